This design comes from an exercise in tuning for small area on the open sky130 flow, not from production work.
In this exercise RTL edits were held to simulation tests only and were not proved equivalent to the original.
Order is by start time. A run may have started before the one above it ended, and the first run may already hold edits.
Not every run is shown, and edits may drop behaviour that the tests do not exercise.
Power is estimated from default activity; no workload was simulated.

--- design/flow/constraint.sdc ---
create_clock -name core_clock -period 25.0 [get_ports {clk}]
set_input_delay 5.0000 -clock core_clock [delete_from_list [all_inputs] [get_ports {clk}]]
set_output_delay 5.0000 -clock core_clock [all_outputs]
set_load 0.01 [all_outputs]
--- design/flow/run.sh ---
#!/bin/bash
# synth_recipe.tcl (not shown) runs the flow's synth.tcl, then flattens the netlist and writes it again
# the make line also repeats each setting of config.mk as NAME=value (left out here)
make -C /OpenROAD-flow-scripts/flow DESIGN_CONFIG=/design/flow/config.mk WORK_HOME=/design/flow/orfs CLKGATE_MAP_FILE= SYNTH_SCRIPT=/design/flow/synth_recipe.tcl finish
--- design/flow/config.mk ---
export PLATFORM = sky130hd
export DESIGN_NAME = hb_decim
export DESIGN_NICKNAME = hb_decim
export VERILOG_FILES = /design/flow/design.v
export SDC_FILE = /design/flow/constraint.sdc
export NUM_CORES = 4
export LEC_CHECK = 0
export CAP_MARGIN = 20
export CORE_MARGIN = 2
export CORE_UTILIZATION = 40
export PLACE_DENSITY = 0.6
export SLEW_MARGIN = 20
--- design/flow/design.v ---
module hb_stage #(
    parameter integer W = 32,
    parameter integer L = 5
) (
    input  wire         clk,
    input  wire         wr,
    input  wire [W-1:0] din,
    output wire [W-1:0] head
);
    reg [W*L-1:0] r;
    assign head = r[W*L-1 -: W];
    generate
        if (L == 1) begin : g1
            always @(posedge clk) r <= wr ? din : head;
        end else begin : gn
            always @(posedge clk) r <= {r[W*(L-1)-1:0], wr ? din : head};
        end
    endgenerate
endmodule
module hb_decim (
    input  wire        clk,
    input  wire        rst,
    input  wire        in_valid,
    input  wire [31:0] in_data,
    output wire        t2_valid,
    output wire [31:0] t2_data,
    output wire        t3_valid,
    output wire [31:0] t3_data,
    output wire        t4_valid,
    output wire [31:0] t4_data,
    output wire        t5_valid,
    output wire [31:0] t5_data
);
    function integer m_of(input integer s);
        m_of = (s == 0) ? 5 : (s == 1) ? 7 : (s == 2) ? 11 : 19;
    endfunction
    function signed [22:0] coef(input [1:0] s, input [3:0] k);
        begin
            coef = 23'sd0;
            case (s)
                2'd0: case (k)
                    4'd0: coef =  23'sd2338087;
                    4'd1: coef = -23'sd241832;
                    4'd2: coef =  23'sd2887;
                    default: coef = 23'sd0;
                   endcase
                2'd1: case (k)
                    4'd0: coef =  23'sd2447711;
                    4'd1: coef = -23'sd393584;
                    4'd2: coef =  23'sd43147;
                    4'd3: coef = -23'sd349;
                    default: coef = 23'sd0;
                   endcase
                2'd2: case (k)
                    4'd0: coef =  23'sd2554595;
                    4'd1: coef = -23'sd593787;
                    4'd2: coef =  23'sd166659;
                    4'd3: coef = -23'sd33685;
                    4'd4: coef =  23'sd3382;
                    4'd5: coef = -23'sd28;
                    default: coef = 23'sd0;
                   endcase
                default: case (k)
                    4'd0: coef =  23'sd2639330;
                    4'd1: coef = -23'sd801240;
                    4'd2: coef =  23'sd397538;
                    4'd3: coef = -23'sd211800;
                    4'd4: coef =  23'sd109571;
                    4'd5: coef = -23'sd52170;
                    4'd6: coef =  23'sd21749;
                    4'd7: coef = -23'sd7383;
                    4'd8: coef =  23'sd1745;
                    4'd9: coef = -23'sd141;
                    default: coef = 23'sd0;
                   endcase
            endcase
        end
    endfunction
    reg  [31:0] x;           
    reg         busy;        
    reg   [1:0] stg;         
    reg   [4:0] k;           
    reg  [55:0] acc;
    reg   [3:0] tv;          
    reg   [3:0] pend;        
    reg   [3:0] wdone;       
    wire [31:0] e_head [0:3];
    wire [31:0] o_head [0:3];
    wire  [3:0] e_wr, o_wr;
    wire  [4:0] pa   [0:3];   
    wire  [3:0] e_ok, c_ok;   
    wire  [3:0] o_old;        
    wire  [3:0] in_s;         
    wire  [3:0] in_even;      
    wire pass_end = busy && (k == m_of(stg));
    genvar s;
    generate
        for (s = 0; s < 4; s = s + 1) begin : g_st
            localparam integer M = (s == 0) ? 5 : (s == 1) ? 7 : (s == 2) ? 11 : 19;
            localparam integer K = (M + 1) / 2;
            localparam integer CW = 6;
            reg [CW-1:0] cnt;    
            reg    [4:0] ea;     
            reg    [3:0] oa;     
            wire [CW-1:0] cnt_n = (cnt == 2*M + 2) ? 2*M + 1 : cnt + 1'b1;
            assign in_s[s]    = (s == 0) ? in_valid
                                         : (pass_end && stg == s - 1);
            assign in_even[s] = in_s[s] && !cnt_n[0];
            wire act = busy && (stg == s);
            assign e_wr[s]  = act && (k < M) && (ea == M - 1) && !wdone[s];
            assign o_wr[s]  = pend[s] && (oa == K - 1);
            assign o_old[s] = (oa == K - 1);
            assign pa[s]    = wdone[s] ? ea : ea + 1'b1;
            assign e_ok[s]  = (cnt >= 2 * pa[s] + 1);
            assign c_ok[s]  = (cnt >= M + 1);
            always @(posedge clk) begin
                if (rst) begin
                    cnt <= 0;
                    ea  <= M - 1;
                    oa  <= K - 1;
                end else begin
                    if (in_s[s]) cnt <= cnt_n;
                    if (!e_wr[s]) ea <= (ea == 0) ? M - 1 : ea - 1'b1;
                    if (!o_wr[s]) oa <= (oa == 0) ? K - 1 : oa - 1'b1;
                end
            end
            hb_stage #(.W(32), .L(M)) u_e (.clk(clk), .wr(e_wr[s]), .din(x), .head(e_head[s]));
            hb_stage #(.W(32), .L(K)) u_o (.clk(clk), .wr(o_wr[s]), .din(x), .head(o_head[s]));
        end
    endgenerate
    wire        xcyc = (k == m_of(stg));           
    wire  [4:0] pa_s = pa[stg];
    wire signed [31:0] opnd = xcyc ? x : (e_ok[stg] ? e_head[stg] : 32'd0);
    wire  [4:0] t    = xcyc ? m_of(stg) : (m_of(stg) > 2 * pa_s ? m_of(stg) - 2 * pa_s : 2 * pa_s - m_of(stg));
    wire signed [22:0] c = coef(stg, t[4:1]);
    wire signed [54:0] prod = opnd * c;
    wire        ctr  = (k < (m_of(stg) + 1) / 2) && o_old[stg] && c_ok[stg];
    wire signed [55:0] cterm = ctr ? {{2{o_head[stg][31]}}, o_head[stg], 22'd0} : 56'sd0;
    wire [55:0] acc_in   = (k == 0) ? 56'd4194304 : acc;
    wire [55:0] acc_next = acc_in + {prod[54], prod} + cterm;
    wire [32:0] sh  = acc_next[55:23];
    wire [31:0] y   = (sh[32] != sh[31]) ? {sh[32], {31{~sh[32]}}} : sh[31:0];
    always @(posedge clk) begin
        acc <= acc_next;
        if (rst) begin
            busy  <= 1'b0;
            stg   <= 2'd0;
            k     <= 5'd0;
            tv    <= 4'd0;
            pend  <= 4'd0;
            wdone <= 4'd0;
        end else begin
            tv <= 4'd0;
            pend <= (pend & ~o_wr) | (in_s & ~in_even);
            wdone <= (wdone | e_wr) & ~in_even;
            if (in_s[0])
                x <= in_data;
            if (busy) begin
                k <= k + 1'b1;
                if (pass_end) begin
                    x <= y;
                    tv[stg] <= 1'b1;
                    busy <= 1'b0;
                end
            end
            if (|in_even) begin
                busy <= 1'b1;
                k    <= 5'd0;
                stg  <= in_even[0] ? 2'd0 : in_even[1] ? 2'd1 : in_even[2] ? 2'd2 : 2'd3;
            end
        end
    end
    assign t2_valid = tv[0];
    assign t3_valid = tv[1];
    assign t4_valid = tv[2];
    assign t5_valid = tv[3];
    assign t2_data = x;
    assign t3_data = x;
    assign t4_data = x;
    assign t5_data = x;
endmodule
==> impl_metrics.xml, run 1 <==
<?xml version="1.0" encoding="UTF-8"?>
<metrics>
  <group name="setup_path">
    <metric name="critical_path_peak_fanout" unit="">32</metric>
    <metric name="r2r-end" unit="">x[29]</metric>
    <metric name="crit_slowest_cell" unit="">ha_1</metric>
    <metric name="worst_setup_path_start_kind" unit="">flop</metric>
    <metric name="critical_path_depth" unit="">59</metric>
    <metric name="worst-setup-path-type" unit="">flop to flop</metric>
    <metric name="arrival" unit="ns">19.11</metric>
    <metric name="endpoint_class_of_the_critical_path" unit="">flop</metric>
    <metric name="setup.worst_path.start" unit="">stg[1]</metric>
    <metric name="crit-reg2reg-launch" unit="">stg[1]</metric>
    <metric name="max_stage_delay" unit="ns">0.86</metric>
    <metric name="critical_path_required" unit="ns">25.48</metric>
    <metric name="worstRegToRegCells" unit="">59</metric>
    <metric name="timing.critical_path.max_delay_family" unit="">adder cells</metric>
    <metric name="cp.buffers_inverters" unit="">9</metric>
    <metric name="critPathCapture" unit="">x[29]</metric>
    <metric name="crit_top_cell" unit="">fa_1</metric>
    <metric name="worst_r2r_setup_slack" unit="ns">6.37</metric>
  </group>
  <group name="timing">
    <metric name="clock_skew" unit="ns">0.0979</metric>
    <metric name="fmax" unit="GHz">0.0537</metric>
    <metric name="fin_setup_tns" unit="ns">0</metric>
    <metric name="final_max_slew_viol_count" unit="">0</metric>
    <metric name="rsz0062_at_grt" unit="">false</metric>
    <metric name="min_period_over_period" unit="">0.745</metric>
    <metric name="hold_violations" unit="">0</metric>
    <metric name="worst_pin_slew" unit="ns">1.21</metric>
    <metric name="relSlewSlack" unit="">0.193</metric>
    <metric name="finalSetupViolCount" unit="">0</metric>
    <metric name="min_period" unit="ns">18.63</metric>
  </group>
  <group name="clock_network">
    <metric name="cts_tree" unit="">done</metric>
    <metric name="root_buffer" unit="">clkbuf_16</metric>
    <metric name="cts-root-to-sink-buffers" unit="">3</metric>
    <metric name="clock_tree.htree_level_count" unit="">4</metric>
    <metric name="clock_sinks" unit="">2248</metric>
    <metric name="cts_made_buffers" unit="">191</metric>
    <metric name="postCtsResizedCells" unit="">0</metric>
    <metric name="cts.reportedPaths.clkPinSlew" unit="ns">0.07</metric>
    <metric name="insertion_delay" unit="ns">0.84</metric>
    <metric name="cts_setup_buffers" unit="">0</metric>
    <metric name="cts_hold_buffers" unit="">0</metric>
  </group>
  <group name="place">
    <metric name="gp_congestion" unit="">0.923</metric>
    <metric name="numPortBuffers" unit="">166</metric>
    <metric name="half_perimeter_wire_length_of_the_detailed_placement_result" unit="um">153000</metric>
  </group>
  <group name="synth">
    <metric name="synth_enable_flop_cells" unit="">32</metric>
    <metric name="syn-num-nets" unit="">8588</metric>
    <metric name="post_synth_inst_count" unit="">7468</metric>
    <metric name="ys_types" unit="">96</metric>
    <metric name="synth_largest_type_area_fraction" unit="">0.509</metric>
    <metric name="synth_seq_area_share" unit="">0.520</metric>
    <metric name="yosys_register_bits" unit="">2248</metric>
    <metric name="synth_flop_cell" unit="">dfxtp_1</metric>
    <metric name="syn_avg_cell_area" unit="um2">11.7</metric>
    <metric name="ys_top_cells_by_area" unit="">dfxtp_1 (51%), fa_1 (18%), ha_1 (4.2%), inv_1 (4.0%), mux2_2 (3.4%)</metric>
    <metric name="synthArstFlopShare" unit="">0</metric>
    <metric name="cell_type_with_the_largest_total_area_after_synthesis" unit="">dfxtp_1</metric>
    <metric name="synth_warnings" unit="">9</metric>
    <metric name="syn-cell-area" unit="um2">87200</metric>
  </group>
  <group name="hold_path">
    <metric name="hp-class" unit="">flop to flop</metric>
  </group>
  <group name="grt">
    <metric name="grt_max_degree" unit="">68</metric>
    <metric name="antenna_violations_before_repair" unit="">13</metric>
    <metric name="global_route.overflow_total" unit="">0</metric>
    <metric name="grt_pass1_vias" unit="">53686</metric>
    <metric name="grt_first_pass_wirelength" unit="um">328000</metric>
    <metric name="grt_util_all_layers" unit="">0.194</metric>
  </group>
  <group name="drt">
    <metric name="first_iter_violations" unit="">3661</metric>
    <metric name="dr.pass1.iters" unit="">6</metric>
    <metric name="routed_via_count" unit="">51654</metric>
    <metric name="drt.antenna.violating_nets" unit="">0</metric>
    <metric name="post_drt_wl_per_cell" unit="um">20.3</metric>
    <metric name="finalWirelength" unit="um">214000</metric>
    <metric name="drcViolationCount" unit="">0</metric>
    <metric name="post_drt_via_cell_ratio" unit="">4.89</metric>
  </group>
  <group name="floorplan">
    <metric name="die_h" unit="um">471</metric>
    <metric name="die_area" unit="um2">222000</metric>
    <metric name="design.core.area" unit="um2">217000</metric>
    <metric name="initial_utilization" unit="">0.402</metric>
    <metric name="pin_count" unit="">167</metric>
    <metric name="row_cnt" unit="">171</metric>
    <metric name="chipWidth" unit="um">471</metric>
  </group>
  <group name="power_and_ir_drop">
    <metric name="ir_drop" unit="mV">0.140</metric>
    <metric name="cell_area_power_density" unit="nW/um2">101</metric>
    <metric name="post-layout-total-power" unit="mW">9.98</metric>
    <metric name="power.static_leakage" unit="nW">42.5</metric>
  </group>
  <group name="flow_run">
    <metric name="timing.max_cap.violations" unit="">0</metric>
  </group>
  <group name="layout">
    <metric name="layout_net_count" unit="">8669</metric>
    <metric name="area.growth.synth_to_final" unit="%">12.8</metric>
    <metric name="layout-drive-gt1-share" unit="">0.103</metric>
    <metric name="layout.cells.most_common" unit="">dfxtp_1</metric>
    <metric name="final_cell_mix" unit="">dfxtp_1 (2,216), inv_1 (939), fa_1 (790), nand2_1 (667), nor2_1 (490)</metric>
  </group>
  <group name="run_status">
    <metric name="run_status" unit="">finished clean</metric>
  </group>
</metrics>
logic make-up (layout without fill, tap and decap cells):
| family | count (synthesis) | in the layout | share of synthesized area |
|---|---|---|---|
| AO/OA/AOI/OAI | 814 | 814 | 0.0630 |
| XOR/XNOR | 157 | 157 | 0.0158 |
| adder cells (fa/ha/maj) | 1085 | 1085 | 0.224 |
| buffers and inverters | 1344 | 1584 | 0.0640 |
| flip-flops | 2248 | 2248 | 0.520 |
| multiplexers | 286 | 286 | 0.0367 |
| other | 0 | 3 | 0 |
| AND/OR/NAND/NOR | 1534 | 1534 | 0.0767 |
power by group:
part | switching (mW) | leakage [nW] | internal, mW
registers | 0.0904 | 18.3 | 3.84
logic | 2.12 | 20.9 | 0.862
clock network | 1.33 | 3.31 | 1.74
total | 3.54 | 42.5 | 6.44
sequential cells by signal, summed over array words and instances (netlist names):
| register | cells |
|---|---|
| g_st.ea | 20 |
| g_st.u_o.r | 736 |
| x | 32 |
| acc | 56 |
| tv | 4 |
| busy | 1 |
| pend | 4 |
| g_st.u_e.r | 1344 |
| k | 5 |
| g_st.oa | 16 |
| g_st.cnt | 24 |
| wdone | 4 |
| stg | 2 |
layer usage:
metal / global-route usage / wire length, um / vias up
met4: 0.0824 / 9180 / 6
met2: 0.311 / 99000 / 1573
met3: 0.0379 / 14000 / 423
met1: 0.255 / 92200 / 25928
met5: 0 / 47 / -
li1: - / - / 23724
Yosys cell counts (62+ instances only):
cell type  count
a222oi_1      65
buf_4        102
a21oi_1      189
a21o_1        68
clkbuf_1     205
buf_2         62
mux2_2       261
ha_1         295
xor2_1        63
nand2_1      669
xnor2_1       94
o21ai_0      172
inv_1        940
nor2_1       498
fa_1         790
dfxtp_1     2216
area by class of cell:
cell class | instances | area, um2
tap | 2854 | 3570
fill | 19920 | 119000
timing repair buffer | 290 | 2580
sequential | 2248 | 45300
clock inverter | 78 | 1120
clock buffer | 274 | 5670
multi-input combinational | 3876 | 36500
antenna | 3 | 7.51
inverter | 942 | 3540
how the worst min path moves through the flow:
stage | start | end | depth (start not counted)
floorplan | g_st[0].u_e.r[68] | g_st[0].u_e.r[100] | 0
global placement | g_st[3].u_o.r[2] | g_st[3].u_o.r[34] | 0
detailed placement | g_st[2].u_e.r[302] | g_st[2].u_e.r[334] | 0
CTS | g_st[2].u_o.r[124] | g_st[2].u_o.r[156] | 0
global route | g_st[2].u_o.r[124] | g_st[2].u_o.r[156] | 0
finish | g_st[2].u_o.r[124] | g_st[2].u_o.r[156] | 0
metrics by stage:
stage / utilization / instance area, um2 / hold WS [ns] / cells / worst slack (ns)
finish: 0.453 / 98300 / 0.248 / 10565 / 6.37
global route: 0.453 / 98300 / 0.250 / 10563 / 5.06
CTS: 0.453 / 98300 / 0.244 / 10562 / 6.56
detailed placement: 0.422 / 91500 / 0.312 / 10210 / 6.68
global placement: 0.422 / 91500 / 0.310 / 10210 / 6.97
floorplan: - / 87200 / 0.310 / 7468 / 8.73
==> run 2: changes to the inputs <==
==> design/flow/design.v (replaced) <==
module hb_stage #(
    parameter integer W = 32,
    parameter integer L = 5,
    parameter integer P = 0
) (
    input  wire         clk,
    input  wire         wr,
    input  wire         wr2,
    input  wire [W-1:0] din,
    output wire [W-1:0] head
);
    reg [W*L-1:0] r;
    assign head = r[W*L-1 -: W];
    generate
        if (L == 1) begin : g1
            always @(posedge clk) r <= wr ? din : head;
        end else if (P == 0) begin : gn
            always @(posedge clk) r <= {r[W*(L-1)-1:0], wr ? din : head};
        end else begin : gp
            always @(posedge clk)
                r <= {r[W*(L-1)-1:W*P], wr2 ? din : r[W*P-1 -: W],
                      r[W*(P-1)-1:0], wr ? din : head};
        end
    endgenerate
endmodule
module hb_decim (
    input  wire        clk,
    input  wire        rst,
    input  wire        in_valid,
    input  wire [31:0] in_data,
    output wire        t2_valid,
    output wire [31:0] t2_data,
    output wire        t3_valid,
    output wire [31:0] t3_data,
    output wire        t4_valid,
    output wire [31:0] t4_data,
    output wire        t5_valid,
    output wire [31:0] t5_data
);
    function integer m_of(input integer s);
        m_of = (s == 0) ? 5 : (s == 1) ? 7 : (s == 2) ? 11 : 19;
    endfunction
    function signed [22:0] coef(input [1:0] s, input [3:0] k);
        begin
            coef = 23'sd0;
            case (s)
                2'd0: case (k)
                    4'd0: coef =  23'sd2338087;
                    4'd1: coef = -23'sd241832;
                    4'd2: coef =  23'sd2887;
                    default: coef = 23'sd0;
                   endcase
                2'd1: case (k)
                    4'd0: coef =  23'sd2447711;
                    4'd1: coef = -23'sd393584;
                    4'd2: coef =  23'sd43147;
                    4'd3: coef = -23'sd349;
                    default: coef = 23'sd0;
                   endcase
                2'd2: case (k)
                    4'd0: coef =  23'sd2554595;
                    4'd1: coef = -23'sd593787;
                    4'd2: coef =  23'sd166659;
                    4'd3: coef = -23'sd33685;
                    4'd4: coef =  23'sd3382;
                    4'd5: coef = -23'sd28;
                    default: coef = 23'sd0;
                   endcase
                default: case (k)
                    4'd0: coef =  23'sd2639330;
                    4'd1: coef = -23'sd801240;
                    4'd2: coef =  23'sd397538;
                    4'd3: coef = -23'sd211800;
                    4'd4: coef =  23'sd109571;
                    4'd5: coef = -23'sd52170;
                    4'd6: coef =  23'sd21749;
                    4'd7: coef = -23'sd7383;
                    4'd8: coef =  23'sd1745;
                    4'd9: coef = -23'sd141;
                    default: coef = 23'sd0;
                   endcase
            endcase
        end
    endfunction
    reg  [31:0] x;           
    reg  [55:0] acc;
    reg  [55:0] p4;          
    reg         busy;        
    reg         pre;         
    reg   [1:0] stg;         
    reg         xp;          
    reg         hi;          
    reg         first;       
    reg   [4:0] kk;          
    reg         wdone;       
    reg   [3:0] tv;          
    reg   [3:0] pend;        
    reg         epend;       
    reg         prereq;      
    wire [31:0] e_head [0:3];
    wire [31:0] o_head [0:3];
    wire  [3:0] e_wr, e_wr2, o_wr;
    wire  [4:0] ea_v [0:3];
    wire  [5:0] cnt_v [0:3];
    wire  [3:0] o_old;
    wire  [3:0] in_s;        
    wire  [3:0] in_even;     
    wire [4:0] m_s   = m_of(stg);
    wire       rlast = (kk == m_s - 1);
    wire       t_end = busy && (xp ? hi : (rlast && hi && pre));
    wire       p_end = busy && !pre && xp && hi;       
    genvar s;
    generate
        for (s = 0; s < 4; s = s + 1) begin : g_st
            localparam integer M = (s == 0) ? 5 : (s == 1) ? 7 : (s == 2) ? 11 : 19;
            localparam integer K = (M + 1) / 2;
            reg [5:0] cnt;    
            reg [4:0] ea;     
            reg [3:0] oa;     
            wire [5:0] cnt_n = (cnt == 2*M + 2) ? 2*M + 1 : cnt + 1'b1;
            assign in_s[s]    = (s == 0) ? in_valid : (p_end && stg == s - 1);
            assign in_even[s] = in_s[s] && !cnt_n[0];
            assign cnt_v[s]   = cnt;
            assign ea_v[s]    = ea;
            if (s < 3) begin : g_wr
                assign e_wr[s]  = busy && (stg == s) && hi && !xp && (ea == M - 1) && !wdone;
                assign e_wr2[s] = 1'b0;
            end else begin : g_wr4
                assign e_wr[s]  = epend && (ea == M - 1);
                assign e_wr2[s] = epend && (ea == 8);
            end
            assign o_wr[s]  = pend[s] && (oa == K - 1);
            assign o_old[s] = (oa == K - 1);
            always @(posedge clk) begin
                if (rst) begin
                    cnt <= 6'd0;
                    ea  <= M - 1;
                    oa  <= K - 1;
                end else begin
                    if (in_s[s]) cnt <= cnt_n;
                    if (!e_wr[s] && !e_wr2[s]) ea <= (ea == 0) ? M - 1 : ea - 1'b1;
                    if (!o_wr[s]) oa <= (oa == 0) ? K - 1 : oa - 1'b1;
                end
            end
            hb_stage #(.W(32), .L(M), .P(s == 3 ? 10 : 0)) u_e (
                .clk(clk), .wr(e_wr[s]), .wr2(e_wr2[s]), .din(x), .head(e_head[s]));
            hb_stage #(.W(32), .L(K), .P(0)) u_o (
                .clk(clk), .wr(o_wr[s]), .wr2(1'b0), .din(x), .head(o_head[s]));
        end
    endgenerate
    wire  [4:0] ea_s  = ea_v[stg];
    wire  [5:0] cnt_s = cnt_v[stg] + pre;           
    wire  [4:0] pa    = wdone ? ea_s : ea_s + 1'b1;  
    wire        e_ok  = (cnt_s >= 2 * pa + 1);
    wire        c_ok  = (cnt_s >= m_s + 1);
    wire signed [31:0] opnd = !busy ? 32'sd0 : xp ? x : e_ok ? e_head[stg] : 32'sd0;
    wire  [4:0] t     = xp ? m_s : (m_s > 2 * pa ? m_s - 2 * pa : 2 * pa - m_s);
    wire signed [22:0] c  = coef(stg, t[4:1]);
    wire signed [11:0] ch = hi ? c[22:11] : {1'b0, c[10:0]};
    wire signed [43:0] prod = opnd * ch;
    wire [55:0] term  = hi ? {{1{prod[43]}}, prod, 11'd0} : {{12{prod[43]}}, prod};
    wire        ctr   = busy && !xp && !hi && (kk < (m_s + 1) / 2) && o_old[stg] && c_ok;
    wire [55:0] cterm = ctr ? {{2{o_head[stg][31]}}, o_head[stg], 22'd0} : 56'd0;
    wire [55:0] acc_in   = !first ? acc : (xp ? p4 : 56'd4194304);
    wire [55:0] acc_next = acc_in + term + cterm;
    function [31:0] sat(input [32:0] v);
        sat = (v[32] != v[31]) ? {v[32], {31{~v[32]}}} : v[31:0];
    endfunction
    always @(posedge clk) begin
        acc <= acc_next;
        if (busy && pre && t_end)
            p4 <= acc_next;
        if (rst) begin
            busy   <= 1'b0;
            pre    <= 1'b0;
            stg    <= 2'd0;
            xp     <= 1'b0;
            hi     <= 1'b0;
            first  <= 1'b0;
            kk     <= 5'd0;
            wdone  <= 1'b0;
            tv     <= 4'd0;
            pend   <= 4'd0;
            epend  <= 1'b0;
            prereq <= 1'b0;
        end else begin
            tv    <= 4'd0;
            first <= 1'b0;
            pend  <= (pend & ~o_wr) | (in_s & ~in_even);
            wdone <= wdone | (|e_wr[2:0]);
            if (e_wr[3] || e_wr2[3]) epend <= 1'b0;
            if (in_s[3] && !in_even[3]) prereq <= 1'b1;
            if (in_s[0])
                x <= in_data;
            if (busy) begin
                if (xp) begin
                    hi <= 1'b1;
                end else if (rlast) begin
                    kk <= 5'd0;
                    hi <= 1'b1;
                    if (hi) begin
                        xp <= 1'b1;
                        hi <= 1'b0;
                    end
                end else begin
                    kk <= kk + 1'b1;
                end
                if (t_end) begin
                    busy <= 1'b0;
                    if (!pre) tv[stg] <= 1'b1;
                end
                if (p_end && stg != 2'd3)
                    x <= sat(acc_next[55:23]);
            end
            if (|in_even) begin
                busy  <= 1'b1;
                pre   <= 1'b0;
                first <= 1'b1;
                kk    <= 5'd0;
                hi    <= 1'b0;
                wdone <= 1'b0;
                xp    <= in_even[3];
                stg   <= in_even[0] ? 2'd0 : in_even[1] ? 2'd1 : in_even[2] ? 2'd2 : 2'd3;
                if (in_even[3]) epend <= 1'b1;
            end else if (!busy && prereq && !pend[3]) begin
                busy   <= 1'b1;
                pre    <= 1'b1;
                first  <= 1'b1;
                kk     <= 5'd0;
                hi     <= 1'b0;
                wdone  <= 1'b0;
                xp     <= 1'b0;
                stg    <= 2'd3;
                prereq <= 1'b0;
            end
        end
    end
    assign t2_valid = tv[0];
    assign t3_valid = tv[1];
    assign t4_valid = tv[2];
    assign t5_valid = tv[3];
    assign t2_data = x;
    assign t3_data = x;
    assign t4_data = x;
    assign t5_data = sat(acc[55:23]);
endmodule
==> run 2 against run 1 <==
Effect of this change:
- design area shrank 9.9%
- register-to-register slack got worse by 0.25 ns
- core utilization up 0.79 points
- clock skew shrank 0.045 ns
- via count shrank 14%
- still clean
- hold slack gained 0.051 ns
- area after synthesis decreased by 11%
- non-clock buffer count is 43 lower
==> impl_metrics.xml, run 2 <==
<?xml version="1.0" encoding="UTF-8"?>
<metrics>
  <group name="power_and_ir_drop">
    <metric name="combinationalPowerShare" unit="">0.177</metric>
    <metric name="p_sw_frac" unit="">0.285</metric>
    <metric name="ir_drop" unit="mV">0.0763</metric>
    <metric name="p_int" unit="mW">6.26</metric>
    <metric name="clock_power_share" unit="">0.376</metric>
    <metric name="power.static_leakage" unit="nW">37.5</metric>
    <metric name="power_frac_seq" unit="">0.447</metric>
    <metric name="net-switching-power" unit="mW">2.50</metric>
    <metric name="cell_area_power_density" unit="nW/um2">98.9</metric>
  </group>
  <group name="timing">
    <metric name="worst_pin_slew" unit="ns">1.17</metric>
    <metric name="relSlewSlack" unit="">0.213</metric>
    <metric name="clock_skew" unit="ns">0.0526</metric>
    <metric name="min_period_over_period" unit="">0.755</metric>
    <metric name="min_period" unit="ns">18.88</metric>
    <metric name="hold_violations" unit="">0</metric>
    <metric name="rsz0062_at_grt" unit="">false</metric>
    <metric name="fmax" unit="GHz">0.0530</metric>
    <metric name="final_max_slew_viol_count" unit="">0</metric>
    <metric name="finalSetupViolCount" unit="">0</metric>
    <metric name="fin_setup_tns" unit="ns">0</metric>
  </group>
  <group name="clock_network">
    <metric name="insertion_delay" unit="ns">0.86</metric>
    <metric name="cts_tree" unit="">done</metric>
    <metric name="clock_sinks" unit="">2307</metric>
    <metric name="cts_made_buffers" unit="">210</metric>
    <metric name="clock_tree.htree_level_count" unit="">4</metric>
    <metric name="cts.reportedPaths.clkPinSlew" unit="ns">0.07</metric>
    <metric name="cts_setup_buffers" unit="">0</metric>
    <metric name="cts_hold_buffers" unit="">0</metric>
    <metric name="root_buffer" unit="">clkbuf_16</metric>
    <metric name="postCtsResizedCells" unit="">0</metric>
    <metric name="cts-root-to-sink-buffers" unit="">3</metric>
  </group>
  <group name="grt">
    <metric name="grt_util_all_layers" unit="">0.189</metric>
    <metric name="grt_pass1_vias" unit="">45887</metric>
    <metric name="antenna_violations_before_repair" unit="">7</metric>
    <metric name="grt_max_degree" unit="">62</metric>
    <metric name="global_route.overflow_total" unit="">0</metric>
    <metric name="grt_first_pass_wirelength" unit="um">283000</metric>
  </group>
  <group name="layout">
    <metric name="layout_net_count" unit="">7129</metric>
    <metric name="largest_register" unit="">g_st.u_e.r</metric>
    <metric name="largest_register_ffs" unit="">1344</metric>
    <metric name="final_cell_mix" unit="">dfxtp_1 (2,217), nand2_1 (709), inv_1 (577), fa_1 (375), mux2_2 (236)</metric>
    <metric name="layout.core_utilization" unit="">0.461</metric>
    <metric name="area.growth.synth_to_final" unit="%">14.7</metric>
    <metric name="layout.cells.most_common" unit="">dfxtp_1</metric>
    <metric name="reg_top3" unit="">g_st.u_e.r: 1344 flops, g_st.u_o.r: 736 flops</metric>
    <metric name="layout-drive-gt1-share" unit="">0.113</metric>
    <metric name="layout.filler_cells" unit="">17331</metric>
  </group>
  <group name="floorplan">
    <metric name="design.core.area" unit="um2">192000</metric>
    <metric name="initial_utilization" unit="">0.402</metric>
    <metric name="row_cnt" unit="">161</metric>
    <metric name="chipWidth" unit="um">443</metric>
    <metric name="die_area" unit="um2">197000</metric>
    <metric name="pin_count" unit="">167</metric>
    <metric name="die_h" unit="um">443</metric>
  </group>
  <group name="synth">
    <metric name="syn-num-nets" unit="">7021</metric>
    <metric name="synth_largest_type_area_fraction" unit="">0.575</metric>
    <metric name="ys_types" unit="">98</metric>
    <metric name="synthArstFlopShare" unit="">0</metric>
    <metric name="post_synth_most_frequent_cells" unit="">dfxtp_1 (2,219), nand2_1 (711), inv_1 (580)</metric>
    <metric name="cell_type_with_the_largest_total_area_after_synthesis" unit="">dfxtp_1</metric>
    <metric name="synth_seq_area_share" unit="">0.609</metric>
    <metric name="synthMostInstantiatedCell" unit="">dfxtp_1</metric>
    <metric name="synth_flop_cell" unit="">dfxtp_1</metric>
    <metric name="ys_top_cells_by_area" unit="">dfxtp_1 (58%), fa_1 (9.7%), ha_1 (3.8%), nand2_1 (3.5%), mux2_2 (3.4%)</metric>
    <metric name="synth_enable_flop_cells" unit="">88</metric>
    <metric name="synth_warnings" unit="">9</metric>
    <metric name="post_synth_inst_count" unit="">6378</metric>
    <metric name="syn-cell-area" unit="um2">77200</metric>
    <metric name="yosys_register_bits" unit="">2307</metric>
    <metric name="syn_avg_cell_area" unit="um2">12.1</metric>
  </group>
  <group name="setup_path">
    <metric name="arrival" unit="ns">19.42</metric>
    <metric name="worst_setup_path_start_kind" unit="">flop</metric>
    <metric name="cp.buffers_inverters" unit="">7</metric>
    <metric name="worst_r2r_setup_slack" unit="ns">6.12</metric>
    <metric name="endpoint_class_of_the_critical_path" unit="">flop</metric>
    <metric name="crit-reg2reg-launch" unit="">stg[0]</metric>
    <metric name="worst-setup-path-type" unit="">flop to flop</metric>
    <metric name="max_stage_delay" unit="ns">0.74</metric>
    <metric name="critical_path_peak_fanout" unit="">48</metric>
    <metric name="timing.critical_path.max_delay_family" unit="">adder cells</metric>
    <metric name="crit_slowest_cell" unit="">mux2_2</metric>
    <metric name="r2r-end" unit="">x[1]</metric>
    <metric name="worstRegToRegCells" unit="">57</metric>
    <metric name="critical_path_required" unit="ns">25.54</metric>
  </group>
  <group name="drt">
    <metric name="met3WireLength" unit="um">9740</metric>
    <metric name="dr.pass1.iters" unit="">9</metric>
    <metric name="first_iter_violations" unit="">3212</metric>
    <metric name="met2_length" unit="um">83200</metric>
    <metric name="finalWirelength" unit="um">185000</metric>
    <metric name="drcViolationCount" unit="">0</metric>
    <metric name="route.top_layer_used" unit="">met5</metric>
    <metric name="route.layer.met1.wl" unit="um">82100</metric>
    <metric name="post_drt_via_cell_ratio" unit="">4.86</metric>
    <metric name="drt.antenna.violating_nets" unit="">0</metric>
    <metric name="routed_via_count" unit="">44632</metric>
    <metric name="post_drt_wl_per_cell" unit="um">20.2</metric>
  </group>
  <group name="hold_path">
    <metric name="hp-class" unit="">flop to flop</metric>
    <metric name="holdPathStages" unit="">0</metric>
    <metric name="timing.hold.worst.start" unit="">g_st[0].u_o.r[62]</metric>
    <metric name="min_delay_worst_endpoint" unit="">g_st[0].u_o.r[94]</metric>
  </group>
  <group name="place">
    <metric name="half_perimeter_wire_length_of_the_detailed_placement_result" unit="um">128000</metric>
    <metric name="gp_congestion" unit="">0.934</metric>
    <metric name="numPortBuffers" unit="">166</metric>
  </group>
  <group name="run_status">
    <metric name="run_status" unit="">finished clean</metric>
  </group>
  <group name="flow_run">
    <metric name="timing.max_cap.violations" unit="">0</metric>
  </group>
</metrics>
run 2: changes by cell type in the layout (fill, tap and decap cells not counted), sizes merged, moves of 25 or more:
cell,previous run,this run
o21a,45,14
inv,950,597
edfxtp,32,88
ha,295,233
fa,790,375
a22o,0,31
buf,126,83
nand2,670,711
o21ai,194,159
nor2,499,170
nor2b,60,86
o211ai,16,41
run 2: area by class of cell:
cell class	instances	area, um2	share of cell area
Inverter	582	2180	0.0247
Antenna cell	1	2.50	0.0000282
Sequential cell	2307	47100	0.531
Clock inverter	103	1310	0.0147
Tap cell	2526	3160	0.0357
Timing Repair Buffer	247	2280	0.0257
Multi-Input combinational cell	3138	26500	0.300
Clock buffer	288	6050	0.0683
run 2: how the worst max path moves through the flow:
stage                start  endpoint  slack, ns  depth (start not counted)
floorplan           stg[1]     x[11]       9.25                         65
global placement    stg[0]      x[1]       6.96                         56
detailed placement  stg[0]     x[30]       6.44                         59
CTS                 stg[0]      x[1]       6.33                         57
global route        stg[0]      x[3]       4.84                         61
finish              stg[0]      x[1]       6.12                         57
run 2: power groups by stage:
stage	Combinational [mW]	Clock, mW	Sequential [mW]
final	1.55	3.30	3.91
after CTS	1.51	3.37	3.91
after global placement	1.51	0	3.99
after global routing	1.64	3.52	3.92
after detailed placement	1.50	0	3.99
after floorplan	0.939	0	3.97
run 2: logic make-up (layout without fill, tap and decap cells):
kind of cell | count (synthesis) | after routing | share of synthesized area
flip-flops | 2307 | 2307 | 0.609
AND/OR/NAND/NOR | 1292 | 1292 | 0.0767
buffers and inverters | 933 | 1220 | 0.0494
AO/OA/AOI/OAI | 827 | 827 | 0.0745
adder cells (fa/ha/maj) | 608 | 608 | 0.135
multiplexers | 283 | 283 | 0.0407
XOR/XNOR | 128 | 128 | 0.0145
other | 0 | 1 | 0
run 2: metrics by stage:
stage	hold slack, ns	setup slack, ns	total power, mW	instances	cell area [um2]
after CTS	0.300	6.33	8.80	9190	88500
after detailed placement	0.312	6.44	5.50	8799	81200
after global placement	0.310	6.96	5.50	8799	81200
final	0.299	6.12	8.76	9192	88600
after global routing	0.301	4.84	9.08	9192	88600
after floorplan	0.310	9.25	4.91	6378	77200
run 2: per-layer routing:
metal,track usage,vias up
met5,0,-
met4,0.101,4
met3,0.0353,365
met2,0.297,1144
met1,0.247,22056
li1,-,21063
==> run 3: changes to the inputs <==
--- a/design/flow/config.mk
+++ b/design/flow/config.mk
@@ -6,7 +6,10 @@
 export NUM_CORES = 4
 export LEC_CHECK = 0
+export ABC_AREA = 1
 export CAP_MARGIN = 20
 export CORE_MARGIN = 2
-export CORE_UTILIZATION = 40
-export PLACE_DENSITY = 0.6
+export CORE_UTILIZATION = 60
+export CTS_BUF_LIST = sky130_fd_sc_hd__clkbuf_8
+export CTS_CLUSTER_SIZE = 30
+export PLACE_DENSITY = 0.75
 export SLEW_MARGIN = 20
==> run 3 against run 2 <==
Effect of this change:
- still clean on timing, DRC and antenna
- non-clock buffer count is 11 lower
- sequential power hardly changed
- first-iteration DRC count is 31% higher
- core utilization is 22 points higher
- clock power is about 10% lower
- setup slack better by 2.8 ns
- clock-buffer cell count is 143 higher
- via count is 11% higher
- cell count is 1.3% higher
- largest cell class unchanged
==> impl_metrics.xml, run 3 <==
<?xml version="1.0" encoding="UTF-8"?>
<metrics>
  <group name="run_status">
    <metric name="run_status" unit="">finished clean</metric>
  </group>
  <group name="setup_path">
    <metric name="max_stage_delay" unit="ns">0.70</metric>
    <metric name="worstRegToRegCells" unit="">67</metric>
    <metric name="crit_top_cell" unit="">nand2_1</metric>
    <metric name="worst_setup_path_start_kind" unit="">flop</metric>
    <metric name="worst-setup-path-type" unit="">flop to flop</metric>
    <metric name="critical_path_required" unit="ns">25.65</metric>
    <metric name="endpoint_class_of_the_critical_path" unit="">flop</metric>
    <metric name="critical_path_peak_fanout" unit="">38</metric>
    <metric name="arrival" unit="ns">16.74</metric>
    <metric name="crit_slowest_cell" unit="">nand2_1</metric>
  </group>
  <group name="power_and_ir_drop">
    <metric name="cell_area_power_density" unit="nW/um2">98.5</metric>
    <metric name="power_frac_seq" unit="">0.460</metric>
    <metric name="p_int" unit="mW">5.96</metric>
    <metric name="clock_power_share" unit="">0.346</metric>
    <metric name="net-switching-power" unit="mW">2.58</metric>
    <metric name="combinationalPowerShare" unit="">0.194</metric>
    <metric name="power.static_leakage" unit="nW">37.3</metric>
    <metric name="p_sw_frac" unit="">0.302</metric>
    <metric name="ir_drop" unit="mV">0.0868</metric>
  </group>
  <group name="synth">
    <metric name="post_synth_most_frequent_cells" unit="">dfxtp_1 (2,219), nand2_1 (1,234), inv_1 (819)</metric>
    <metric name="ys_types" unit="">60</metric>
    <metric name="synth_largest_type_area_fraction" unit="">0.577</metric>
    <metric name="synthMostInstantiatedCell" unit="">dfxtp_1</metric>
    <metric name="synthArstFlopShare" unit="">0</metric>
    <metric name="syn-num-nets" unit="">7781</metric>
    <metric name="syn_avg_cell_area" unit="um2">10.8</metric>
    <metric name="synth_warnings" unit="">9</metric>
    <metric name="post_synth_inst_count" unit="">7138</metric>
    <metric name="synth_flop_cell" unit="">dfxtp_1</metric>
    <metric name="ys_top_cells_by_area" unit="">dfxtp_1 (58%), fa_1 (9.7%), nand2_1 (6.0%), inv_1 (4.0%), ha_1 (3.8%)</metric>
    <metric name="syn-cell-area" unit="um2">77000</metric>
    <metric name="yosys_register_bits" unit="">2307</metric>
    <metric name="synth_seq_area_share" unit="">0.611</metric>
    <metric name="synth_enable_flop_cells" unit="">88</metric>
    <metric name="cell_type_with_the_largest_total_area_after_synthesis" unit="">dfxtp_1</metric>
  </group>
  <group name="layout">
    <metric name="layout_net_count" unit="">8047</metric>
    <metric name="layout.filler_cells" unit="">9380</metric>
    <metric name="layout.cells.most_common" unit="">dfxtp_1</metric>
    <metric name="final_cell_mix" unit="">dfxtp_1 (2,216), nand2_1 (1,232), inv_1 (913), o21ai_0 (490), clkbuf_8 (431)</metric>
    <metric name="reg_top3" unit="">g_st.u_e.r: 1344 flops, g_st.u_o.r: 736 flops</metric>
    <metric name="multiInputGateArea" unit="um2">25400</metric>
    <metric name="layoutNonFillerInstCount" unit="">9314</metric>
    <metric name="area.growth.synth_to_final" unit="%">12.5</metric>
    <metric name="layout-drive-gt1-share" unit="">0.0865</metric>
    <metric name="largest_register" unit="">g_st.u_e.r</metric>
    <metric name="seqCellArea" unit="um2">47100</metric>
    <metric name="largest_register_ffs" unit="">1344</metric>
  </group>
  <group name="grt">
    <metric name="antenna_violations_before_repair" unit="">5</metric>
    <metric name="global_route.overflow_total" unit="">0</metric>
    <metric name="grt_first_pass_wirelength" unit="um">291000</metric>
    <metric name="grt_util_all_layers" unit="">0.291</metric>
    <metric name="grt_pass1_vias" unit="">50693</metric>
    <metric name="grt_max_degree" unit="">81</metric>
  </group>
  <group name="timing">
    <metric name="min_period" unit="ns">16.09</metric>
    <metric name="timing.hold.ws" unit="ns">0.261</metric>
    <metric name="relSlewSlack" unit="">0.204</metric>
    <metric name="min_period_over_period" unit="">0.644</metric>
    <metric name="worst_pin_slew" unit="ns">1.19</metric>
    <metric name="clock_skew" unit="ns">0.125</metric>
    <metric name="fin_setup_tns" unit="ns">0</metric>
    <metric name="final_max_slew_viol_count" unit="">0</metric>
    <metric name="fmax" unit="GHz">0.0622</metric>
    <metric name="finalSetupViolCount" unit="">0</metric>
    <metric name="hold_violations" unit="">0</metric>
    <metric name="rsz0062_at_grt" unit="">false</metric>
  </group>
  <group name="clock_network">
    <metric name="root_buffer" unit="">clkbuf_8</metric>
    <metric name="cts_setup_buffers" unit="">0</metric>
    <metric name="cts-root-to-sink-buffers" unit="">4</metric>
    <metric name="cts_made_buffers" unit="">342</metric>
    <metric name="postCtsResizedCells" unit="">0</metric>
    <metric name="cts_hold_buffers" unit="">0</metric>
    <metric name="clock_sinks" unit="">2307</metric>
    <metric name="cts.reportedPaths.clkPinSlew" unit="ns">0.07</metric>
    <metric name="cts_tree" unit="">done</metric>
    <metric name="insertion_delay" unit="ns">1.02</metric>
    <metric name="clock_tree.htree_level_count" unit="">5</metric>
  </group>
  <group name="drt">
    <metric name="post_drt_wl_per_cell" unit="um">20.5</metric>
    <metric name="drcViolationCount" unit="">0</metric>
    <metric name="finalWirelength" unit="um">191000</metric>
    <metric name="routed_via_count" unit="">49534</metric>
    <metric name="post_drt_via_cell_ratio" unit="">5.32</metric>
    <metric name="dr.pass1.iters" unit="">6</metric>
    <metric name="drt.antenna.violating_nets" unit="">0</metric>
    <metric name="first_iter_violations" unit="">4207</metric>
  </group>
  <group name="place">
    <metric name="numPortBuffers" unit="">166</metric>
    <metric name="gp_congestion" unit="">0.995</metric>
    <metric name="instance_count_after_placement_with_tap_cells_included" unit="">8721</metric>
    <metric name="half_perimeter_wire_length_of_the_detailed_placement_result" unit="um">131000</metric>
  </group>
  <group name="floorplan">
    <metric name="design.core.area" unit="um2">128000</metric>
    <metric name="initial_utilization" unit="">0.604</metric>
    <metric name="die_area" unit="um2">131000</metric>
    <metric name="die_h" unit="um">362</metric>
    <metric name="chipWidth" unit="um">362</metric>
    <metric name="pin_count" unit="">167</metric>
    <metric name="row_cnt" unit="">131</metric>
  </group>
  <group name="hold_path">
    <metric name="hp-class" unit="">flop to flop</metric>
    <metric name="holdPathStages" unit="">0</metric>
  </group>
  <group name="flow_run">
    <metric name="timing.max_cap.violations" unit="">0</metric>
  </group>
</metrics>
## run 3: cells by family (layout without fill, tap and decap cells)
family,after synthesis,after routing,synth area share
AOI/OAI and AO/OA,1044,1044,0.0758
xor gates and xnor gates,118,118,0.0134
adders and majority gates,608,608,0.135
buffers and inverters,1153,1661,0.0610
DFF,2307,2307,0.611
muxes,4,4,0.000520
other,0,6,0
and+or+nand+nor,1904,1904,0.103
## run 3: metal layers
| layer | vias up | global-route usage | part of all wire |
|---|---|---|---|
| li1 | 23127 | - | - |
| met1 | 24066 | 0.390 | 0.43 |
| met2 | 1870 | 0.465 | 0.46 |
| met3 | 469 | 0.0579 | 0.071 |
| met4 | 2 | 0.120 | 0.039 |
| met5 | - | 0 | 0.000068 |
## run 3: cell type report
type,count,area share
tap,1662,0.0240
multi-input combinational,3678,0.293
sequential,2307,0.543
timing repair buffer,236,0.0252
clock inverter,155,0.00973
inverter,839,0.0364
clock buffer,431,0.0684
antenna,6,0.000173
## run 3: final timing paths
path,from,to,slack (ns)
worst max-delay path,stg[0],x[3],8.91
worst min-delay path,g_st[0].u_o.r[0],g_st[0].u_o.r[32],0.26
worst min register to register,g_st[0].u_o.r[0],g_st[0].u_o.r[32],0.26
worst max register to register,stg[0],x[3],8.91
## run 3: critical path, delay by kind of cell (launching register included)
family | cells | cell delay [ns]
xor gates and xnor gates | 2 | 0.51
adders and majority gates | 13 | 5.62
DFF | 1 | 0.41
buffers and inverters | 11 | 1.94
and+or+nand+nor | 25 | 4.21
AOI/OAI and AO/OA | 16 | 3.04
## run 3: metrics by stage
| step | util | setup WS (ns) | power [mW] | cell area, um2 |
|---|---|---|---|---|
| after floorplan | - | 11.93 | 5.04 | 77000 |
| after global placement | 0.626 | 9.65 | 5.60 | 79800 |
| after detailed placement | 0.626 | 9.21 | 5.62 | 79900 |
| after CTS | 0.679 | 9.19 | 8.56 | 86600 |
| after global routing | 0.680 | 7.73 | 8.88 | 86700 |
| final | 0.680 | 8.91 | 8.54 | 86700 |
## run 3: power groups by stage
| stage | registers [mW] | logic [mW] | clock network [mW] |
|---|---|---|---|
| 6_report | 3.93 | 1.66 | 2.96 |
| 5_1_grt | 3.94 | 1.77 | 3.18 |
| 4_1_cts | 3.92 | 1.62 | 3.01 |
| 3_5_place_dp | 4.00 | 1.61 | 0 |
| 3_3_place_gp | 4.00 | 1.60 | 0 |
| 2_1_floorplan | 3.98 | 1.06 | 0 |
==> run 4: changes to the inputs <==
==> design/flow/config.mk (replaced) <==
export PLATFORM = sky130hd
export DESIGN_NAME = hb_decim
export DESIGN_NICKNAME = hb_decim
export VERILOG_FILES = /design/flow/design.v
export SDC_FILE = /design/flow/constraint.sdc
export NUM_CORES = 4
export LEC_CHECK = 0
export CAP_MARGIN = 20
export CORE_MARGIN = 2
export CORE_UTILIZATION = 40
export CTS_CLUSTER_DIAMETER = 80
export CTS_CLUSTER_SIZE = 30
export PLACE_DENSITY = 0.6
export SLEW_MARGIN = 20
==> run 4 against run 3 <==
Effect of this change:
- still clean
- sequential power is essentially flat
- sequential cell count is the same
- combinational power shrank 7%
- first-iteration DRC count shrank 23%
- critical path depth shrank 10
- non-clock buffer count grew 11
==> impl_metrics.xml, run 4 <==
<?xml version="1.0" encoding="UTF-8"?>
<metrics>
  <group name="run_status">
    <metric name="run_status" unit="">finished clean</metric>
  </group>
  <group name="layout">
    <metric name="layout_net_count" unit="">7022</metric>
    <metric name="layout.cells.most_common" unit="">dfxtp_1</metric>
    <metric name="largest_register" unit="">g_st.u_e.r</metric>
    <metric name="area.growth.synth_to_final" unit="%">9.43</metric>
    <metric name="layoutNonFillerInstCount" unit="">8947</metric>
    <metric name="final_cell_mix" unit="">dfxtp_1 (2,217), nand2_1 (709), inv_1 (577), fa_1 (375), mux2_2 (236)</metric>
    <metric name="largest_register_ffs" unit="">1344</metric>
    <metric name="layout.core_utilization" unit="">0.440</metric>
    <metric name="summed_area_of_non_filler_cells_in_the_final_layout" unit="um2">84500</metric>
    <metric name="layout-drive-gt1-share" unit="">0.0827</metric>
    <metric name="reg_top3" unit="">g_st.u_e.r: 1344 flops, g_st.u_o.r: 736 flops</metric>
  </group>
  <group name="power_and_ir_drop">
    <metric name="ir_drop" unit="mV">0.0792</metric>
    <metric name="clock_power_share" unit="">0.268</metric>
    <metric name="cell_area_power_density" unit="nW/um2">88.2</metric>
    <metric name="p_int" unit="mW">5.19</metric>
    <metric name="combinationalPowerShare" unit="">0.208</metric>
    <metric name="net-switching-power" unit="mW">2.26</metric>
    <metric name="post-layout-total-power" unit="mW">7.46</metric>
    <metric name="p_sw_frac" unit="">0.304</metric>
    <metric name="power_frac_seq" unit="">0.524</metric>
    <metric name="power.static_leakage" unit="nW">35.5</metric>
  </group>
  <group name="clock_network">
    <metric name="postCtsResizedCells" unit="">0</metric>
    <metric name="cts-root-to-sink-buffers" unit="">3</metric>
    <metric name="clock_tree.htree_level_count" unit="">3</metric>
    <metric name="cts_made_buffers" unit="">103</metric>
    <metric name="cts_setup_buffers" unit="">0</metric>
    <metric name="cts.reportedPaths.clkPinSlew" unit="ns">0.10</metric>
    <metric name="cts_hold_buffers" unit="">0</metric>
    <metric name="root_buffer" unit="">clkbuf_16</metric>
    <metric name="clock_sinks" unit="">2307</metric>
    <metric name="insertion_delay" unit="ns">0.82</metric>
    <metric name="cts_tree" unit="">done</metric>
  </group>
  <group name="floorplan">
    <metric name="initial_utilization" unit="">0.402</metric>
    <metric name="design.core.area" unit="um2">192000</metric>
    <metric name="row_cnt" unit="">161</metric>
    <metric name="chipWidth" unit="um">443</metric>
    <metric name="pin_count" unit="">167</metric>
    <metric name="die_h" unit="um">443</metric>
    <metric name="die_area" unit="um2">197000</metric>
  </group>
  <group name="setup_path">
    <metric name="worst_setup_path_start_kind" unit="">flop</metric>
    <metric name="critical_path_required" unit="ns">25.49</metric>
    <metric name="endpoint_class_of_the_critical_path" unit="">flop</metric>
    <metric name="cp.buffers_inverters" unit="">7</metric>
    <metric name="crit_slowest_cell" unit="">mux2_2</metric>
    <metric name="crit-reg2reg-launch" unit="">stg[0]</metric>
    <metric name="setup.worst_path.start" unit="">stg[0]</metric>
    <metric name="timing.critical_path.max_delay_family" unit="">adder cells</metric>
    <metric name="worst-setup-path-type" unit="">flop to flop</metric>
    <metric name="arrival" unit="ns">19.46</metric>
    <metric name="max_stage_delay" unit="ns">0.74</metric>
    <metric name="critical_path_peak_fanout" unit="">48</metric>
  </group>
  <group name="synth">
    <metric name="syn_avg_cell_area" unit="um2">12.1</metric>
    <metric name="cell_type_with_the_largest_total_area_after_synthesis" unit="">dfxtp_1</metric>
    <metric name="synthMostInstantiatedCell" unit="">dfxtp_1</metric>
    <metric name="ys_types" unit="">98</metric>
    <metric name="synth_largest_type_area_fraction" unit="">0.575</metric>
    <metric name="yosys_register_bits" unit="">2307</metric>
    <metric name="synth_warnings" unit="">9</metric>
    <metric name="synthArstFlopShare" unit="">0</metric>
    <metric name="syn-num-nets" unit="">7021</metric>
    <metric name="post_synth_most_frequent_cells" unit="">dfxtp_1 (2,219), nand2_1 (711), inv_1 (580)</metric>
    <metric name="syn-cell-area" unit="um2">77200</metric>
    <metric name="synth_flop_cell" unit="">dfxtp_1</metric>
    <metric name="synth_seq_area_share" unit="">0.609</metric>
    <metric name="synth_enable_flop_cells" unit="">88</metric>
    <metric name="post_synth_inst_count" unit="">6378</metric>
    <metric name="ys_top_cells_by_area" unit="">dfxtp_1 (58%), fa_1 (9.7%), ha_1 (3.8%), nand2_1 (3.5%), mux2_2 (3.4%)</metric>
  </group>
  <group name="timing">
    <metric name="final_max_slew_viol_count" unit="">0</metric>
    <metric name="clock_skew" unit="ns">0.0622</metric>
    <metric name="min_period" unit="ns">18.97</metric>
    <metric name="relSlewSlack" unit="">0.207</metric>
    <metric name="timing.hold.ws" unit="ns">0.290</metric>
    <metric name="hold_violations" unit="">0</metric>
    <metric name="worst_pin_slew" unit="ns">1.18</metric>
    <metric name="rsz0062_at_grt" unit="">false</metric>
    <metric name="finalSetupViolCount" unit="">0</metric>
    <metric name="postLayoutSetupSlackWorst" unit="ns">6.03</metric>
    <metric name="fmax" unit="GHz">0.0527</metric>
    <metric name="fin_setup_tns" unit="ns">0</metric>
    <metric name="min_period_over_period" unit="">0.759</metric>
  </group>
  <group name="grt">
    <metric name="grt_pass1_vias" unit="">44435</metric>
    <metric name="grt_first_pass_wirelength" unit="um">276000</metric>
    <metric name="global_route.overflow_total" unit="">0</metric>
    <metric name="grt_max_degree" unit="">62</metric>
    <metric name="grt_util_all_layers" unit="">0.184</metric>
    <metric name="antenna_violations_before_repair" unit="">5</metric>
  </group>
  <group name="drt">
    <metric name="finalWirelength" unit="um">182000</metric>
    <metric name="drcViolationCount" unit="">0</metric>
    <metric name="first_iter_violations" unit="">3245</metric>
    <metric name="dr.pass1.iters" unit="">7</metric>
    <metric name="post_drt_wl_per_cell" unit="um">20.3</metric>
    <metric name="drt.antenna.violating_nets" unit="">0</metric>
    <metric name="routed_via_count" unit="">43749</metric>
    <metric name="post_drt_via_cell_ratio" unit="">4.89</metric>
  </group>
  <group name="place">
    <metric name="numPortBuffers" unit="">166</metric>
    <metric name="pre_cts_ws" unit="ns">6.44</metric>
    <metric name="gp_congestion" unit="">0.934</metric>
    <metric name="half_perimeter_wire_length_of_the_detailed_placement_result" unit="um">128000</metric>
    <metric name="instance_count_after_placement_with_tap_cells_included" unit="">8799</metric>
    <metric name="dpl_cell_area" unit="um2">81200</metric>
  </group>
  <group name="hold_path">
    <metric name="hp-class" unit="">flop to flop</metric>
    <metric name="timing.hold.worst.start" unit="">g_st[0].u_e.r[119]</metric>
  </group>
  <group name="flow_run">
    <metric name="timing.max_cap.violations" unit="">0</metric>
  </group>
</metrics>
run 4: changes by cell type after synthesis, sizes merged, moves of 64 or more:
cell,change
nand2,-544
o21ai,-349
inv,-249
mux2,+237
nand3,-163
nor2,-140
nor2b,+86
a21oi,-83
a222oi,+75
and2,+64
run 4: area by class of cell:
class / count / area [um2]
fill: 17736 / 108000
sequential: 2307 / 47100
multi-input combinational: 3138 / 26500
tap: 2526 / 3160
clock buffer: 112 / 2650
timing repair buffer: 247 / 2280
inverter: 582 / 2180
clock inverter: 34 / 646
antenna: 1 / 2.50
run 4: worst paths after layout:
kind / to / cells past startpoint / slack, ns
worst min register to register: g_st[0].u_e.r[151] / 0 / 0.29
worst max-delay path: x[1] / 57 / 6.03
worst min-delay path: g_st[0].u_e.r[151] / 0 / 0.29
worst max register to register: x[1] / 57 / 6.03
run 4: power by group through the flow:
stage	Sequential (mW)	Combinational [mW]	Clock (mW)
2_1_floorplan	3.97	0.939	0
3_3_place_gp	3.99	1.51	0
3_5_place_dp	3.99	1.50	0
4_1_cts	3.91	1.51	2.06
5_1_grt	3.92	1.64	2.18
6_report	3.91	1.55	2.00
run 4: logic make-up (layout without fill, tap and decap cells):
kind of cell	Yosys count	count (layout)	share of synthesized area
other	0	1	0
adders and majority gates	608	608	0.135
and+or+nand+nor	1292	1292	0.0767
AOI/OAI and AO/OA	827	827	0.0745
xor gates and xnor gates	128	128	0.0145
buffers and inverters	933	975	0.0494
muxes	283	283	0.0407
DFF	2307	2307	0.609
run 4: metal layers:
metal  wire length, um  track usage
met1             81700        0.245
met2             81600        0.292
met3              8660       0.0274
met4              9840       0.0942
met5                27            0
run 4: worst register-to-register path: cells and delay by family, from the launching register on:
kind / cells / cell delay (ns)
buf+inv: 7 / 0.91
mux: 5 / 2.07
xor+xnor: 2 / 0.53
compound gates: 15 / 4.61
flops: 1 / 0.42
simple gates: 15 / 3.78
fa+ha+maj: 13 / 6.33
==> run 5: changes to the inputs <==
--- a/design/flow/config.mk
+++ b/design/flow/config.mk
@@ -9,6 +9,6 @@
 export CORE_MARGIN = 2
 export CORE_UTILIZATION = 40
-export CTS_CLUSTER_DIAMETER = 80
-export CTS_CLUSTER_SIZE = 30
+export CTS_CLUSTER_DIAMETER = 60
+export CTS_CLUSTER_SIZE = 24
 export PLACE_DENSITY = 0.6
 export SLEW_MARGIN = 20
==> run 5 against run 4 <==
Effect of this change:
- global-route usage is 0.19 points higher
- hold slack gained 0.016 ns
- sequential power hardly changed
- design area rose by 1.6%
- sequential share of layout area fell by 0.88 points
- total power rose by 6.0%
- via count up 0.63%
- setup slack gained 0.021 ns
- first-iteration DRC count grew 6.2%
- largest power group unchanged
==> impl_metrics.xml, run 5 <==
<?xml version="1.0" encoding="UTF-8"?>
<metrics>
  <group name="layout">
    <metric name="layout_net_count" unit="">7058</metric>
    <metric name="largest_register" unit="">g_st.u_e.r</metric>
    <metric name="area.growth.synth_to_final" unit="%">11.2</metric>
    <metric name="largest_register_ffs" unit="">1344</metric>
    <metric name="reg_top3" unit="">g_st.u_e.r: 1344 flops, g_st.u_o.r: 736 flops</metric>
    <metric name="layout.cells.most_common" unit="">dfxtp_1</metric>
    <metric name="layout-drive-gt1-share" unit="">0.0922</metric>
    <metric name="final_cell_mix" unit="">dfxtp_1 (2,217), nand2_1 (709), inv_1 (577), fa_1 (375), mux2_2 (236)</metric>
  </group>
  <group name="setup_path">
    <metric name="crit_slowest_cell" unit="">ha_4</metric>
    <metric name="arrival" unit="ns">19.47</metric>
    <metric name="crit-reg2reg-launch" unit="">stg[0]</metric>
    <metric name="crit_top_cell" unit="">inv_1</metric>
    <metric name="worst_setup_path_start_kind" unit="">flop</metric>
    <metric name="endpoint_class_of_the_critical_path" unit="">flop</metric>
    <metric name="worstRegToRegCells" unit="">61</metric>
    <metric name="max_stage_delay" unit="ns">0.71</metric>
    <metric name="critical_path_required" unit="ns">25.52</metric>
    <metric name="r2r-end" unit="">x[1]</metric>
    <metric name="worst-setup-path-type" unit="">flop to flop</metric>
    <metric name="worst_r2r_setup_slack" unit="ns">6.05</metric>
    <metric name="critical_path_peak_fanout" unit="">48</metric>
  </group>
  <group name="timing">
    <metric name="timing.hold.ws" unit="ns">0.306</metric>
    <metric name="fmax" unit="GHz">0.0528</metric>
    <metric name="min_period" unit="ns">18.95</metric>
    <metric name="finalSetupViolCount" unit="">0</metric>
    <metric name="rsz0062_at_grt" unit="">false</metric>
    <metric name="clock_skew" unit="ns">0.0478</metric>
    <metric name="worst_pin_slew" unit="ns">1.21</metric>
    <metric name="hold_violations" unit="">0</metric>
    <metric name="final_max_slew_viol_count" unit="">0</metric>
    <metric name="relSlewSlack" unit="">0.190</metric>
    <metric name="min_period_over_period" unit="">0.758</metric>
    <metric name="fin_setup_tns" unit="ns">0</metric>
  </group>
  <group name="floorplan">
    <metric name="row_cnt" unit="">161</metric>
    <metric name="design.core.area" unit="um2">192000</metric>
    <metric name="die_area" unit="um2">197000</metric>
    <metric name="chipWidth" unit="um">443</metric>
    <metric name="pin_count" unit="">167</metric>
    <metric name="die_h" unit="um">443</metric>
    <metric name="initial_utilization" unit="">0.402</metric>
  </group>
  <group name="synth">
    <metric name="combinational_family_with_the_most_area_after_synthesis" unit="">adder cells</metric>
    <metric name="yosys_register_bits" unit="">2307</metric>
    <metric name="syn-cell-area" unit="um2">77200</metric>
    <metric name="ys_types" unit="">98</metric>
    <metric name="ys_top_cells_by_area" unit="">dfxtp_1 (58%), fa_1 (9.7%), ha_1 (3.8%), nand2_1 (3.5%), mux2_2 (3.4%)</metric>
    <metric name="cell_type_with_the_largest_total_area_after_synthesis" unit="">dfxtp_1</metric>
    <metric name="post_synth_most_frequent_cells" unit="">dfxtp_1 (2,219), nand2_1 (711), inv_1 (580)</metric>
    <metric name="syn-num-nets" unit="">7021</metric>
    <metric name="synth_seq_area_share" unit="">0.609</metric>
    <metric name="synthMuxAreaShare" unit="">0.0407</metric>
    <metric name="synth-simple-area-share" unit="">0.0767</metric>
    <metric name="synth_warnings" unit="">9</metric>
    <metric name="synth_largest_type_area_fraction" unit="">0.575</metric>
    <metric name="synth_xor_xnor_area_share" unit="">0.0145</metric>
    <metric name="synthMostInstantiatedCell" unit="">dfxtp_1</metric>
    <metric name="synth_compound_area_frac" unit="">0.0745</metric>
    <metric name="synthArstFlopShare" unit="">0</metric>
    <metric name="adder_and_majority_cell_fraction_of_the_synthesized_area" unit="">0.135</metric>
    <metric name="synth_flop_cell" unit="">dfxtp_1</metric>
    <metric name="synth_enable_flop_cells" unit="">88</metric>
    <metric name="post_synth_inst_count" unit="">6378</metric>
    <metric name="syn_avg_cell_area" unit="um2">12.1</metric>
  </group>
  <group name="drt">
    <metric name="drcViolationCount" unit="">0</metric>
    <metric name="dr.pass1.iters" unit="">8</metric>
    <metric name="finalWirelength" unit="um">183000</metric>
    <metric name="drt.antenna.violating_nets" unit="">0</metric>
    <metric name="post_drt_wl_per_cell" unit="um">20.3</metric>
    <metric name="post_drt_via_cell_ratio" unit="">4.88</metric>
    <metric name="first_iter_violations" unit="">3446</metric>
    <metric name="routed_via_count" unit="">44023</metric>
  </group>
  <group name="clock_network">
    <metric name="cts-root-to-sink-buffers" unit="">3</metric>
    <metric name="postCtsResizedCells" unit="">0</metric>
    <metric name="cts_made_buffers" unit="">139</metric>
    <metric name="cts_setup_buffers" unit="">0</metric>
    <metric name="clock_sinks" unit="">2307</metric>
    <metric name="cts.reportedPaths.clkPinSlew" unit="ns">0.09</metric>
    <metric name="cts_tree" unit="">done</metric>
    <metric name="clock_tree.htree_level_count" unit="">4</metric>
    <metric name="cts_hold_buffers" unit="">0</metric>
    <metric name="insertion_delay" unit="ns">0.84</metric>
    <metric name="root_buffer" unit="">clkbuf_16</metric>
  </group>
  <group name="power_and_ir_drop">
    <metric name="cell_area_power_density" unit="nW/um2">92.0</metric>
    <metric name="post-layout-total-power" unit="mW">7.90</metric>
    <metric name="ir_drop" unit="mV">0.0903</metric>
    <metric name="power.static_leakage" unit="nW">36.2</metric>
  </group>
  <group name="place">
    <metric name="gp_congestion" unit="">0.934</metric>
    <metric name="half_perimeter_wire_length_of_the_detailed_placement_result" unit="um">128000</metric>
    <metric name="numPortBuffers" unit="">166</metric>
  </group>
  <group name="flow_run">
    <metric name="timing.max_cap.violations" unit="">0</metric>
  </group>
  <group name="grt">
    <metric name="grt_util_all_layers" unit="">0.186</metric>
    <metric name="antenna_violations_before_repair" unit="">5</metric>
    <metric name="global_route.overflow_total" unit="">0</metric>
    <metric name="grt_first_pass_wirelength" unit="um">279000</metric>
    <metric name="grt_max_degree" unit="">62</metric>
    <metric name="grt_pass1_vias" unit="">44910</metric>
  </group>
  <group name="hold_path">
    <metric name="min_delay_worst_endpoint" unit="">g_st[2].u_o.r[132]</metric>
    <metric name="hp-class" unit="">flop to flop</metric>
    <metric name="holdPathStages" unit="">0</metric>
    <metric name="timing.hold.worst.start" unit="">g_st[2].u_o.r[100]</metric>
  </group>
  <group name="run_status">
    <metric name="run_status" unit="">finished clean</metric>
  </group>
</metrics>
## run 5: critical path: cells and delay by family (launching register included)
kind / cells / cell delay, ns
fa+ha+maj: 13 / 6.16
compound gates: 20 / 6.08
simple gates: 12 / 2.63
buf+inv: 10 / 1.42
mux: 4 / 1.33
xor+xnor: 2 / 0.54
flops: 1 / 0.43
## run 5: cells by family after synthesis
| group | after synthesis |
|---|---|
| AOI/OAI and AO/OA | 827 |
| xor gates and xnor gates | 128 |
| adders and majority gates | 608 |
| buffers and inverters | 933 |
| DFF | 2307 |
| muxes | 283 |
| and+or+nand+nor | 1292 |
## run 5: layout make-up
type / instances / area (um2)
multi-input cells: 3138 / 26500
well taps: 2526 / 3160
clock inverters: 62 / 1060
repair buffers: 247 / 2280
clock buffers: 150 / 3590
fillers: 17626 / 106000
inverters: 582 / 2180
diodes: 2 / 5.00
flip-flops and latches: 2307 / 47100
## run 5: worst max path at each step
stage	from	end	depth (start not counted)
after global placement	stg[0]	x[1]	56
final	stg[0]	x[1]	61
after detailed placement	stg[0]	x[30]	59
after global routing	stg[0]	x[3]	61
after CTS	stg[0]	x[1]	57
after floorplan	stg[1]	x[11]	65
## run 5: report_power, final
part           switching, mW  internal [mW]  leakage (nW)
sequential            0.0579           3.85          18.8
combinational           1.04          0.513          15.2
clock                   1.31           1.14          2.25
total                   2.40           5.50          36.2
## run 5: stage by stage
step | utilization | std cells | instance area (um2) | setup slack [ns]
3_5_place_dp | 0.422 | 8799 | 81200 | 6.44
3_3_place_gp | 0.422 | 8799 | 81200 | 6.96
5_1_grt | 0.447 | 9013 | 85900 | 4.85
4_1_cts | 0.447 | 9011 | 85800 | 6.32
2_1_floorplan | - | 6378 | 77200 | 9.25
6_report | 0.447 | 9014 | 85900 | 6.05
## run 5: layer usage
layer  vias to the layer above  track usage  wire, um  part of all wire
li1                      20816            -         -                 -
met1                     21727        0.246     81700              0.45
met2                      1138        0.295     82100              0.45
met3                       338       0.0331      9430             0.052
met4                         4       0.0903      9660             0.053
met5                         -            0        21           0.00011
==> run 6: changes to the inputs <==
--- a/design/flow/design.v
+++ b/design/flow/design.v
@@ -115,8 +115,11 @@
             localparam integer M = (s == 0) ? 5 : (s == 1) ? 7 : (s == 2) ? 11 : 19;
             localparam integer K = (M + 1) / 2;
-            reg [5:0] cnt;    
-            reg [4:0] ea;     
-            reg [3:0] oa;     
-            wire [5:0] cnt_n = (cnt == 2*M + 2) ? 2*M + 1 : cnt + 1'b1;
+            localparam integer CW = (s == 0) ? 4 : (s == 3) ? 6 : 5;
+            localparam integer EW = (s < 2) ? 3 : (s == 2) ? 4 : 5;
+            localparam integer OW = (s < 2) ? 2 : (s == 2) ? 3 : 4;
+            reg [CW-1:0] cnt;    
+            reg [EW-1:0] ea;     
+            reg [OW-1:0] oa;     
+            wire [CW-1:0] cnt_n = (cnt == 2*M + 2) ? 2*M + 1 : cnt + 1'b1;
             assign in_s[s]    = (s == 0) ? in_valid : (p_end && stg == s - 1);
             assign in_even[s] = in_s[s] && !cnt_n[0];
@@ -134,5 +137,5 @@
             always @(posedge clk) begin
                 if (rst) begin
-                    cnt <= 6'd0;
+                    cnt <= 0;
                     ea  <= M - 1;
                     oa  <= K - 1;
--- a/design/flow/config.mk
+++ b/design/flow/config.mk
@@ -9,6 +9,6 @@
 export CORE_MARGIN = 2
 export CORE_UTILIZATION = 40
-export CTS_CLUSTER_DIAMETER = 60
-export CTS_CLUSTER_SIZE = 24
+export CTS_CLUSTER_DIAMETER = 80
+export CTS_CLUSTER_SIZE = 30
 export PLACE_DENSITY = 0.6
 export SLEW_MARGIN = 20
==> run 6 against run 5 <==
Effect of this change:
- sequential share of layout area is 1.4 points higher
- sequential power down 1%
- setup slack got worse by 0.11 ns
- non-clock buffer count shrank 6
- first-iteration DRC count is 11% lower
- area after synthesis down 0.95%
- total power shrank 10%
- core utilization fell by 0.89 points
- critical path depth shrank 3
- critical path type unchanged
==> impl_metrics.xml, run 6 <==
<?xml version="1.0" encoding="UTF-8"?>
<metrics>
  <group name="layout">
    <metric name="final_cell_mix" unit="">dfxtp_1 (2,203), inv_1 (583), nand2_1 (485), fa_1 (375), mux2_2 (303)</metric>
    <metric name="reg_top3" unit="">g_st.u_e.r: 1344 flops, g_st.u_o.r: 736 flops</metric>
    <metric name="layout.cells.most_common" unit="">dfxtp_1</metric>
    <metric name="largest_register_ffs" unit="">1344</metric>
    <metric name="layout_net_count" unit="">6780</metric>
    <metric name="area.growth.synth_to_final" unit="%">8.87</metric>
    <metric name="summed_area_of_non_filler_cells_in_the_final_layout" unit="um2">83300</metric>
    <metric name="layout-drive-gt1-share" unit="">0.0945</metric>
    <metric name="largest_register" unit="">g_st.u_e.r</metric>
  </group>
  <group name="flow_run">
    <metric name="timing.max_cap.violations" unit="">0</metric>
  </group>
  <group name="clock_network">
    <metric name="cts_tree" unit="">done</metric>
    <metric name="cts.reportedPaths.clkPinSlew" unit="ns">0.11</metric>
    <metric name="clock_tree.htree_level_count" unit="">3</metric>
    <metric name="insertion_delay" unit="ns">0.78</metric>
    <metric name="root_buffer" unit="">clkbuf_16</metric>
    <metric name="cts-root-to-sink-buffers" unit="">3</metric>
    <metric name="cts_setup_buffers" unit="">0</metric>
    <metric name="clock_sinks" unit="">2293</metric>
    <metric name="cts_made_buffers" unit="">94</metric>
    <metric name="postCtsResizedCells" unit="">0</metric>
    <metric name="cts_hold_buffers" unit="">0</metric>
  </group>
  <group name="timing">
    <metric name="clock_skew" unit="ns">0.0459</metric>
    <metric name="worst_pin_slew" unit="ns">1.21</metric>
    <metric name="min_period_over_period" unit="">0.762</metric>
    <metric name="hold_violations" unit="">0</metric>
    <metric name="min_period" unit="ns">19.06</metric>
    <metric name="fmax" unit="GHz">0.0525</metric>
    <metric name="finalSetupViolCount" unit="">0</metric>
    <metric name="rsz0062_at_grt" unit="">false</metric>
    <metric name="fin_setup_tns" unit="ns">0</metric>
    <metric name="postLayoutSetupSlackWorst" unit="ns">5.94</metric>
    <metric name="relSlewSlack" unit="">0.172</metric>
    <metric name="final_max_slew_viol_count" unit="">0</metric>
  </group>
  <group name="setup_path">
    <metric name="crit_slowest_cell" unit="">o21ai_4</metric>
    <metric name="timing.critical_path.max_delay_family" unit="">compound AO/OA/AOI/OAI gates</metric>
    <metric name="cp.buffers_inverters" unit="">10</metric>
    <metric name="critical_path_required" unit="ns">25.44</metric>
    <metric name="crit_top_cell" unit="">inv_1</metric>
    <metric name="worst_setup_path_start_kind" unit="">flop</metric>
    <metric name="critical_path_peak_fanout" unit="">41</metric>
    <metric name="worstRegToRegCells" unit="">58</metric>
    <metric name="worst-setup-path-type" unit="">flop to flop</metric>
    <metric name="critical_path_depth" unit="">58</metric>
    <metric name="max_stage_delay" unit="ns">0.88</metric>
    <metric name="arrival" unit="ns">19.50</metric>
    <metric name="endpoint_class_of_the_critical_path" unit="">flop</metric>
  </group>
  <group name="grt">
    <metric name="grt_first_pass_wirelength" unit="um">263000</metric>
    <metric name="antenna_violations_before_repair" unit="">4</metric>
    <metric name="grt_pass1_vias" unit="">41746</metric>
    <metric name="grt_max_degree" unit="">59</metric>
    <metric name="grt_util_all_layers" unit="">0.178</metric>
    <metric name="global_route.overflow_total" unit="">0</metric>
  </group>
  <group name="drt">
    <metric name="first_iter_violations" unit="">3063</metric>
    <metric name="finalWirelength" unit="um">174000</metric>
    <metric name="dr.pass1.iters" unit="">8</metric>
    <metric name="routed_via_count" unit="">42047</metric>
    <metric name="drt.antenna.violating_nets" unit="">0</metric>
    <metric name="post_drt_via_cell_ratio" unit="">4.84</metric>
    <metric name="post_drt_wl_per_cell" unit="um">20.0</metric>
    <metric name="drcViolationCount" unit="">0</metric>
  </group>
  <group name="synth">
    <metric name="synth_largest_type_area_fraction" unit="">0.577</metric>
    <metric name="synth_seq_area_share" unit="">0.611</metric>
    <metric name="synth_enable_flop_cells" unit="">88</metric>
    <metric name="post_synth_most_frequent_cells" unit="">dfxtp_1 (2,205), inv_1 (585), nand2_1 (489)</metric>
    <metric name="synth_flop_cell" unit="">dfxtp_1</metric>
    <metric name="yosys_register_bits" unit="">2293</metric>
    <metric name="synthArstFlopShare" unit="">0</metric>
    <metric name="cell_type_with_the_largest_total_area_after_synthesis" unit="">dfxtp_1</metric>
    <metric name="syn-num-nets" unit="">6778</metric>
    <metric name="synthMostInstantiatedCell" unit="">dfxtp_1</metric>
    <metric name="syn_avg_cell_area" unit="um2">12.5</metric>
    <metric name="post_synth_inst_count" unit="">6134</metric>
    <metric name="syn-cell-area" unit="um2">76500</metric>
    <metric name="synth_warnings" unit="">9</metric>
    <metric name="ys_top_cells_by_area" unit="">dfxtp_1 (58%), fa_1 (9.8%), mux2_2 (4.5%), ha_1 (3.8%), edfxtp_1 (3.5%)</metric>
    <metric name="ys_types" unit="">99</metric>
  </group>
  <group name="floorplan">
    <metric name="die_h" unit="um">441</metric>
    <metric name="row_cnt" unit="">160</metric>
    <metric name="die_area" unit="um2">195000</metric>
    <metric name="pin_count" unit="">167</metric>
    <metric name="initial_utilization" unit="">0.402</metric>
    <metric name="design.core.area" unit="um2">190000</metric>
    <metric name="chipWidth" unit="um">441</metric>
  </group>
  <group name="run_status">
    <metric name="run_status" unit="">finished clean</metric>
  </group>
  <group name="power_and_ir_drop">
    <metric name="post-layout-total-power" unit="mW">7.08</metric>
    <metric name="power.static_leakage" unit="nW">34.8</metric>
    <metric name="cell_area_power_density" unit="nW/um2">85.0</metric>
    <metric name="ir_drop" unit="mV">0.0907</metric>
  </group>
  <group name="place">
    <metric name="pre_cts_ws" unit="ns">5.75</metric>
    <metric name="gp_congestion" unit="">0.923</metric>
    <metric name="numPortBuffers" unit="">166</metric>
    <metric name="dpl_cell_area" unit="um2">80400</metric>
    <metric name="half_perimeter_wire_length_of_the_detailed_placement_result" unit="um">123000</metric>
  </group>
  <group name="hold_path">
    <metric name="holdPathStages" unit="">0</metric>
    <metric name="hp-class" unit="">flop to flop</metric>
  </group>
</metrics>
## run 6: cell types whose count changed after synthesis, sizes merged, moves of 8 or more
cell	before	now
nand2	711	489
mux2	237	303
mux2i	45	71
a211oi	50	26
and2	70	49
dfxtp	2219	2205
a22oi	13	26
nor3	52	39
clkbuf	218	206
a221oi	12	2
a31oi	35	26
o21ai	159	150
inv	580	588
## run 6: worst reg2reg max path: cells and delay by family, from the launching register on
| family | cells | cell delay (ns) |
|---|---|---|
| AO/OA/AOI/OAI | 22 | 6.84 |
| adder cells (fa/ha/maj) | 13 | 5.90 |
| buffers and inverters | 10 | 2.12 |
| AND/OR/NAND/NOR | 7 | 1.86 |
| multiplexers | 3 | 0.86 |
| XOR/XNOR | 3 | 0.60 |
| flip-flops | 1 | 0.56 |
## run 6: worst paths after layout
check / slack, ns / end / start
worst max-delay path: 5.94 / x[24] / stg[0]
worst min-delay path: 0.30 / g_st[3].u_o.r[203] / g_st[3].u_o.r[171]
worst min register to register: 0.30 / g_st[3].u_o.r[203] / g_st[3].u_o.r[171]
worst max register to register: 5.94 / x[24] / stg[0]
## run 6: power breakdown
part           internal [mW]  switching, mW
clock network          0.730           1.11
registers               3.81         0.0472
logic                  0.439          0.936
total                   4.98           2.10
## run 6: cells by family after synthesis
| kind of cell | synth area share |
|---|---|
| multiplexers | 0.0544 |
| buffers and inverters | 0.0500 |
| AND/OR/NAND/NOR | 0.0623 |
| flip-flops | 0.611 |
| AO/OA/AOI/OAI | 0.0722 |
| adder cells (fa/ha/maj) | 0.136 |
| XOR/XNOR | 0.0133 |
## run 6: metrics by stage
stage,hold slack (ns),util,cells
final,0.301,0.438,8684
after global routing,0.295,0.438,8680
after CTS,0.292,0.438,8679
after detailed placement,0.312,0.423,8550
after global placement,0.310,0.423,8550
after floorplan,0.310,-,6134
## run 6: metal layers
| layer | vias up | track usage | wire (um) |
|---|---|---|---|
| met1 | 21032 | 0.234 | 77000 |
| met4 | 0 | 0.0782 | 7810 |
| met3 | 250 | 0.0203 | 6640 |
| met5 | - | 0 | 0 |
| li1 | 19920 | - | - |
| met2 | 845 | 0.296 | 82500 |
## run 6: final cells by class
type                       count  area (um2)
fill                       17476      107000
sequential                  2293       46800
inverter                     589        2210
tap                         2511        3140
clock inverter                24         440
timing repair buffer         241        2220
clock buffer                 105        2420
multi-input combinational   2917       26100
antenna                        4        10.0
==> run 7: changes to the inputs <==
==> design/flow/flow/run.sh (new file) <==
#!/bin/bash
# Own flow: the standard layout (standard.sh, unchanged synthesis, floorplan,
# placement, routing), with two settings passed to ORFS's own scripts:
#  - port buffers use the smallest buffer cell (buffer_ports -buffer_cell);
#  - clock tree synthesis clusters up to 30 sinks within 80 um and inserts no
#    dummy loads.
# The full output of the ORFS run goes to standard.log in the work folder;
# ORFS's per-step logs stay under orfs/logs/.
set -euo pipefail
export BUFFER_PORTS_ARGS="-buffer_cell sky130_fd_sc_hd__buf_1"
export CTS_ARGS="-sink_clustering_enable -repair_clock_nets -sink_clustering_size 30 -sink_clustering_max_diameter 80 -dont_use_dummy_load"
bash standard.sh > standard.log 2>&1
==> design/flow/standard.sh (new file) <==
#!/bin/bash
# synth_recipe.tcl (not shown) runs the flow's synth.tcl, then flattens the netlist and writes it again
# the make line also repeats each setting of config.mk as NAME=value (left out here)
make -C /OpenROAD-flow-scripts/flow DESIGN_CONFIG=/design/flow/config.mk WORK_HOME=/design/flow/orfs CLKGATE_MAP_FILE= SYNTH_SCRIPT=/design/flow/synth_recipe.tcl "${@:-finish}"
removed: design/flow/run.sh
==> run 7 against run 6 <==
Effect of this change:
- critical path depth is the same
- non-clock buffer count fell by 3
- die area is the same
- largest cell class unchanged
- synthesized cell count did not move
- wire length up 0.39%
- sequential power hardly changed
- via count is 0.16% higher
- global-route usage is 0.091 points higher
==> impl_metrics.xml, run 7 <==
<?xml version="1.0" encoding="UTF-8"?>
<metrics>
  <group name="floorplan">
    <metric name="pin_count" unit="">167</metric>
    <metric name="die_area" unit="um2">195000</metric>
    <metric name="initial_utilization" unit="">0.402</metric>
    <metric name="design.core.area" unit="um2">190000</metric>
    <metric name="row_cnt" unit="">160</metric>
    <metric name="die_h" unit="um">441</metric>
    <metric name="chipWidth" unit="um">441</metric>
  </group>
  <group name="hold_path">
    <metric name="timing.hold.worst.start" unit="">g_st[2].u_o.r[31]</metric>
    <metric name="hp-class" unit="">flop to flop</metric>
  </group>
  <group name="timing">
    <metric name="hold_violations" unit="">0</metric>
    <metric name="relSlewSlack" unit="">0.214</metric>
    <metric name="fin_setup_tns" unit="ns">0</metric>
    <metric name="min_period" unit="ns">19.67</metric>
    <metric name="worst_pin_slew" unit="ns">1.17</metric>
    <metric name="min_period_over_period" unit="">0.787</metric>
    <metric name="clock_skew" unit="ns">0.116</metric>
    <metric name="fmax" unit="GHz">0.0508</metric>
    <metric name="finalSetupViolCount" unit="">0</metric>
    <metric name="final_max_slew_viol_count" unit="">0</metric>
    <metric name="rsz0062_at_grt" unit="">false</metric>
  </group>
  <group name="layout">
    <metric name="layout.filler_cells" unit="">17634</metric>
    <metric name="final_cell_mix" unit="">dfxtp_1 (2,203), inv_1 (583), nand2_1 (485), fa_1 (375), mux2_2 (303)</metric>
    <metric name="layout-drive-gt1-share" unit="">0.0905</metric>
    <metric name="layout_net_count" unit="">6778</metric>
    <metric name="largest_register" unit="">g_st.u_e.r</metric>
    <metric name="layout.cells.most_common" unit="">dfxtp_1</metric>
    <metric name="largest_register_ffs" unit="">1344</metric>
    <metric name="reg_top3" unit="">g_st.u_e.r: 1344 flops, g_st.u_o.r: 736 flops</metric>
    <metric name="summed_area_of_non_filler_cells_in_the_final_layout" unit="um2">81800</metric>
    <metric name="area.growth.synth_to_final" unit="%">6.89</metric>
  </group>
  <group name="synth">
    <metric name="synth_largest_type_area_fraction" unit="">0.577</metric>
    <metric name="synth_enable_flop_cells" unit="">88</metric>
    <metric name="ys_top_cells_by_area" unit="">dfxtp_1 (58%), fa_1 (9.8%), mux2_2 (4.5%), ha_1 (3.8%), edfxtp_1 (3.5%)</metric>
    <metric name="synth_flop_cell" unit="">dfxtp_1</metric>
    <metric name="post_synth_most_frequent_cells" unit="">dfxtp_1 (2,205), inv_1 (585), nand2_1 (489)</metric>
    <metric name="synthMostInstantiatedCell" unit="">dfxtp_1</metric>
    <metric name="synthArstFlopShare" unit="">0</metric>
    <metric name="cell_type_with_the_largest_total_area_after_synthesis" unit="">dfxtp_1</metric>
    <metric name="yosys_register_bits" unit="">2293</metric>
    <metric name="syn-num-nets" unit="">6778</metric>
    <metric name="post_synth_inst_count" unit="">6134</metric>
    <metric name="syn-cell-area" unit="um2">76500</metric>
    <metric name="syn_avg_cell_area" unit="um2">12.5</metric>
    <metric name="ys_types" unit="">99</metric>
    <metric name="synth_warnings" unit="">9</metric>
    <metric name="synth_seq_area_share" unit="">0.611</metric>
  </group>
  <group name="grt">
    <metric name="groute.layer.met2.usage" unit="">0.296</metric>
    <metric name="globalRouteMet1Util" unit="">0.235</metric>
    <metric name="grt_max_degree" unit="">60</metric>
    <metric name="grt_first_pass_wirelength" unit="um">262000</metric>
    <metric name="grt_pass1_vias" unit="">41780</metric>
    <metric name="globalRoute.busiestLayer" unit="">met2</metric>
    <metric name="global_route.overflow_total" unit="">0</metric>
    <metric name="antenna_violations_before_repair" unit="">5</metric>
    <metric name="use_met3" unit="">0.0198</metric>
    <metric name="grt_util_all_layers" unit="">0.179</metric>
  </group>
  <group name="clock_network">
    <metric name="insertion_delay" unit="ns">0.78</metric>
    <metric name="root_buffer" unit="">clkbuf_16</metric>
    <metric name="clock_sinks" unit="">2293</metric>
    <metric name="postCtsResizedCells" unit="">0</metric>
    <metric name="cts-root-to-sink-buffers" unit="">3</metric>
    <metric name="cts_made_buffers" unit="">95</metric>
    <metric name="cts_hold_buffers" unit="">0</metric>
    <metric name="cts.reportedPaths.clkPinSlew" unit="ns">0.10</metric>
    <metric name="cts_setup_buffers" unit="">0</metric>
    <metric name="clock_tree.htree_level_count" unit="">3</metric>
    <metric name="cts_tree" unit="">done</metric>
  </group>
  <group name="setup_path">
    <metric name="arrival" unit="ns">20.08</metric>
    <metric name="worst_r2r_setup_slack" unit="ns">5.33</metric>
    <metric name="setup.worst_path.start" unit="">stg[0]</metric>
    <metric name="critPathCapture" unit="">x[14]</metric>
    <metric name="crit-reg2reg-launch" unit="">stg[0]</metric>
    <metric name="worst-setup-path-type" unit="">flop to flop</metric>
    <metric name="crit_slowest_cell" unit="">o21ai_4</metric>
    <metric name="critical_path_required" unit="ns">25.42</metric>
    <metric name="worst_setup_path_start_kind" unit="">flop</metric>
    <metric name="worstRegToRegCells" unit="">58</metric>
    <metric name="endpoint_class_of_the_critical_path" unit="">flop</metric>
    <metric name="r2r-end" unit="">x[14]</metric>
    <metric name="critical_path_peak_fanout" unit="">43</metric>
    <metric name="max_stage_delay" unit="ns">0.96</metric>
  </group>
  <group name="place">
    <metric name="dpl_cell_area" unit="um2">79400</metric>
    <metric name="gp_congestion" unit="">0.895</metric>
    <metric name="numPortBuffers" unit="">166</metric>
    <metric name="half_perimeter_wire_length_of_the_detailed_placement_result" unit="um">122000</metric>
  </group>
  <group name="flow_run">
    <metric name="timing.max_cap.violations" unit="">0</metric>
  </group>
  <group name="drt">
    <metric name="finalWirelength" unit="um">175000</metric>
    <metric name="dr.pass1.iters" unit="">7</metric>
    <metric name="drt.antenna.violating_nets" unit="">0</metric>
    <metric name="post_drt_wl_per_cell" unit="um">20.2</metric>
    <metric name="drcViolationCount" unit="">0</metric>
    <metric name="first_iter_violations" unit="">3204</metric>
    <metric name="post_drt_via_cell_ratio" unit="">4.87</metric>
    <metric name="routed_via_count" unit="">42115</metric>
  </group>
  <group name="power_and_ir_drop">
    <metric name="power.static_leakage" unit="nW">34.1</metric>
    <metric name="ir_drop" unit="mV">0.0769</metric>
    <metric name="cell_area_power_density" unit="nW/um2">84.0</metric>
  </group>
  <group name="run_status">
    <metric name="run_status" unit="">finished clean</metric>
  </group>
</metrics>
-- run 7: cell counts after synthesis --
No cell type changed its count.
-- run 7: per-layer routing --
metal,part of all wire,up-vias
met1,0.44,21131
met4,0.049,0
met3,0.037,270
met5,0,-
li1,-,19893
met2,0.47,821
-- run 7: metrics by stage --
step / utilization / hold slack [ns] / std cells / power [mW] / worst slack (ns)
detailed placement: 0.417 / 0.312 / 8548 / 5.23 / 5.56
global route: 0.430 / 0.217 / 8644 / 7.16 / 4.13
finish: 0.430 / 0.233 / 8645 / 6.87 / 5.33
global placement: 0.417 / 0.310 / 8546 / 5.23 / 5.76
CTS: 0.430 / 0.228 / 8643 / 6.92 / 5.51
floorplan: - / 0.310 / 6134 / 4.82 / 9.80
-- run 7: worst max-delay path, delay by kind of cell, from the launching register on --
family | cells | cell delay [ns]
AO/OA/AOI/OAI | 21 | 6.98
adder cells (fa/ha/maj) | 13 | 5.79
buffers and inverters | 10 | 2.41
AND/OR/NAND/NOR | 9 | 2.35
multiplexers | 3 | 0.89
flip-flops | 1 | 0.57
XOR/XNOR | 2 | 0.35
-- run 7: cell type report --
type	count	area (um2)	share of cell area
well taps	2511	3140	0.0384
diodes	2	5.00	0.0000612
repair buffers	238	1190	0.0145
flip-flops and latches	2293	46800	0.572
multi-input cells	2917	26100	0.319
inverters	589	2210	0.0270
clock buffers	95	2380	0.0291
-- run 7: cells by family after synthesis --
group                    count (synthesis)  synth area share
XOR/XNOR                               116            0.0133
adder cells (fa/ha/maj)                609             0.136
flip-flops                            2293             0.611
AND/OR/NAND/NOR                       1024            0.0623
buffers and inverters                  924            0.0500
AO/OA/AOI/OAI                          793            0.0722
multiplexers                           375            0.0544
-- run 7: where the power goes --
part | switching, mW | internal (mW) | leakage, nW | total (mW)
Combinational | 0.934 | 0.367 | 14.3 | 1.30
Sequential | 0.0507 | 3.81 | 18.7 | 3.86
Clock | 1.02 | 0.681 | 1.17 | 1.70
Total | 2.01 | 4.86 | 34.1 | 6.87
-- run 7: worst min path at each step --
stage,end,slack [ns],cells past startpoint
after floorplan,g_st[0].u_e.r[100],0.31,0
after global placement,g_st[1].u_e.r[160],0.31,0
after detailed placement,g_st[0].u_e.r[51],0.31,0
after CTS,g_st[2].u_o.r[63],0.23,0
after global routing,g_st[2].u_o.r[63],0.22,0
final,g_st[2].u_o.r[63],0.23,0
==> run 8: changes to the inputs <==
--- a/design/flow/design.v
+++ b/design/flow/design.v
@@ -114,5 +114,5 @@
         for (s = 0; s < 4; s = s + 1) begin : g_st
             localparam integer M = (s == 0) ? 5 : (s == 1) ? 7 : (s == 2) ? 11 : 19;
-            localparam integer K = (M + 1) / 2;
+            localparam integer K = (s == 3) ? (M - 1) / 2 : (M + 1) / 2;
             localparam integer CW = (s == 0) ? 4 : (s == 3) ? 6 : 5;
             localparam integer EW = (s < 2) ? 3 : (s == 2) ? 4 : 5;
@@ -153,5 +153,5 @@
     endgenerate
     wire  [4:0] ea_s  = ea_v[stg];
-    wire  [5:0] cnt_s = cnt_v[stg] + pre;           
+    wire  [5:0] cnt_s = cnt_v[stg] + {pre, 1'b0};    
     wire  [4:0] pa    = wdone ? ea_s : ea_s + 1'b1;  
     wire        e_ok  = (cnt_s >= 2 * pa + 1);
@@ -163,5 +163,5 @@
     wire signed [43:0] prod = opnd * ch;
     wire [55:0] term  = hi ? {{1{prod[43]}}, prod, 11'd0} : {{12{prod[43]}}, prod};
-    wire        ctr   = busy && !xp && !hi && (kk < (m_s + 1) / 2) && o_old[stg] && c_ok;
+    wire        ctr   = busy && !xp && !hi && (kk < (pre ? (m_s - 1) / 2 : (m_s + 1) / 2)) && o_old[stg] && c_ok;
     wire [55:0] cterm = ctr ? {{2{o_head[stg][31]}}, o_head[stg], 22'd0} : 56'd0;
     wire [55:0] acc_in   = !first ? acc : (xp ? p4 : 56'd4194304);
@@ -186,5 +186,5 @@
             pend   <= 4'd0;
             epend  <= 1'b0;
-            prereq <= 1'b0;
+            prereq <= 1'b1;
         end else begin
             tv    <= 4'd0;
@@ -193,5 +193,4 @@
             wdone <= wdone | (|e_wr[2:0]);
             if (e_wr[3] || e_wr2[3]) epend <= 1'b0;
-            if (in_s[3] && !in_even[3]) prereq <= 1'b1;
             if (in_s[0])
                 x <= in_data;
@@ -225,6 +224,9 @@
                 xp    <= in_even[3];
                 stg   <= in_even[0] ? 2'd0 : in_even[1] ? 2'd1 : in_even[2] ? 2'd2 : 2'd3;
-                if (in_even[3]) epend <= 1'b1;
-            end else if (!busy && prereq && !pend[3]) begin
+                if (in_even[3]) begin
+                    epend  <= 1'b1;
+                    prereq <= 1'b1;
+                end
+            end else if (!busy && prereq && !epend) begin
                 busy   <= 1'b1;
                 pre    <= 1'b1;
==> run 8 against run 7 <==
Effect of this change:
- core utilization down 0.098 points
- clock power about the same
- clock-buffer cell count fell by 2
- non-clock buffer count down 14
- design area shrank 1.5%
- combinational power barely moved
- highest routed layer unchanged
- sequential share of layout area increased by 0.062 points
- critical path depth rose by 1
- sequential cell count shrank 32
- critical endpoint is now x[12]
- wire length fell by 4.3%
- die area decreased by 1.2%
==> impl_metrics.xml, run 8 <==
<?xml version="1.0" encoding="UTF-8"?>
<metrics>
  <group name="run_status">
    <metric name="run_status" unit="">finished clean</metric>
  </group>
  <group name="synth">
    <metric name="synth_largest_type_area_fraction" unit="">0.576</metric>
    <metric name="synth_seq_area_share" unit="">0.611</metric>
    <metric name="synth_flop_cell" unit="">dfxtp_1</metric>
    <metric name="syn-num-nets" unit="">6763</metric>
    <metric name="ys_types" unit="">86</metric>
    <metric name="syn-cell-area" unit="um2">75600</metric>
    <metric name="post_synth_inst_count" unit="">6119</metric>
    <metric name="yosys_register_bits" unit="">2261</metric>
    <metric name="ys_top_cells_by_area" unit="">dfxtp_1 (58%), fa_1 (9.9%), mux2_2 (4.4%), ha_1 (3.9%), edfxtp_1 (3.5%)</metric>
    <metric name="synth_warnings" unit="">9</metric>
    <metric name="post_synth_most_frequent_cells" unit="">dfxtp_1 (2,173), inv_1 (589), nand2_1 (520)</metric>
    <metric name="synth_enable_flop_cells" unit="">88</metric>
    <metric name="synthMostInstantiatedCell" unit="">dfxtp_1</metric>
    <metric name="syn_avg_cell_area" unit="um2">12.3</metric>
    <metric name="synthArstFlopShare" unit="">0</metric>
    <metric name="cell_type_with_the_largest_total_area_after_synthesis" unit="">dfxtp_1</metric>
  </group>
  <group name="floorplan">
    <metric name="die_h" unit="um">439</metric>
    <metric name="initial_utilization" unit="">0.402</metric>
    <metric name="die_area" unit="um2">192000</metric>
    <metric name="design.core.area" unit="um2">188000</metric>
    <metric name="row_cnt" unit="">159</metric>
    <metric name="pin_count" unit="">167</metric>
    <metric name="chipWidth" unit="um">439</metric>
  </group>
  <group name="grt">
    <metric name="grt_max_degree" unit="">72</metric>
    <metric name="grt_pass1_vias" unit="">41594</metric>
    <metric name="grt_first_pass_wirelength" unit="um">255000</metric>
    <metric name="global_route.overflow_total" unit="">0</metric>
    <metric name="antenna_violations_before_repair" unit="">3</metric>
    <metric name="grt_util_all_layers" unit="">0.173</metric>
  </group>
  <group name="timing">
    <metric name="min_period_over_period" unit="">0.728</metric>
    <metric name="min_period" unit="ns">18.19</metric>
    <metric name="worst_pin_slew" unit="ns">1.08</metric>
    <metric name="fmax" unit="GHz">0.0550</metric>
    <metric name="hold_violations" unit="">0</metric>
    <metric name="rsz0062_at_grt" unit="">false</metric>
    <metric name="clock_skew" unit="ns">0.102</metric>
    <metric name="finalSetupViolCount" unit="">0</metric>
    <metric name="fin_setup_tns" unit="ns">0</metric>
    <metric name="relSlewSlack" unit="">0.258</metric>
    <metric name="final_max_slew_viol_count" unit="">0</metric>
  </group>
  <group name="layout">
    <metric name="largest_register_ffs" unit="">1344</metric>
    <metric name="layout.filler_cells" unit="">17394</metric>
    <metric name="area.growth.synth_to_final" unit="%">6.63</metric>
    <metric name="layout.cells.most_common" unit="">dfxtp_1</metric>
    <metric name="layout-drive-gt1-share" unit="">0.0841</metric>
    <metric name="largest_register" unit="">g_st.u_e.r</metric>
    <metric name="final_cell_mix" unit="">dfxtp_1 (2,171), inv_1 (588), nand2_1 (515), fa_1 (375), mux2_2 (298)</metric>
    <metric name="layout.core_utilization" unit="">0.429</metric>
    <metric name="reg_top3" unit="">g_st.u_e.r: 1344 flops, g_st.u_o.r: 704 flops</metric>
    <metric name="layout_net_count" unit="">6735</metric>
  </group>
  <group name="clock_network">
    <metric name="clock_tree.htree_level_count" unit="">3</metric>
    <metric name="root_buffer" unit="">clkbuf_16</metric>
    <metric name="cts_hold_buffers" unit="">0</metric>
    <metric name="cts_setup_buffers" unit="">0</metric>
    <metric name="cts_tree" unit="">done</metric>
    <metric name="insertion_delay" unit="ns">0.76</metric>
    <metric name="postCtsResizedCells" unit="">0</metric>
    <metric name="cts.reportedPaths.clkPinSlew" unit="ns">0.11</metric>
    <metric name="clock_sinks" unit="">2261</metric>
    <metric name="cts-root-to-sink-buffers" unit="">3</metric>
    <metric name="cts_made_buffers" unit="">93</metric>
  </group>
  <group name="power_and_ir_drop">
    <metric name="power.static_leakage" unit="nW">33.6</metric>
    <metric name="ir_drop" unit="mV">0.0682</metric>
    <metric name="cell_area_power_density" unit="nW/um2">84.6</metric>
  </group>
  <group name="setup_path">
    <metric name="critical_path_peak_fanout" unit="">42</metric>
    <metric name="r2r-end" unit="">x[12]</metric>
    <metric name="crit_top_cell" unit="">fa_1</metric>
    <metric name="worst-setup-path-type" unit="">flop to flop</metric>
    <metric name="worst_r2r_setup_slack" unit="ns">6.81</metric>
    <metric name="worst_setup_path_start_kind" unit="">flop</metric>
    <metric name="worstRegToRegCells" unit="">59</metric>
    <metric name="endpoint_class_of_the_critical_path" unit="">flop</metric>
    <metric name="arrival" unit="ns">18.77</metric>
    <metric name="critical_path_required" unit="ns">25.58</metric>
    <metric name="crit-reg2reg-launch" unit="">stg[0]</metric>
    <metric name="crit_slowest_cell" unit="">nor2_2</metric>
    <metric name="setup.worst_path.start" unit="">stg[0]</metric>
    <metric name="max_stage_delay" unit="ns">1.00</metric>
  </group>
  <group name="drt">
    <metric name="post_drt_wl_per_cell" unit="um">19.5</metric>
    <metric name="routed_via_count" unit="">41447</metric>
    <metric name="finalWirelength" unit="um">167000</metric>
    <metric name="drcViolationCount" unit="">0</metric>
    <metric name="first_iter_violations" unit="">2936</metric>
    <metric name="drt.antenna.violating_nets" unit="">0</metric>
    <metric name="post_drt_via_cell_ratio" unit="">4.83</metric>
    <metric name="dr.pass1.iters" unit="">18</metric>
  </group>
  <group name="place">
    <metric name="numPortBuffers" unit="">166</metric>
    <metric name="gp_congestion" unit="">0.906</metric>
    <metric name="half_perimeter_wire_length_of_the_detailed_placement_result" unit="um">118000</metric>
  </group>
  <group name="hold_path">
    <metric name="hp-class" unit="">flop to flop</metric>
    <metric name="holdPathStages" unit="">0</metric>
    <metric name="min_delay_worst_endpoint" unit="">g_st[3].u_e.r[209]</metric>
    <metric name="timing.hold.worst.start" unit="">g_st[3].u_e.r[177]</metric>
  </group>
  <group name="flow_run">
    <metric name="timing.max_cap.violations" unit="">0</metric>
  </group>
</metrics>
[run 8: changes by cell type after synthesis, sizes merged, moves of 12 or more]
cell / previous run / this run
a211oi: 26 / 39
a21oi: 193 / 214
a22oi: 26 / 13
dfxtp: 2205 / 2173
nand2: 489 / 520
nor2b: 85 / 72
o211ai: 42 / 12
o21ai: 150 / 196
xor2: 36 / 48
[run 8: worst max-delay path by stage]
stage	end	slack (ns)	cells after the start
after detailed placement	x[12]	7.05	59
after global routing	x[12]	5.51	59
after global placement	x[8]	7.57	59
after CTS	x[12]	7.00	59
final	x[12]	6.81	59
after floorplan	x[12]	9.54	63
[run 8: through the flow]
stage,area (um2),cells,power [mW],hold slack [ns],setup slack (ns)
after floorplan,75600,6119,4.74,0.310,9.54
after global placement,78200,8491,5.21,0.310,7.57
after detailed placement,78200,8491,5.20,0.312,7.05
after CTS,80600,8584,6.86,0.233,7.00
after global routing,80600,8585,7.10,0.243,5.51
final,80600,8586,6.82,0.233,6.81
[run 8: power by group]
part	leakage [nW]	internal [mW]	switching (mW)
registers	18.4	3.76	0.0611
clock network	1.15	0.668	1.01
logic	14.0	0.348	0.975
[run 8: layout make-up]
class / instances / area (um2) / area share
Tap cell: 2495 / 3120 / 0.0387
Timing Repair Buffer: 224 / 1060 / 0.0132
Antenna cell: 2 / 5.00 / 0.0000621
Clock buffer: 93 / 2330 / 0.0289
Sequential cell: 2261 / 46100 / 0.573
Inverter: 591 / 2220 / 0.0275
Multi-Input combinational cell: 2920 / 25700 / 0.319
[run 8: cell families after synthesis]
family / Yosys count / synth area share
flops: 2261 / 0.611
simple gates: 1025 / 0.0613
mux: 363 / 0.0532
fa+ha+maj: 609 / 0.138
xor+xnor: 122 / 0.0141
buf+inv: 938 / 0.0509
compound gates: 801 / 0.0717
[run 8: critical path, delay by kind of cell (launching register included)]
kind            cells  cell delay [ns]
simple gates       11             2.99
compound gates     22             5.98
buf+inv             8             1.69
fa+ha+maj          12             5.63
mux                 3             0.61
flops               1             0.51
xor+xnor            3             0.56
[run 8: metal layers]
metal / vias to the layer above / routed length (um) / GRT usage
li1: 19686 / - / -
met2: 964 / 76700 / 0.279
met1: 20556 / 75900 / 0.235
met3: 241 / 7910 / 0.0221
met5: - / 0 / 0
met4: 0 / 6700 / 0.0711
==> run 9: changes to the inputs <==
==> design/flow/flow/run.sh (replaced) <==
#!/bin/bash
# Own flow: the standard layout (standard.sh, unchanged synthesis, floorplan,
# placement, routing), with two settings passed to ORFS's own scripts:
#  - port buffers use the smallest buffer cell (buffer_ports -buffer_cell);
#  - clock tree synthesis clusters up to 36 sinks within 70 um and inserts no
#    dummy loads.
# The full output of the ORFS run goes to standard.log in the work folder;
# ORFS's per-step logs stay under orfs/logs/.
set -euo pipefail
export BUFFER_PORTS_ARGS="-buffer_cell sky130_fd_sc_hd__buf_1"
export CTS_ARGS="-sink_clustering_enable -repair_clock_nets -sink_clustering_size 36 -sink_clustering_max_diameter 70 -dont_use_dummy_load"
bash standard.sh > standard.log 2>&1
--- a/design/flow/config.mk
+++ b/design/flow/config.mk
@@ -8,7 +8,7 @@
 export CAP_MARGIN = 20
 export CORE_MARGIN = 2
-export CORE_UTILIZATION = 40
-export CTS_CLUSTER_DIAMETER = 80
-export CTS_CLUSTER_SIZE = 30
-export PLACE_DENSITY = 0.6
+export CORE_UTILIZATION = 55
+export CTS_CLUSTER_DIAMETER = 70
+export CTS_CLUSTER_SIZE = 36
+export PLACE_DENSITY = 0.75
 export SLEW_MARGIN = 20
==> run 9 against run 8 <==
Effect of this change:
- combinational power barely moved
- global-route usage rose by 6.3 points
- first-iteration DRC count rose by 11%
- largest power group unchanged
==> impl_metrics.xml, run 9 <==
<?xml version="1.0" encoding="UTF-8"?>
<metrics>
  <group name="grt">
    <metric name="grt_util_all_layers" unit="">0.236</metric>
    <metric name="globalRouteMet1Util" unit="">0.338</metric>
    <metric name="grt_first_pass_wirelength" unit="um">253000</metric>
    <metric name="antenna_violations_before_repair" unit="">5</metric>
    <metric name="use_met3" unit="">0.0424</metric>
    <metric name="global_route.overflow_total" unit="">0</metric>
    <metric name="grt_max_degree" unit="">69</metric>
    <metric name="globalRoute.busiestLayer" unit="">met2</metric>
    <metric name="grt_pass1_vias" unit="">42243</metric>
    <metric name="groute.layer.met2.usage" unit="">0.364</metric>
  </group>
  <group name="clock_network">
    <metric name="insertion_delay" unit="ns">0.76</metric>
    <metric name="cts_made_buffers" unit="">92</metric>
    <metric name="cts_tree" unit="">done</metric>
    <metric name="clock_sinks" unit="">2261</metric>
    <metric name="root_buffer" unit="">clkbuf_16</metric>
    <metric name="cts_hold_buffers" unit="">0</metric>
    <metric name="clock_tree.htree_level_count" unit="">3</metric>
    <metric name="cts_setup_buffers" unit="">0</metric>
    <metric name="cts-root-to-sink-buffers" unit="">3</metric>
    <metric name="cts.reportedPaths.clkPinSlew" unit="ns">0.10</metric>
    <metric name="postCtsResizedCells" unit="">0</metric>
  </group>
  <group name="drt">
    <metric name="dr.pass1.iters" unit="">8</metric>
    <metric name="drcViolationCount" unit="">0</metric>
    <metric name="drt.antenna.violating_nets" unit="">0</metric>
    <metric name="routed_via_count" unit="">42346</metric>
    <metric name="post_drt_wl_per_cell" unit="um">21.1</metric>
    <metric name="post_drt_via_cell_ratio" unit="">5.36</metric>
    <metric name="finalWirelength" unit="um">166000</metric>
    <metric name="first_iter_violations" unit="">3251</metric>
  </group>
  <group name="synth">
    <metric name="ys_types" unit="">86</metric>
    <metric name="synth_flop_cell" unit="">dfxtp_1</metric>
    <metric name="ys_top_cells_by_area" unit="">dfxtp_1 (58%), fa_1 (9.9%), mux2_2 (4.4%), ha_1 (3.9%), edfxtp_1 (3.5%)</metric>
    <metric name="synth_enable_flop_cells" unit="">88</metric>
    <metric name="syn-cell-area" unit="um2">75600</metric>
    <metric name="synthMostInstantiatedCell" unit="">dfxtp_1</metric>
    <metric name="post_synth_inst_count" unit="">6119</metric>
    <metric name="syn-num-nets" unit="">6763</metric>
    <metric name="synth_largest_type_area_fraction" unit="">0.576</metric>
    <metric name="synth_seq_area_share" unit="">0.611</metric>
    <metric name="synthArstFlopShare" unit="">0</metric>
    <metric name="synth_warnings" unit="">9</metric>
    <metric name="post_synth_most_frequent_cells" unit="">dfxtp_1 (2,173), inv_1 (589), nand2_1 (520)</metric>
    <metric name="cell_type_with_the_largest_total_area_after_synthesis" unit="">dfxtp_1</metric>
    <metric name="syn_avg_cell_area" unit="um2">12.3</metric>
    <metric name="yosys_register_bits" unit="">2261</metric>
  </group>
  <group name="layout">
    <metric name="layoutNonFillerInstCount" unit="">7901</metric>
    <metric name="reg_top3" unit="">g_st.u_e.r: 1344 flops, g_st.u_o.r: 704 flops</metric>
    <metric name="largest_register_ffs" unit="">1344</metric>
    <metric name="largest_register" unit="">g_st.u_e.r</metric>
    <metric name="layout-drive-gt1-share" unit="">0.0863</metric>
    <metric name="area.growth.synth_to_final" unit="%">5.60</metric>
    <metric name="layout.cells.most_common" unit="">dfxtp_1</metric>
    <metric name="layout_net_count" unit="">6751</metric>
    <metric name="layout.filler_cells" unit="">10860</metric>
    <metric name="final_cell_mix" unit="">dfxtp_1 (2,171), inv_1 (588), nand2_1 (515), fa_1 (375), mux2_2 (298)</metric>
  </group>
  <group name="floorplan">
    <metric name="initial_utilization" unit="">0.552</metric>
    <metric name="chipWidth" unit="um">375</metric>
    <metric name="design.core.area" unit="um2">137000</metric>
    <metric name="pin_count" unit="">167</metric>
    <metric name="die_h" unit="um">375</metric>
    <metric name="die_area" unit="um2">140000</metric>
    <metric name="row_cnt" unit="">136</metric>
  </group>
  <group name="setup_path">
    <metric name="crit_top_cell" unit="">fa_1</metric>
    <metric name="critical_path_required" unit="ns">25.40</metric>
    <metric name="crit_slowest_cell" unit="">ha_2</metric>
    <metric name="max_stage_delay" unit="ns">0.83</metric>
    <metric name="worst-setup-path-type" unit="">flop to flop</metric>
    <metric name="arrival" unit="ns">18.45</metric>
    <metric name="critical_path_peak_fanout" unit="">41</metric>
    <metric name="worst_setup_path_start_kind" unit="">flop</metric>
    <metric name="endpoint_class_of_the_critical_path" unit="">flop</metric>
  </group>
  <group name="timing">
    <metric name="hold_violations" unit="">0</metric>
    <metric name="rsz0062_at_grt" unit="">false</metric>
    <metric name="final_max_slew_viol_count" unit="">0</metric>
    <metric name="min_period_over_period" unit="">0.722</metric>
    <metric name="fmax" unit="GHz">0.0554</metric>
    <metric name="clock_skew" unit="ns">0.115</metric>
    <metric name="timing.hold.ws" unit="ns">0.230</metric>
    <metric name="fin_setup_tns" unit="ns">0</metric>
    <metric name="finalSetupViolCount" unit="">0</metric>
    <metric name="min_period" unit="ns">18.05</metric>
    <metric name="worst_pin_slew" unit="ns">1.19</metric>
    <metric name="relSlewSlack" unit="">0.199</metric>
  </group>
  <group name="run_status">
    <metric name="run_status" unit="">finished clean</metric>
  </group>
  <group name="place">
    <metric name="gp_congestion" unit="">0.965</metric>
    <metric name="half_perimeter_wire_length_of_the_detailed_placement_result" unit="um">118000</metric>
    <metric name="instance_count_after_placement_with_tap_cells_included" unit="">7806</metric>
    <metric name="numPortBuffers" unit="">166</metric>
  </group>
  <group name="power_and_ir_drop">
    <metric name="post-layout-total-power" unit="mW">6.80</metric>
    <metric name="ir_drop" unit="mV">0.0883</metric>
    <metric name="cell_area_power_density" unit="nW/um2">85.2</metric>
    <metric name="power.static_leakage" unit="nW">33.6</metric>
  </group>
  <group name="hold_path">
    <metric name="hp-class" unit="">flop to flop</metric>
  </group>
  <group name="flow_run">
    <metric name="timing.max_cap.violations" unit="">0</metric>
  </group>
</metrics>
-- run 9: report_power, final --
part | internal (mW) | total, mW | switching, mW
logic | 0.348 | 1.32 | 0.971
clock network | 0.660 | 1.66 | 1.00
registers | 3.76 | 3.82 | 0.0559
-- run 9: layout make-up --
type	instances	area, um2	area share
flip-flops and latches	2261	46100	0.578
multi-input cells	2920	25700	0.322
clock buffers	92	2300	0.0289
well taps	1794	2240	0.0281
inverters	591	2220	0.0278
repair buffers	241	1190	0.0149
diodes	2	5.00	0.0000627
-- run 9: routing by layer --
metal  routed length (um)  vias to the layer above  part of all wire
met5                   13                        -          0.000078
met4                 5140                        2             0.031
met3                12200                      252             0.073
met2                73200                     1375              0.44
met1                76000                    20957              0.46
li1                     -                    19760                 -
-- run 9: final timing paths --
kind	from	to	slack, ns	cells after the start
setup reg to reg	stg[0]	x[8]	6.95	58
hold / removal	g_st[0].u_o.r[2]	g_st[0].u_o.r[34]	0.23	0
hold reg to reg	g_st[0].u_o.r[2]	g_st[0].u_o.r[34]	0.23	0
setup / recovery	stg[0]	x[8]	6.95	58
-- run 9: kinds of logic (layout without fill, tap and decap cells) --
kind of cell	after synthesis	in the layout	synth area share
buf+inv	938	924	0.0509
other cells	0	2	0
fa+ha+maj	609	609	0.138
xor+xnor	122	122	0.0141
simple gates	1025	1025	0.0613
flops	2261	2261	0.611
mux	363	363	0.0532
compound gates	801	801	0.0717
-- run 9: stage by stage --
| stage | setup WS, ns | area, um2 | util |
|---|---|---|---|
| 2_1_floorplan | 9.54 | 75600 | - |
| 3_3_place_gp | 6.87 | 77500 | 0.566 |
| 3_5_place_dp | 6.49 | 77500 | 0.566 |
| 4_1_cts | 6.47 | 79800 | 0.582 |
| 5_1_grt | 5.73 | 79800 | 0.582 |
| 6_report | 6.95 | 79800 | 0.582 |
-- run 9: worst max-delay path, delay by kind of cell, from the launching register on --
family,cells,cell delay (ns)
xor gates and xnor gates,3,0.63
muxes,2,0.43
AOI/OAI and AO/OA,21,5.35
and+or+nand+nor,12,2.93
adders and majority gates,12,6.11
DFF,1,0.50
buffers and inverters,8,1.79
==> run 10: changes to the inputs <==
--- a/design/flow/design.v
+++ b/design/flow/design.v
@@ -41,4 +41,7 @@
         m_of = (s == 0) ? 5 : (s == 1) ? 7 : (s == 2) ? 11 : 19;
     endfunction
+    function integer k_of(input integer s);
+        k_of = (s == 0) ? 2 : (s == 1) ? 4 : (s == 2) ? 6 : 9;
+    endfunction
     function signed [22:0] coef(input [1:0] s, input [3:0] k);
         begin
@@ -82,4 +85,7 @@
             endcase
         end
+    endfunction
+    function [31:0] sat(input [32:0] v);
+        sat = (v[32] != v[31]) ? {v[32], {31{~v[32]}}} : v[31:0];
     endfunction
     reg  [31:0] x;           
@@ -96,9 +102,9 @@
     reg   [3:0] tv;          
     reg   [3:0] pend;        
-    reg         epend;       
-    reg         prereq;      
+    reg   [3:0] epend;       
+    reg   [3:0] prereq;      
     wire [31:0] e_head [0:3];
     wire [31:0] o_head [0:3];
-    wire  [3:0] e_wr, e_wr2, o_wr;
+    wire  [3:0] e_wr, o_wr;
     wire  [4:0] ea_v [0:3];
     wire  [5:0] cnt_v [0:3];
@@ -108,30 +114,34 @@
     wire [4:0] m_s   = m_of(stg);
     wire       rlast = (kk == m_s - 1);
-    wire       t_end = busy && (xp ? hi : (rlast && hi && pre));
-    wire       p_end = busy && !pre && xp && hi;       
+    wire       x_wait   = busy && xp && !hi && (stg == 2'd0) && epend[0] &&
+                          (ea_v[0] != 5'd4) && (ea_v[0] != 5'd0);
+    wire       pass_end = busy && !pre && xp && hi && (stg != 2'd3);
+    wire       fin4_end = busy && !pre && xp && hi && (stg == 2'd3);
+    wire       pre_end  = busy && pre && !xp && rlast && hi;
     genvar s;
     generate
         for (s = 0; s < 4; s = s + 1) begin : g_st
-            localparam integer M = (s == 0) ? 5 : (s == 1) ? 7 : (s == 2) ? 11 : 19;
-            localparam integer K = (s == 3) ? (M - 1) / 2 : (M + 1) / 2;
+            localparam integer M  = (s == 0) ? 5 : (s == 1) ? 7 : (s == 2) ? 11 : 19;
+            localparam integer K  = (s == 0) ? 2 : (s == 1) ? 4 : (s == 2) ? 6 : 9;
             localparam integer CW = (s == 0) ? 4 : (s == 3) ? 6 : 5;
             localparam integer EW = (s < 2) ? 3 : (s == 2) ? 4 : 5;
-            localparam integer OW = (s < 2) ? 2 : (s == 2) ? 3 : 4;
+            localparam integer OW = (s < 2) ? 2 : 4;
             reg [CW-1:0] cnt;    
             reg [EW-1:0] ea;     
             reg [OW-1:0] oa;     
             wire [CW-1:0] cnt_n = (cnt == 2*M + 2) ? 2*M + 1 : cnt + 1'b1;
-            assign in_s[s]    = (s == 0) ? in_valid : (p_end && stg == s - 1);
+            assign in_s[s]    = (s == 0) ? in_valid :
+                                (pass_end && stg == s - 1);
             assign in_even[s] = in_s[s] && !cnt_n[0];
             assign cnt_v[s]   = cnt;
             assign ea_v[s]    = ea;
-            if (s < 3) begin : g_wr
-                assign e_wr[s]  = busy && (stg == s) && hi && !xp && (ea == M - 1) && !wdone;
-                assign e_wr2[s] = 1'b0;
-            end else begin : g_wr4
-                assign e_wr[s]  = epend && (ea == M - 1);
-                assign e_wr2[s] = epend && (ea == 8);
-            end
-            assign o_wr[s]  = pend[s] && (oa == K - 1);
+            if (s == 1 || s == 2) begin : g_pass
+                assign e_wr[s] = busy && (stg == s) && hi && !xp && (ea == M - 1) && !wdone;
+                assign o_wr[s] = pend[s] && (oa == K - 1);
+            end else begin : g_fin
+                assign e_wr[s] = epend[s] && (ea == M - 1);
+                assign o_wr[s] = pend[s] && (oa == K - 1) && !prereq[s] &&
+                                 !(busy && pre && stg == s);
+            end
             assign o_old[s] = (oa == K - 1);
             always @(posedge clk) begin
@@ -142,20 +152,18 @@
                 end else begin
                     if (in_s[s]) cnt <= cnt_n;
-                    if (!e_wr[s] && !e_wr2[s]) ea <= (ea == 0) ? M - 1 : ea - 1'b1;
+                    if (!e_wr[s]) ea <= (ea == 0) ? M - 1 : ea - 1'b1;
                     if (!o_wr[s]) oa <= (oa == 0) ? K - 1 : oa - 1'b1;
                 end
             end
-            hb_stage #(.W(32), .L(M), .P(s == 3 ? 10 : 0)) u_e (
-                .clk(clk), .wr(e_wr[s]), .wr2(e_wr2[s]), .din(x), .head(e_head[s]));
-            hb_stage #(.W(32), .L(K), .P(0)) u_o (
-                .clk(clk), .wr(o_wr[s]), .wr2(1'b0), .din(x), .head(o_head[s]));
+            hb_stage #(.W(32), .L(M)) u_e (.clk(clk), .wr(e_wr[s]), .din(x), .head(e_head[s]));
+            hb_stage #(.W(32), .L(K)) u_o (.clk(clk), .wr(o_wr[s]), .din(x), .head(o_head[s]));
         end
     endgenerate
     wire  [4:0] ea_s  = ea_v[stg];
-    wire  [5:0] cnt_s = cnt_v[stg] + {pre, 1'b0};    
+    wire  [5:0] cnt_s = cnt_v[stg] + (!pre ? 6'd0 : (stg == 2'd0) ? 6'd1 : 6'd2);
     wire  [4:0] pa    = wdone ? ea_s : ea_s + 1'b1;  
     wire        e_ok  = (cnt_s >= 2 * pa + 1);
     wire        c_ok  = (cnt_s >= m_s + 1);
-    wire signed [31:0] opnd = !busy ? 32'sd0 : xp ? x : e_ok ? e_head[stg] : 32'sd0;
+    wire signed [31:0] opnd = (!busy || x_wait) ? 32'sd0 : xp ? x : e_ok ? e_head[stg] : 32'sd0;
     wire  [4:0] t     = xp ? m_s : (m_s > 2 * pa ? m_s - 2 * pa : 2 * pa - m_s);
     wire signed [22:0] c  = coef(stg, t[4:1]);
@@ -163,14 +171,11 @@
     wire signed [43:0] prod = opnd * ch;
     wire [55:0] term  = hi ? {{1{prod[43]}}, prod, 11'd0} : {{12{prod[43]}}, prod};
-    wire        ctr   = busy && !xp && !hi && (kk < (pre ? (m_s - 1) / 2 : (m_s + 1) / 2)) && o_old[stg] && c_ok;
+    wire        ctr   = busy && !xp && !hi && (kk < k_of(stg)) && o_old[stg] && c_ok;
     wire [55:0] cterm = ctr ? {{2{o_head[stg][31]}}, o_head[stg], 22'd0} : 56'd0;
-    wire [55:0] acc_in   = !first ? acc : (xp ? p4 : 56'd4194304);
+    wire [55:0] acc_in   = !first ? acc : xp ? (stg == 2'd3 ? p4 : acc) : 56'd4194304;
     wire [55:0] acc_next = acc_in + term + cterm;
-    function [31:0] sat(input [32:0] v);
-        sat = (v[32] != v[31]) ? {v[32], {31{~v[32]}}} : v[31:0];
-    endfunction
     always @(posedge clk) begin
         acc <= acc_next;
-        if (busy && pre && t_end)
+        if (pre_end && stg == 2'd3)
             p4 <= acc_next;
         if (rst) begin
@@ -185,17 +190,19 @@
             tv     <= 4'd0;
             pend   <= 4'd0;
-            epend  <= 1'b0;
-            prereq <= 1'b1;
+            epend  <= 4'd0;
+            prereq <= 4'b1000;
         end else begin
             tv    <= 4'd0;
             first <= 1'b0;
             pend  <= (pend & ~o_wr) | (in_s & ~in_even);
-            wdone <= wdone | (|e_wr[2:0]);
-            if (e_wr[3] || e_wr2[3]) epend <= 1'b0;
+            wdone <= wdone | e_wr[1] | e_wr[2];
+            epend <= (epend & ~e_wr) | (in_even & 4'b1001);
+            if (in_s[0] && !in_even[0]) prereq[0] <= 1'b1;
+            if (in_even[3]) prereq[3] <= 1'b1;
             if (in_s[0])
                 x <= in_data;
             if (busy) begin
                 if (xp) begin
-                    hi <= 1'b1;
+                    if (!x_wait) hi <= 1'b1;
                 end else if (rlast) begin
                     kk <= 5'd0;
@@ -208,10 +215,15 @@
                     kk <= kk + 1'b1;
                 end
-                if (t_end) begin
+                if (pass_end) begin
+                    x <= sat(acc_next[55:23]);
+                    tv[stg] <= 1'b1;
                     busy <= 1'b0;
-                    if (!pre) tv[stg] <= 1'b1;
-                end
-                if (p_end && stg != 2'd3)
-                    x <= sat(acc_next[55:23]);
+                end
+                if (fin4_end) begin
+                    tv[3] <= 1'b1;
+                    busy <= 1'b0;
+                end
+                if (pre_end)
+                    busy <= 1'b0;
             end
             if (|in_even) begin
@@ -222,20 +234,26 @@
                 hi    <= 1'b0;
                 wdone <= 1'b0;
-                xp    <= in_even[3];
+                xp    <= in_even[0] | in_even[3];
                 stg   <= in_even[0] ? 2'd0 : in_even[1] ? 2'd1 : in_even[2] ? 2'd2 : 2'd3;
-                if (in_even[3]) begin
-                    epend  <= 1'b1;
-                    prereq <= 1'b1;
-                end
-            end else if (!busy && prereq && !epend) begin
-                busy   <= 1'b1;
-                pre    <= 1'b1;
-                first  <= 1'b1;
-                kk     <= 5'd0;
-                hi     <= 1'b0;
-                wdone  <= 1'b0;
-                xp     <= 1'b0;
-                stg    <= 2'd3;
-                prereq <= 1'b0;
+            end else if (!busy && prereq[0]) begin
+                busy      <= 1'b1;
+                pre       <= 1'b1;
+                first     <= 1'b1;
+                kk        <= 5'd0;
+                hi        <= 1'b0;
+                xp        <= 1'b0;
+                wdone     <= 1'b0;
+                stg       <= 2'd0;
+                prereq[0] <= 1'b0;
+            end else if (!busy && prereq[3] && !epend[3] && !cnt_v[0][0]) begin
+                busy      <= 1'b1;
+                pre       <= 1'b1;
+                first     <= 1'b1;
+                kk        <= 5'd0;
+                hi        <= 1'b0;
+                xp        <= 1'b0;
+                wdone     <= 1'b0;
+                stg       <= 2'd3;
+                prereq[3] <= 1'b0;
             end
         end
==> design/flow/flow/run.sh (replaced) <==
#!/bin/bash
# Own flow: the standard layout (standard.sh, unchanged synthesis, floorplan,
# placement, routing), with two settings passed to ORFS's own scripts:
#  - port buffers use the smallest buffer cell (buffer_ports -buffer_cell);
#  - clock tree synthesis clusters up to 30 sinks within 80 um and inserts no
#    dummy loads.
# The full output of the ORFS run goes to standard.log in the work folder;
# ORFS's per-step logs stay under orfs/logs/.
set -euo pipefail
export BUFFER_PORTS_ARGS="-buffer_cell sky130_fd_sc_hd__buf_1"
export CTS_ARGS="-sink_clustering_enable -repair_clock_nets -sink_clustering_size 30 -sink_clustering_max_diameter 80 -dont_use_dummy_load"
bash standard.sh > standard.log 2>&1
--- a/design/flow/config.mk
+++ b/design/flow/config.mk
@@ -8,7 +8,7 @@
 export CAP_MARGIN = 20
 export CORE_MARGIN = 2
-export CORE_UTILIZATION = 55
-export CTS_CLUSTER_DIAMETER = 70
-export CTS_CLUSTER_SIZE = 36
-export PLACE_DENSITY = 0.75
+export CORE_UTILIZATION = 40
+export CTS_CLUSTER_DIAMETER = 80
+export CTS_CLUSTER_SIZE = 30
+export PLACE_DENSITY = 0.6
 export SLEW_MARGIN = 20
==> run 10 against run 9 <==
Effect of this change:
- still clean
- synthesized cell count increased by 2.0%
- total power up 15%
- via count rose by 1.4%
==> impl_metrics.xml, run 10 <==
<?xml version="1.0" encoding="UTF-8"?>
<metrics>
  <group name="drt">
    <metric name="routed_via_count" unit="">42928</metric>
    <metric name="dr.pass1.iters" unit="">10</metric>
    <metric name="post_drt_via_cell_ratio" unit="">4.92</metric>
    <metric name="drcViolationCount" unit="">0</metric>
    <metric name="post_drt_wl_per_cell" unit="um">19.7</metric>
    <metric name="first_iter_violations" unit="">3714</metric>
    <metric name="drt.antenna.violating_nets" unit="">0</metric>
    <metric name="finalWirelength" unit="um">172000</metric>
  </group>
  <group name="setup_path">
    <metric name="endpoint_class_of_the_critical_path" unit="">flop</metric>
    <metric name="crit_slowest_cell" unit="">o21ai_0</metric>
    <metric name="worst_setup_path_start_kind" unit="">flop</metric>
    <metric name="critical_path_peak_fanout" unit="">72</metric>
    <metric name="critical_path_required" unit="ns">25.52</metric>
    <metric name="max_stage_delay" unit="ns">0.74</metric>
    <metric name="worst-setup-path-type" unit="">flop to flop</metric>
    <metric name="arrival" unit="ns">18.45</metric>
  </group>
  <group name="floorplan">
    <metric name="die_h" unit="um">437</metric>
    <metric name="chipWidth" unit="um">437</metric>
    <metric name="initial_utilization" unit="">0.403</metric>
    <metric name="row_cnt" unit="">158</metric>
    <metric name="pin_count" unit="">167</metric>
    <metric name="die_area" unit="um2">191000</metric>
    <metric name="design.core.area" unit="um2">186000</metric>
  </group>
  <group name="synth">
    <metric name="syn_avg_cell_area" unit="um2">12.0</metric>
    <metric name="syn-num-nets" unit="">6882</metric>
    <metric name="synth_seq_area_share" unit="">0.608</metric>
    <metric name="synth_xor_xnor_area_share" unit="">0.0134</metric>
    <metric name="cell_type_with_the_largest_total_area_after_synthesis" unit="">dfxtp_1</metric>
    <metric name="synthArstFlopShare" unit="">0</metric>
    <metric name="ys_top_cells_by_area" unit="">dfxtp_1 (57%), fa_1 (10%), ha_1 (3.8%), nand2_1 (3.6%), edfxtp_1 (3.5%)</metric>
    <metric name="synth_flop_cell" unit="">dfxtp_1</metric>
    <metric name="adder_and_majority_cell_fraction_of_the_synthesized_area" unit="">0.138</metric>
    <metric name="synth-simple-area-share" unit="">0.0756</metric>
    <metric name="syn-cell-area" unit="um2">74900</metric>
    <metric name="post_synth_most_frequent_cells" unit="">dfxtp_1 (2,144), nand2_1 (713), inv_1 (523)</metric>
    <metric name="synth_compound_area_frac" unit="">0.0751</metric>
    <metric name="ys_types" unit="">80</metric>
    <metric name="post_synth_inst_count" unit="">6244</metric>
    <metric name="synth_enable_flop_cells" unit="">88</metric>
    <metric name="synthMostInstantiatedCell" unit="">dfxtp_1</metric>
    <metric name="yosys_register_bits" unit="">2232</metric>
    <metric name="synth_warnings" unit="">9</metric>
    <metric name="combinational_family_with_the_most_area_after_synthesis" unit="">adder cells</metric>
    <metric name="synth_largest_type_area_fraction" unit="">0.573</metric>
    <metric name="synthMuxAreaShare" unit="">0.0414</metric>
  </group>
  <group name="power_and_ir_drop">
    <metric name="ir_drop" unit="mV">0.101</metric>
    <metric name="cell_area_power_density" unit="nW/um2">97.1</metric>
    <metric name="post-layout-total-power" unit="mW">7.79</metric>
    <metric name="power.static_leakage" unit="nW">33.9</metric>
  </group>
  <group name="clock_network">
    <metric name="cts-root-to-sink-buffers" unit="">3</metric>
    <metric name="cts_hold_buffers" unit="">0</metric>
    <metric name="postCtsResizedCells" unit="">0</metric>
    <metric name="clock_tree.htree_level_count" unit="">3</metric>
    <metric name="cts_made_buffers" unit="">93</metric>
    <metric name="insertion_delay" unit="ns">0.77</metric>
    <metric name="cts_setup_buffers" unit="">0</metric>
    <metric name="cts.reportedPaths.clkPinSlew" unit="ns">0.11</metric>
    <metric name="root_buffer" unit="">clkbuf_16</metric>
    <metric name="clock_sinks" unit="">2232</metric>
    <metric name="cts_tree" unit="">done</metric>
  </group>
  <group name="timing">
    <metric name="final_max_slew_viol_count" unit="">0</metric>
    <metric name="clock_skew" unit="ns">0.108</metric>
    <metric name="finalSetupViolCount" unit="">0</metric>
    <metric name="fmax" unit="GHz">0.0558</metric>
    <metric name="min_period" unit="ns">17.93</metric>
    <metric name="hold_violations" unit="">0</metric>
    <metric name="worst_pin_slew" unit="ns">1.12</metric>
    <metric name="fin_setup_tns" unit="ns">0</metric>
    <metric name="postLayoutSetupSlackWorst" unit="ns">7.07</metric>
    <metric name="relSlewSlack" unit="">0.246</metric>
    <metric name="rsz0062_at_grt" unit="">false</metric>
    <metric name="min_period_over_period" unit="">0.717</metric>
  </group>
  <group name="layout">
    <metric name="layout-drive-gt1-share" unit="">0.0752</metric>
    <metric name="largest_register" unit="">g_st.u_e.r</metric>
    <metric name="multiInputGateArea" unit="um2">25900</metric>
    <metric name="summed_area_of_non_filler_cells_in_the_final_layout" unit="um2">80200</metric>
    <metric name="final_cell_mix" unit="">dfxtp_1 (2,143), nand2_1 (712), inv_1 (523), fa_1 (376), a21oi_1 (243)</metric>
    <metric name="largest_register_ffs" unit="">1344</metric>
    <metric name="layout.filler_cells" unit="">17257</metric>
    <metric name="area.growth.synth_to_final" unit="%">7.03</metric>
    <metric name="reg_top3" unit="">g_st.u_e.r: 1344 flops, g_st.u_o.r: 672 flops</metric>
    <metric name="layout_net_count" unit="">6890</metric>
    <metric name="layout.core_utilization" unit="">0.431</metric>
    <metric name="seqCellArea" unit="um2">45600</metric>
    <metric name="layout.cells.most_common" unit="">dfxtp_1</metric>
  </group>
  <group name="grt">
    <metric name="grt_util_all_layers" unit="">0.177</metric>
    <metric name="grt_max_degree" unit="">91</metric>
    <metric name="grt_first_pass_wirelength" unit="um">259000</metric>
    <metric name="grt_pass1_vias" unit="">41883</metric>
    <metric name="antenna_violations_before_repair" unit="">14</metric>
    <metric name="global_route.overflow_total" unit="">0</metric>
  </group>
  <group name="place">
    <metric name="half_perimeter_wire_length_of_the_detailed_placement_result" unit="um">121000</metric>
    <metric name="pre_cts_ws" unit="ns">7.28</metric>
    <metric name="gp_congestion" unit="">0.923</metric>
    <metric name="numPortBuffers" unit="">166</metric>
    <metric name="dpl_cell_area" unit="um2">77800</metric>
  </group>
  <group name="run_status">
    <metric name="run_status" unit="">finished clean</metric>
  </group>
  <group name="flow_run">
    <metric name="timing.max_cap.violations" unit="">0</metric>
  </group>
  <group name="hold_path">
    <metric name="hp-class" unit="">flop to flop</metric>
  </group>
</metrics>
[run 10: cell types whose count changed after synthesis, moves of 30 or more]
cell | before | now
nor2_1 | 164 | 227
nor3_1 | 49 | 101
a21oi_1 | 214 | 244
a21o_1 | 48 | 83
mux2_2 | 298 | 232
nand2_1 | 520 | 713
inv_1 | 589 | 523
nor2b_1 | 72 | 40
[run 10: layout make-up]
class	instances	share of cell area
flip-flops and latches	2232	0.568
well taps	2480	0.0387
diodes	1	0.0000312
multi-input cells	3149	0.324
repair buffers	249	0.0156
inverters	527	0.0247
clock buffers	93	0.0290
[run 10: kinds of logic after synthesis]
| group | Yosys count |
|---|---|
| buffers and inverters | 863 |
| AND/OR/NAND/NOR | 1302 |
| flip-flops | 2232 |
| XOR/XNOR | 114 |
| AO/OA/AOI/OAI | 849 |
| multiplexers | 281 |
| adder cells (fa/ha/maj) | 603 |
[run 10: final timing paths]
check                    startpoint           endpoint  slack, ns  depth (start not counted)
hold / removal    g_st[0].u_e.r[31]  g_st[0].u_e.r[63]       0.25                          0
hold reg to reg   g_st[0].u_e.r[31]  g_st[0].u_e.r[63]       0.25                          0
setup / recovery             stg[1]              x[25]       7.07                         57
setup reg to reg             stg[1]              x[25]       7.07                         57
[run 10: power by group]
part / internal (mW) / switching [mW] / leakage [nW]
clock: 0.666 / 1.00 / 1.15
combinational: 0.637 / 1.59 / 14.5
sequential: 3.81 / 0.0808 / 18.2
total: 5.11 / 2.68 / 33.9
[run 10: metal layers]
metal,vias up,part of all wire,global-route usage
li1,20229,-,-
met1,21243,0.46,0.254
met2,1205,0.45,0.276
met3,247,0.060,0.0284
met4,4,0.030,0.0514
met5,-,0.00016,0
[run 10: critical path, delay by kind of cell, from the launching register on]
family	cells	cell delay, ns
AND/OR/NAND/NOR	7	1.33
adder cells (fa/ha/maj)	12	5.62
AO/OA/AOI/OAI	23	6.50
flip-flops	1	0.59
XOR/XNOR	1	0.16
buffers and inverters	10	1.96
multiplexers	4	1.56
[run 10: per-stage QoR]
step                      hold slack, ns  std cells
final                              0.253       8731
after global routing               0.251       8731
after CTS                          0.251       8730
after detailed placement           0.312       8637
after global placement             0.310       8637
after floorplan                    0.310       6244
==> run 11: changes to the inputs <==
--- a/design/flow/config.mk
+++ b/design/flow/config.mk
@@ -6,5 +6,5 @@
 export NUM_CORES = 4
 export LEC_CHECK = 0
-export CAP_MARGIN = 20
+export CAP_MARGIN = 5
 export CORE_MARGIN = 2
 export CORE_UTILIZATION = 40
@@ -12,3 +12,3 @@
 export CTS_CLUSTER_SIZE = 30
 export PLACE_DENSITY = 0.6
-export SLEW_MARGIN = 20
+export SLEW_MARGIN = 5
==> run 11 against run 10 <==
Effect of this change:
- still clean on timing, DRC and antenna
- sequential power about the same
- clock skew did not move
- core utilization unchanged
- critical path type unchanged
- largest power group unchanged
==> impl_metrics.xml, run 11 <==
<?xml version="1.0" encoding="UTF-8"?>
<metrics>
  <group name="synth">
    <metric name="adder_and_majority_cell_fraction_of_the_synthesized_area" unit="">0.138</metric>
    <metric name="synthMuxAreaShare" unit="">0.0414</metric>
    <metric name="synthMostInstantiatedCell" unit="">dfxtp_1</metric>
    <metric name="synth_largest_type_area_fraction" unit="">0.573</metric>
    <metric name="synth_xor_xnor_area_share" unit="">0.0134</metric>
    <metric name="syn_avg_cell_area" unit="um2">12.0</metric>
    <metric name="synth_warnings" unit="">9</metric>
    <metric name="synth-simple-area-share" unit="">0.0756</metric>
    <metric name="yosys_register_bits" unit="">2232</metric>
    <metric name="synth_seq_area_share" unit="">0.608</metric>
    <metric name="synth_flop_cell" unit="">dfxtp_1</metric>
    <metric name="post_synth_most_frequent_cells" unit="">dfxtp_1 (2,144), nand2_1 (713), inv_1 (523)</metric>
    <metric name="combinational_family_with_the_most_area_after_synthesis" unit="">adder cells</metric>
    <metric name="ys_types" unit="">80</metric>
    <metric name="synth_compound_area_frac" unit="">0.0751</metric>
    <metric name="synth_enable_flop_cells" unit="">88</metric>
    <metric name="synthArstFlopShare" unit="">0</metric>
    <metric name="cell_type_with_the_largest_total_area_after_synthesis" unit="">dfxtp_1</metric>
    <metric name="ys_top_cells_by_area" unit="">dfxtp_1 (57%), fa_1 (10%), ha_1 (3.8%), nand2_1 (3.6%), edfxtp_1 (3.5%)</metric>
    <metric name="post_synth_inst_count" unit="">6244</metric>
    <metric name="syn-num-nets" unit="">6882</metric>
    <metric name="syn-cell-area" unit="um2">74900</metric>
  </group>
  <group name="drt">
    <metric name="dr.pass1.iters" unit="">10</metric>
    <metric name="drt.antenna.violating_nets" unit="">0</metric>
    <metric name="drcViolationCount" unit="">0</metric>
    <metric name="post_drt_wl_per_cell" unit="um">19.7</metric>
    <metric name="first_iter_violations" unit="">3714</metric>
    <metric name="routed_via_count" unit="">42928</metric>
    <metric name="finalWirelength" unit="um">172000</metric>
    <metric name="post_drt_via_cell_ratio" unit="">4.92</metric>
  </group>
  <group name="power_and_ir_drop">
    <metric name="ir_drop" unit="mV">0.101</metric>
    <metric name="post-layout-total-power" unit="mW">7.79</metric>
    <metric name="clock_power_share" unit="">0.214</metric>
    <metric name="power.static_leakage" unit="nW">33.9</metric>
    <metric name="combinationalPowerShare" unit="">0.286</metric>
    <metric name="p_sw_frac" unit="">0.344</metric>
    <metric name="cell_area_power_density" unit="nW/um2">97.1</metric>
    <metric name="p_int" unit="mW">5.11</metric>
    <metric name="net-switching-power" unit="mW">2.68</metric>
    <metric name="power_frac_seq" unit="">0.499</metric>
  </group>
  <group name="clock_network">
    <metric name="insertion_delay" unit="ns">0.77</metric>
    <metric name="cts_hold_buffers" unit="">0</metric>
    <metric name="postCtsResizedCells" unit="">0</metric>
    <metric name="clock_tree.htree_level_count" unit="">3</metric>
    <metric name="cts_made_buffers" unit="">93</metric>
    <metric name="cts-root-to-sink-buffers" unit="">3</metric>
    <metric name="cts.reportedPaths.clkPinSlew" unit="ns">0.11</metric>
    <metric name="cts_setup_buffers" unit="">0</metric>
    <metric name="root_buffer" unit="">clkbuf_16</metric>
    <metric name="cts_tree" unit="">done</metric>
    <metric name="clock_sinks" unit="">2232</metric>
  </group>
  <group name="timing">
    <metric name="finalSetupViolCount" unit="">0</metric>
    <metric name="min_period_over_period" unit="">0.717</metric>
    <metric name="clock_skew" unit="ns">0.108</metric>
    <metric name="final_max_slew_viol_count" unit="">0</metric>
    <metric name="hold_violations" unit="">0</metric>
    <metric name="fmax" unit="GHz">0.0558</metric>
    <metric name="worst_pin_slew" unit="ns">1.12</metric>
    <metric name="timing.hold.ws" unit="ns">0.253</metric>
    <metric name="min_period" unit="ns">17.93</metric>
    <metric name="rsz0062_at_grt" unit="">false</metric>
    <metric name="fin_setup_tns" unit="ns">0</metric>
    <metric name="relSlewSlack" unit="">0.246</metric>
  </group>
  <group name="floorplan">
    <metric name="chipWidth" unit="um">437</metric>
    <metric name="die_h" unit="um">437</metric>
    <metric name="pin_count" unit="">167</metric>
    <metric name="initial_utilization" unit="">0.403</metric>
    <metric name="row_cnt" unit="">158</metric>
    <metric name="design.core.area" unit="um2">186000</metric>
    <metric name="die_area" unit="um2">191000</metric>
  </group>
  <group name="flow_run">
    <metric name="timing.max_cap.violations" unit="">0</metric>
  </group>
  <group name="grt">
    <metric name="grt_first_pass_wirelength" unit="um">259000</metric>
    <metric name="grt_util_all_layers" unit="">0.177</metric>
    <metric name="grt_pass1_vias" unit="">41883</metric>
    <metric name="grt_max_degree" unit="">91</metric>
    <metric name="antenna_violations_before_repair" unit="">14</metric>
    <metric name="global_route.overflow_total" unit="">0</metric>
  </group>
  <group name="setup_path">
    <metric name="crit_slowest_cell" unit="">o21ai_0</metric>
    <metric name="critical_path_required" unit="ns">25.52</metric>
    <metric name="timing.critical_path.max_delay_family" unit="">compound AO/OA/AOI/OAI gates</metric>
    <metric name="arrival" unit="ns">18.45</metric>
    <metric name="critical_path_peak_fanout" unit="">72</metric>
    <metric name="endpoint_class_of_the_critical_path" unit="">flop</metric>
    <metric name="cp.buffers_inverters" unit="">10</metric>
    <metric name="worst_setup_path_start_kind" unit="">flop</metric>
    <metric name="max_stage_delay" unit="ns">0.74</metric>
    <metric name="worst-setup-path-type" unit="">flop to flop</metric>
  </group>
  <group name="place">
    <metric name="numPortBuffers" unit="">166</metric>
    <metric name="gp_congestion" unit="">0.923</metric>
    <metric name="half_perimeter_wire_length_of_the_detailed_placement_result" unit="um">121000</metric>
  </group>
  <group name="layout">
    <metric name="layout-drive-gt1-share" unit="">0.0752</metric>
    <metric name="layout.filler_cells" unit="">17257</metric>
    <metric name="final_cell_mix" unit="">dfxtp_1 (2,143), nand2_1 (712), inv_1 (523), fa_1 (376), a21oi_1 (243)</metric>
    <metric name="largest_register" unit="">g_st.u_e.r</metric>
    <metric name="layout.cells.most_common" unit="">dfxtp_1</metric>
    <metric name="largest_register_ffs" unit="">1344</metric>
    <metric name="reg_top3" unit="">g_st.u_e.r: 1344 flops, g_st.u_o.r: 672 flops</metric>
    <metric name="layout_net_count" unit="">6890</metric>
    <metric name="area.growth.synth_to_final" unit="%">7.03</metric>
  </group>
  <group name="hold_path">
    <metric name="hp-class" unit="">flop to flop</metric>
  </group>
  <group name="run_status">
    <metric name="run_status" unit="">finished clean</metric>
  </group>
</metrics>
==> run 11: cell counts after synthesis <==
Identical to the previous run, type by type.
==> run 11: cell type report <==
cell class,instances,area (um2),share of cell area
inverters,527,1980,0.0247
multi-input cells,3149,25900,0.324
flip-flops and latches,2232,45600,0.568
diodes,1,2.50,0.0000312
repair buffers,249,1250,0.0156
clock buffers,93,2330,0.0290
well taps,2480,3100,0.0387
==> run 11: worst reg2reg max path: cells and delay by family (launching register included) <==
kind / cells / cell delay [ns]
AO/OA/AOI/OAI: 23 / 6.50
XOR/XNOR: 1 / 0.16
adder cells (fa/ha/maj): 12 / 5.62
buffers and inverters: 10 / 1.97
flip-flops: 1 / 0.59
multiplexers: 4 / 1.57
AND/OR/NAND/NOR: 7 / 1.35
==> run 11: worst paths after layout <==
kind | startpoint | to | slack [ns] | cells past startpoint
max | stg[1] | x[25] | 7.07 | 57
min | g_st[0].u_e.r[31] | g_st[0].u_e.r[63] | 0.25 | 0
max reg2reg | stg[1] | x[25] | 7.07 | 57
min reg2reg | g_st[0].u_e.r[31] | g_st[0].u_e.r[63] | 0.25 | 0
==> run 11: logic make-up after synthesis <==
| kind of cell | after synthesis |
|---|---|
| buffers and inverters | 863 |
| XOR/XNOR | 114 |
| AND/OR/NAND/NOR | 1302 |
| flip-flops | 2232 |
| AO/OA/AOI/OAI | 849 |
| adder cells (fa/ha/maj) | 603 |
| multiplexers | 281 |
==> run 11: metrics by stage <==
step,setup WS [ns],utilization,cells,instance area (um2)
2_1_floorplan,10.51,-,6244,74900
4_1_cts,7.32,0.431,8730,80200
3_5_place_dp,7.28,0.419,8637,77800
5_1_grt,5.81,0.431,8731,80200
3_3_place_gp,7.82,0.419,8637,77800
6_report,7.07,0.431,8731,80200
==> run 11: power groups by stage <==
stage          logic, mW  clock network, mW  registers, mW
3_3_place_gp        2.18                  0           3.96
4_1_cts             2.20               1.72           3.89
3_5_place_dp        2.18                  0           3.97
2_1_floorplan       1.46                  0           3.94
6_report            2.23               1.67           3.89
5_1_grt             2.41               1.84           3.91
==> run 11: routing by layer <==
layer | global-route usage | vias to the layer above | share of wire
met5 | 0 | - | 0.00016
met4 | 0.0514 | 4 | 0.030
met3 | 0.0284 | 247 | 0.060
met2 | 0.276 | 1205 | 0.45
met1 | 0.254 | 21243 | 0.46
li1 | - | 20229 | -
==> run 12: changes to the inputs <==
==> design/flow/flow/run.sh (replaced) <==
#!/bin/bash
# Own flow: the standard layout (standard.sh: unchanged synthesis, floorplan,
# placement, clock tree, routing), with these changes:
#  - after the floorplan, OpenROAD's restructure re-maps the combinational logic
#    for area (restructure.tcl), on a liberty file without the don't-use cells
#    (libfilter.py, dont_use.txt);
#  - port buffers use the smallest buffer cell (buffer_ports -buffer_cell);
#  - clock tree synthesis clusters up to 30 sinks within 80 um and inserts no
#    dummy loads.
# Each tool's full output goes to its own log in the work folder; ORFS's
# per-step logs stay under orfs/logs/.
set -euo pipefail
export BUFFER_PORTS_ARGS="-buffer_cell sky130_fd_sc_hd__buf_1"
export CTS_ARGS="-sink_clustering_enable -repair_clock_nets -sink_clustering_size 30 -sink_clustering_max_diameter 80 -dont_use_dummy_load"
bash standard.sh floorplan > standard_floorplan.log 2>&1
python3 flow/libfilter.py "$FLOW_HOME/platforms/sky130hd/lib/sky130_fd_sc_hd__tt_025C_1v80.lib" \
    lib_nodontuse.lib $(cat flow/dont_use.txt) > libfilter.log 2>&1
mkdir -p restructure_work
openroad -no_init -exit flow/restructure.tcl > restructure.log 2>&1
bash standard.sh finish > standard_finish.log 2>&1
==> design/flow/flow/dont_use.txt (new file) <==
sky130_fd_sc_hd__lpflow_bleeder_1
sky130_fd_sc_hd__lpflow_clkbufkapwr_1
sky130_fd_sc_hd__lpflow_clkbufkapwr_16
sky130_fd_sc_hd__lpflow_clkbufkapwr_2
sky130_fd_sc_hd__lpflow_clkbufkapwr_4
sky130_fd_sc_hd__lpflow_clkbufkapwr_8
sky130_fd_sc_hd__lpflow_clkinvkapwr_1
sky130_fd_sc_hd__lpflow_clkinvkapwr_16
sky130_fd_sc_hd__lpflow_clkinvkapwr_2
sky130_fd_sc_hd__lpflow_clkinvkapwr_4
sky130_fd_sc_hd__lpflow_clkinvkapwr_8
sky130_fd_sc_hd__lpflow_decapkapwr_12
sky130_fd_sc_hd__lpflow_decapkapwr_3
sky130_fd_sc_hd__lpflow_decapkapwr_4
sky130_fd_sc_hd__lpflow_decapkapwr_6
sky130_fd_sc_hd__lpflow_decapkapwr_8
sky130_fd_sc_hd__lpflow_inputiso0n_1
sky130_fd_sc_hd__lpflow_inputiso0p_1
sky130_fd_sc_hd__lpflow_inputiso1n_1
sky130_fd_sc_hd__lpflow_inputiso1p_1
sky130_fd_sc_hd__lpflow_inputisolatch_1
sky130_fd_sc_hd__lpflow_isobufsrc_1
sky130_fd_sc_hd__lpflow_isobufsrc_16
sky130_fd_sc_hd__lpflow_isobufsrc_2
sky130_fd_sc_hd__lpflow_isobufsrc_4
sky130_fd_sc_hd__lpflow_isobufsrc_8
sky130_fd_sc_hd__lpflow_isobufsrckapwr_16
sky130_fd_sc_hd__lpflow_lsbuf_lh_hl_isowell_tap_1
sky130_fd_sc_hd__lpflow_lsbuf_lh_hl_isowell_tap_2
sky130_fd_sc_hd__lpflow_lsbuf_lh_hl_isowell_tap_4
sky130_fd_sc_hd__lpflow_lsbuf_lh_isowell_4
sky130_fd_sc_hd__lpflow_lsbuf_lh_isowell_tap_1
sky130_fd_sc_hd__lpflow_lsbuf_lh_isowell_tap_2
sky130_fd_sc_hd__lpflow_lsbuf_lh_isowell_tap_4
sky130_fd_sc_hd__probe_p_8
sky130_fd_sc_hd__probec_p_8
==> design/flow/flow/libfilter.py (new file) <==
#!/usr/bin/env python3
# libfilter.py IN.lib OUT.lib CELL...: writes OUT.lib, a copy of IN.lib without the named cells.
import sys, re
src, dst, drop = sys.argv[1], sys.argv[2], set(sys.argv[3:])
txt = open(src).read()
out = []
pos = 0
pat = re.compile(r'\n\s*cell\s*\(\s*"?([A-Za-z0-9_]+)"?\s*\)\s*\{')
for m in pat.finditer(txt):
    if m.start() < pos:
        continue
    if m.group(1) not in drop:
        continue
    # find matching closing brace
    i = m.end(); depth = 1
    while depth:
        c = txt[i]
        if c == '{': depth += 1
        elif c == '}': depth -= 1
        i += 1
    out.append(txt[pos:m.start()])
    pos = i
out.append(txt[pos:])
open(dst, 'w').write(''.join(out))
==> design/flow/flow/restructure.tcl (new file) <==
# Area recovery on the floorplanned netlist: OpenROAD's restructure (ABC, area
# script) re-maps the combinational logic between the registers and ports. The
# registers and ports stay as the standard synthesis made them. The liberty
# file given to ABC is the platform's without its don't-use cells.
set base orfs/results/sky130hd/hb_decim/base
read_liberty $::env(FLOW_HOME)/platforms/sky130hd/lib/sky130_fd_sc_hd__tt_025C_1v80.lib
read_db $base/2_floorplan.odb
read_sdc $base/2_floorplan.sdc
source $::env(FLOW_HOME)/platforms/sky130hd/setRC.tcl
report_design_area
restructure -target area -liberty_file lib_nodontuse.lib \
    -tielo_port sky130_fd_sc_hd__conb_1/LO -tiehi_port sky130_fd_sc_hd__conb_1/HI \
    -work_dir restructure_work
report_design_area
report_worst_slack
write_db $base/2_floorplan.odb
--- a/design/flow/config.mk
+++ b/design/flow/config.mk
@@ -6,5 +6,5 @@
 export NUM_CORES = 4
 export LEC_CHECK = 0
-export CAP_MARGIN = 5
+export CAP_MARGIN = 20
 export CORE_MARGIN = 2
 export CORE_UTILIZATION = 40
@@ -12,3 +12,3 @@
 export CTS_CLUSTER_SIZE = 30
 export PLACE_DENSITY = 0.6
-export SLEW_MARGIN = 5
+export SLEW_MARGIN = 20
==> run 12 against run 11 <==
Effect of this change:
- combinational power shrank 17%
- core utilization is 1.7 points lower
- hold slack is essentially flat
==> impl_metrics.xml, run 12 <==
<?xml version="1.0" encoding="UTF-8"?>
<metrics>
  <group name="timing">
    <metric name="min_period_over_period" unit="">0.829</metric>
    <metric name="fmax" unit="GHz">0.0482</metric>
    <metric name="rsz0062_at_grt" unit="">false</metric>
    <metric name="timing.hold.ws" unit="ns">0.253</metric>
    <metric name="clock_skew" unit="ns">0.110</metric>
    <metric name="fin_setup_tns" unit="ns">0</metric>
    <metric name="final_max_slew_viol_count" unit="">0</metric>
    <metric name="relSlewSlack" unit="">0.201</metric>
    <metric name="min_period" unit="ns">20.74</metric>
    <metric name="worst_pin_slew" unit="ns">1.20</metric>
    <metric name="hold_violations" unit="">0</metric>
    <metric name="finalSetupViolCount" unit="">0</metric>
  </group>
  <group name="run_status">
    <metric name="run_status" unit="">finished clean</metric>
  </group>
  <group name="drt">
    <metric name="first_iter_violations" unit="">3868</metric>
    <metric name="drt.antenna.violating_nets" unit="">0</metric>
    <metric name="post_drt_via_cell_ratio" unit="">5.18</metric>
    <metric name="drcViolationCount" unit="">0</metric>
    <metric name="routed_via_count" unit="">49714</metric>
    <metric name="dr.pass1.iters" unit="">6</metric>
    <metric name="post_drt_wl_per_cell" unit="um">19.8</metric>
    <metric name="finalWirelength" unit="um">190000</metric>
  </group>
  <group name="synth">
    <metric name="synthArstFlopShare" unit="">0</metric>
    <metric name="cell_type_with_the_largest_total_area_after_synthesis" unit="">dfxtp_1</metric>
    <metric name="yosys_register_bits" unit="">2232</metric>
    <metric name="synth_seq_area_share" unit="">0.608</metric>
    <metric name="syn_avg_cell_area" unit="um2">12.0</metric>
    <metric name="post_synth_inst_count" unit="">6244</metric>
    <metric name="synth_largest_type_area_fraction" unit="">0.573</metric>
    <metric name="synth_flop_cell" unit="">dfxtp_1</metric>
    <metric name="post_synth_most_frequent_cells" unit="">dfxtp_1 (2,144), nand2_1 (713), inv_1 (523)</metric>
    <metric name="ys_top_cells_by_area" unit="">dfxtp_1 (57%), fa_1 (10%), ha_1 (3.8%), nand2_1 (3.6%), edfxtp_1 (3.5%)</metric>
    <metric name="synthMostInstantiatedCell" unit="">dfxtp_1</metric>
    <metric name="synth_enable_flop_cells" unit="">88</metric>
    <metric name="ys_types" unit="">80</metric>
    <metric name="syn-num-nets" unit="">6882</metric>
    <metric name="syn-cell-area" unit="um2">74900</metric>
    <metric name="synth_warnings" unit="">9</metric>
  </group>
  <group name="power_and_ir_drop">
    <metric name="power.static_leakage" unit="nW">27.0</metric>
    <metric name="power_frac_seq" unit="">0.522</metric>
    <metric name="clock_power_share" unit="">0.225</metric>
    <metric name="ir_drop" unit="mV">0.0606</metric>
    <metric name="combinationalPowerShare" unit="">0.253</metric>
    <metric name="p_int" unit="mW">4.94</metric>
    <metric name="net-switching-power" unit="mW">2.44</metric>
    <metric name="cell_area_power_density" unit="nW/um2">95.8</metric>
    <metric name="p_sw_frac" unit="">0.331</metric>
  </group>
  <group name="setup_path">
    <metric name="worst_setup_path_start_kind" unit="">flop</metric>
    <metric name="worst-setup-path-type" unit="">flop to flop</metric>
    <metric name="max_stage_delay" unit="ns">1.05</metric>
    <metric name="crit_slowest_cell" unit="">a31oi_1</metric>
    <metric name="timing.critical_path.max_delay_family" unit="">compound AO/OA/AOI/OAI gates</metric>
    <metric name="crit-reg2reg-launch" unit="">stg[0]</metric>
    <metric name="endpoint_class_of_the_critical_path" unit="">flop</metric>
    <metric name="crit_top_cell" unit="">o21ai_0</metric>
    <metric name="critical_path_peak_fanout" unit="">51</metric>
    <metric name="worstRegToRegCells" unit="">77</metric>
    <metric name="cp.buffers_inverters" unit="">15</metric>
    <metric name="arrival" unit="ns">21.29</metric>
    <metric name="r2r-end" unit="">x[22]</metric>
    <metric name="worst_r2r_setup_slack" unit="ns">4.26</metric>
    <metric name="critical_path_required" unit="ns">25.55</metric>
  </group>
  <group name="grt">
    <metric name="global_route.overflow_total" unit="">0</metric>
    <metric name="grt_util_all_layers" unit="">0.192</metric>
    <metric name="grt_first_pass_wirelength" unit="um">280000</metric>
    <metric name="grt_pass1_vias" unit="">45214</metric>
    <metric name="antenna_violations_before_repair" unit="">8</metric>
    <metric name="grt_max_degree" unit="">67</metric>
  </group>
  <group name="floorplan">
    <metric name="die_h" unit="um">437</metric>
    <metric name="design.core.area" unit="um2">186000</metric>
    <metric name="pin_count" unit="">167</metric>
    <metric name="row_cnt" unit="">158</metric>
    <metric name="initial_utilization" unit="">0.403</metric>
    <metric name="die_area" unit="um2">191000</metric>
    <metric name="chipWidth" unit="um">437</metric>
  </group>
  <group name="clock_network">
    <metric name="postCtsResizedCells" unit="">0</metric>
    <metric name="clock_tree.htree_level_count" unit="">3</metric>
    <metric name="cts-root-to-sink-buffers" unit="">3</metric>
    <metric name="insertion_delay" unit="ns">0.75</metric>
    <metric name="root_buffer" unit="">clkbuf_16</metric>
    <metric name="clock_sinks" unit="">2232</metric>
    <metric name="cts_tree" unit="">done</metric>
    <metric name="cts.reportedPaths.clkPinSlew" unit="ns">0.10</metric>
    <metric name="cts_setup_buffers" unit="">0</metric>
    <metric name="cts_hold_buffers" unit="">0</metric>
    <metric name="cts_made_buffers" unit="">93</metric>
  </group>
  <group name="layout">
    <metric name="reg_top3" unit="">g_st.u_e.r: 1344 flops, g_st.u_o.r: 672 flops</metric>
    <metric name="layout_net_count" unit="">7143</metric>
    <metric name="largest_register_ffs" unit="">1344</metric>
    <metric name="layout.cells.most_common" unit="">dfxtp_1</metric>
    <metric name="area.growth.synth_to_final" unit="%">2.88</metric>
    <metric name="layout-drive-gt1-share" unit="">0.0296</metric>
    <metric name="largest_register" unit="">g_st.u_e.r</metric>
    <metric name="final_cell_mix" unit="">dfxtp_1 (2,141), nor2_1 (1,089), o21ai_0 (618), nand2_1 (386), clkinv_1 (324)</metric>
  </group>
  <group name="place">
    <metric name="gp_congestion" unit="">0.941</metric>
    <metric name="numPortBuffers" unit="">166</metric>
    <metric name="half_perimeter_wire_length_of_the_detailed_placement_result" unit="um">135000</metric>
  </group>
  <group name="hold_path">
    <metric name="hp-class" unit="">flop to flop</metric>
    <metric name="holdPathStages" unit="">0</metric>
    <metric name="min_delay_worst_endpoint" unit="">g_st[2].u_o.r[167]</metric>
    <metric name="timing.hold.worst.start" unit="">g_st[2].u_o.r[135]</metric>
  </group>
  <group name="flow_run">
    <metric name="timing.max_cap.violations" unit="">0</metric>
  </group>
</metrics>
[run 12: logic make-up after synthesis]
| kind of cell | count (synthesis) | share of synthesized area |
|---|---|---|
| buffers and inverters | 863 | 0.0477 |
| AOI/OAI and AO/OA | 849 | 0.0751 |
| xor gates and xnor gates | 114 | 0.0134 |
| adders and majority gates | 603 | 0.138 |
| DFF | 2232 | 0.608 |
| muxes | 281 | 0.0414 |
| and+or+nand+nor | 1302 | 0.0756 |
[run 12: metal layers]
layer  global-route usage  wire (um)  vias to the layer above
li1                     -          -                    24709
met1                0.252      84700                    23353
met2                0.313      86400                     1307
met3               0.0236       8900                      343
met4               0.0922       9470                        2
met5                    0         13                        -
[run 12: power groups by stage]
stage	clock [mW]	sequential (mW)	combinational, mW
2_1_floorplan	0	3.94	1.46
3_5_place_dp	0	3.93	1.84
4_1_cts	1.72	3.86	1.84
6_report	1.66	3.86	1.86
3_3_place_gp	0	3.93	1.84
5_1_grt	1.84	3.87	2.00
[run 12: final cells by class]
class | instances | area [um2]
Sequential cell | 2232 | 45600
Multi-Input combinational cell | 4197 | 23500
Clock buffer | 93 | 2330
Timing Repair Buffer | 250 | 1270
Fill cell | 17828 | 109000
Inverter | 334 | 1260
Antenna cell | 6 | 15.0
Tap cell | 2480 | 3100
[run 12: worst max-delay path by stage]
stage,startpoint,to,slack [ns],cells after the start
after floorplan,stg[0],x[25],10.51,63
after global placement,stg[0],x[22],5.68,76
after detailed placement,stg[0],x[22],4.83,77
after CTS,stg[0],x[0],4.71,77
after global routing,stg[0],x[21],2.20,76
final,stg[0],x[22],4.26,77
[run 12: per-stage QoR]
stage           util  worst slack (ns)  total power [mW]  instances  area [um2]
3_5_place_dp   0.402              4.83              5.77       9493       74700
4_1_cts        0.415              4.71              7.42       9586       77000
2_1_floorplan      -             10.51              5.39       6244       74900
5_1_grt        0.415              2.20              7.71       9590       77100
6_report       0.415              4.26              7.38       9592       77100
3_3_place_gp   0.402              5.68              5.77       9493       74700
==> run 13: changes to the inputs <==
--- a/design/flow/config.mk
+++ b/design/flow/config.mk
@@ -11,4 +11,5 @@
 export CTS_CLUSTER_DIAMETER = 80
 export CTS_CLUSTER_SIZE = 30
+export GPL_TIMING_DRIVEN = 0
 export PLACE_DENSITY = 0.6
 export SLEW_MARGIN = 20
==> run 13 against run 12 <==
Effect of this change:
- clock-buffer cell count down 2
- clock skew grew 0.0091 ns
- fmax is 10% lower
- wire length fell by 4.3%
- die area stayed put
- clock power barely moved
- critical path type unchanged
==> impl_metrics.xml, run 13 <==
<?xml version="1.0" encoding="UTF-8"?>
<metrics>
  <group name="run_status">
    <metric name="run_status" unit="">finished clean</metric>
  </group>
  <group name="setup_path">
    <metric name="arrival" unit="ns">23.49</metric>
    <metric name="critical_path_peak_fanout" unit="">50</metric>
    <metric name="max_stage_delay" unit="ns">0.86</metric>
    <metric name="critical_path_required" unit="ns">25.43</metric>
    <metric name="worst-setup-path-type" unit="">flop to flop</metric>
    <metric name="crit_slowest_cell" unit="">a2bb2oi_1</metric>
    <metric name="worst_setup_path_start_kind" unit="">flop</metric>
    <metric name="endpoint_class_of_the_critical_path" unit="">flop</metric>
  </group>
  <group name="drt">
    <metric name="finalWirelength" unit="um">181000</metric>
    <metric name="route.top_layer_used" unit="">met5</metric>
    <metric name="post_drt_wl_per_cell" unit="um">18.8</metric>
    <metric name="dr.pass1.iters" unit="">6</metric>
    <metric name="met2_length" unit="um">80900</metric>
    <metric name="drcViolationCount" unit="">0</metric>
    <metric name="routed_via_count" unit="">49694</metric>
    <metric name="first_iter_violations" unit="">3531</metric>
    <metric name="met3WireLength" unit="um">8200</metric>
    <metric name="route.layer.met1.wl" unit="um">82000</metric>
    <metric name="post_drt_via_cell_ratio" unit="">5.16</metric>
    <metric name="drt.antenna.violating_nets" unit="">0</metric>
  </group>
  <group name="power_and_ir_drop">
    <metric name="power.static_leakage" unit="nW">27.3</metric>
    <metric name="ir_drop" unit="mV">0.0539</metric>
    <metric name="cell_area_power_density" unit="nW/um2">94.9</metric>
    <metric name="post-layout-total-power" unit="mW">7.40</metric>
  </group>
  <group name="place">
    <metric name="dpl_cell_area" unit="um2">75700</metric>
    <metric name="numPortBuffers" unit="">166</metric>
    <metric name="pre_cts_ws" unit="ns">1.66</metric>
    <metric name="gp_congestion" unit="">0.923</metric>
    <metric name="half_perimeter_wire_length_of_the_detailed_placement_result" unit="um">128000</metric>
    <metric name="instance_count_after_placement_with_tap_cells_included" unit="">9539</metric>
  </group>
  <group name="clock_network">
    <metric name="cts-root-to-sink-buffers" unit="">3</metric>
    <metric name="cts_tree" unit="">done</metric>
    <metric name="cts_made_buffers" unit="">91</metric>
    <metric name="cts.reportedPaths.clkPinSlew" unit="ns">0.11</metric>
    <metric name="insertion_delay" unit="ns">0.77</metric>
    <metric name="postCtsResizedCells" unit="">0</metric>
    <metric name="root_buffer" unit="">clkbuf_16</metric>
    <metric name="cts_setup_buffers" unit="">0</metric>
    <metric name="clock_tree.htree_level_count" unit="">3</metric>
    <metric name="clock_sinks" unit="">2232</metric>
    <metric name="cts_hold_buffers" unit="">0</metric>
  </group>
  <group name="synth">
    <metric name="ys_types" unit="">80</metric>
    <metric name="synth_seq_area_share" unit="">0.608</metric>
    <metric name="syn-num-nets" unit="">6882</metric>
    <metric name="synth_largest_type_area_fraction" unit="">0.573</metric>
    <metric name="synth_flop_cell" unit="">dfxtp_1</metric>
    <metric name="syn-cell-area" unit="um2">74900</metric>
    <metric name="syn_avg_cell_area" unit="um2">12.0</metric>
    <metric name="synth_enable_flop_cells" unit="">88</metric>
    <metric name="synth_warnings" unit="">9</metric>
    <metric name="ys_top_cells_by_area" unit="">dfxtp_1 (57%), fa_1 (10%), ha_1 (3.8%), nand2_1 (3.6%), edfxtp_1 (3.5%)</metric>
    <metric name="post_synth_most_frequent_cells" unit="">dfxtp_1 (2,144), nand2_1 (713), inv_1 (523)</metric>
    <metric name="post_synth_inst_count" unit="">6244</metric>
    <metric name="cell_type_with_the_largest_total_area_after_synthesis" unit="">dfxtp_1</metric>
    <metric name="synthMostInstantiatedCell" unit="">dfxtp_1</metric>
    <metric name="yosys_register_bits" unit="">2232</metric>
    <metric name="synthArstFlopShare" unit="">0</metric>
  </group>
  <group name="timing">
    <metric name="worst_pin_slew" unit="ns">1.13</metric>
    <metric name="postLayoutSetupSlackWorst" unit="ns">1.94</metric>
    <metric name="min_period" unit="ns">23.06</metric>
    <metric name="hold_violations" unit="">0</metric>
    <metric name="finalSetupViolCount" unit="">0</metric>
    <metric name="final_max_slew_viol_count" unit="">0</metric>
    <metric name="rsz0062_at_grt" unit="">false</metric>
    <metric name="clock_skew" unit="ns">0.119</metric>
    <metric name="fmax" unit="GHz">0.0434</metric>
    <metric name="timing.hold.ws" unit="ns">0.280</metric>
    <metric name="fin_setup_tns" unit="ns">0</metric>
    <metric name="min_period_over_period" unit="">0.922</metric>
    <metric name="relSlewSlack" unit="">0.245</metric>
  </group>
  <group name="layout">
    <metric name="layoutNonFillerInstCount" unit="">9632</metric>
    <metric name="largest_register" unit="">g_st.u_e.r</metric>
    <metric name="layout.cells.most_common" unit="">dfxtp_1</metric>
    <metric name="layout_net_count" unit="">7187</metric>
    <metric name="reg_top3" unit="">g_st.u_e.r: 1344 flops, g_st.u_o.r: 672 flops</metric>
    <metric name="final_cell_mix" unit="">dfxtp_1 (2,140), nor2_1 (1,082), o21ai_0 (614), nand2_1 (385), clkinv_1 (315)</metric>
    <metric name="largest_register_ffs" unit="">1344</metric>
    <metric name="area.growth.synth_to_final" unit="%">4.12</metric>
    <metric name="summed_area_of_non_filler_cells_in_the_final_layout" unit="um2">78000</metric>
    <metric name="layout-drive-gt1-share" unit="">0.0299</metric>
    <metric name="layout.core_utilization" unit="">0.420</metric>
  </group>
  <group name="floorplan">
    <metric name="design.core.area" unit="um2">186000</metric>
    <metric name="die_h" unit="um">437</metric>
    <metric name="die_area" unit="um2">191000</metric>
    <metric name="pin_count" unit="">167</metric>
    <metric name="chipWidth" unit="um">437</metric>
    <metric name="row_cnt" unit="">158</metric>
    <metric name="initial_utilization" unit="">0.403</metric>
  </group>
  <group name="grt">
    <metric name="grt_util_all_layers" unit="">0.184</metric>
    <metric name="grt_pass1_vias" unit="">45601</metric>
    <metric name="grt_max_degree" unit="">60</metric>
    <metric name="antenna_violations_before_repair" unit="">5</metric>
    <metric name="grt_first_pass_wirelength" unit="um">272000</metric>
    <metric name="global_route.overflow_total" unit="">0</metric>
  </group>
  <group name="flow_run">
    <metric name="timing.max_cap.violations" unit="">0</metric>
  </group>
  <group name="hold_path">
    <metric name="hp-class" unit="">flop to flop</metric>
  </group>
</metrics>
-- run 13: cell counts after synthesis --
Identical to the previous run, type by type.
-- run 13: cell type report --
| class | count | area, um2 |
|---|---|---|
| fillers | 17726 | 108000 |
| flip-flops and latches | 2232 | 45600 |
| multi-input cells | 4197 | 23700 |
| well taps | 2480 | 3100 |
| clock buffers | 91 | 2280 |
| repair buffers | 223 | 1700 |
| inverters | 334 | 1310 |
| plain buffers | 73 | 274 |
| diodes | 2 | 5.00 |
-- run 13: logic make-up after synthesis --
logic type,count (synthesis),share of synthesized area
muxes,281,0.0414
xor gates and xnor gates,114,0.0134
buffers and inverters,863,0.0477
DFF,2232,0.608
AOI/OAI and AO/OA,849,0.0751
adders and majority gates,603,0.138
and+or+nand+nor,1302,0.0756
-- run 13: path summary, 6_finish.rpt --
kind                                         from                  to  slack (ns)  cells past startpoint
worst min register to register  g_st[3].u_o.r[78]  g_st[3].u_o.r[110]        0.28                      0
worst max register to register             stg[1]               x[27]        1.94                     71
worst max-delay path                       stg[1]               x[27]        1.94                     71
worst min-delay path            g_st[3].u_o.r[78]  g_st[3].u_o.r[110]        0.28                      0
-- run 13: power breakdown --
group          switching (mW)  total [mW]  leakage, nW  internal (mW)
registers              0.0853        3.86         18.2           3.77
logic                    1.34        1.89         7.95          0.556
clock network           0.996        1.65         1.12          0.654
-- run 13: worst max-delay path: cells and delay by family, from the launching register on --
family	cells	cell delay, ns
buf+inv	7	2.95
simple gates	22	5.33
flops	1	0.76
compound gates	40	13.01
xor+xnor	2	0.53
-- run 13: routing by layer --
layer	global-route usage	vias up
li1	-	24850
met1	0.242	23310
met2	0.295	1203
met3	0.0230	327
met4	0.0978	4
met5	0	-
==> run 14: changes to the inputs <==
--- a/design/flow/flow/run.sh
+++ b/design/flow/flow/run.sh
@@ -3,5 +3,5 @@
 # placement, clock tree, routing), with these changes:
 #  - after the floorplan, OpenROAD's restructure re-maps the combinational logic
-#    for area (restructure.tcl), on a liberty file without the don't-use cells
+#    for area, in two passes (restructure.tcl), on a liberty file without the don't-use cells
 #    (libfilter.py, dont_use.txt);
 #  - port buffers use the smallest buffer cell (buffer_ports -buffer_cell);
--- a/design/flow/flow/restructure.tcl
+++ b/design/flow/flow/restructure.tcl
@@ -9,8 +9,11 @@
 source $::env(FLOW_HOME)/platforms/sky130hd/setRC.tcl
 report_design_area
-restructure -target area -liberty_file lib_nodontuse.lib \
-    -tielo_port sky130_fd_sc_hd__conb_1/LO -tiehi_port sky130_fd_sc_hd__conb_1/HI \
-    -work_dir restructure_work
-report_design_area
-report_worst_slack
+# two passes: the second finds a little more
+foreach pass {1 2} {
+    restructure -target area -liberty_file lib_nodontuse.lib \
+        -tielo_port sky130_fd_sc_hd__conb_1/LO -tiehi_port sky130_fd_sc_hd__conb_1/HI \
+        -work_dir restructure_work
+    report_design_area
+    report_worst_slack
+}
 write_db $base/2_floorplan.odb
--- a/design/flow/config.mk
+++ b/design/flow/config.mk
@@ -11,5 +11,4 @@
 export CTS_CLUSTER_DIAMETER = 80
 export CTS_CLUSTER_SIZE = 30
-export GPL_TIMING_DRIVEN = 0
 export PLACE_DENSITY = 0.6
 export SLEW_MARGIN = 20
==> run 14 against run 13 <==
Effect of this change:
- clock power rose by 2%
- register-to-register slack improved by 2.5 ns
- sequential power barely moved
- still clean on timing, DRC and antenna
- total power rose by 3.9%
- cell count fell by 1.4%
- setup slack improved by 2.5 ns
- wire length rose by 5.8%
- area after synthesis did not move
- core utilization fell by 0.53 points
- clock-buffer cell count rose by 5
==> impl_metrics.xml, run 14 <==
<?xml version="1.0" encoding="UTF-8"?>
<metrics>
  <group name="synth">
    <metric name="cell_type_with_the_largest_total_area_after_synthesis" unit="">dfxtp_1</metric>
    <metric name="syn-cell-area" unit="um2">74900</metric>
    <metric name="synth_warnings" unit="">9</metric>
    <metric name="post_synth_inst_count" unit="">6244</metric>
    <metric name="synth_seq_area_share" unit="">0.608</metric>
    <metric name="synth_flop_cell" unit="">dfxtp_1</metric>
    <metric name="post_synth_most_frequent_cells" unit="">dfxtp_1 (2,144), nand2_1 (713), inv_1 (523)</metric>
    <metric name="synthMostInstantiatedCell" unit="">dfxtp_1</metric>
    <metric name="ys_top_cells_by_area" unit="">dfxtp_1 (57%), fa_1 (10%), ha_1 (3.8%), nand2_1 (3.6%), edfxtp_1 (3.5%)</metric>
    <metric name="synth_largest_type_area_fraction" unit="">0.573</metric>
    <metric name="syn-num-nets" unit="">6882</metric>
    <metric name="ys_types" unit="">80</metric>
    <metric name="syn_avg_cell_area" unit="um2">12.0</metric>
    <metric name="synth_enable_flop_cells" unit="">88</metric>
    <metric name="yosys_register_bits" unit="">2232</metric>
    <metric name="synthArstFlopShare" unit="">0</metric>
  </group>
  <group name="floorplan">
    <metric name="chipWidth" unit="um">437</metric>
    <metric name="row_cnt" unit="">158</metric>
    <metric name="die_area" unit="um2">191000</metric>
    <metric name="initial_utilization" unit="">0.403</metric>
    <metric name="pin_count" unit="">167</metric>
    <metric name="die_h" unit="um">437</metric>
    <metric name="design.core.area" unit="um2">186000</metric>
  </group>
  <group name="timing">
    <metric name="final_max_slew_viol_count" unit="">0</metric>
    <metric name="min_period_over_period" unit="">0.821</metric>
    <metric name="hold_violations" unit="">0</metric>
    <metric name="min_period" unit="ns">20.53</metric>
    <metric name="finalSetupViolCount" unit="">0</metric>
    <metric name="relSlewSlack" unit="">0.193</metric>
    <metric name="fmax" unit="GHz">0.0487</metric>
    <metric name="rsz0062_at_grt" unit="">false</metric>
    <metric name="worst_pin_slew" unit="ns">1.21</metric>
    <metric name="clock_skew" unit="ns">0.107</metric>
    <metric name="fin_setup_tns" unit="ns">0</metric>
  </group>
  <group name="clock_network">
    <metric name="cts_tree" unit="">done</metric>
    <metric name="clock_sinks" unit="">2232</metric>
    <metric name="root_buffer" unit="">clkbuf_16</metric>
    <metric name="clock_tree.htree_level_count" unit="">3</metric>
    <metric name="cts-root-to-sink-buffers" unit="">3</metric>
    <metric name="cts.reportedPaths.clkPinSlew" unit="ns">0.12</metric>
    <metric name="postCtsResizedCells" unit="">0</metric>
    <metric name="cts_setup_buffers" unit="">0</metric>
    <metric name="cts_made_buffers" unit="">96</metric>
    <metric name="insertion_delay" unit="ns">0.80</metric>
    <metric name="cts_hold_buffers" unit="">0</metric>
  </group>
  <group name="drt">
    <metric name="routed_via_count" unit="">49711</metric>
    <metric name="first_iter_violations" unit="">3938</metric>
    <metric name="dr.pass1.iters" unit="">6</metric>
    <metric name="post_drt_wl_per_cell" unit="um">20.2</metric>
    <metric name="drcViolationCount" unit="">0</metric>
    <metric name="finalWirelength" unit="um">192000</metric>
    <metric name="drt.antenna.violating_nets" unit="">0</metric>
    <metric name="post_drt_via_cell_ratio" unit="">5.23</metric>
  </group>
  <group name="hold_path">
    <metric name="holdPathStages" unit="">0</metric>
    <metric name="min_delay_worst_endpoint" unit="">g_st[2].u_e.r[168]</metric>
    <metric name="timing.hold.worst.start" unit="">g_st[2].u_e.r[136]</metric>
    <metric name="hp-class" unit="">flop to flop</metric>
  </group>
  <group name="setup_path">
    <metric name="max_stage_delay" unit="ns">1.00</metric>
    <metric name="setup.worst_path.start" unit="">stg[0]</metric>
    <metric name="endpoint_class_of_the_critical_path" unit="">flop</metric>
    <metric name="r2r-end" unit="">x[10]</metric>
    <metric name="timing.critical_path.max_delay_family" unit="">compound AO/OA/AOI/OAI gates</metric>
    <metric name="worstRegToRegCells" unit="">74</metric>
    <metric name="crit-reg2reg-launch" unit="">stg[0]</metric>
    <metric name="worst-setup-path-type" unit="">flop to flop</metric>
    <metric name="worst_r2r_setup_slack" unit="ns">4.47</metric>
    <metric name="arrival" unit="ns">21.07</metric>
    <metric name="critical_path_peak_fanout" unit="">34</metric>
    <metric name="cp.buffers_inverters" unit="">13</metric>
    <metric name="critical_path_required" unit="ns">25.55</metric>
    <metric name="crit_slowest_cell" unit="">o32ai_1</metric>
    <metric name="worst_setup_path_start_kind" unit="">flop</metric>
    <metric name="crit_top_cell" unit="">o21ai_0</metric>
  </group>
  <group name="flow_run">
    <metric name="timing.max_cap.violations" unit="">0</metric>
  </group>
  <group name="layout">
    <metric name="layout.core_utilization" unit="">0.414</metric>
    <metric name="layout_net_count" unit="">7051</metric>
    <metric name="layoutNonFillerInstCount" unit="">9496</metric>
    <metric name="seqCellArea" unit="um2">45600</metric>
    <metric name="largest_register_ffs" unit="">1344</metric>
    <metric name="multiInputGateArea" unit="um2">23500</metric>
    <metric name="area.growth.synth_to_final" unit="%">2.82</metric>
    <metric name="summed_area_of_non_filler_cells_in_the_final_layout" unit="um2">77000</metric>
    <metric name="layout.cells.most_common" unit="">dfxtp_1</metric>
    <metric name="final_cell_mix" unit="">dfxtp_1 (2,141), nor2_1 (1,065), o21ai_0 (571), nand2_1 (382), a21oi_1 (290)</metric>
    <metric name="layout-drive-gt1-share" unit="">0.0311</metric>
    <metric name="reg_top3" unit="">g_st.u_e.r: 1344 flops, g_st.u_o.r: 672 flops</metric>
    <metric name="largest_register" unit="">g_st.u_e.r</metric>
    <metric name="layout.filler_cells" unit="">17990</metric>
  </group>
  <group name="power_and_ir_drop">
    <metric name="ir_drop" unit="mV">0.0816</metric>
    <metric name="power.static_leakage" unit="nW">27.0</metric>
    <metric name="cell_area_power_density" unit="nW/um2">99.8</metric>
  </group>
  <group name="place">
    <metric name="dpl_cell_area" unit="um2">74600</metric>
    <metric name="gp_congestion" unit="">0.966</metric>
    <metric name="half_perimeter_wire_length_of_the_detailed_placement_result" unit="um">137000</metric>
    <metric name="instance_count_after_placement_with_tap_cells_included" unit="">9397</metric>
    <metric name="numPortBuffers" unit="">166</metric>
  </group>
  <group name="grt">
    <metric name="grt_first_pass_wirelength" unit="um">284000</metric>
    <metric name="grt_util_all_layers" unit="">0.195</metric>
    <metric name="global_route.overflow_total" unit="">0</metric>
    <metric name="antenna_violations_before_repair" unit="">7</metric>
    <metric name="grt_max_degree" unit="">67</metric>
    <metric name="grt_pass1_vias" unit="">45318</metric>
  </group>
  <group name="run_status">
    <metric name="run_status" unit="">finished clean</metric>
  </group>
</metrics>
-- run 14: cell counts after synthesis --
No cell type changed its count.
-- run 14: report_power, final --
group	total, mW	internal [mW]	switching (mW)
clock network	1.69	0.687	1.01
logic	2.14	0.588	1.55
registers	3.86	3.78	0.0803
total	7.69	5.05	2.64
-- run 14: kinds of logic after synthesis --
group / count (synthesis) / synth area share
buf+inv: 863 / 0.0477
mux: 281 / 0.0414
flops: 2232 / 0.608
simple gates: 1302 / 0.0756
fa+ha+maj: 603 / 0.138
compound gates: 849 / 0.0751
xor+xnor: 114 / 0.0134
-- run 14: how the worst max path moves through the flow --
stage             to  slack [ns]  cells after the start
6_report       x[10]        4.47                     74
3_3_place_gp   x[23]        5.47                     81
5_1_grt        x[19]        2.60                     82
3_5_place_dp    x[2]        5.11                     82
4_1_cts        x[10]        4.94                     82
2_1_floorplan  x[25]       10.51                     63
-- run 14: area by class of cell --
cell class / count / area share
multi-input cells: 4141 / 0.305
inverters: 292 / 0.0143
well taps: 2480 / 0.0403
diodes: 2 / 0.0000650
repair buffers: 253 / 0.0171
clock buffers: 96 / 0.0312
flip-flops and latches: 2232 / 0.592
-- run 14: metal layers --
| metal | global-route usage | vias up | routed length [um] |
|---|---|---|---|
| li1 | - | 24509 | - |
| met1 | 0.258 | 23352 | 86100 |
| met2 | 0.316 | 1504 | 86300 |
| met3 | 0.0253 | 340 | 10300 |
| met4 | 0.0931 | 6 | 9190 |
| met5 | 0 | - | 27 |
-- run 14: metrics by stage --
stage	power (mW)	worst slack (ns)	hold slack, ns
finish	7.69	4.47	0.249
global route	8.03	2.60	0.241
CTS	7.70	4.94	0.249
detailed placement	6.02	5.11	0.312
global placement	6.01	5.47	0.310
floorplan	5.39	10.51	0.310
==> run 15: changes to the inputs <==
--- a/design/flow/flow/run.sh
+++ b/design/flow/flow/run.sh
@@ -3,5 +3,5 @@
 # placement, clock tree, routing), with these changes:
 #  - after the floorplan, OpenROAD's restructure re-maps the combinational logic
-#    for area, in two passes (restructure.tcl), on a liberty file without the don't-use cells
+#    for area, in three passes (restructure.tcl), on a liberty file without the don't-use cells
 #    (libfilter.py, dont_use.txt);
 #  - port buffers use the smallest buffer cell (buffer_ports -buffer_cell);
--- a/design/flow/flow/restructure.tcl
+++ b/design/flow/flow/restructure.tcl
@@ -9,6 +9,6 @@
 source $::env(FLOW_HOME)/platforms/sky130hd/setRC.tcl
 report_design_area
-# two passes: the second finds a little more
-foreach pass {1 2} {
+# three passes: the second and third find a little more
+foreach pass {1 2 3} {
     restructure -target area -liberty_file lib_nodontuse.lib \
         -tielo_port sky130_fd_sc_hd__conb_1/LO -tiehi_port sky130_fd_sc_hd__conb_1/HI \
==> run 15 against run 14 <==
Effect of this change:
- still clean on timing, DRC and antenna
- register-to-register slack got worse by 1.6 ns
- total power rose by 0.67%
- clock skew rose by 0.018 ns
- hold slack got worse by 0.028 ns
- sequential share of layout area rose by 0.20 points
- cell count fell by 0.25%
- first-iteration DRC count fell by 0.23%
- sequential power barely moved
- die area did not move
- wire length rose by 2.4%
- design area fell by 0.33%
- sequential cell count did not move
- largest power group unchanged
- highest routed layer is now met4
==> impl_metrics.xml, run 15 <==
<?xml version="1.0" encoding="UTF-8"?>
<metrics>
  <group name="clock_network">
    <metric name="insertion_delay" unit="ns">0.79</metric>
    <metric name="clock_tree.htree_level_count" unit="">3</metric>
    <metric name="cts_made_buffers" unit="">99</metric>
    <metric name="root_buffer" unit="">clkbuf_16</metric>
    <metric name="cts_tree" unit="">done</metric>
    <metric name="clock_sinks" unit="">2232</metric>
    <metric name="cts_setup_buffers" unit="">0</metric>
    <metric name="cts-root-to-sink-buffers" unit="">3</metric>
    <metric name="postCtsResizedCells" unit="">0</metric>
    <metric name="cts.reportedPaths.clkPinSlew" unit="ns">0.10</metric>
    <metric name="cts_hold_buffers" unit="">0</metric>
  </group>
  <group name="layout">
    <metric name="largest_register_ffs" unit="">1344</metric>
    <metric name="layoutNonFillerInstCount" unit="">9472</metric>
    <metric name="layout_net_count" unit="">7028</metric>
    <metric name="reg_top3" unit="">g_st.u_e.r: 1344 flops, g_st.u_o.r: 672 flops</metric>
    <metric name="multiInputGateArea" unit="um2">23200</metric>
    <metric name="largest_register" unit="">g_st.u_e.r</metric>
    <metric name="layout.filler_cells" unit="">17940</metric>
    <metric name="seqCellArea" unit="um2">45600</metric>
    <metric name="area.growth.synth_to_final" unit="%">2.48</metric>
    <metric name="layout-drive-gt1-share" unit="">0.0326</metric>
    <metric name="final_cell_mix" unit="">dfxtp_1 (2,140), nor2_1 (1,077), o21ai_0 (592), nand2_1 (397), o22ai_1 (291)</metric>
    <metric name="layout.cells.most_common" unit="">dfxtp_1</metric>
  </group>
  <group name="synth">
    <metric name="syn-num-nets" unit="">6882</metric>
    <metric name="synthArstFlopShare" unit="">0</metric>
    <metric name="synth_largest_type_area_fraction" unit="">0.573</metric>
    <metric name="syn-cell-area" unit="um2">74900</metric>
    <metric name="post_synth_inst_count" unit="">6244</metric>
    <metric name="cell_type_with_the_largest_total_area_after_synthesis" unit="">dfxtp_1</metric>
    <metric name="syn_avg_cell_area" unit="um2">12.0</metric>
    <metric name="synth_seq_area_share" unit="">0.608</metric>
    <metric name="synthMostInstantiatedCell" unit="">dfxtp_1</metric>
    <metric name="yosys_register_bits" unit="">2232</metric>
    <metric name="synth_enable_flop_cells" unit="">88</metric>
    <metric name="ys_types" unit="">80</metric>
    <metric name="synth_flop_cell" unit="">dfxtp_1</metric>
    <metric name="ys_top_cells_by_area" unit="">dfxtp_1 (57%), fa_1 (10%), ha_1 (3.8%), nand2_1 (3.6%), edfxtp_1 (3.5%)</metric>
    <metric name="post_synth_most_frequent_cells" unit="">dfxtp_1 (2,144), nand2_1 (713), inv_1 (523)</metric>
    <metric name="synth_warnings" unit="">9</metric>
  </group>
  <group name="grt">
    <metric name="grt_util_all_layers" unit="">0.200</metric>
    <metric name="antenna_violations_before_repair" unit="">9</metric>
    <metric name="grt_pass1_vias" unit="">45044</metric>
    <metric name="groute.layer.met2.usage" unit="">0.315</metric>
    <metric name="grt_first_pass_wirelength" unit="um">288000</metric>
    <metric name="globalRouteMet1Util" unit="">0.268</metric>
    <metric name="globalRoute.busiestLayer" unit="">met2</metric>
    <metric name="grt_max_degree" unit="">65</metric>
    <metric name="global_route.overflow_total" unit="">0</metric>
    <metric name="use_met3" unit="">0.0218</metric>
  </group>
  <group name="place">
    <metric name="half_perimeter_wire_length_of_the_detailed_placement_result" unit="um">139000</metric>
    <metric name="numPortBuffers" unit="">166</metric>
    <metric name="gp_congestion" unit="">0.940</metric>
    <metric name="instance_count_after_placement_with_tap_cells_included" unit="">9371</metric>
  </group>
  <group name="drt">
    <metric name="finalWirelength" unit="um">196000</metric>
    <metric name="drt.antenna.violating_nets" unit="">0</metric>
    <metric name="post_drt_via_cell_ratio" unit="">5.23</metric>
    <metric name="drcViolationCount" unit="">0</metric>
    <metric name="routed_via_count" unit="">49499</metric>
    <metric name="post_drt_wl_per_cell" unit="um">20.7</metric>
    <metric name="dr.pass1.iters" unit="">6</metric>
    <metric name="first_iter_violations" unit="">3929</metric>
  </group>
  <group name="floorplan">
    <metric name="chipWidth" unit="um">437</metric>
    <metric name="die_h" unit="um">437</metric>
    <metric name="design.core.area" unit="um2">186000</metric>
    <metric name="row_cnt" unit="">158</metric>
    <metric name="initial_utilization" unit="">0.403</metric>
    <metric name="die_area" unit="um2">191000</metric>
    <metric name="pin_count" unit="">167</metric>
  </group>
  <group name="timing">
    <metric name="min_period" unit="ns">22.13</metric>
    <metric name="finalSetupViolCount" unit="">0</metric>
    <metric name="min_period_over_period" unit="">0.885</metric>
    <metric name="worst_pin_slew" unit="ns">1.18</metric>
    <metric name="final_max_slew_viol_count" unit="">0</metric>
    <metric name="fin_setup_tns" unit="ns">0</metric>
    <metric name="fmax" unit="GHz">0.0452</metric>
    <metric name="hold_violations" unit="">0</metric>
    <metric name="relSlewSlack" unit="">0.205</metric>
    <metric name="clock_skew" unit="ns">0.125</metric>
    <metric name="rsz0062_at_grt" unit="">false</metric>
  </group>
  <group name="setup_path">
    <metric name="timing.critical_path.max_delay_family" unit="">compound AO/OA/AOI/OAI gates</metric>
    <metric name="crit_slowest_cell" unit="">a21oi_4</metric>
    <metric name="critical_path_required" unit="ns">25.54</metric>
    <metric name="critical_path_peak_fanout" unit="">51</metric>
    <metric name="endpoint_class_of_the_critical_path" unit="">flop</metric>
    <metric name="crit_top_cell" unit="">nor2_1</metric>
    <metric name="cp.buffers_inverters" unit="">14</metric>
    <metric name="worst-setup-path-type" unit="">flop to flop</metric>
    <metric name="worst_setup_path_start_kind" unit="">flop</metric>
    <metric name="worst_r2r_setup_slack" unit="ns">2.87</metric>
    <metric name="max_stage_delay" unit="ns">0.89</metric>
    <metric name="arrival" unit="ns">22.66</metric>
  </group>
  <group name="power_and_ir_drop">
    <metric name="ir_drop" unit="mV">0.0838</metric>
    <metric name="cell_area_power_density" unit="nW/um2">101</metric>
    <metric name="power.static_leakage" unit="nW">26.9</metric>
  </group>
  <group name="hold_path">
    <metric name="hp-class" unit="">flop to flop</metric>
  </group>
  <group name="run_status">
    <metric name="run_status" unit="">finished clean</metric>
  </group>
  <group name="flow_run">
    <metric name="timing.max_cap.violations" unit="">0</metric>
  </group>
</metrics>
-- run 15: cell counts after synthesis --
No cell type changed its count.
-- run 15: routing by layer --
| metal | part of all wire | up-vias |
|---|---|---|
| li1 | - | 24361 |
| met1 | 0.45 | 23273 |
| met2 | 0.44 | 1526 |
| met3 | 0.053 | 339 |
| met4 | 0.057 | 0 |
| met5 | 0 | - |
-- run 15: logic make-up (layout without fill, tap and decap cells) --
family / Yosys count / in the layout / share of synthesized area
compound gates: 849 / 2123 / 0.0751
xor+xnor: 114 / 132 / 0.0134
fa+ha+maj: 603 / 0 / 0.138
buf+inv: 863 / 653 / 0.0477
flops: 2232 / 2232 / 0.608
mux: 281 / 1 / 0.0414
other cells: 0 / 1 / 0
simple gates: 1302 / 1850 / 0.0756
-- run 15: final timing paths --
kind,start,to,cells past startpoint
max,stg[0],x[13],86
min,g_st[3].u_e.r[379],g_st[3].u_e.r[411],0
max reg2reg,stg[0],x[13],86
min reg2reg,g_st[3].u_e.r[379],g_st[3].u_e.r[411],0
-- run 15: through the flow --
step / util / hold WS, ns / cell area (um2) / worst slack (ns) / total power [mW]
after floorplan: - / 0.310 / 74900 / 10.51 / 5.39
after global placement: 0.400 / 0.310 / 74300 / 3.62 / 6.04
after detailed placement: 0.400 / 0.312 / 74300 / 3.10 / 6.05
after CTS: 0.413 / 0.218 / 76700 / 3.02 / 7.76
after global routing: 0.413 / 0.213 / 76800 / 0.884 / 8.08
final: 0.413 / 0.221 / 76800 / 2.87 / 7.74
-- run 15: report_power, final --
| group | total, mW | internal (mW) | switching [mW] |
|---|---|---|---|
| combinational | 2.15 | 0.591 | 1.56 |
| sequential | 3.87 | 3.78 | 0.0872 |
| clock | 1.72 | 0.706 | 1.02 |
-- run 15: worst reg2reg max path, delay by kind of cell (launching register included) --
kind / cells / cell delay [ns]
and+or+nand+nor: 31 / 6.20
buffers and inverters: 14 / 3.24
DFF: 1 / 0.73
xor gates and xnor gates: 2 / 0.43
AOI/OAI and AO/OA: 39 / 11.37
-- run 15: cell type report --
class | instances | area share
flip-flops and latches | 2232 | 0.594
multi-input cells | 4106 | 0.302
well taps | 2480 | 0.0404
clock buffers | 99 | 0.0323
repair buffers | 258 | 0.0171
inverters | 296 | 0.0145
diodes | 1 | 0.0000326

==> re-timing with driven ports <==
Ports are ideal in the flow. The routed layouts listed here were re-timed in OpenROAD. Step 1 assumes that a clkbuf_16 drives the clock port and a buf_2 every other input. Step 2 also shifts input and output timing later by t, the mid clock arrival at the registers, as if the neighbouring blocks saw the same clock. Three values: no drivers, after step 1, after step 2; two values: the first two.
run	t (ns)	slack for setup (ns)	clock arrival spread, ns	worst register clock-pin slew, ns
run 1	0.879	6.369 / 6.369 / 6.369	0.101 / 0.101	0.07 / 0.07
run 2	0.917	6.117 / 6.117 / 6.117	0.053 / 0.053	0.08 / 0.08
run 3	1.035	8.910 / 8.910 / 8.910	0.125 / 0.126	0.08 / 0.08
run 4	0.863	6.031 / 6.031 / 6.031	0.078 / 0.079	0.11 / 0.11
run 5	0.899	6.052 / 6.052 / 6.052	0.050 / 0.051	0.09 / 0.09
run 6	0.849	5.944 / 5.944 / 5.944	0.046 / 0.046	0.11 / 0.11
run 7	0.806	5.331 / 5.331 / 5.331	0.115 / 0.116	0.11 / 0.11
run 8	0.790	6.810 / 6.810 / 6.810	0.104 / 0.104	0.11 / 0.11
run 9	0.776	6.953 / 6.953 / 6.953	0.123 / 0.123	0.12 / 0.12
run 10	0.802	7.066 / 7.066 / 7.066	0.110 / 0.110	0.11 / 0.11
run 11	0.802	7.066 / 7.066 / 7.066	0.110 / 0.110	0.11 / 0.11
run 12	0.769	4.264 / 4.264 / 4.264	0.110 / 0.110	0.11 / 0.11
run 13	0.787	1.940 / 1.940 / 1.940	0.120 / 0.120	0.11 / 0.11
run 14	0.827	4.473 / 4.473 / 4.473	0.111 / 0.111	0.12 / 0.12
run 15	0.810	2.872 / 2.872 / 2.872	0.125 / 0.125	0.11 / 0.11
After both steps every run listed still meets setup and hold.
